Source: an optimization exercise on an open RTL-to-GDS flow (aim: small area). Production flows keep margins and buffers that such runs may drop.
RTL that was checked went through simulation tests only; none was proved equivalent to the original.
Order is by start time. A run may have started before the one above it ended, and the first run may already hold edits.
Some runs may be left out. An edit can pass the tests and still lose a function that they never use.
For run 4, only the layout was checked, not whether the RTL still works.
Power and IR drop assume default switching activity.

## flow/config.mk

```make
export PLATFORM = sky130hd
export DESIGN_NAME = sinc_df
export DESIGN_NICKNAME = sinc_df
export VERILOG_FILES = /design/flow/design.v
export SDC_FILE = /design/flow/constraint.sdc
export NUM_CORES = 4
export LEC_CHECK = 0
export CAP_MARGIN = 20
export CORE_MARGIN = 2
export CORE_UTILIZATION = 40
export SLEW_MARGIN = 20
```

## flow/constraint.sdc

```tcl
create_clock -name core_clock -period 22.0 [get_ports {clk}]
set_input_delay 4.4000 -clock core_clock [delete_from_list [all_inputs] [get_ports {clk}]]
set_output_delay 4.4000 -clock core_clock [all_outputs]
set_load 0.01 [all_outputs]
```

## flow/design.v

```verilog
module sinc_df (
    input  wire        clk,
    input  wire        rst,           
    input  wire [2:0]  cfg_ord,       
    input  wire [8:0]  cfg_osr,       
    input  wire [23:0] cfg_ofs,       
    input  wire [23:0] cfg_gain,      
    input  wire        restart,       
    input  wire        clk_loss,      
    input  wire        bit_valid,     
    input  wire        bit_in,
    output reg         out_stb,       
    output reg  [15:0] df_result,     
    output reg         df_valid,
    output reg  [6:0]  df_count,      
    output wire        settling,
    output reg         stuck,
    output reg  [15:0] loss_count     
);
    localparam W = 33;                
    reg       run_bit;
    reg [6:0] run_len;                
    wire       same_bit    = (run_len != 7'd0) && (bit_in == run_bit);
    wire [6:0] run_len_nxt = same_bit ? ((run_len == 7'd64) ? 7'd64 : run_len + 7'd1) : 7'd1;
    wire stuck_detect = bit_valid && !stuck && (run_len_nxt == 7'd64);
    wire stuck_end    = bit_valid && stuck && !same_bit;
    wire bit_take = bit_valid && (stuck ? stuck_end : !stuck_detect);
    wire flush = restart || clk_loss || stuck_detect;
    reg [W-1:0] integ [0:3];
    reg [8:0]   phase;                
    wire [W-1:0] i0 = integ[0] + {{(W-1){1'b0}}, bit_in};
    wire [W-1:0] i1 = integ[1] + i0;
    wire [W-1:0] i2 = integ[2] + i1;
    wire [W-1:0] i3 = integ[3] + i2;
    reg [W-1:0] i_sel;
    always @(*) begin
        case (cfg_ord)
            3'd1:    i_sel = i0;
            3'd2:    i_sel = i1;
            3'd3:    i_sel = i2;
            default: i_sel = i3;
        endcase
    end
    wire window_end = bit_take && (phase == cfg_osr - 9'd1);
    reg [2:0]   out_n;                
    reg         samp_stb;             
    reg         samp_ok;              
    reg [W-1:0] samp;
    reg [W-1:0] cz [0:3];             
    wire [W-1:0] c0 = samp - cz[0];
    wire [W-1:0] c1 = c0 - cz[1];
    wire [W-1:0] c2 = c1 - cz[2];
    wire [W-1:0] c3 = c2 - cz[3];
    reg [W-1:0] c_sel;
    always @(*) begin
        case (cfg_ord)
            3'd1:    c_sel = c0;
            3'd2:    c_sel = c1;
            3'd3:    c_sel = c2;
            default: c_sel = c3;
        endcase
    end
    wire [17:0] osr2 = cfg_osr * cfg_osr;
    wire [26:0] osr3 = osr2 * cfg_osr;
    wire [35:0] osr4 = osr3 * cfg_osr;
    reg [W-1:0] fs_comb;
    always @(*) begin
        case (cfg_ord)
            3'd1:    fs_comb = {{(W-9){1'b0}}, cfg_osr};
            3'd2:    fs_comb = {{(W-18){1'b0}}, osr2};
            3'd3:    fs_comb = {{(W-27){1'b0}}, osr3};
            default: fs_comb = osr4[W-1:0];
        endcase
    end
    reg [W-1:0] full_scale;
    always @(posedge clk)
        full_scale <= fs_comb;
    localparam QW = 25;
    reg              div_busy;
    reg  [4:0]       div_cnt;
    reg  [W:0]       div_rem;         
    reg  [QW-1:0]    div_low;         
    reg  [QW-1:0]    div_q;
    reg              mul_stb;
    wire [W+QW-1:0]  dividend = {1'b0, c_sel, {QW{1'b0}}} + {{QW{1'b0}}, full_scale};
    wire [W:0]       divisor  = {full_scale, 1'b0};
    wire [W+1:0]     trial     = {div_rem, div_low[QW-1]};
    wire             trial_ge  = trial >= {1'b0, divisor};
    wire [W+1:0]     trial_sub = trial - {1'b0, divisor};
    wire signed [24:0] norm_raw = $signed({1'b0, div_q}) - 25'sd8388608;
    wire signed [24:0] norm     = (norm_raw > 25'sd8388607) ? 25'sd8388607 : norm_raw;
    wire signed [24:0] diff     = norm - {cfg_ofs[23], cfg_ofs};
    wire signed [48:0] prod     = diff * $signed(cfg_gain);
    wire signed [48:0] prod_r   = prod + 49'sd1073741824;           
    wire signed [17:0] res_full = prod_r[48:31];
    reg signed [15:0] res_sat;
    always @(*) begin
        if (res_full > 18'sd32767)
            res_sat = 16'sh7fff;
        else if (res_full < -18'sd32768)
            res_sat = 16'sh8000;
        else
            res_sat = res_full[15:0];
    end
    assign settling = !df_valid && !stuck;
    integer k;
    always @(posedge clk) begin
        if (rst) begin
            run_bit    <= 1'b0;
            run_len    <= 7'd0;
            stuck      <= 1'b0;
            phase      <= 9'd0;
            out_n      <= 3'd0;
            samp_stb   <= 1'b0;
            samp_ok    <= 1'b0;
            samp       <= {W{1'b0}};
            div_busy   <= 1'b0;
            div_cnt    <= 5'd0;
            div_rem    <= {(W+1){1'b0}};
            div_low    <= {QW{1'b0}};
            div_q      <= {QW{1'b0}};
            mul_stb    <= 1'b0;
            out_stb    <= 1'b0;
            df_result  <= 16'd0;
            df_valid   <= 1'b0;
            df_count   <= 7'd0;
            loss_count <= 16'd0;
            for (k = 0; k < 4; k = k + 1) begin
                integ[k] <= {W{1'b0}};
                cz[k]    <= {W{1'b0}};
            end
        end else begin
            out_stb <= 1'b0;
            if (bit_valid) begin
                run_bit <= bit_in;
                run_len <= run_len_nxt;
            end
            if (stuck_detect)
                stuck <= 1'b1;
            else if (stuck_end)
                stuck <= 1'b0;
            if (flush) begin
                phase    <= 9'd0;
                out_n    <= 3'd0;
                samp_stb <= 1'b0;
                div_busy <= 1'b0;
                mul_stb  <= 1'b0;
                df_valid <= 1'b0;
                for (k = 0; k < 4; k = k + 1) begin
                    integ[k] <= {W{1'b0}};
                    cz[k]    <= {W{1'b0}};
                end
                if ((clk_loss || stuck_detect) && loss_count != 16'hffff)
                    loss_count <= loss_count + 16'd1;
            end else begin
                if (bit_take) begin
                    integ[0] <= i0;
                    integ[1] <= i1;
                    integ[2] <= i2;
                    integ[3] <= i3;
                    phase    <= window_end ? 9'd0 : phase + 9'd1;
                end
                samp_stb <= window_end;
                if (window_end) begin
                    samp    <= i_sel;
                    samp_ok <= ({1'b0, out_n} + 4'd1 >= {1'b0, cfg_ord});
                    if (out_n != 3'd4)
                        out_n <= out_n + 3'd1;
                end
                if (samp_stb) begin
                    cz[0] <= samp;
                    cz[1] <= c0;
                    cz[2] <= c1;
                    cz[3] <= c2;
                    if (samp_ok) begin
                        div_busy <= 1'b1;
                        div_cnt  <= 5'd0;
                        div_rem  <= dividend[W+QW-1:QW];
                        div_low  <= dividend[QW-1:0];
                        div_q    <= {QW{1'b0}};
                    end
                end
                mul_stb <= 1'b0;
                if (div_busy) begin
                    div_rem <= trial_ge ? trial_sub[W:0] : trial[W:0];
                    div_low <= {div_low[QW-2:0], 1'b0};
                    div_q   <= {div_q[QW-2:0], trial_ge};
                    div_cnt <= div_cnt + 5'd1;
                    if (div_cnt == QW - 1) begin
                        div_busy <= 1'b0;
                        mul_stb  <= 1'b1;
                    end
                end
                if (mul_stb) begin
                    df_result <= res_sat;
                    df_valid  <= 1'b1;
                    df_count  <= df_count + 7'd1;
                    out_stb   <= 1'b1;
                end
            end
        end
    end
endmodule
```

## flow/run.sh

```bash
#!/bin/bash
# synth_recipe.tcl (not shown) runs the flow's synth.tcl, then flattens the netlist and writes it again
# the make line also repeats each setting of config.mk as NAME=value (left out here)
make -C /OpenROAD-flow-scripts/flow DESIGN_CONFIG=/design/flow/config.mk WORK_HOME=/design/flow/orfs CLKGATE_MAP_FILE= SYNTH_SCRIPT=/design/flow/synth_recipe.tcl finish
```

==> results of run 1 <==
worst paths after layout:
path                              startpoint              to
worst min register to register  integ[1][18]    integ[1][18]
worst max-delay path              cfg_osr[7]  full_scale[29]
worst min-delay path            integ[1][18]    integ[1][18]
worst max register to register     div_q[22]    df_result[4]
cells in the mapped netlist (33+ instances only):
| library cell | number |
|---|---|
| dfxtp_1 | 485 |
| and2_1 | 457 |
| clkbuf_1 | 319 |
| o21bai_1 | 33 |
| a211oi_1 | 68 |
| nor3_1 | 113 |
| nand2b_1 | 81 |
| nand2_1 | 950 |
| o21a_1 | 42 |
| and3_1 | 42 |
| a22oi_1 | 38 |
| nor2b_1 | 90 |
| a21oi_1 | 472 |
| fa_1 | 943 |
| mux2i_1 | 164 |
| inv_1 | 1377 |
| xor2_1 | 174 |
| nand4_1 | 50 |
| o21ai_0 | 191 |
| a21o_1 | 143 |
| a222oi_1 | 34 |
| or2_2 | 53 |
| xnor2_1 | 293 |
| nand3_1 | 122 |
| a31oi_1 | 41 |
| nor2_1 | 638 |
| ha_1 | 581 |
| or3_1 | 35 |
final cells by class:
| cell class | count | area [µm²] |
|---|---|---|
| tap | 2340 | 2930 |
| antenna | 3 | 7.51 |
| sequential | 485 | 9710 |
| clock buffer | 72 | 1600 |
| clock inverter | 36 | 478 |
| timing repair buffer | 199 | 1680 |
| inverter | 1383 | 5190 |
| multi-input combinational | 6287 | 54600 |
| fill | 17600 | 99500 |
state kept, by name (all words and copies together), names as in the netlist, 3 cells and up:
signal and cells:
cz 132, integ 132, div_rem 34, full_scale 33, samp 33, div_low 25, div_q 25, df_result 16
loss_count 16, phase 9, df_count 7, run_len 7, div_cnt 5, out_n 3
worst reg2reg max path, delay by kind of cell (launching register included):
kind,cells,cell delay (ns)
simple gates,12,3.23
xor+xnor,1,0.23
compound gates,21,5.51
mux,1,0.33
flops,1,0.38
buf+inv,4,0.21
fa+ha+maj,9,4.06
cell families (layout without fill, tap and decap cells):
family	count (synthesis)	in the layout	share of synthesized area [%]
compound gates	1408	1408	13.3
mux	189	189	2.73
flops	485	485	13.8
other cells	0	3	0
simple gates	2694	2694	18.0
xor+xnor	472	472	5.94
buf+inv	1736	1690	9.24
fa+ha+maj	1524	1524	37.0
metrics by stage:
| step | setup slack, ns | hold WS [ns] | util, % | instances | cell area [µm²] |
|---|---|---|---|---|---|
| detailed placement | 2.31 | 0.453 | 42.2 | 10700 | 74100 |
| global placement | 2.50 | 0.445 | 42.2 | 10700 | 74100 |
| floorplan | 4.40 | 0.435 | - | 8508 | 70600 |
| CTS | 3.00 | 0.462 | 43.4 | 10800 | 76200 |
| global route | 1.85 | 0.478 | 43.4 | 10800 | 76200 |
| finish | 2.85 | 0.460 | 43.4 | 10800 | 76200 |
cells in the final DEF (no fill, tap or decap), types with 27 or more instances in the layout:
cell type	count
a211oi_1	67
a21o_1	143
a21oi_1	471
a221oi_1	27
a222oi_1	34
a22oi_1	38
a31oi_1	41
and2_1	456
and3_1	41
buf_4	92
clkbuf_16	58
clkdlybuf4s50_1	87
dfxtp_1	484
fa_1	943
ha_1	581
inv_1	1377
mux2i_1	164
nand2_1	948
nand2b_1	81
nand3_1	121
nand4_1	50
nor2_1	633
nor2b_1	90
nor3_1	113
o211ai_1	29
o21a_1	42
o21ai_0	189
o21bai_1	33
o22ai_1	30
o31ai_1	30
or2_2	53
or3_1	35
xnor2_1	282
xor2_1	172
metal layers:
metal  track usage (%)  vias up
met3              1.98      282
li1                  -    27300
met5                 0        -
met2              37.8     1412
met1              30.4    28300
met4              6.02        0
==> results.txt, run 1 <==
Seq/Total Area, Yosys around 14%; ys async rst share 0%; arrival time worst endpoint approximately 20 ns; wire per inst around 18 µm; fin crit share between 80 and 90%; Vias per Instance 5.30; Clock Skews roughly 0.07 ns; largest net degree at the start of global routing 88; Setup violations, final 0; layout cell share with drive strength beyond 1 under 10%; Crit. End Element register; die width 424 µm; RSZ-0062 raised after global routing no; FMAX between 50 and 60 MHz; syn nets slightly above 10000; TritonCTS buffer count between 50 and 60; # resized after CTS 0; Chip Height between 400 and 500 µm; CTS hold repair buffers 0; FF-to-FF path depth 48; Synth area leader fa_1; Crit Path Max Fanout between 40 and 50; Post-CTS Setup Repair Bufs 0; #FFs+latches synth between 400 and 500; number of synthesized flops with an enable pin 0; vias in the first global route a little under 60000; startpoint types primary input; worst-margin pin slew 1.20 ns; Distinct cells, synth 110; met2 routed WL around 95000 µm; hold violation total from the final report 0; Min-Delay Path Class reg -> reg; Rows approximately 150; number of port buffers between 100 and 150; first-pass iteration count of the detailed router 9; run status no timing/DRC/antenna violations; Tmin final approximately 19 ns; Max Cap Violations 0; core region area between 150000 and 200000 µm²; Synth Area per Inst just over 8 µm²; CP max stage cell xnor2_1; top sig layer met4; die area 180000 µm²; clk buf depth 3; clk sinks ~490; I/O pin cnt around 110; cells after synthesis ~8500; leading post-synthesis cells by cell area fa_1 27%, dfxtp_1 14%, ha_1 10%, inv_1 7.3%, nand2_1 5.1%; Initial Utilization about two fifths; Overall Global Routing Usage 22.3%; final wirelength roughly 200000 µm; global-route wire length before repair between 300000 and 400000 µm; Bufs and invs on worst path 11; Final Max Slew Viols 0; Clk Latency, worst-skew pair about 0.7 ns; gr ovfl total 0; Hold Path Stages 2; Synth Flop Type dfxtp_1; critical path depth 53; Fin Setup TNS 0 ns; Residual DRC 0; Worst-path clk slew around 0.060 ns; H-tree levels 2; met3 wire len around 10000 µm; TritonCTS clock tree done; Most common cell on crit path fa_1; relative slew slack around a fifth; Final nets around 10000; initial antenna violation count 7; Syn Std Cell Area a little over 70000 µm²; M1 WL 89600 µm; via count about 57000; root buffer cell clkbuf_16; Crit path required time 22.49 ns; top cell type's share of synthesized area roughly a quarter; R2R setup slack approximately 8.0 ns; synth-to-layout area growth 7.92%; routability cong. a little under 0.9; Slowest Stage Delay on Critical Path 0.69 ns; violation count after the first detailed-route iteration 3927; HPWL Detailed 152000 µm; Crit Path Class in -> reg; synth warn 3; Final ANT Viol Nets 0; CP delay by family, top adder cells
Power of run 1 is left out: the tool's default activity adds up to more than one toggle a clock period on the data nets, which glitch-free logic cannot reach.
==> run 2: changes to the inputs <==
==> flow/design.v (replaced) <==
module sinc_df (
    input  wire        clk,
    input  wire        rst,           
    input  wire [2:0]  cfg_ord,       
    input  wire [8:0]  cfg_osr,       
    input  wire [23:0] cfg_ofs,       
    input  wire [23:0] cfg_gain,      
    input  wire        restart,       
    input  wire        clk_loss,      
    input  wire        bit_valid,     
    input  wire        bit_in,
    output reg         out_stb,       
    output reg  [15:0] df_result,     
    output reg         df_valid,
    output reg  [6:0]  df_count,      
    output wire        settling,
    output reg         stuck,
    output reg  [15:0] loss_count     
);
    reg       run_bit;
    reg [5:0] run_len;                
    wire same_bit     = (bit_in == run_bit) && (stuck || run_len != 6'd0);
    wire stuck_detect = bit_valid && !stuck && same_bit && (run_len == 6'd63);
    wire stuck_end    = bit_valid && stuck && !same_bit;
    wire bit_take     = bit_valid && (stuck ? !same_bit : !stuck_detect);
    wire flush = restart || clk_loss || stuck_detect;
    wire [1:0] nm1 = cfg_ord[2] ? 2'd3 : (cfg_ord[1:0] - 2'd1);
    reg  [7:0] phase;
    wire [8:0] phase_inc  = {1'b0, phase} + 9'd1;
    wire       window_end = bit_take && (phase_inc == cfg_osr);
    reg  [1:0] out_n;                 
    reg        pend;                  
    reg        pend_ok;               
    reg [31:0] integ1, integ2, integ3, integ4;
    reg [31:0] z1, z2, z3;
    wire [31:0] a1 = integ1 + {31'd0, bit_in};
    wire [31:0] a2 = integ2 + a1;
    wire [31:0] a3 = integ3 + a2;
    wire [31:0] a4 = integ4 + a3;
    wire [31:0] c1 = integ4 - z1;
    wire [31:0] c2 = c1 - z2;
    wire [31:0] d  = c2 - z3;
    reg [32:0] p;
    reg [8:0]  pacc;
    reg [1:0]  pm;                    
    reg [5:0]  pcnt;
    wire [9:0] psum = {1'b0, pacc} + (p[0] ? {1'b0, cfg_osr} : 10'd0);
    reg        busy;
    reg [4:0]  cnt;                   
    reg [31:0] r;
    reg        qb1, qb2, allones;
    reg [47:0] acc;
    wire [33:0] trial = {1'b0, r, 1'b0} - {1'b0, p};
    wire        ge    = !trial[33];
    wire [25:0] cx   = {2'b00, ~cfg_ofs[23], cfg_ofs[22:0]};
    wire        cbit = cx[cnt];
    wire        rnd  = (cnt == 5'd0) && qb1 && !allones;
    wire        dneg = !qb2 && cbit && !rnd;
    wire        dtwo = qb2 && !cbit && rnd;
    wire        dnz  = rnd ? (qb2 || !cbit) : (qb2 ^ cbit);
    wire [24:0] g2   = dtwo ? {cfg_gain, 1'b0} : {cfg_gain[23], cfg_gain};
    wire [24:0] gop  = (g2 & {25{dnz}}) ^ {25{dneg}};
    wire [48:0] hsum = {acc, dneg} + {{24{gop[24]}}, gop};
    wire        res_ok  = (hsum[48] == hsum[47]) && (hsum[47] == hsum[46]);
    wire [15:0] res_sat = res_ok ? hsum[46:31] : (hsum[48] ? 16'h8000 : 16'h7fff);
    assign settling = !df_valid && !stuck;
    always @(posedge clk) begin
        if (rst) begin
            run_bit    <= 1'b0;
            run_len    <= 6'd0;
            stuck      <= 1'b0;
            phase      <= 8'd0;
            out_n      <= 2'd0;
            pend       <= 1'b0;
            pend_ok    <= 1'b0;
            integ1     <= 32'd0;
            integ2     <= 32'd0;
            integ3     <= 32'd0;
            integ4     <= 32'd0;
            z1         <= 32'd0;
            z2         <= 32'd0;
            z3         <= 32'd0;
            busy       <= 1'b0;
            out_stb    <= 1'b0;
            df_result  <= 16'd0;
            df_valid   <= 1'b0;
            df_count   <= 7'd0;
            loss_count <= 16'd0;
        end else begin
            out_stb <= 1'b0;
            if (bit_valid) begin
                run_bit <= bit_in;
                run_len <= same_bit ? run_len + 6'd1 : 6'd1;
            end
            if (stuck_detect)
                stuck <= 1'b1;
            else if (stuck_end)
                stuck <= 1'b0;
            if (flush) begin
                phase   <= 8'd0;
                out_n   <= 2'd0;
                pend    <= 1'b0;
                busy    <= 1'b0;
                df_valid <= 1'b0;
                integ1  <= 32'd0;
                integ2  <= 32'd0;
                integ3  <= 32'd0;
                integ4  <= 32'd0;
                z1      <= 32'd0;
                z2      <= 32'd0;
                z3      <= 32'd0;
                if ((clk_loss || stuck_detect) && loss_count != 16'hffff)
                    loss_count <= loss_count + 16'd1;
            end else begin
                if (bit_take) begin
                    integ1 <= (nm1 != 2'd3) ? 32'd0 : a1;
                    integ2 <= (nm1[1] == 1'b0) ? 32'd0 : a2;
                    integ3 <= (nm1 == 2'd0) ? 32'd0 : a3;
                    integ4 <= a4;
                    phase  <= window_end ? 8'd0 : phase_inc[7:0];
                end
                pend <= window_end;
                if (window_end) begin
                    pend_ok <= (out_n >= nm1);
                    if (out_n != 2'd3)
                        out_n <= out_n + 2'd1;
                end
                if (pend) begin
                    integ4 <= 32'd0;
                    z1 <= (nm1 == 2'd0) ? 32'd0 : integ4;
                    z2 <= (nm1[1] == 1'b0) ? 32'd0 : c1;
                    z3 <= (nm1 != 2'd3) ? 32'd0 : c2;
                end
                if (busy && cnt == 5'd0) begin
                    busy      <= 1'b0;
                    df_result <= res_sat;
                    df_valid  <= 1'b1;
                    df_count  <= df_count + 7'd1;
                    out_stb   <= 1'b1;
                end
                if (pend && pend_ok)
                    busy <= 1'b1;
            end
        end
    end
    always @(posedge clk) begin
        if (pend) begin
            r       <= d;
            cnt     <= 5'd25;
            qb1     <= 1'b0;
            qb2     <= 1'b0;
            allones <= 1'b1;
            acc     <= 48'd16;
        end else begin
            r       <= ge ? trial[31:0] : {r[30:0], 1'b0};
            cnt     <= cnt - 5'd1;
            qb1     <= ge;
            qb2     <= qb1;
            allones <= allones & (ge | (cnt == 5'd1));
            acc     <= hsum[47:0];
        end
        if (rst || restart) begin
            p    <= {24'd0, cfg_osr};
            pacc <= 9'd0;
            pm   <= nm1;
            pcnt <= 6'd0;
        end else if (pm != 2'd0) begin
            p    <= {psum[0], p[32:1]};
            pacc <= psum[9:1];
            pcnt <= (pcnt == 6'd32) ? 6'd0 : pcnt + 6'd1;
            if (pcnt == 6'd32)
                pm <= pm - 2'd1;
        end
    end
endmodule
==> run 2 against run 1 <==
- global-route usage down 3.3 points
- core utilization up 2.0 points
- sequential cell count down 61
- fmax up 63%
- register-to-register slack better by 6.3 ns
- via count down 54%
- die area down 57%
- critical path type unchanged
- non-clock buffer count down 71
==> results.txt, run 2 <==
run status no timing/DRC/antenna violations; wire per inst about 16 µm; Hold Path Stages 2; synth warn 1; most frequent cells in the layout 413 x nor2_1, 412 x dfxtp_1, 384 x nand2_1; clk buf depth 3; TritonCTS clock tree done; worst vdd rail ir drop between 0.1 and 0.15 mV; Seq pwr share about 22%; Max Cap Violations 0; number of flip-flops in the largest register 48; Placed Area between 30000 and 40000 µm²; Synth area leader dfxtp_1; Crit path required time roughly 23 ns; Most common cell on crit path ha_1; fin crit share a little over half; Worst-path clk slew around 0.060 ns; Fin Setup TNS 0 ns; CP max stage cell clkdlybuf4s50_1; cells after synthesis 3804; Tmin final 11.76 ns; largest net degree at the start of global routing 86; commonest cells in the netlist 416 x nor2_1, 413 x dfxtp_1, 385 x nand2_1, 330 x a21oi_1, 295 x ha_1; first-pass iteration count of the detailed router 5; Largest regs acc (48), p (33); Final nets roughly 4200; PnR worst setup slack about 10 ns; number of port buffers 108; # resized after CTS 0; number of synthesized flops with an enable pin 11; ant diodes 0; leading post-synthesis cells by cell area dfxtp_1 27%, ha_1 12%, xnor2_1 6.0%, a21oi_1 5.5%, nor2_1 5.2%; Crit Path Class in -> reg; TritonCTS buffer count 51; FMAX approximately 85 MHz; hold violation total from the final report 0; Syn Std Cell Area approximately 30000 µm²; relative slew slack roughly a third; ys async rst share 0%; top-count cell post-synth nor2_1; Hold Startpoint integ1[0]; Final Max Slew Viols 0; P_int 0.00240 W; reg2reg end integ4[31]; Min-Delay Path Class reg -> reg; routability cong. about 0.9; Synth Flop Type dfxtp_1; Fill cells roughly 7400; FF-to-FF path depth 33; Clock Skews 0.0396 ns; Hold Path Sink integ1[0]; root buffer cell clkbuf_16; Initial Utilization about two fifths; layout cell share with drive strength beyond 1 approximately 4.3%; Setup violations, final 0; NetSw about 0.0018 W; CTS hold repair buffers 0; die area 77500 µm²; largest register by flop count acc; Setup WS pre-CTS 9.77 ns; Final ANT Viol Nets 0; via count ~26000; Distinct cells, synth 97; Static Leak 14.1 nW; most common cell after layout, fill and taps aside nor2_1; Rows 100; Clk pwr share between 20% and 30%; gr ovfl total 0; Seq/Total Area, Yosys between 20% and 30%; Residual DRC 0; R2R setup slack 14.27 ns; pwr/cell area 124 nW/µm²; Slowest Stage Delay on Critical Path between 0.5 and 0.6 ns; syn nets around 4200; I/O pin cnt ~110; final wirelength about 76000 µm; Sw Share 42.7%; combinational power share between 50 and 60%; synth-to-layout area growth 12.1%; arrival time worst endpoint 12.29 ns; H-tree levels 2; HPWL Detailed 55700 µm; post-layout instance area roughly 34000 µm²; worst-margin pin slew ~1 ns; Post-CTS Setup Repair Bufs 0; initial antenna violation count 0; vias in the first global route approximately 24000; Clk Latency, worst-skew pair slightly above 0.6 ns; Crit Path Max Fanout 6; total power 0.00419 W; clk sinks around 420; RSZ-0062 raised after global routing no; die width between 200 and 300 µm; #FFs+latches synth 424; Crit. End Element register; Chip Height around 280 µm; top cell type's share of synthesized area roughly 27%; R2R Path Start integ1[0]; global-route wire length before repair 124000 µm; core region area 74400 µm²; Overall Global Routing Usage a little under a fifth; violation count after the first detailed-route iteration 1459; startpoint types primary input; Vias per Instance 5.40; Synth Area per Inst just under 8 µm²
==> run 2: worst max path at each step <==
stage                 from  slack [ns]    endpoint
floorplan           bit_in       11.47  integ4[31]
global placement    bit_in        9.92  integ4[31]
detailed placement  bit_in        9.77  integ4[31]
CTS                 bit_in       10.36  integ4[31]
global route        bit_in        9.64  integ4[31]
finish              bit_in       10.24  integ4[31]
==> run 2: cells by family (layout without fill, tap and decap cells) <==
kind of cell,count (synthesis),in the layout,synth area share (%)
buffers and inverters,349,422,4.41
DFF,424,424,28.5
adders and majority gates,304,304,12.9
xor gates and xnor gates,331,331,9.72
muxes,56,56,2.17
AOI/OAI and AO/OA,1099,1099,23.3
and+or+nand+nor,1241,1241,19.0
==> run 2: power by group through the flow <==
stage	sequential [W]	clock (W)	combinational, W
floorplan	0.000939	0	0.00191
global placement	0.000953	0	0.00235
detailed placement	0.000953	0	0.00236
CTS	0.000938	0.000896	0.00238
global route	0.000947	0.000925	0.00269
finish	0.000938	0.000870	0.00238
==> run 2: final cells by class <==
cell class / count / area [µm²] / area share, %
tap: 969 / 1210 / 3.59
sequential: 424 / 8600 / 25.5
timing repair buffer: 128 / 1230 / 3.65
clock inverter: 18 / 205 / 0.608
inverter: 202 / 758 / 2.25
clock buffer: 74 / 1510 / 4.48
multi-input combinational: 3031 / 20200 / 60.0
==> run 2: per-layer routing <==
layer  vias to the layer above  share of wire, %  GRT usage [%]  wire, µm
li1                      13500                 -              -         -
met1                     12200                50           26.6     37600
met2                       420                45           31.1     33700
met3                        87               4.1           2.47      3080
met4                         0               1.6           3.88      1200
met5                         -                 0              0         0
==> run 2: through the flow <==
step                      std cells  util (%)  hold WS (ns)
after global placement         4754      43.0         0.442
final                          4846      45.4         0.458
after floorplan                3804         -         0.432
after global routing           4846      45.4         0.472
after detailed placement       4754      43.0         0.451
after CTS                      4846      45.4         0.461
==> run 2: worst max-delay path: cells and delay by family <==
kind	cells	cell delay [ns]
xor+xnor	3	0.65
mux	3	0.49
compound gates	13	3.05
simple gates	9	1.53
buf+inv	1	0.54
fa+ha+maj	5	1.62
==> run 3: changes to the inputs <==
==> flow/design.v (replaced) <==
module sinc_df_add #(parameter W = 32) (
    input  wire [W-1:0] a,
    input  wire [W-1:0] b,
    input  wire         ci,
    output wire [W-1:0] s,
    output wire         co
);
    wire [W:0] c;
    assign c[0] = ci;
    genvar i;
    generate
        for (i = 0; i < W; i = i + 1) begin : g
            assign s[i]   = a[i] ^ b[i] ^ c[i];
            assign c[i+1] = (a[i] & b[i]) | (c[i] & (a[i] ^ b[i]));
        end
    endgenerate
    assign co = c[W];
endmodule
module sinc_df_inc #(parameter W = 32) (
    input  wire [W-1:0] a,
    input  wire         ci,
    output wire [W-1:0] s,
    output wire         co
);
    wire [W:0] c;
    assign c[0] = ci;
    genvar i;
    generate
        for (i = 0; i < W; i = i + 1) begin : g
            assign s[i]   = a[i] ^ c[i];
            assign c[i+1] = a[i] & c[i];
        end
    endgenerate
    assign co = c[W];
endmodule
module sinc_df (
    input  wire        clk,
    input  wire        rst,           
    input  wire [2:0]  cfg_ord,       
    input  wire [8:0]  cfg_osr,       
    input  wire [23:0] cfg_ofs,       
    input  wire [23:0] cfg_gain,      
    input  wire        restart,       
    input  wire        clk_loss,      
    input  wire        bit_valid,     
    input  wire        bit_in,
    output reg         out_stb,       
    output reg  [15:0] df_result,     
    output reg         df_valid,
    output reg  [6:0]  df_count,      
    output wire        settling,
    output reg         stuck,
    output reg  [15:0] loss_count     
);
    reg       run_bit;
    reg [5:0] run_len;                
    wire same_bit     = (bit_in == run_bit) && (stuck || run_len != 6'd0);
    wire stuck_detect = bit_valid && !stuck && same_bit && (run_len == 6'd63);
    wire stuck_end    = bit_valid && stuck && !same_bit;
    wire bit_take     = bit_valid && (stuck ? !same_bit : !stuck_detect);
    wire flush = restart || clk_loss || stuck_detect;
    wire [5:0] run_inc;
    sinc_df_inc #(6) u_run (.a(run_len), .ci(1'b1), .s(run_inc), .co());
    wire [1:0] nm1 = cfg_ord[2] ? 2'd3 : (cfg_ord[1:0] - 2'd1);    
    wire       n4  = (nm1 == 2'd3);
    wire       n3p = nm1[1];                                       
    wire       n2p = (nm1 != 2'd0);                                
    reg  [7:0] phase;
    wire [7:0] phase_inc;
    wire       phase_co;
    sinc_df_inc #(8) u_phase (.a(phase), .ci(1'b1), .s(phase_inc), .co(phase_co));
    wire       window_end = bit_take && ({phase_co, phase_inc} == cfg_osr);
    reg  [1:0] out_n;                 
    reg        pend;                  
    reg        pend_ok;               
    reg [31:0] integ1, integ2, integ3, integ4;
    reg [31:0] zc1, zc2, zc3;         
    wire [31:0] a1, a2, a3, a4;
    wire [31:0] tk = {32{bit_take}};
    sinc_df_inc #(32) u_i1 (.a(integ1), .ci(bit_take & bit_in), .s(a1), .co());
    sinc_df_add #(32) u_i2 (.a(integ2), .b(a1 & tk), .ci(1'b0), .s(a2), .co());
    sinc_df_add #(32) u_i3 (.a(integ3), .b(a2 & tk), .ci(1'b0), .s(a3), .co());
    sinc_df_add #(32) u_i4 (.a(integ4), .b(a3 & tk), .ci(1'b0), .s(a4), .co());
    wire [31:0] c1, c2, d;
    sinc_df_add #(32) u_c1 (.a(integ4), .b(zc1), .ci(1'b1), .s(c1), .co());
    sinc_df_add #(32) u_c2 (.a(c1),     .b(zc2), .ci(1'b1), .s(c2), .co());
    sinc_df_add #(32) u_c3 (.a(c2),     .b(zc3), .ci(1'b1), .s(d),  .co());
    reg [32:0] pc;                    
    reg [8:0]  pacc;
    reg [1:0]  pm;                    
    reg [5:0]  pcnt;
    wire [8:0] psum;
    wire       psum_co;
    sinc_df_add #(9) u_pm (.a(pacc), .b(cfg_osr & {9{~pc[0]}}), .ci(1'b0), .s(psum), .co(psum_co));
    wire [5:0] pcnt_inc;
    sinc_df_inc #(6) u_pcnt (.a(pcnt), .ci(1'b1), .s(pcnt_inc), .co());
    reg        busy;
    reg [4:0]  cnt;                   
    reg [31:0] r;
    reg        qb1, qb2, allones;
    reg [47:0] acc;
    wire [32:0] trial;
    wire        ge;                   
    sinc_df_add #(33) u_div (.a({r, 1'b0}), .b(pc), .ci(1'b1), .s(trial), .co(ge));
    wire [25:0] cx   = {2'b00, ~cfg_ofs[23], cfg_ofs[22:0]};
    wire        cbit = cx[cnt];
    wire        rnd  = (cnt == 5'd0) && qb1 && !allones;
    wire        dneg = !qb2 && cbit && !rnd;
    wire        dtwo = qb2 && !cbit && rnd;
    wire        dnz  = rnd ? (qb2 || !cbit) : (qb2 ^ cbit);
    wire [24:0] g2   = dtwo ? {cfg_gain, 1'b0} : {cfg_gain[23], cfg_gain};
    wire [24:0] gop  = (g2 & {25{dnz}}) ^ {25{dneg}};
    wire [48:0] hsum;
    sinc_df_add #(49) u_h (.a({acc, dneg}), .b({{24{gop[24]}}, gop}), .ci(1'b0), .s(hsum), .co());
    wire        res_ok  = (hsum[48] == hsum[47]) && (hsum[47] == hsum[46]);
    wire [15:0] res_sat = res_ok ? hsum[46:31] : (hsum[48] ? 16'h8000 : 16'h7fff);
    wire [15:0] loss_inc;
    wire        loss_co;
    sinc_df_inc #(16) u_loss (.a(loss_count), .ci(1'b1), .s(loss_inc), .co(loss_co));
    wire [6:0]  count_inc;
    sinc_df_inc #(7) u_count (.a(df_count), .ci(1'b1), .s(count_inc), .co());
    assign settling = !df_valid && !stuck;
    always @(posedge clk) begin
        integ1 <= (rst || flush || !n4)  ? 32'd0 : a1;
        integ2 <= (rst || flush || !n3p) ? 32'd0 : a2;
        integ3 <= (rst || flush || !n2p) ? 32'd0 : a3;
        integ4 <= (rst || flush || pend) ? 32'd0 : a4;
        if (rst || flush) begin
            zc1 <= 32'hffffffff;
            zc2 <= 32'hffffffff;
            zc3 <= 32'hffffffff;
        end else if (pend) begin
            zc1 <= n2p ? ~integ4 : 32'hffffffff;
            zc2 <= n3p ? ~c1     : 32'hffffffff;
            zc3 <= n4  ? ~c2     : 32'hffffffff;
        end
    end
    always @(posedge clk) begin
        if (rst) begin
            run_bit    <= 1'b0;
            run_len    <= 6'd0;
            stuck      <= 1'b0;
            phase      <= 8'd0;
            out_n      <= 2'd0;
            pend       <= 1'b0;
            pend_ok    <= 1'b0;
            busy       <= 1'b0;
            out_stb    <= 1'b0;
            df_result  <= 16'd0;
            df_valid   <= 1'b0;
            df_count   <= 7'd0;
            loss_count <= 16'd0;
        end else begin
            out_stb <= 1'b0;
            if (bit_valid) begin
                run_bit <= bit_in;
                run_len <= same_bit ? run_inc : 6'd1;
            end
            if (stuck_detect)
                stuck <= 1'b1;
            else if (stuck_end)
                stuck <= 1'b0;
            if (flush) begin
                phase    <= 8'd0;
                out_n    <= 2'd0;
                pend     <= 1'b0;
                busy     <= 1'b0;
                df_valid <= 1'b0;
                if ((clk_loss || stuck_detect) && !loss_co)
                    loss_count <= loss_inc;
            end else begin
                if (bit_take)
                    phase <= window_end ? 8'd0 : phase_inc;
                pend <= window_end;
                if (window_end) begin
                    pend_ok <= (out_n >= nm1);
                    if (out_n != 2'd3)
                        out_n <= out_n + 2'd1;
                end
                if (busy && cnt == 5'd0) begin
                    busy      <= 1'b0;
                    df_result <= res_sat;
                    df_valid  <= 1'b1;
                    df_count  <= count_inc;
                    out_stb   <= 1'b1;
                end
                if (pend && pend_ok)
                    busy <= 1'b1;
            end
        end
    end
    always @(posedge clk) begin
        if (pend) begin
            r       <= d;
            cnt     <= 5'd25;
            qb1     <= 1'b0;
            qb2     <= 1'b0;
            allones <= 1'b1;
            acc     <= 48'd16;
        end else begin
            r       <= ge ? trial[31:0] : {r[30:0], 1'b0};
            cnt     <= cnt - 5'd1;
            qb1     <= ge;
            qb2     <= qb1;
            allones <= allones & (ge | (cnt == 5'd1));
            acc     <= hsum[47:0];
        end
        if (rst || restart) begin
            pc   <= ~{24'd0, cfg_osr};
            pacc <= 9'd0;
            pm   <= nm1;
            pcnt <= 6'd0;
        end else if (pm != 2'd0) begin
            pc   <= {~psum[0], pc[32:1]};
            pacc <= {psum_co, psum[8:1]};
            pcnt <= (pcnt == 6'd32) ? 6'd0 : pcnt_inc;
            if (pcnt == 6'd32)
                pm <= pm - 2'd1;
        end
    end
endmodule
==> run 3 against run 2 <==
- the layout now fails its checks (setup timing)
- sequential cell count stayed put
- core utilization up 1.3 points
- synthesized area decreased by 23%
- hold slack got worse by 0.00089 ns
- sequential power down 0.9%
- critical endpoint is now df_result[4]
- clock skew is 0.021 ns higher
- critical path type unchanged
- largest cell class unchanged
- fmax shrank 49%
- final area shrank 21%
- final cell count fell by 35%
- combinational power is 57% lower
- total power down 35%
==> results.txt, run 3 <==
post-layout instance area 26800 µm²; SO Viols setup timing; worst vdd rail ir drop approximately 0.079 mV; HPWL Detailed roughly 32000 µm; Synth area leader dfxtp_1; Max Cap Violations 0; Crit Path Max Fanout 7; RSZ-0062 raised after global routing yes; Finished Layout Cells roughly 3100; Final ANT Viol Nets 0; vias in the first global route 15900; Slowest Stage Delay on Critical Path ~0.48 ns; leading post-synthesis cells by cell area dfxtp_1 34%, fa_1 23%, and2_1 4.9%, ha_1 4.6%, edfxtp_1 4.5%; Final Max Slew Viols 0; R2R setup slack between 2 and 2.5 ns; register area between 8000 and 9000 µm²; R2R Path Start cnt[0]; Vias per Instance around 4.8; clk sinks 424; Most common cell on crit path fa_2; top-count cell post-synth dfxtp_1; pwr/cell area approximately 100 nW/µm²; FMAX 43.3 MHz; Setup WS pre-CTS -2.15 ns; startpoint types primary input; cells after synthesis roughly 2300; top cell type's share of synthesized area approximately a third; largest register by flop count acc; die width between 200 and 250 µm; FF-to-FF path depth 63; Cell Count Post-Placement about 3100; synth-to-layout area growth 15.5%; Distinct cells, synth 62; synth warn 1; Min-Delay Path Class reg -> reg; Crit Path Class in -> reg; layout cell share with drive strength beyond 1 9.67%; Overall Global Routing Usage between 10% and 20%; Final nets approximately 2800; Placed Area approximately 25000 µm²; most frequent cells in the layout 388 x dfxtp_1, 236 x inv_1, 219 x fa_1; number of synthesized flops with an enable pin 35; gr ovfl total 0; run status complete, but fails checks; syn nets roughly 2700; relative slew slack 30.3%; Clk pwr share 28.6%; core region area around 57000 µm²; first-pass iteration count of the detailed router 5; most common cell after layout, fill and taps aside dfxtp_1; TritonCTS buffer count 48; via count 15000; Chip Height around 240 µm; hold violation total from the final report 0; Synth Area per Inst approximately 10 µm²; #FFs+latches synth about 420; Multi-input gate area roughly 13000 µm²; ys async rst share 0%; I/O pin cnt around 110; H-tree levels 2; CP max stage cell mux4_2; Crit. End Element register; largest net degree at the start of global routing roughly 130; Syn Std Cell Area around 23000 µm²; TritonCTS clock tree done; Residual DRC 0; Critical Path Start cfg_ofs[11]; Setup violations, final 18; Seq pwr share between 30% and 40%; Synth Flop Type dfxtp_1; Seq/Total Area, Yosys between 30% and 40%; die area 59900 µm²; Worst Hold Slack 0.457 ns; initial antenna violation count 4; PnR worst setup slack -1.08 ns; violation count after the first detailed-route iteration between 700 and 800; final wirelength 45700 µm; number of flip-flops in the largest register 48; Clk Latency, worst-skew pair a little over 0.6 ns; Initial Utilization between 40% and 50%; worst-margin pin slew 1.05 ns; Tmin final 23.08 ns; global-route wire length before repair roughly 80000 µm; fin crit share 105%; routability cong. 0.780; root buffer cell clkbuf_16; clk buf depth 3; reg2reg end df_result[4]; CP endpoint df_result[4]; commonest cells in the netlist 389 x dfxtp_1, 266 x fa_1, 243 x inv_1, 180 x and2_1, 164 x nand2_1; P_int approximately 0.0018 W; Clock Skews 0.0602 ns; combinational power share around 37%; Fill cells about 5400; Fin Setup TNS -17.28 ns; wire per inst 14.5 µm; NetSw ~0.00092 W; Sw Share ~34%; number of port buffers approximately 110; Crit path required time between 20 and 25 ns; arrival time worst endpoint between 20 and 25 ns; Static Leak 11.7 nW; Largest regs acc (48), pc (33); Worst-path clk slew ~0.060 ns; Rows 88
## run 3: changes by cell type after synthesis, moves of 109 or more
cell	delta
o21ai_0	-116
and2_1	+161
nand2_1	-221
xnor2_1	-168
a21o_1	-143
xor2_1	-109
fa_1	+257
a21oi_1	-221
nor2_1	-254
ha_1	-209
## run 3: worst min path at each step
stage,startpoint,endpoint,slack [ns],depth (start not counted)
after floorplan,allones,allones,0.43,1
after global placement,allones,allones,0.44,1
after detailed placement,allones,allones,0.45,1
after CTS,allones,allones,0.46,1
after global routing,phase[6],phase[6],0.47,2
final,allones,allones,0.46,1
## run 3: area by class of cell
type                            count  area share [%]
Multi-Input combinational cell   1479            49.3
Sequential cell                   424            33.0
Clock buffer                       76            5.21
Timing Repair Buffer              143            4.87
Tap cell                          765            3.57
Inverter                          244            3.44
Clock inverter                     13           0.523
Antenna cell                        4          0.0374
## run 3: routing by layer
layer | wire length [µm] | vias up | track usage [%] | share of wire (%)
li1 | - | 7419 | - | -
met3 | 1370 | 69 | 2.46 | 3.0
met5 | 0 | - | 0 | 0
met1 | 21000 | 7378 | 21.1 | 46
met2 | 22400 | 163 | 26.6 | 49
met4 | 973 | 0 | 4.73 | 2.1
## run 3: cell families after synthesis
logic type	after synthesis	share of synthesized area [%]
flip-flops	424	38.1
XOR/XNOR	53	2.06
AND/OR/NAND/NOR	744	16.7
buffers and inverters	370	6.21
multiplexers	29	1.63
AO/OA/AOI/OAI	299	7.72
adder cells (fa/ha/maj)	352	27.6
## run 3: what timing repair did
action | 4_1_cts | 5_1_grt
hold buffers | 0 | 0
cloned | 2 | 0
pin swaps | 10 | 12
resized for setup | 70 | 6
setup buffers | 2 | 1
endpoints found under the setup margin | 19 | 20
## run 3: power by group through the flow
stage,registers (W),logic [W],clock network (W)
2_1_floorplan,0.000934,0.000726,0
3_3_place_gp,0.000944,0.000930,0
3_5_place_dp,0.000946,0.000977,0
4_1_cts,0.000931,0.00103,0.000806
5_1_grt,0.000940,0.00117,0.000837
6_report,0.000930,0.00102,0.000782
## run 3: metrics by stage
step                      utilization (%)  total power, W
final                                46.6         0.00273
after global routing                 46.6         0.00295
after CTS                            46.5         0.00276
after detailed placement             43.8         0.00192
after global placement               43.8         0.00187
after floorplan                         -         0.00166
## run 3: worst max-delay path, delay by kind of cell
kind,cells,cell delay (ns)
xor gates and xnor gates,1,0.17
adders and majority gates,49,16.31
AOI/OAI and AO/OA,2,0.64
buffers and inverters,6,0.32
and+or+nand+nor,2,0.27
muxes,4,1.43
==> run 4: changes to the inputs <==
--- a/flow/design.v
+++ b/flow/design.v
@@ -67,9 +67,8 @@
     wire       n2p = (nm1 != 2'd0);                                
     reg  [7:0] phase;
     wire [7:0] phase_inc;
-    wire       phase_co;
-    sinc_df_inc #(8) u_phase (.a(phase), .ci(1'b1), .s(phase_inc), .co(phase_co));
-    wire       window_end = bit_take && ({phase_co, phase_inc} == cfg_osr);
+    sinc_df_inc #(8) u_phase (.a(phase), .ci(1'b1), .s(phase_inc), .co());
+    wire       window_end = bit_take && (phase == 8'hfe);
     reg  [1:0] out_n;                 
     reg        pend;                  
     reg        pend_ok;               
@@ -85,35 +84,40 @@
     sinc_df_add #(32) u_c1 (.a(integ4), .b(zc1), .ci(1'b1), .s(c1), .co());
     sinc_df_add #(32) u_c2 (.a(c1),     .b(zc2), .ci(1'b1), .s(c2), .co());
     sinc_df_add #(32) u_c3 (.a(c2),     .b(zc3), .ci(1'b1), .s(d),  .co());
-    reg [32:0] pc;                    
+    reg [31:0] pc;                    
     reg [8:0]  pacc;
     reg [1:0]  pm;                    
-    reg [5:0]  pcnt;
+    wire       p32 = cfg_osr[8] & n4;
     wire [8:0] psum;
     wire       psum_co;
     sinc_df_add #(9) u_pm (.a(pacc), .b(cfg_osr & {9{~pc[0]}}), .ci(1'b0), .s(psum), .co(psum_co));
-    wire [5:0] pcnt_inc;
-    sinc_df_inc #(6) u_pcnt (.a(pcnt), .ci(1'b1), .s(pcnt_inc), .co());
+    reg  [4:0] cnt;
     reg        busy;
-    reg [4:0]  cnt;                   
     reg [31:0] r;
-    reg        qb1, qb2, allones;
-    reg [47:0] acc;
+    reg        qb1, allones;
+    wire [31:0] x = pend ? d : r;
     wire [32:0] trial;
     wire        ge;                   
-    sinc_df_add #(33) u_div (.a({r, 1'b0}), .b(pc), .ci(1'b1), .s(trial), .co(ge));
-    wire [25:0] cx   = {2'b00, ~cfg_ofs[23], cfg_ofs[22:0]};
+    sinc_df_add #(33) u_div (.a({x, 1'b0}), .b({~p32, pc}), .ci(1'b1), .s(trial), .co(ge));
+    reg [24:0] accl;
+    reg [22:0] acck;
+    reg        ta, tb, ts;
+    reg        dg_neg, dg_nz, dg_two;  
+    wire [27:0] cx   = {2'b00, ~cfg_ofs[23], cfg_ofs[22:0], 2'b00};
     wire        cbit = cx[cnt];
-    wire        rnd  = (cnt == 5'd0) && qb1 && !allones;
-    wire        dneg = !qb2 && cbit && !rnd;
-    wire        dtwo = qb2 && !cbit && rnd;
-    wire        dnz  = rnd ? (qb2 || !cbit) : (qb2 ^ cbit);
-    wire [24:0] g2   = dtwo ? {cfg_gain, 1'b0} : {cfg_gain[23], cfg_gain};
-    wire [24:0] gop  = (g2 & {25{dnz}}) ^ {25{dneg}};
-    wire [48:0] hsum;
-    sinc_df_add #(49) u_h (.a({acc, dneg}), .b({{24{gop[24]}}, gop}), .ci(1'b0), .s(hsum), .co());
-    wire        res_ok  = (hsum[48] == hsum[47]) && (hsum[47] == hsum[46]);
-    wire [15:0] res_sat = res_ok ? hsum[46:31] : (hsum[48] ? 16'h8000 : 16'h7fff);
+    wire        rnd  = (cnt == 5'd2) && ge && !(allones && qb1);
+    wire        n_neg = !qb1 && cbit && !rnd;
+    wire        n_two = qb1 && !cbit && rnd;
+    wire        n_nz  = rnd ? (qb1 || !cbit) : (qb1 ^ cbit);
+    wire [24:0] g2   = dg_two ? {cfg_gain, 1'b0} : {cfg_gain[23], cfg_gain};
+    wire [24:0] gop  = (g2 & {25{dg_nz}}) ^ {25{dg_neg}};
+    wire [24:0] lsum;
+    wire        lco;
+    sinc_df_add #(25) u_hl (.a({accl[23:0], dg_neg}), .b(gop), .ci(1'b0), .s(lsum), .co(lco));
+    wire [23:0] ksum;                 
+    sinc_df_add #(24) u_hk (.a({acck, ta}), .b({24{ts}}), .ci(tb), .s(ksum), .co());
+    wire        res_ok  = (ksum[23] == ksum[22]) && (ksum[22] == ksum[21]);
+    wire [15:0] res_sat = res_ok ? ksum[21:6] : (ksum[23] ? 16'h8000 : 16'h7fff);
     wire [15:0] loss_inc;
     wire        loss_co;
     sinc_df_inc #(16) u_loss (.a(loss_count), .ci(1'b1), .s(loss_inc), .co(loss_co));
@@ -140,7 +144,6 @@
             run_bit    <= 1'b0;
             run_len    <= 6'd0;
             stuck      <= 1'b0;
-            phase      <= 8'd0;
             out_n      <= 2'd0;
             pend       <= 1'b0;
             pend_ok    <= 1'b0;
@@ -161,7 +164,6 @@
             else if (stuck_end)
                 stuck <= 1'b0;
             if (flush) begin
-                phase    <= 8'd0;
                 out_n    <= 2'd0;
                 pend     <= 1'b0;
                 busy     <= 1'b0;
@@ -169,8 +171,6 @@
                 if ((clk_loss || stuck_detect) && !loss_co)
                     loss_count <= loss_inc;
             end else begin
-                if (bit_take)
-                    phase <= window_end ? 8'd0 : phase_inc;
                 pend <= window_end;
                 if (window_end) begin
                     pend_ok <= (out_n >= nm1);
@@ -190,32 +190,48 @@
         end
     end
     always @(posedge clk) begin
+        if (rst || flush || window_end)
+            phase <= ~cfg_osr[7:0];
+        else if (bit_take)
+            phase <= phase_inc;
+        r   <= ge ? trial[31:0] : {x[30:0], 1'b0};
+        qb1 <= ge;
         if (pend) begin
-            r       <= d;
-            cnt     <= 5'd25;
-            qb1     <= 1'b0;
-            qb2     <= 1'b0;
             allones <= 1'b1;
-            acc     <= 48'd16;
+            dg_neg  <= 1'b0;
+            dg_nz   <= 1'b0;
+            dg_two  <= 1'b0;
+            accl    <= 25'd32;
+            acck    <= 23'd0;
+            ta      <= 1'b0;
+            tb      <= 1'b0;
+            ts      <= 1'b0;
         end else begin
-            r       <= ge ? trial[31:0] : {r[30:0], 1'b0};
-            cnt     <= cnt - 5'd1;
-            qb1     <= ge;
-            qb2     <= qb1;
-            allones <= allones & (ge | (cnt == 5'd1));
-            acc     <= hsum[47:0];
+            allones <= allones & qb1;
+            dg_neg  <= n_neg;
+            dg_nz   <= n_nz;
+            dg_two  <= n_two;
+            accl    <= lsum;
+            acck    <= ksum[22:0];
+            ta      <= accl[24];
+            tb      <= lco;
+            ts      <= gop[24];
         end
         if (rst || restart) begin
-            pc   <= ~{24'd0, cfg_osr};
+            pc   <= ~{23'd0, cfg_osr};
             pacc <= 9'd0;
             pm   <= nm1;
-            pcnt <= 6'd0;
-        end else if (pm != 2'd0) begin
-            pc   <= {~psum[0], pc[32:1]};
-            pacc <= {psum_co, psum[8:1]};
-            pcnt <= (pcnt == 6'd32) ? 6'd0 : pcnt_inc;
-            if (pcnt == 6'd32)
-                pm <= pm - 2'd1;
+            cnt  <= 5'd31;
+        end else if (pend && pend_ok) begin
+            cnt  <= 5'd25;
+        end else begin
+            cnt  <= cnt - 5'd1;
+            if (pm != 2'd0) begin
+                pc   <= {~psum[0], pc[31:1]};
+                pacc <= {psum_co, psum[8:1]};
+                if (cnt == 5'd0)
+                    pm <= pm - 2'd1;
+            end
         end
     end
 endmodule
==> run 4 against run 3 <==
- the run now finishes clean
- final area fell by 3.1%
- count of clock-buffer cells in the layout decreased by 4
- total power decreased by 18%
- routed wire length is 4.6% lower
- clock power increased by 0.5%
- critical path depth down 21
- sequential cell count shrank 2
- synthesized area fell by 2.2%
- die area fell by 2.1%
- critical endpoint is now integ4[31]
==> results.txt, run 4 <==
Worst-path clk slew 0.06 ns; Bufs and invs on worst path 1; number of port buffers about 110; Synth Flop Type dfxtp_1; Vias per Instance around 4.8; clk sinks 422; Crit. End Element register; TritonCTS clock tree done; synth-to-layout area growth 14.4%; Final ANT Viol Nets 0; worst vdd rail ir drop 0.0621 mV; final wirelength ~44000 µm; Clock Skews approximately 0.026 ns; Fill cells about 5200; Synth Area per Inst 10.6 µm²; Final Max Slew Viols 0; Post-CTS Setup Repair Bufs 0; ys async rst share 0%; worst-margin pin slew around 1 ns; Worst Hold Slack about 0.46 ns; Fin Setup TNS 0 ns; violation count after the first detailed-route iteration 728; number of synthesized flops with an enable pin 42; Seq/Total Area, Yosys 39.1%; Static Leak about 12 nW; hold violation total from the final report 0; syn nets about 2500; Min-Delay Path Class reg -> reg; run status no timing/DRC/antenna violations; cells after synthesis between 2000 and 2500; Hold Path Stages 2; commonest cells in the netlist 380 x dfxtp_1, 266 x fa_1, 191 x inv_1, 179 x nand2_1, 151 x and2_1; die width approximately 240 µm; startpoint types primary input; arrival time worst endpoint approximately 20 ns; post-layout instance area ~26000 µm²; TritonCTS buffer count 48; clk buf depth 3; mux cell area share after synthesis about 5.0%; largest net degree at the start of global routing 99; most common cell after layout, fill and taps aside dfxtp_1; fin crit share 90.0%; Clk Latency, worst-skew pair approximately 0.58 ns; HPWL Detailed 30100 µm; root buffer cell clkbuf_16; FF-to-FF path depth 43; Placed Area roughly 24000 µm²; H-tree levels 2; top-count cell post-synth dfxtp_1; first-pass iteration count of the detailed router 5; via count roughly 14000; initial antenna violation count 1; Crit Path Class in -> reg; CP max stage cell clkdlybuf4s50_1; total power around 0.0022 W; top cell type's share of synthesized area roughly a third; pwr/cell area between 80 and 90 nW/µm²; Compound-Gate Fraction of Synth Area ~4.9%; largest family of logic cells by synthesized area adder cells; Cell Count Post-Placement a little under 3000; die area 58600 µm²; Overall Global Routing Usage approximately 16%; Max Cap Violations 0; relative slew slack about 33%; RSZ-0062 raised after global routing no; CP delay by family, top adder cells; Rows 87; Slowest Stage Delay on Critical Path approximately 0.83 ns; critical path depth 43; core region area around 56000 µm²; Most common cell on crit path fa_1; Initial Utilization between 40 and 50%; wire per inst between 10 and 15 µm; Setup violations, final 0; # resized after CTS 0; adder-cell share of the synthesized area roughly 28%; CTS hold repair buffers 0; leading post-synthesis cells by cell area dfxtp_1 34%, fa_1 23%, edfxtp_1 5.6%, ha_1 4.3%, and2_1 4.2%; most frequent cells in the layout 379 x dfxtp_1, 266 x fa_1, 191 x inv_1; register area 8870 µm²; Finished Layout Cells 2980; routability cong. 0.763; vias in the first global route between 15000 and 20000; FMAX around 50 MHz; I/O pin cnt 109; gr ovfl total 0; Distinct cells, synth 52; post-synthesis simple-gate area fraction about 16%; #FFs+latches synth between 400 and 500; Crit Path Max Fanout 13; Tmin final a little under 20 ns; Chip Height between 200 and 250 µm; layout cell share with drive strength beyond 1 under 10%; xor and xnor fraction of the mapped netlist area under 10%; Crit path required time approximately 22 ns; synth warn 1; Final nets 2598; global-route wire length before repair between 70000 and 80000 µm; Multi-input gate area roughly 13000 µm²; Synth area leader dfxtp_1; Residual DRC 0; Syn Std Cell Area 22700 µm²
run 4: cell type report:
type	count	share of cell area, %
diodes	2	0.0193
clock buffers	72	5.33
clock inverters	12	0.593
inverters	191	2.76
multi-input cells	1396	48.7
flip-flops and latches	422	34.2
well taps	756	3.64
repair buffers	129	4.75
run 4: stage by stage:
step / setup WS, ns / utilization, %
2_1_floorplan: 3.45 / -
3_3_place_gp: 1.80 / 43.4
3_5_place_dp: 1.59 / 43.4
4_1_cts: 2.13 / 46.1
5_1_grt: 1.59 / 46.1
6_report: 2.20 / 46.1
run 4: routing by layer:
metal	share of wire (%)	track usage, %	vias up
met5	0	0	-
met4	1.7	3.34	0
met3	3.1	2.51	57
met2	47	25.8	138
met1	48	21.6	7076
li1	-	-	6972
run 4: path summary, 6_finish.rpt:
kind                   from    endpoint  slack (ns)
setup / recovery  bit_valid  integ4[31]        2.20
hold / removal      allones     allones        0.46
setup reg to reg  integ4[0]       r[31]        4.71
hold reg to reg     allones     allones        0.46
run 4: cell families after synthesis:
group                      Yosys count
DFF                                422
muxes                              104
buffers and inverters              312
xor gates and xnor gates            55
AOI/OAI and AO/OA                  191
adders and majority gates          344
and+or+nand+nor                    702
run 4: tightest hold or removal path: stages, from the launching register on:
cell and delay [ns]:
dfxtp_1 0.30, nand2_1 0.06, nand2b_1 0.06
run 4: power by group:
part           total (W)  switching (W)  internal (W)
combinational   0.000535       0.000302      0.000233
sequential      0.000916      0.0000397      0.000876
clock           0.000786       0.000317      0.000468
total            0.00224       0.000659       0.00158
==> run 5: changes to the inputs <==
--- a/flow/design.v
+++ b/flow/design.v
@@ -70,20 +70,23 @@
     sinc_df_inc #(8) u_phase (.a(phase), .ci(1'b1), .s(phase_inc), .co());
     wire       window_end = bit_take && (phase == 8'hfe);
     reg  [1:0] out_n;                 
-    reg        pend;                  
     reg        pend_ok;               
     reg [31:0] integ1, integ2, integ3, integ4;
-    reg [31:0] zc1, zc2, zc3;         
+    reg [31:0] z1, z2, z3;
+    reg [2:0]  cs;                    
+    wire s1 = (cs == 3'd1) || (cs == 3'd6);    
+    wire s2 = (cs == 3'd2) || (cs == 3'd5);    
+    wire s3 = (cs == 3'd3) || (cs == 3'd4);    
+    wire csub = cs[2];                         
     wire [31:0] a1, a2, a3, a4;
     wire [31:0] tk = {32{bit_take}};
+    wire [31:0] b4 = ((a3 & tk) | (z3 & {32{s1}}) | (z2 & {32{s2}}) | (z1 & {32{s3}})) ^ {32{csub}};
     sinc_df_inc #(32) u_i1 (.a(integ1), .ci(bit_take & bit_in), .s(a1), .co());
     sinc_df_add #(32) u_i2 (.a(integ2), .b(a1 & tk), .ci(1'b0), .s(a2), .co());
     sinc_df_add #(32) u_i3 (.a(integ3), .b(a2 & tk), .ci(1'b0), .s(a3), .co());
-    sinc_df_add #(32) u_i4 (.a(integ4), .b(a3 & tk), .ci(1'b0), .s(a4), .co());
-    wire [31:0] c1, c2, d;
-    sinc_df_add #(32) u_c1 (.a(integ4), .b(zc1), .ci(1'b1), .s(c1), .co());
-    sinc_df_add #(32) u_c2 (.a(c1),     .b(zc2), .ci(1'b1), .s(c2), .co());
-    sinc_df_add #(32) u_c3 (.a(c2),     .b(zc3), .ci(1'b1), .s(d),  .co());
+    sinc_df_add #(32) u_i4 (.a(integ4), .b(b4), .ci(csub), .s(a4), .co());
+    wire [31:0] d = integ4;
+    wire        pend = (cs == 3'd1);    
     reg [31:0] pc;                    
     reg [8:0]  pacc;
     reg [1:0]  pm;                    
@@ -128,15 +131,20 @@
         integ1 <= (rst || flush || !n4)  ? 32'd0 : a1;
         integ2 <= (rst || flush || !n3p) ? 32'd0 : a2;
         integ3 <= (rst || flush || !n2p) ? 32'd0 : a3;
-        integ4 <= (rst || flush || pend) ? 32'd0 : a4;
+        integ4 <= (rst || flush || cs == 3'd3) ? 32'd0 : a4;
         if (rst || flush) begin
-            zc1 <= 32'hffffffff;
-            zc2 <= 32'hffffffff;
-            zc3 <= 32'hffffffff;
-        end else if (pend) begin
-            zc1 <= n2p ? ~integ4 : 32'hffffffff;
-            zc2 <= n3p ? ~c1     : 32'hffffffff;
-            zc3 <= n4  ? ~c2     : 32'hffffffff;
+            z1 <= 32'd0;
+            z2 <= 32'd0;
+            z3 <= 32'd0;
+            cs <= 3'd0;
+        end else begin
+            if (cs == 3'd1) z3 <= n4  ? a4 : 32'd0;
+            if (cs == 3'd2) z2 <= n3p ? a4 : 32'd0;
+            if (cs == 3'd3) z1 <= n2p ? a4 : 32'd0;
+            if (window_end)
+                cs <= 3'd1;
+            else if (cs != 3'd0)
+                cs <= (cs == 3'd6) ? 3'd0 : cs + 3'd1;
         end
     end
     always @(posedge clk) begin
@@ -145,7 +153,6 @@
             run_len    <= 6'd0;
             stuck      <= 1'b0;
             out_n      <= 2'd0;
-            pend       <= 1'b0;
             pend_ok    <= 1'b0;
             busy       <= 1'b0;
             out_stb    <= 1'b0;
@@ -165,13 +172,11 @@
                 stuck <= 1'b0;
             if (flush) begin
                 out_n    <= 2'd0;
-                pend     <= 1'b0;
                 busy     <= 1'b0;
                 df_valid <= 1'b0;
                 if ((clk_loss || stuck_detect) && !loss_co)
                     loss_count <= loss_inc;
             end else begin
-                pend <= window_end;
                 if (window_end) begin
                     pend_ok <= (out_n >= nm1);
                     if (out_n != 2'd3)
--- a/flow/config.mk
+++ b/flow/config.mk
@@ -7,5 +7,8 @@
 export LEC_CHECK = 0
 export CAP_MARGIN = 20
 export CORE_MARGIN = 2
-export CORE_UTILIZATION = 40
+export CORE_UTILIZATION = 70
+export CTS_BUF_LIST = sky130_fd_sc_hd__clkbuf_8
+export CTS_CLUSTER_DIAMETER = 60
+export CTS_CLUSTER_SIZE = 20
 export SLEW_MARGIN = 20
==> run 5 against run 4 <==
- still clean
- worst setup slack worse by 1.2 ns
- hold slack got worse by 0.017 ns
- synthesized cell count down 1.4%
- clock power fell by about 40%
- clock skew increased by 0.0091 ns
- sequential cell count up 2
- final cell count decreased by 15%
- final area shrank 8.1%
- critical endpoint is now z1[31]
- highest routed layer unchanged
==> results.txt, run 5 <==
run status no timing/DRC/antenna violations; Static Leak 9.74 nW; Tmin final 21.00 ns; synth warn 1; hold violation total from the final report 0; Residual DRC 0; Seq/Total Area, Yosys between 40 and 50%; most common cell after layout, fill and taps aside dfxtp_1; CP max stage cell clkdlybuf4s50_1; syn nets ~2400; Overall Global Routing Usage between 20% and 30%; Min-Delay Path Class reg -> reg; die width 181 µm; combinational power share 29.1%; clk buf depth 3; #FFs+latches synth roughly 420; vias in the first global route 15600; Setup violations, final 0; first-pass iteration count of the detailed router 7; largest net degree at the start of global routing a little under 80; number of synthesized flops with an enable pin 42; final wirelength approximately 46000 µm; Worst-path clk slew about 0.12 ns; Crit Path Max Fanout 8; FMAX approximately 48 MHz; Final nets 2440; via count around 15000; pwr/cell area roughly 82 nW/µm²; I/O pin cnt 109; Util after Layout approximately 80%; NetSw between 0.0006 and 0.0007 W; ant diodes 0; Synth Flop Type dfxtp_1; synth-to-layout area growth 8.99%; post-layout instance area ~24000 µm²; Clk pwr share 24.2%; Crit path required time approximately 22 ns; arrival time worst endpoint roughly 21 ns; Syn Std Cell Area ~22000 µm²; HPWL Detailed approximately 31000 µm; Clock Skews 0.0352 ns; PnR worst setup slack 0.998 ns; global-route wire length before repair 77600 µm; Synth Area per Inst between 10 and 15 µm²; commonest cells in the netlist 382 x dfxtp_1, 188 x nand2_1, 176 x fa_1, 163 x nor2_1, 116 x and2_1; Setup WS pre-CTS ~0.5 ns; worst vdd rail ir drop between 0.08 and 0.09 mV; Seq pwr share a little under half; clk sinks about 420; Chip Height approximately 180 µm; Critical Path Start bit_in; root buffer cell clkbuf_8; ys async rst share 0%; Crit Path Class in -> reg; Distinct cells, synth 55; Initial Utilization a little under three quarters; Most common cell on crit path fa_1; Worst Hold Slack 0.439 ns; CTS hold repair buffers 0; relative slew slack just over 30%; Hold Startpoint accl[24]; Final ANT Viol Nets 0; initial antenna violation count 0; TritonCTS clock tree done; leading post-synthesis cells by cell area dfxtp_1 35%, fa_1 16%, edfxtp_1 5.8%, mux2i_1 4.6%, ha_1 4.3%; RSZ-0062 raised after global routing no; worst-margin pin slew between 1 and 1.5 ns; Clk Latency, worst-skew pair 0.57 ns; Crit. End Element register; top-count cell post-synth dfxtp_1; Rows 64; Bufs and invs on worst path 3; most frequent cells in the layout 380 x dfxtp_1, 187 x nand2_1, 176 x fa_1; number of port buffers roughly 110; Slowest Stage Delay on Critical Path 0.65 ns; TritonCTS buffer count 36; startpoint types primary input; R2R Path Start run_len[0]; H-tree levels 2; Vias per Instance roughly 6; routability cong. 0.831; # resized after CTS 0; top cell type's share of synthesized area 35.0%; CP delay by family, top adder cells; P_int 0.00134 W; fin crit share 95.5%; cells after synthesis about 2100; Placed Area ~23000 µm²; Max Cap Violations 0; Final Max Slew Viols 0; layout cell share with drive strength beyond 1 approximately 8.0%; die area between 30000 and 40000 µm²; Post-CTS Setup Repair Bufs 0; Synth area leader dfxtp_1; Fin Setup TNS 0 ns; violation count after the first detailed-route iteration approximately 1000; gr ovfl total 0; core region area just over 30000 µm²; Sw Share 32.0%; wire per inst roughly 18 µm
==> run 5: changes by cell type in the layout (fill, tap and decap cells not counted), sizes merged, moves of 32 or more <==
cell / change
inv: -114
and2: -36
fa: -90
clkbuf: -35
a21oi: +62
nor3b: -32
nor2: +40
o21ai: -93
==> run 5: path summary, 6_finish.rpt <==
kind	slack [ns]	endpoint	cells past startpoint
hold / removal	0.44	ta	1
setup / recovery	1.0	z1[31]	47
hold reg to reg	0.44	ta	1
setup reg to reg	4.68	z1[31]	47
==> run 5: cells by family after synthesis <==
family / synth area share [%]
AND/OR/NAND/NOR: 16.3
flip-flops: 40.7
adder cells (fa/ha/maj): 20.4
AO/OA/AOI/OAI: 7.27
buffers and inverters: 4.07
multiplexers: 7.92
XOR/XNOR: 3.32
==> run 5: area by class of cell <==
cell class / count / area, µm²
Fill cell: 2101 / 6830
Multi-Input combinational cell: 1459 / 12200
Inverter: 70 / 263
Clock buffer: 37 / 509
Tap cell: 396 / 495
Clock inverter: 26 / 241
Timing Repair Buffer: 132 / 1260
Sequential cell: 424 / 8910
==> run 5: metrics by stage <==
step	power, W	instances
after floorplan	0.00136	2101
final	0.00196	2544
after global routing	0.00210	2544
after detailed placement	0.00151	2481
after CTS	0.00198	2544
after global placement	0.00146	2481
==> run 5: power by group through the flow <==
stage / sequential [W] / combinational, W / clock, W
2_1_floorplan: 0.000927 / 0.000437 / 0
3_3_place_gp: 0.000932 / 0.000532 / 0
3_5_place_dp: 0.000936 / 0.000574 / 0
4_1_cts: 0.000918 / 0.000575 / 0.000483
5_1_grt: 0.000927 / 0.000664 / 0.000507
6_report: 0.000917 / 0.000572 / 0.000475
==> run 5: worst reg2reg max path, delay by kind of cell (launching register included) <==
family / cells / cell delay [ns]
adders and majority gates: 34 / 14.13
AOI/OAI and AO/OA: 3 / 0.92
xor gates and xnor gates: 4 / 0.81
and+or+nand+nor: 4 / 0.78
DFF: 1 / 0.42
buffers and inverters: 2 / 0.13
==> run 5: per-layer routing <==
layer,routed length [µm],up-vias,GRT usage [%]
met5,0,-,0
met3,2160,81,3.29
met1,20000,7452,39.6
li1,-,7100,-
met4,1290,0,8.23
met2,22400,392,48.0
==> run 6: changes to the inputs <==
==> flow/flow/run.sh (new file) <==
#!/bin/bash
# Standard layout, with two changes to how it is made:
#  - ports are buffered with sky130_fd_sc_hd__buf_1,
#  - CTS inserts no dummy loads.
cp standard.sh standard_sh_copy.log
export BUFFER_PORTS_ARGS="-buffer_cell sky130_fd_sc_hd__buf_1"
export CTS_ARGS="-sink_clustering_enable -repair_clock_nets -sink_clustering_size 20 -sink_clustering_max_diameter 60 -buf_list sky130_fd_sc_hd__clkbuf_8 -dont_use_dummy_load"
bash standard.sh > standard.log 2>&1
==> flow/standard.sh (new file) <==
#!/bin/bash
# synth_recipe.tcl (not shown) runs the flow's synth.tcl, then flattens the netlist and writes it again
# the make line also repeats each setting of config.mk as NAME=value (left out here)
make -C /OpenROAD-flow-scripts/flow DESIGN_CONFIG=/design/flow/config.mk WORK_HOME=/design/flow/orfs CLKGATE_MAP_FILE= SYNTH_SCRIPT=/design/flow/synth_recipe.tcl "${@:-finish}"
removed: flow/run.sh
==> run 6 against run 5 <==
- fmax up 1.8%
- critical path type unchanged
- combinational power shrank 1%
- count of clock-buffer cells in the layout fell by 2
- die area unchanged
- synthesized cell count stayed put
- core utilization is 3.0 points lower
- sequential power hardly changed
- worst setup slack better by 0.37 ns
- clock power shrank 19%
==> results.txt, run 6 <==
synth warn 1; leading post-synthesis cells by cell area dfxtp_1 35%, fa_1 16%, edfxtp_1 5.8%, mux2i_1 4.6%, ha_1 4.3%; Min-Delay Path Class reg -> reg; layout cell share with drive strength beyond 1 ~7.2%; Crit. End Element register; via count 14900; most frequent cells in the layout 380 x dfxtp_1, 186 x nand2_1, 176 x fa_1; Chip Height approximately 180 µm; Clk Latency, worst-skew pair between 0.5 and 0.6 ns; clk sinks between 400 and 500; ant diodes 0; Final ANT Viol Nets 0; Placed Area roughly 22000 µm²; top cell type's share of synthesized area 35.0%; post-synthesis simple-gate area fraction 16.3%; Synth Flop Type dfxtp_1; Static Leak between 9 and 10 nW; relative slew slack about 34%; largest family of logic cells by synthesized area adder cells; Worst-path clk slew around 0.10 ns; wire per inst about 18 µm; H-tree levels 2; xor and xnor fraction of the mapped netlist area 3.32%; die width 181 µm; Rows 64; startpoint types primary input; total power 0.00186 W; ys async rst share 0%; die area roughly 33000 µm²; pwr/cell area between 80 and 90 nW/µm²; HPWL Detailed ~31000 µm; Setup violations, final 0; Most common cell on crit path fa_1; TritonCTS clock tree done; Crit path required time 22.45 ns; # resized after CTS 0; Crit Path Class in -> reg; adder-cell share of the synthesized area between 20% and 30%; number of synthesized flops with an enable pin 42; #FFs+latches synth approximately 420; Synth area leader dfxtp_1; worst-margin pin slew about 0.99 ns; syn nets ~2400; synth-to-layout area growth 4.74%; RSZ-0062 raised after global routing no; worst vdd rail ir drop ~0.056 mV; Slowest Stage Delay on Critical Path 0.49 ns; hold violation total from the final report 0; TritonCTS buffer count 35; arrival time worst endpoint roughly 21 ns; Initial Utilization between 70% and 80%; commonest cells in the netlist 382 x dfxtp_1, 188 x nand2_1, 176 x fa_1, 163 x nor2_1, 116 x and2_1; fin crit share a little over nine tenths; Final Max Slew Viols 0; CTS hold repair buffers 0; run status no timing/DRC/antenna violations; violation count after the first detailed-route iteration a little over 900; final wirelength 46300 µm; Distinct cells, synth between 50 and 60; initial antenna violation count 0; I/O pin cnt 109; Seq/Total Area, Yosys about two fifths; vias in the first global route around 16000; Compound-Gate Fraction of Synth Area 7.27%; routability cong. approximately 0.81; global-route wire length before repair between 70000 and 80000 µm; largest net degree at the start of global routing 69; clk buf depth 3; CP max stage cell fa_1; number of port buffers about 110; cells after synthesis 2101; Vias per Instance between 5 and 6; core region area roughly 31000 µm²; Syn Std Cell Area 21900 µm²; mux cell area share after synthesis between 7 and 8%; most common cell after layout, fill and taps aside dfxtp_1; Fin Setup TNS 0 ns; Tmin final ~21 ns; FMAX ~48 MHz; Max Cap Violations 0; Post-CTS Setup Repair Bufs 0; post-layout instance area approximately 23000 µm²; gr ovfl total 0; top-count cell post-synth dfxtp_1; Crit Path Max Fanout 8; Synth Area per Inst between 10 and 15 µm²; Residual DRC 0; Clock Skews slightly above 0.05 ns; first-pass iteration count of the detailed router 5; Final nets 2442; Overall Global Routing Usage roughly 29%; root buffer cell clkbuf_8
run 6: cell count changes in the layout (fill, tap and decap cells not counted), sizes merged, moves of 2 or more:
cell | before | now
inv | 79 | 70
clkinv | 12 | 0
bufinv | 2 | 0
clkinvlp | 3 | 0
buf | 25 | 134
clkdlybuf4s50 | 107 | 0
run 6: where the power goes:
part / switching, W / internal [W] / leakage [nW]
clock network: 0.000240 / 0.000144 / 0.252
logic: 0.000307 / 0.000256 / 5.61
registers: 0.0000389 / 0.000878 / 3.49
total: 0.000586 / 0.00128 / 9.35
run 6: stage by stage:
step / std cells / utilization (%) / hold slack (ns) / setup WS, ns
floorplan: 2101 / - / 0.406 / 1.79
global placement: 2484 / 73.1 / 0.408 / 1.01
detailed placement: 2484 / 73.1 / 0.425 / 0.710
CTS: 2519 / 74.7 / 0.439 / 1.27
global route: 2519 / 74.7 / 0.467 / 0.605
finish: 2519 / 74.7 / 0.443 / 1.37
run 6: kinds of logic after synthesis:
family          after synthesis
flops                       424
buf+inv                     218
simple gates                722
xor+xnor                     82
compound gates              245
mux                         159
fa+ha+maj                   251
run 6: worst paths after layout:
kind                            slack, ns       start  depth (start not counted)  endpoint
worst max-delay path                 1.37      bit_in                         46    z2[31]
worst min-delay path                 0.44    accl[24]                          1        ta
worst max register to register       4.79  run_len[0]                         46    z2[31]
worst min register to register       0.44    accl[24]                          1        ta
run 6: final cells by class:
class	count	area, µm²
well taps	396	495
fillers	2225	7760
repair buffers	135	609
flip-flops and latches	424	8910
multi-input cells	1459	12200
inverters	70	263
clock buffers	35	482
run 6: critical path: cells and delay by family:
family                     cells  cell delay (ns)
and+or+nand+nor                3             0.45
adders and majority gates     33            13.99
buffers and inverters          2             0.34
xor gates and xnor gates       5             0.90
AOI/OAI and AO/OA              3             1.01
run 6: per-layer routing:
metal / up-vias / track usage (%) / wire length, µm
met3: 88 / 3.14 / 2170
li1: 7093 / - / -
met1: 7368 / 40.1 / 20300
met2: 384 / 48.2 / 22200
met5: - / 0 / 0
met4: 0 / 10.0 / 1640
==> run 7: changes to the inputs <==
==> flow/flow/run.sh (replaced) <==
#!/bin/bash
# Standard layout, with two changes to how it is made:
#  - ports are buffered with sky130_fd_sc_hd__buf_1,
#  - CTS inserts no dummy loads.
export BUFFER_PORTS_ARGS="-buffer_cell sky130_fd_sc_hd__buf_1"
export CTS_ARGS="-sink_clustering_enable -repair_clock_nets -sink_clustering_size 30 -sink_clustering_max_diameter 60 -buf_list sky130_fd_sc_hd__clkbuf_16 -dont_use_dummy_load"
bash standard.sh > standard.log 2>&1
==> flow/config.mk (replaced) <==
export PLATFORM = sky130hd
export DESIGN_NAME = sinc_df
export DESIGN_NICKNAME = sinc_df
export VERILOG_FILES = /design/flow/design.v
export SDC_FILE = /design/flow/constraint.sdc
export NUM_CORES = 4
export LEC_CHECK = 0
export ABC_AREA = 1
export CAP_MARGIN = 20
export CORE_MARGIN = 2
export CORE_UTILIZATION = 70
export SLEW_MARGIN = 20
==> run 7 against run 6 <==
- die area shrank 1.8%
- clock power increased by 39%
- synthesized area down 1.9%
- hold slack worse by 0.024 ns
- worst setup slack worse by 0.38 ns
- sequential power hardly changed
- critical path depth grew 9
- synthesized cell count grew 13%
- via count rose by 2.6%
- sequential share of layout area up 0.12 points
==> results.txt, run 7 <==
run status no timing/DRC/antenna violations; Vias per Instance approximately 5.5; clk buf depth 3; Seq pwr share 44.4%; top-count cell post-synth dfxtp_1; TritonCTS buffer count 34; Sw Share a little under a third; Distinct cells, synth 51; gr ovfl total 0; Crit Path Max Fanout 12; most common cell after layout, fill and taps aside dfxtp_1; Final Max Slew Viols 0; arrival time worst endpoint about 21 ns; cells after synthesis about 2400; Static Leak 9.51 nW; Max Cap Violations 0; Slowest Stage Delay on Critical Path about 0.52 ns; startpoint types primary input; number of synthesized flops with an enable pin between 40 and 50; Setup violations, final 0; Bufs and invs on worst path 7; commonest cells in the netlist 382 x dfxtp_1, 379 x nand2_1, 329 x inv_1, 302 x nor2_1, 176 x fa_1; Initial Utilization between 70% and 80%; pwr/cell area roughly 90 nW/µm²; Tmin final ~21 ns; number of port buffers 108; Most common cell on crit path fa_1; RSZ-0062 raised after global routing no; violation count after the first detailed-route iteration 991; layout cell share with drive strength beyond 1 just under 7%; # resized after CTS 0; Final nets about 2700; worst-margin pin slew between 1 and 1.5 ns; root buffer cell clkbuf_16; largest net degree at the start of global routing 70; Seq/Total Area, Yosys 41.5%; CTS hold repair buffers 0; Chip Height roughly 180 µm; wire per inst approximately 16 µm; Min-Delay Path Class reg -> reg; first-pass iteration count of the detailed router 5; synth warn 1; core region area 30400 µm²; Synth area leader dfxtp_1; Syn Std Cell Area between 20000 and 25000 µm²; Final ANT Viol Nets 0; Fin Setup TNS 0 ns; synth-to-layout area growth 6.36%; top cell type's share of synthesized area 35.6%; CP delay by family, top adder cells; Worst Hold Slack roughly 0.42 ns; Crit Path Class in -> reg; ant diodes 0; hold violation total from the final report 0; leading post-synthesis cells by cell area dfxtp_1 36%, fa_1 16%, nand2_1 6.6%, edfxtp_1 5.9%, inv_1 5.8%; global-route wire length before repair ~74000 µm; P_int 0.00142 W; vias in the first global route 15500; TritonCTS clock tree done; Crit. End Element register; FMAX 47.6 MHz; H-tree levels 2; syn nets 2683; via count 15300; combinational power share about 30%; ys async rst share 0%; Residual DRC 0; routability cong. around 0.82; Clk Latency, worst-skew pair ~0.53 ns; clk sinks 424; total power a little over 0.002 W; Worst-path clk slew 0.07 ns; die width between 150 and 200 µm; CP max stage cell fa_1; Synth Area per Inst 9.07 µm²; Clock Skews 0.0341 ns; Overall Global Routing Usage ~29%; Clk pwr share about a quarter; relative slew slack a little under a third; worst vdd rail ir drop between 0.07 and 0.08 mV; die area ~32000 µm²; I/O pin cnt 109; NetSw approximately 0.00064 W; Crit path required time around 22 ns; #FFs+latches synth about 420; final wirelength around 44000 µm; fin crit share 95.5%; Synth Flop Type dfxtp_1; HPWL Detailed 29900 µm; Rows 64; Fill cells 2269; Post-CTS Setup Repair Bufs 0; most frequent cells in the layout 382 x dfxtp_1, 375 x nand2_1, 328 x inv_1; initial antenna violation count 0
[run 7: changes by cell type in the layout (fill, tap and decap cells not counted), sizes merged, moves of 39 or more]
cell | before | now
mux2 | 53 | 0
xnor2 | 52 | 5
and3 | 91 | 1
mux2i | 100 | 4
or2 | 5 | 47
nand2b | 39 | 0
and2 | 116 | 0
nand2 | 188 | 384
nor2 | 165 | 304
o21ai | 12 | 111
inv | 70 | 335
[run 7: power groups by stage]
stage          registers (W)  logic, W  clock network [W]
2_1_floorplan       0.000924  0.000488                  0
3_3_place_gp        0.000929  0.000582                  0
3_5_place_dp        0.000932  0.000607                  0
4_1_cts             0.000915  0.000622           0.000542
5_1_grt             0.000923  0.000729           0.000569
6_report            0.000914  0.000614           0.000532
[run 7: cell families after synthesis]
family | share of synthesized area, %
compound gates | 11.1
xor+xnor | 2.77
fa+ha+maj | 20.8
buf+inv | 8.57
flops | 41.5
mux | 0.187
simple gates | 15.1
[run 7: cell type report]
class                   instances  area, µm²  area share, %
repair buffers                127        549           2.41
inverters                     336       1260           5.53
flip-flops and latches        424       8910           39.0
well taps                     396        495           2.17
clock buffers                  34        851           3.73
multi-input cells            1488      10800           47.1
[run 7: stage by stage]
stage | worst slack (ns) | cell area [µm²] | std cells | utilization, %
after floorplan | 1.41 | 21500 | 2366 | -
after global placement | 0.746 | 22000 | 2771 | 72.2
after detailed placement | 0.495 | 22000 | 2771 | 72.2
after CTS | 0.940 | 22800 | 2805 | 75.0
after global routing | 0.240 | 22800 | 2805 | 75.0
final | 0.988 | 22800 | 2805 | 75.0
[run 7: path summary, 6_finish.rpt]
check        startpoint  endpoint  slack (ns)  cells after the start
min reg2reg    accl[24]        ta        0.42                      2
max reg2reg  run_len[0]    z3[31]        4.58                     58
min            accl[24]        ta        0.42                      2
max              bit_in    z3[31]        0.99                     55
[run 7: per-layer routing]
metal | vias to the layer above | global-route usage, % | routed length (µm)
li1 | 7475 | - | -
met1 | 7430 | 37.0 | 19000
met2 | 332 | 50.1 | 21700
met3 | 88 | 3.69 | 2000
met4 | 0 | 10.1 | 1570
met5 | - | 0 | 0
[run 7: tightest hold or removal path: stages (launching register included)]
cell and delay (ns):
dfxtp_1 0.31, nand2_1 0.05, inv_1 0.04
==> run 8: changes to the inputs <==
==> flow/flow/run.sh (replaced) <==
#!/bin/bash
# Standard layout, with two changes to how it is made:
#  - ports are buffered with sky130_fd_sc_hd__buf_1,
#  - CTS inserts no dummy loads.
export BUFFER_PORTS_ARGS="-buffer_cell sky130_fd_sc_hd__buf_1"
export CTS_ARGS="-sink_clustering_enable -repair_clock_nets -sink_clustering_size 16 -sink_clustering_max_diameter 50 -buf_list sky130_fd_sc_hd__clkbuf_8 -dont_use_dummy_load"
bash standard.sh > standard.log 2>&1
==> run 8 against run 7 <==
- critical endpoint unchanged
- critical path depth shrank 4
- final area fell by 1.3%
- largest cell class unchanged
- total power decreased by 6.6%
- highest routed layer unchanged
- still clean on timing, DRC and antenna
- non-clock buffer count is 1 higher
- count of clock-buffer cells in the layout up 5
==> results.txt, run 8 <==
run status no timing/DRC/antenna violations; NetSw about 0.00062 W; HPWL Detailed about 30000 µm; Crit Path Max Fanout 12; P_int around 0.0013 W; RSZ-0062 raised after global routing no; Final nets 2734; Crit. End Element register; syn nets approximately 2700; Rows 64; die width around 180 µm; Tmin final 20.98 ns; synth-to-layout area growth 4.95%; via count between 15000 and 20000; cells after synthesis between 2000 and 2500; Synth area leader dfxtp_1; clk buf depth 3; Clock Skews between 0.06 and 0.07 ns; number of port buffers between 100 and 150; CP endpoint z3[31]; Worst Hold Slack approximately 0.42 ns; Clk pwr share between 20% and 30%; met2 routed WL between 20000 and 25000 µm; first-pass iteration count of the detailed router 5; violation count after the first detailed-route iteration between 1000 and 1500; R2R setup slack 4.57 ns; Distinct cells, synth 51; Final ANT Viol Nets 0; gr ovfl total 0; most common cell after layout, fill and taps aside dfxtp_1; Synth Area per Inst 9.07 µm²; root buffer cell clkbuf_8; initial antenna violation count 0; combinational power share 31.5%; Worst-path clk slew around 0.080 ns; routability cong. between 0.8 and 0.9; top cell type's share of synthesized area 35.6%; final wirelength roughly 43000 µm; Syn Std Cell Area ~21000 µm²; Initial Utilization a little over 70%; Max Cap Violations 0; relative slew slack between 30% and 40%; global-route wire length before repair 72400 µm; I/O pin cnt around 110; synth warn 1; top-count cell post-synth dfxtp_1; # resized after CTS 0; vias in the first global route roughly 15000; Crit Path Class in -> reg; Util after Layout 74.0%; M1 WL roughly 19000 µm; worst-margin pin slew 1.04 ns; arrival time worst endpoint ~21 ns; largest net degree at the start of global routing 70; FMAX between 40 and 50 MHz; ant diodes 0; Setup violations, final 0; commonest cells in the netlist 382 x dfxtp_1, 379 x nand2_1, 329 x inv_1, 302 x nor2_1, 176 x fa_1; Vias per Instance approximately 5.4; CTS hold repair buffers 0; die area roughly 32000 µm²; Most common cell on crit path fa_1; Slowest Stage Delay on Critical Path around 0.46 ns; Chip Height around 180 µm; Fill cells roughly 2400; TritonCTS clock tree done; Critical Path Start bit_in; layout cell share with drive strength beyond 1 ~7.0%; Crit path required time ~22 ns; Fin Setup TNS 0 ns; Post-CTS Setup Repair Bufs 0; FF-to-FF path depth 54; Finished Layout Cells approximately 2800; number of synthesized flops with an enable pin 42; TritonCTS buffer count 39; worst vdd rail ir drop between 0.06 and 0.07 mV; wire per inst roughly 15 µm; H-tree levels 2; startpoint types primary input; Sw Share 32.4%; ys async rst share 0%; Seq pwr share 47.5%; core region area around 30000 µm²; R2R Path Start run_len[0]; Clk Latency, worst-skew pair about 0.58 ns; Static Leak 9.38 nW; CP max stage cell fa_1; leading post-synthesis cells by cell area dfxtp_1 36%, fa_1 16%, nand2_1 6.6%, edfxtp_1 5.9%, inv_1 5.8%; Final Max Slew Viols 0; pwr/cell area between 80 and 90 nW/µm²; Min-Delay Path Class reg -> reg; Synth Flop Type dfxtp_1; most frequent cells in the layout 382 x dfxtp_1, 376 x nand2_1, 328 x inv_1; fin crit share between 90 and 100%; Cell Count Post-Placement about 2800; met3 wire len 2140 µm; Seq/Total Area, Yosys 41.5%; reg2reg end z3[31]; Residual DRC 0; hold violation total from the final report 0; Overall Global Routing Usage around 28%; #FFs+latches synth around 420; clk sinks 424; top sig layer met4
run 8: worst min-delay path by stage:
stage	start	end	slack, ns	cells past startpoint
finish	accl[24]	ta	0.42	2
global route	accl[24]	ta	0.45	2
CTS	accl[24]	ta	0.42	2
detailed placement	accl[24]	ta	0.40	2
global placement	accl[24]	ta	0.40	2
floorplan	accl[24]	ta	0.39	2
run 8: critical path: cells and delay by family:
| family | cells | cell delay (ns) |
|---|---|---|
| fa+ha+maj | 33 | 13.90 |
| compound gates | 2 | 0.45 |
| xor+xnor | 4 | 0.75 |
| buf+inv | 3 | 0.45 |
| simple gates | 9 | 1.44 |
run 8: cells by family (layout without fill, tap and decap cells):
| group | Yosys count | count (layout) | synth area share (%) |
|---|---|---|---|
| adders and majority gates | 251 | 251 | 20.8 |
| and+or+nand+nor | 791 | 791 | 15.1 |
| AOI/OAI and AO/OA | 374 | 374 | 11.1 |
| DFF | 424 | 424 | 41.5 |
| xor gates and xnor gates | 68 | 68 | 2.77 |
| muxes | 4 | 4 | 0.187 |
| buffers and inverters | 454 | 503 | 8.57 |
run 8: per-layer routing:
metal  track usage (%)  vias up
met4              9.91        0
met5                 0        -
met1              36.8     7323
li1                  -     7483
met3              3.29       90
met2              49.0      366
run 8: per-stage QoR:
stage / setup WS [ns] / total power [W] / instance area (µm²)
global route: 0.273 / 0.00209 / 22500
CTS: 0.978 / 0.00194 / 22500
finish: 1.02 / 0.00192 / 22500
global placement: 0.746 / 0.00151 / 22000
detailed placement: 0.495 / 0.00154 / 22000
floorplan: 1.41 / 0.00141 / 21500
run 8: cell type report:
class / instances / area, µm² / share of cell area, %
multi-input cells: 1488 / 10800 / 47.8
flip-flops and latches: 424 / 8910 / 39.5
inverters: 336 / 1260 / 5.61
repair buffers: 128 / 564 / 2.50
clock buffers: 39 / 537 / 2.38
well taps: 396 / 495 / 2.20
run 8: power by group through the flow:
stage	combinational (W)	clock, W	sequential, W
after floorplan	0.000488	0	0.000924
after global placement	0.000582	0	0.000929
after detailed placement	0.000607	0	0.000932
after CTS	0.000613	0.000413	0.000914
after global routing	0.000724	0.000440	0.000924
final	0.000607	0.000404	0.000913
==> run 9: changes to the inputs <==
--- a/flow/design.v
+++ b/flow/design.v
@@ -74,17 +74,23 @@
     reg [31:0] integ1, integ2, integ3, integ4;
     reg [31:0] z1, z2, z3;
     reg [2:0]  cs;                    
-    wire s1 = (cs == 3'd1) || (cs == 3'd6);    
-    wire s2 = (cs == 3'd2) || (cs == 3'd5);    
-    wire s3 = (cs == 3'd3) || (cs == 3'd4);    
+    wire s1 = ((cs == 3'd1) || (cs == 3'd6)) && n4;     
+    wire s2 = ((cs == 3'd2) || (cs == 3'd5)) && n3p;    
+    wire s3 = ((cs == 3'd3) || (cs == 3'd4)) && n2p;    
+    reg  fl1;                         
+    reg  xs;                          
     wire csub = cs[2];                         
     wire [31:0] a1, a2, a3, a4;
     wire [31:0] tk = {32{bit_take}};
-    wire [31:0] b4 = ((a3 & tk) | (z3 & {32{s1}}) | (z2 & {32{s2}}) | (z1 & {32{s3}})) ^ {32{csub}};
+    wire [31:0] i2in = n4  ? a1 : {31'd0, bit_in};
+    wire [31:0] i3in = n3p ? a2 : {31'd0, bit_in};
+    wire [31:0] i4in = n2p ? a3 : {31'd0, bit_in};
+    wire [31:0] tk4 = {32{(bit_take && !fl1) || (xs && n2p)}};
+    wire [31:0] b4 = ((i4in & tk4) | (z3 & {32{s1}}) | (z2 & {32{s2}}) | (z1 & {32{s3}})) ^ {32{csub}};
     sinc_df_inc #(32) u_i1 (.a(integ1), .ci(bit_take & bit_in), .s(a1), .co());
-    sinc_df_add #(32) u_i2 (.a(integ2), .b(a1 & tk), .ci(1'b0), .s(a2), .co());
-    sinc_df_add #(32) u_i3 (.a(integ3), .b(a2 & tk), .ci(1'b0), .s(a3), .co());
-    sinc_df_add #(32) u_i4 (.a(integ4), .b(b4), .ci(csub), .s(a4), .co());
+    sinc_df_add #(32) u_i2 (.a(integ2), .b(i2in & tk), .ci(1'b0), .s(a2), .co());
+    sinc_df_add #(32) u_i3 (.a(integ3), .b(i3in & tk), .ci(1'b0), .s(a3), .co());
+    sinc_df_add #(32) u_i4 (.a(integ4), .b(b4), .ci(csub | (xs && !n2p)), .s(a4), .co());
     wire [31:0] d = integ4;
     wire        pend = (cs == 3'd1);    
     reg [31:0] pc;                    
@@ -128,19 +134,18 @@
     sinc_df_inc #(7) u_count (.a(df_count), .ci(1'b1), .s(count_inc), .co());
     assign settling = !df_valid && !stuck;
     always @(posedge clk) begin
-        integ1 <= (rst || flush || !n4)  ? 32'd0 : a1;
-        integ2 <= (rst || flush || !n3p) ? 32'd0 : a2;
-        integ3 <= (rst || flush || !n2p) ? 32'd0 : a3;
+        integ1 <= a1;
+        integ2 <= a2;
+        integ3 <= a3;
         integ4 <= (rst || flush || cs == 3'd3) ? 32'd0 : a4;
+        fl1 <= rst || flush;
+        xs  <= fl1 && bit_take && (n2p || bit_in);
+        if (cs == 3'd1 || fl1) z3 <= a4;
+        if (cs == 3'd2 || fl1) z2 <= a4;
+        if (cs == 3'd3 || fl1) z1 <= a4;
         if (rst || flush) begin
-            z1 <= 32'd0;
-            z2 <= 32'd0;
-            z3 <= 32'd0;
             cs <= 3'd0;
         end else begin
-            if (cs == 3'd1) z3 <= n4  ? a4 : 32'd0;
-            if (cs == 3'd2) z2 <= n3p ? a4 : 32'd0;
-            if (cs == 3'd3) z1 <= n2p ? a4 : 32'd0;
             if (window_end)
                 cs <= 3'd1;
             else if (cs != 3'd0)
==> run 9 against run 8 <==
- combinational power grew 36%
- final cell count shrank 10%
- clock skew shrank 0.025 ns
- routed wire length shrank 13%
- fmax grew 1.1%
- sequential cell count grew 2
- total power grew 19%
- still clean on timing, DRC and antenna
- highest routed layer unchanged
- die area shrank 3.3%
==> results.txt, run 9 <==
register area about 9900 µm²; Static Leak about 9.6 nW; arrival time worst endpoint 21.03 ns; Final ANT Viol Nets 0; Synth Flop Type dfxtp_1; commonest cells in the netlist 417 x nand2_1, 288 x dfxtp_1, 235 x inv_1, 177 x fa_1, 172 x nor2_1; first-pass iteration count of the detailed router 5; Vias per Instance roughly 5.3; Clock Skews slightly below 0.04 ns; CTS hold repair buffers 0; Syn Std Cell Area 20700 µm²; Final Max Slew Viols 0; cells after synthesis approximately 2100; Multi-input gate area between 9000 and 10000 µm²; I/O pin cnt approximately 110; number of synthesized flops with an enable pin ~140; Sw Share between 30 and 40%; Post-CTS Setup Repair Bufs 0; Chip Height between 150 and 200 µm; TritonCTS clock tree done; reg2reg end z2[31]; Synth Area per Inst 10.1 µm²; worst-margin pin slew between 0.9 and 1 ns; NetSw ~0.0008 W; # resized after CTS 0; layout cell share with drive strength beyond 1 about 6.6%; relative slew slack between 30% and 40%; Critical Path Start bit_valid; routability cong. 0.795; Clk pwr share approximately 18%; Rows between 60 and 70; Util after Layout about three quarters; Residual DRC 0; post-layout instance area between 20000 and 25000 µm²; Placed Area approximately 21000 µm²; Crit path required time ~22 ns; violation count after the first detailed-route iteration ~730; CP max stage cell fa_1; wire per inst about 15 µm; Slowest Stage Delay on Critical Path 0.50 ns; worst vdd rail ir drop just over 0.06 mV; Max Cap Violations 0; Initial Utilization a little over two thirds; startpoint types primary input; Clk Latency, worst-skew pair roughly 0.56 ns; pwr/cell area roughly 100 nW/µm²; fin crit share 94.3%; ys async rst share 0%; clk sinks between 400 and 500; number of port buffers 108; FMAX 48.2 MHz; top cell type's share of synthesized area between 20 and 30%; leading post-synthesis cells by cell area dfxtp_1 28%, edfxtp_1 20%, fa_1 17%, nand2_1 7.5%, ha_1 4.5%; most frequent cells in the layout 414 x nand2_1, 288 x dfxtp_1, 235 x inv_1; syn nets 2369; Crit. End Element register; Fin Setup TNS 0 ns; Seq pwr share between 40% and 50%; gr ovfl total 0; global-route wire length before repair around 64000 µm; R2R Path Start run_len[0]; initial antenna violation count 0; R2R setup slack about 5 ns; Crit Path Class in -> reg; CP endpoint z2[31]; Worst-path clk slew ~0.070 ns; Most common cell on crit path fa_1; hold violation total from the final report 0; Crit Path Max Fanout 11; P_int around 0.0015 W; clk buf depth 3; synth-to-layout area growth 5.81%; Setup violations, final 0; Min-Delay Path Class reg -> reg; most common cell after layout, fill and taps aside nand2_1; root buffer cell clkbuf_8; Distinct cells, synth 44; Seq/Total Area, Yosys between 40% and 50%; RSZ-0062 raised after global routing no; core region area slightly below 30000 µm²; via count between 10000 and 15000; Final nets roughly 2500; Fill cells ~2100; Tmin final between 20 and 25 ns; Overall Global Routing Usage around a quarter; die width 176 µm; Synth area leader dfxtp_1; H-tree levels 2; ant diodes 0; synth warn 1; run status no timing/DRC/antenna violations; TritonCTS buffer count 42; top-count cell post-synth nand2_1; HPWL Detailed 26400 µm; final wirelength 37700 µm; die area approximately 31000 µm²; #FFs+latches synth between 400 and 500; combinational power share 35.8%; vias in the first global route about 13000; largest net degree at the start of global routing 91; FF-to-FF path depth 59
## run 9: layer usage
layer	vias to the layer above	track usage (%)	routed length (µm)
li1	6599	-	-
met4	0	5.17	543
met5	-	0	0
met3	46	3.45	1950
met2	275	40.5	17300
met1	6552	38.4	17900
## run 9: layout make-up
class / count / share of cell area [%]
flip-flops and latches: 426 / 45.2
multi-input cells: 1292 / 43.3
inverters: 247 / 4.23
clock buffers: 42 / 2.63
repair buffers: 126 / 2.46
well taps: 390 / 2.22
## run 9: through the flow
stage          total power [W]  worst slack (ns)  hold WS, ns  cells
2_1_floorplan          0.00170              1.64        0.390   2051
3_3_place_gp           0.00186             0.945        0.396   2481
3_5_place_dp           0.00190             0.513        0.402   2481
4_1_cts                0.00232              1.13        0.418   2523
5_1_grt                0.00251             0.406        0.459   2523
6_report               0.00230              1.26        0.418   2523
## run 9: critical path: cells and delay by family
family / cells / cell delay [ns]
buffers and inverters: 8 / 0.87
AND/OR/NAND/NOR: 10 / 1.11
AO/OA/AOI/OAI: 2 / 0.15
adder cells (fa/ha/maj): 33 / 13.98
XOR/XNOR: 3 / 0.52
## run 9: worst min-delay path by stage
| stage | to | slack (ns) | from | cells past startpoint |
|---|---|---|---|---|
| final | ta | 0.42 | accl[24] | 2 |
| after global routing | ta | 0.46 | accl[24] | 2 |
| after CTS | ta | 0.42 | accl[24] | 2 |
| after detailed placement | ta | 0.40 | accl[24] | 2 |
| after global placement | ta | 0.40 | accl[24] | 2 |
| after floorplan | ta | 0.39 | accl[24] | 2 |
## run 9: power groups by stage
stage	clock (W)	sequential, W	combinational (W)
finish	0.000413	0.00106	0.000823
global route	0.000451	0.00108	0.000977
CTS	0.000422	0.00106	0.000832
detailed placement	0	0.00108	0.000822
global placement	0	0.00108	0.000786
floorplan	0	0.00108	0.000628
## run 9: logic make-up after synthesis
group	share of synthesized area, %
buf+inv	6.50
xor+xnor	2.79
mux	0.145
flops	47.8
simple gates	14.9
fa+ha+maj	21.6
compound gates	6.24
==> run 10: changes to the inputs <==
--- a/flow/design.v
+++ b/flow/design.v
@@ -82,15 +82,12 @@
     wire csub = cs[2];                         
     wire [31:0] a1, a2, a3, a4;
     wire [31:0] tk = {32{bit_take}};
-    wire [31:0] i2in = n4  ? a1 : {31'd0, bit_in};
-    wire [31:0] i3in = n3p ? a2 : {31'd0, bit_in};
-    wire [31:0] i4in = n2p ? a3 : {31'd0, bit_in};
-    wire [31:0] tk4 = {32{(bit_take && !fl1) || (xs && n2p)}};
-    wire [31:0] b4 = ((i4in & tk4) | (z3 & {32{s1}}) | (z2 & {32{s2}}) | (z1 & {32{s3}})) ^ {32{csub}};
+    wire [31:0] tk4 = {32{bit_take && !fl1}};
+    wire [31:0] b4 = ((a3 & tk4) | (z3 & {32{s1}}) | (z2 & {32{s2}}) | (z1 & {32{s3}})) ^ {32{csub}};
     sinc_df_inc #(32) u_i1 (.a(integ1), .ci(bit_take & bit_in), .s(a1), .co());
-    sinc_df_add #(32) u_i2 (.a(integ2), .b(i2in & tk), .ci(1'b0), .s(a2), .co());
-    sinc_df_add #(32) u_i3 (.a(integ3), .b(i3in & tk), .ci(1'b0), .s(a3), .co());
-    sinc_df_add #(32) u_i4 (.a(integ4), .b(b4), .ci(csub | (xs && !n2p)), .s(a4), .co());
+    sinc_df_add #(32) u_i2 (.a(integ2), .b(a1 & tk), .ci(1'b0), .s(a2), .co());
+    sinc_df_add #(32) u_i3 (.a(integ3), .b(a2 & tk), .ci(1'b0), .s(a3), .co());
+    sinc_df_add #(32) u_i4 (.a(integ4), .b(b4), .ci(csub | xs), .s(a4), .co());
     wire [31:0] d = integ4;
     wire        pend = (cs == 3'd1);    
     reg [31:0] pc;                    
@@ -134,12 +131,12 @@
     sinc_df_inc #(7) u_count (.a(df_count), .ci(1'b1), .s(count_inc), .co());
     assign settling = !df_valid && !stuck;
     always @(posedge clk) begin
-        integ1 <= a1;
-        integ2 <= a2;
-        integ3 <= a3;
+        integ1 <= (rst || flush || !n4)  ? 32'd0 : a1;
+        integ2 <= (rst || flush || !n3p) ? 32'd0 : a2;
+        integ3 <= (rst || flush || !n2p) ? 32'd0 : a3;
         integ4 <= (rst || flush || cs == 3'd3) ? 32'd0 : a4;
         fl1 <= rst || flush;
-        xs  <= fl1 && bit_take && (n2p || bit_in);
+        xs  <= fl1 && bit_take && bit_in;
         if (cs == 3'd1 || fl1) z3 <= a4;
         if (cs == 3'd2 || fl1) z2 <= a4;
         if (cs == 3'd3 || fl1) z1 <= a4;
==> run 10 against run 9 <==
- first-iteration DRC count is 7.4% lower
- critical path depth is 4 lower
- hold slack better by 0.00067 ns
- synthesized cell count is 4.2% higher
- die area is 1.9% higher
- count of clock-buffer cells in the layout is 2 lower
- worst setup slack worse by 0.36 ns
- largest cell class unchanged
- largest power group unchanged
- critical path type unchanged
==> results.txt, run 10 <==
first-pass iteration count of the detailed router 5; top-count cell post-synth inv_1; Vias per Instance about 5.2; Initial Utilization a little under three quarters; layout cell share with drive strength beyond 1 approximately 6.4%; fin crit share 95.9%; largest net degree at the start of global routing 91; reg2reg end z2[31]; RSZ-0062 raised after global routing no; Crit path required time between 20 and 25 ns; CTS hold repair buffers 0; Synth area leader dfxtp_1; ant diodes 0; P_int about 0.0013 W; Crit Path Max Fanout 11; Chip Height approximately 180 µm; syn nets between 2000 and 2500; CP max stage cell fa_1; final wirelength 38400 µm; Rows between 60 and 70; #FFs+latches synth 426; startpoint types primary input; routability cong. roughly 0.84; synth-to-layout area growth 5.58%; initial antenna violation count 2; violation count after the first detailed-route iteration roughly 670; most common cell after layout, fill and taps aside inv_1; Synth Area per Inst just under 10 µm²; TritonCTS clock tree done; top cell type's share of synthesized area between 20% and 30%; commonest cells in the netlist 321 x inv_1, 310 x nand2_1, 288 x dfxtp_1, 269 x nor2_1, 177 x fa_1; gr ovfl total 0; combinational power share a little under a third; Hold Path Sink ta; Most common cell on crit path fa_1; Min-Delay Path Class reg -> reg; Final Max Slew Viols 0; pwr/cell area a little under 90 nW/µm²; vias in the first global route 13200; cells after synthesis around 2100; hold violation total from the final report 0; Post-CTS Setup Repair Bufs 0; Hold Startpoint accl[24]; Hold Path Stages 2; Clk pwr share between 20 and 25%; die area about 32000 µm²; Setup violations, final 0; Residual DRC 0; R2R Path Start run_len[0]; synth warn 1; FF-to-FF path depth 55; Worst Hold Slack 0.419 ns; worst-margin pin slew around 1.1 ns; met3 Track Usage GR approximately 3.7%; TritonCTS buffer count 40; Max Cap Violations 0; grt met1 use 37.9%; Clk Latency, worst-skew pair roughly 0.57 ns; Syn Std Cell Area around 21000 µm²; Crit Path Class in -> reg; Tmin final between 20 and 25 ns; Final ANT Viol Nets 0; Fill cells 2157; run status no timing/DRC/antenna violations; # resized after CTS 0; clk sinks approximately 430; NetSw between 0.0006 and 0.0007 W; HPWL Detailed roughly 28000 µm; root buffer cell clkbuf_8; Fin Setup TNS 0 ns; Final nets 2534; Slowest Stage Delay on Critical Path approximately 0.55 ns; clk buf depth 3; Distinct cells, synth between 40 and 50; most frequent cells in the layout 321 x inv_1, 305 x nand2_1, 288 x dfxtp_1; global routing's busiest layer met2; arrival time worst endpoint approximately 21 ns; I/O pin cnt 109; ys async rst share 0%; number of synthesized flops with an enable pin about 140; Worst-path clk slew 0.09 ns; number of port buffers approximately 110; die width approximately 180 µm; R2R setup slack between 4 and 5 ns; GR Layer Usage met2 around two fifths; core region area 29700 µm²; leading post-synthesis cells by cell area dfxtp_1 27%, edfxtp_1 20%, fa_1 17%, inv_1 5.7%, nand2_1 5.5%; via count between 10000 and 15000; wire per inst 14.7 µm; Crit. End Element register; global-route wire length before repair roughly 64000 µm; Seq pwr share between 40% and 50%; FMAX about 47 MHz; Sw Share about a third; Clock Skews roughly 0.06 ns; relative slew slack around 30%; Seq/Total Area, Yosys a little under half; Static Leak around 9.6 nW; worst vdd rail ir drop between 0.05 and 0.06 mV; H-tree levels 2; Synth Flop Type dfxtp_1; Overall Global Routing Usage approximately a quarter
## run 10: cell count changes after synthesis, sizes merged, moves of 4 or more
cell   before  now
buf        34   38
nand2     425  316
a22o        1   16
nor2      176  274
nand3      49   38
o21ai     136  149
a21oi      61   66
inv       247  328
nand4      26   18
## run 10: cell families after synthesis
family                     count (synthesis)  synth area share, %
AOI/OAI and AO/OA                        267                 7.24
muxes                                      3                0.142
xor gates and xnor gates                  67                 2.78
adders and majority gates                252                 21.2
DFF                                      426                 46.9
and+or+nand+nor                          704                 13.9
buffers and inverters                    418                 7.85
## run 10: worst max-delay path by stage
stage,startpoint,to,slack [ns],cells after the start
after global placement,bit_valid,z2[31],0.52,52
after floorplan,bit_in,z1[31],1.05,51
after global routing,bit_valid,z2[31],0.11,51
final,bit_valid,z2[31],0.90,52
after CTS,bit_in,z2[31],0.76,52
after detailed placement,bit_valid,z3[31],0.14,52
## run 10: metrics by stage
| step | utilization [%] | total power (W) | area (µm²) | std cells | setup WS, ns |
|---|---|---|---|---|---|
| CTS | 75.0 | 0.00197 | 22300 | 2603 | 0.762 |
| detailed placement | 73.2 | 0.00156 | 21700 | 2563 | 0.143 |
| global placement | 73.2 | 0.00153 | 21700 | 2563 | 0.515 |
| floorplan | - | 0.00144 | 21100 | 2137 | 1.05 |
| finish | 75.1 | 0.00194 | 22300 | 2604 | 0.900 |
| global route | 75.1 | 0.00211 | 22300 | 2604 | 0.114 |
## run 10: power groups by stage
stage	clock, W	combinational, W	sequential [W]
6_report	0.000401	0.000587	0.000953
3_5_place_dp	0	0.000592	0.000972
5_1_grt	0.000442	0.000708	0.000964
2_1_floorplan	0	0.000471	0.000965
3_3_place_gp	0	0.000563	0.000969
4_1_cts	0.000414	0.000598	0.000954
## run 10: routing by layer
metal	routed length [µm]	vias to the layer above
met5	25	-
li1	-	6781
met4	731	4
met1	18500	6477
met2	17200	306
met3	2000	65
## run 10: area by class of cell
type                    count  area, µm²  share of cell area, %
multi-input cells        1293       9580                   42.9
well taps                 390        488                   2.19
flip-flops and latches    426       9910                   44.4
repair buffers            125        541                   2.42
inverters                 330       1240                   5.56
clock buffers              40        551                   2.47
## run 10: critical path: cells and delay by family
kind / cells / cell delay (ns)
AOI/OAI and AO/OA: 2 / 0.26
xor gates and xnor gates: 4 / 0.63
adders and majority gates: 32 / 14.57
buffers and inverters: 7 / 0.89
and+or+nand+nor: 7 / 0.60
==> run 11: changes to the inputs <==
--- a/flow/design.v
+++ b/flow/design.v
@@ -82,12 +82,15 @@
     wire csub = cs[2];                         
     wire [31:0] a1, a2, a3, a4;
     wire [31:0] tk = {32{bit_take}};
-    wire [31:0] tk4 = {32{bit_take && !fl1}};
-    wire [31:0] b4 = ((a3 & tk4) | (z3 & {32{s1}}) | (z2 & {32{s2}}) | (z1 & {32{s3}})) ^ {32{csub}};
+    wire [31:0] i2in = n4  ? a1 : {31'd0, bit_in};
+    wire [31:0] i3in = n3p ? a2 : {31'd0, bit_in};
+    wire [31:0] i4in = n2p ? a3 : {31'd0, bit_in};
+    wire [31:0] tk4 = {32{(bit_take && !fl1) || (xs && n2p)}};
+    wire [31:0] b4 = ((i4in & tk4) | (z3 & {32{s1}}) | (z2 & {32{s2}}) | (z1 & {32{s3}})) ^ {32{csub}};
     sinc_df_inc #(32) u_i1 (.a(integ1), .ci(bit_take & bit_in), .s(a1), .co());
-    sinc_df_add #(32) u_i2 (.a(integ2), .b(a1 & tk), .ci(1'b0), .s(a2), .co());
-    sinc_df_add #(32) u_i3 (.a(integ3), .b(a2 & tk), .ci(1'b0), .s(a3), .co());
-    sinc_df_add #(32) u_i4 (.a(integ4), .b(b4), .ci(csub | xs), .s(a4), .co());
+    sinc_df_add #(32) u_i2 (.a(integ2), .b(i2in & tk), .ci(1'b0), .s(a2), .co());
+    sinc_df_add #(32) u_i3 (.a(integ3), .b(i3in & tk), .ci(1'b0), .s(a3), .co());
+    sinc_df_add #(32) u_i4 (.a(integ4), .b(b4), .ci(csub | (xs && !n2p)), .s(a4), .co());
     wire [31:0] d = integ4;
     wire        pend = (cs == 3'd1);    
     reg [31:0] pc;                    
@@ -131,12 +134,12 @@
     sinc_df_inc #(7) u_count (.a(df_count), .ci(1'b1), .s(count_inc), .co());
     assign settling = !df_valid && !stuck;
     always @(posedge clk) begin
-        integ1 <= (rst || flush || !n4)  ? 32'd0 : a1;
-        integ2 <= (rst || flush || !n3p) ? 32'd0 : a2;
-        integ3 <= (rst || flush || !n2p) ? 32'd0 : a3;
+        integ1 <= a1;
+        integ2 <= a2;
+        integ3 <= a3;
         integ4 <= (rst || flush || cs == 3'd3) ? 32'd0 : a4;
         fl1 <= rst || flush;
-        xs  <= fl1 && bit_take && bit_in;
+        xs  <= fl1 && bit_take && (n2p || bit_in);
         if (cs == 3'd1 || fl1) z3 <= a4;
         if (cs == 3'd2 || fl1) z2 <= a4;
         if (cs == 3'd3 || fl1) z1 <= a4;
--- a/flow/config.mk
+++ b/flow/config.mk
@@ -6,7 +6,9 @@
 export NUM_CORES = 4
 export LEC_CHECK = 0
 export ABC_AREA = 1
-export CAP_MARGIN = 20
+export CAP_MARGIN = 0
 export CORE_MARGIN = 2
 export CORE_UTILIZATION = 70
-export SLEW_MARGIN = 20
+export GPL_ROUTABILITY_DRIVEN = 0
+export GPL_TIMING_DRIVEN = 0
+export SLEW_MARGIN = 0
==> run 11 against run 10 <==
- largest power group unchanged
- critical endpoint unchanged
- core utilization increased by 0.38 points
- largest cell class unchanged
- combinational power increased by 42%
- total power is 19% higher
==> results.txt, run 11 <==
via count between 10000 and 15000; Syn Std Cell Area 20700 µm²; I/O pin cnt 109; TritonCTS clock tree done; Crit Path Max Fanout 10; core region area 29400 µm²; Setup violations, final 0; root buffer cell clkbuf_8; layout cell share with drive strength beyond 1 under 10%; Slowest Stage Delay on Critical Path about 0.5 ns; Initial Utilization 70.5%; most frequent cells in the layout 414 x nand2_1, 287 x dfxtp_1, 235 x inv_1; Distinct cells, synth 44; Crit path required time 22.30 ns; TritonCTS buffer count 40; RSZ-0062 raised after global routing no; hold violation total from the final report 0; CTS hold repair buffers 0; synth-to-layout area growth 6.99%; Most common cell on crit path fa_1; vias in the first global route between 10000 and 15000; Hold Startpoint accl[24]; H-tree levels 2; ant diodes 0; Synth Area per Inst ~10 µm²; initial antenna violation count 0; commonest cells in the netlist 417 x nand2_1, 288 x dfxtp_1, 235 x inv_1, 177 x fa_1, 172 x nor2_1; Critical Path Start bit_in; Seq/Total Area, Yosys a little under half; synth warn 1; top-count cell post-synth nand2_1; violation count after the first detailed-route iteration 804; most common cell after layout, fill and taps aside nand2_1; Clk Latency, worst-skew pair a little under 0.6 ns; ys async rst share 0%; Final nets about 2500; cells after synthesis ~2100; leading post-synthesis cells by cell area dfxtp_1 28%, edfxtp_1 20%, fa_1 17%, nand2_1 7.5%, ha_1 4.5%; largest net degree at the start of global routing 33; Crit Path Class in -> reg; Post-CTS Setup Repair Bufs 0; Final ANT Viol Nets 0; wire per inst approximately 16 µm; Overall Global Routing Usage 27.0%; Worst Hold Slack between 0.4 and 0.5 ns; final wirelength between 40000 and 50000 µm; top cell type's share of synthesized area approximately 28%; startpoint types primary input; Min-Delay Path Class reg -> reg; CP max stage cell fa_1; die area ~31000 µm²; Rows between 60 and 70; Chip Height 176 µm; Max Cap Violations 0; R2R Path Start run_len[0]; FMAX 47.8 MHz; Synth area leader dfxtp_1; # resized after CTS 0; number of port buffers around 110; arrival time worst endpoint roughly 21 ns; Clock Skews 0.0670 ns; Synth Flop Type dfxtp_1; fin crit share a little over nine tenths; run status no timing/DRC/antenna violations; number of synthesized flops with an enable pin around 140; Residual DRC 0; global-route wire length before repair ~67000 µm; pwr/cell area approximately 100 nW/µm²; clk buf depth 3; first-pass iteration count of the detailed router 7; Worst-path clk slew approximately 0.08 ns; Static Leak 9.76 nW; worst vdd rail ir drop around 0.074 mV; worst-margin pin slew between 1 and 1.5 ns; relative slew slack approximately an eighth; die width between 150 and 200 µm; Final Max Slew Viols 0; gr ovfl total 0; syn nets between 2000 and 2500; Vias per Instance around 5.3; #FFs+latches synth around 430; Tmin final around 21 ns; Crit. End Element register; HPWL Detailed 30700 µm; clk sinks roughly 430; Fin Setup TNS 0 ns
==> run 11: cell count changes in the layout (fill, tap and decap cells not counted), moves of 6 or more <==
cell and delta:
buf_2 +22, buf_4 -13, a22o_1 -15, nor2_1 -96, clkbuf_1 +52, nand4_1 +8
buf_6 +8, nand2_1 +109, nand3_1 +12, o21ai_2 -6, inv_2 +6, inv_1 -86
==> run 11: cell families after synthesis <==
family	count (synthesis)	share of synthesized area, %
xor gates and xnor gates	66	2.79
muxes	3	0.145
and+or+nand+nor	736	14.9
buffers and inverters	333	6.50
adders and majority gates	252	21.6
AOI/OAI and AO/OA	235	6.24
DFF	426	47.8
==> run 11: metal layers <==
metal	share of wire [%]	wire, µm	GRT usage [%]	vias up
met5	0	0	0	-
met4	1.5	586	5.48	0
met3	5.8	2320	4.05	50
met2	47	18800	44.1	349
met1	46	18600	39.1	6625
li1	-	-	-	6737
==> run 11: final timing paths <==
check	end	slack, ns	depth (start not counted)
min	ta	0.43	2
max reg2reg	z2[31]	4.56	59
max	z2[31]	1.07	56
min reg2reg	ta	0.43	2
==> run 11: layout make-up <==
| type | instances | area [µm²] |
|---|---|---|
| sequential | 426 | 9910 |
| buffer | 86 | 422 |
| multi-input combinational | 1292 | 9480 |
| fill | 2112 | 7220 |
| timing repair buffer | 107 | 402 |
| tap | 390 | 488 |
| inverter | 247 | 927 |
| clock buffer | 40 | 551 |
==> run 11: power breakdown <==
part | internal [W] | switching, W
combinational | 0.000350 | 0.000486
clock | 0.000163 | 0.000241
sequential | 0.00101 | 0.0000651
total | 0.00152 | 0.000792
==> run 11: worst max-delay path, delay by kind of cell <==
family / cells / cell delay, ns
buffers and inverters: 7 / 0.79
adder cells (fa/ha/maj): 33 / 14.10
AND/OR/NAND/NOR: 11 / 1.09
AO/OA/AOI/OAI: 1 / 0.07
XOR/XNOR: 4 / 0.79
==> run 11: stage by stage <==
step           cell area (µm²)  power, W  setup WS, ns  instances  utilization, %
2_1_floorplan            20700   0.00170          1.64       2051               -
3_3_place_gp             21600   0.00186         0.649       2548            73.5
3_5_place_dp             21600   0.00192         0.404       2548            73.6
4_1_cts                  22200   0.00232         0.993       2588            75.4
5_1_grt                  22200   0.00251         0.341       2588            75.4
6_report                 22200   0.00231          1.07       2588            75.4
==> run 12: changes to the inputs <==
--- a/flow/config.mk
+++ b/flow/config.mk
@@ -9,6 +9,4 @@
 export CAP_MARGIN = 0
 export CORE_MARGIN = 2
 export CORE_UTILIZATION = 70
-export GPL_ROUTABILITY_DRIVEN = 0
-export GPL_TIMING_DRIVEN = 0
 export SLEW_MARGIN = 0
==> run 12 against run 11 <==
- clock skew fell by 0.028 ns
- worst setup slack improved by 0.19 ns
- largest power group unchanged
- hold slack got worse by 0.0096 ns
- final area fell by 1.1%
- clock power rose by 2%
- still clean on timing, DRC and antenna
- die area did not move
- largest cell class unchanged
- routed wire length fell by 6.4%
- synthesized cell count did not move
- combinational power fell by 2%
==> results.txt, run 12 <==
arrival time worst endpoint roughly 21 ns; Syn Std Cell Area 20700 µm²; Clk Latency, worst-skew pair 0.56 ns; Crit. End Element register; Bufs and invs on worst path 8; I/O pin cnt approximately 110; Vias per Instance about 5.3; H-tree levels 2; synth warn 1; Post-CTS Setup Repair Bufs 0; FMAX 48.2 MHz; routability cong. between 0.7 and 0.8; Residual DRC 0; Most common cell on crit path fa_1; Util after Layout between 70 and 80%; synth-to-layout area growth 5.81%; initial antenna violation count 0; run status no timing/DRC/antenna violations; vias in the first global route ~13000; Setup violations, final 0; Distinct cells, synth 44; HPWL Detailed 26400 µm; top-count cell post-synth nand2_1; Final nets ~2500; Multi-input gate area roughly 9500 µm²; combinational power share between 30% and 40%; root buffer cell clkbuf_8; Chip Height about 180 µm; Rows 63; Final ANT Viol Nets 0; number of port buffers about 110; syn nets 2369; RSZ-0062 raised after global routing no; R2R Path Start run_len[0]; ant diodes 0; Placed Area about 21000 µm²; P_int 0.00152 W; gr ovfl total 0; mux cell area share after synthesis less than 1%; Tmin final between 20 and 25 ns; Compound-Gate Fraction of Synth Area 6.24%; Crit path required time roughly 22 ns; Seq pwr share between 40% and 50%; Synth Area per Inst slightly above 10 µm²; Clk pwr share 18.0%; TritonCTS buffer count 42; CP delay by family, top adder cells; startpoint types primary input; global-route wire length before repair roughly 64000 µm; die width around 180 µm; #FFs+latches synth between 400 and 500; worst vdd rail ir drop between 0.05 and 0.06 mV; wire per inst around 15 µm; Worst-path clk slew about 0.070 ns; die area 31000 µm²; CP max stage cell fa_1; most frequent cells in the layout 414 x nand2_1, 288 x dfxtp_1, 235 x inv_1; clk buf depth 3; largest net degree at the start of global routing slightly above 90; Initial Utilization between 70% and 80%; final wirelength roughly 38000 µm; adder-cell share of the synthesized area about 22%; Fin Setup TNS 0 ns; # resized after CTS 0; Final Max Slew Viols 0; Worst Hold Slack approximately 0.42 ns; worst-margin pin slew around 1.1 ns; NetSw ~0.0008 W; core region area just under 30000 µm²; via count 13500; post-synthesis simple-gate area fraction between 10% and 20%; Synth area leader dfxtp_1; pwr/cell area approximately 100 nW/µm²; Min-Delay Path Class reg -> reg; Slowest Stage Delay on Critical Path 0.50 ns; Critical Path Start bit_valid; Fill cells ~2100; top cell type's share of synthesized area between 20% and 30%; Sw Share around 34%; number of synthesized flops with an enable pin 138; Overall Global Routing Usage roughly a quarter; first-pass iteration count of the detailed router 5; Max Cap Violations 0; CTS hold repair buffers 0; Clock Skews slightly below 0.04 ns; ys async rst share 0%; fin crit share a little over nine tenths; Seq/Total Area, Yosys a little under half; Synth Flop Type dfxtp_1; largest family of logic cells by synthesized area adder cells; Static Leak around 9.6 nW; hold violation total from the final report 0; commonest cells in the netlist 417 x nand2_1, 288 x dfxtp_1, 235 x inv_1, 177 x fa_1, 172 x nor2_1; Hold Startpoint accl[24]; layout cell share with drive strength beyond 1 6.61%; Crit Path Max Fanout 11; xor and xnor fraction of the mapped netlist area between 2 and 3%; TritonCTS clock tree done; relative slew slack ~26%; clk sinks 426; post-layout instance area around 22000 µm²; Crit Path Class in -> reg; register area approximately 10000 µm²; leading post-synthesis cells by cell area dfxtp_1 28%, edfxtp_1 20%, fa_1 17%, nand2_1 7.5%, ha_1 4.5%; cells after synthesis 2051; most common cell after layout, fill and taps aside nand2_1; violation count after the first detailed-route iteration 725
run 12: cell counts after synthesis:
No cell type changed its count.
run 12: worst paths after layout:
kind                  to  slack (ns)  depth (start not counted)
setup / recovery  z2[31]        1.26                         56
hold / removal        ta        0.42                          2
setup reg to reg  z2[31]        4.86                         59
hold reg to reg       ta        0.42                          2
run 12: cell type report:
class,count,area share (%)
clock buffer,42,2.63
sequential,426,45.2
timing repair buffer,126,2.46
tap,390,2.22
inverter,247,4.23
multi-input combinational,1292,43.3
run 12: logic make-up after synthesis:
| logic type | count (synthesis) |
|---|---|
| AND/OR/NAND/NOR | 736 |
| flip-flops | 426 |
| buffers and inverters | 333 |
| adder cells (fa/ha/maj) | 252 |
| AO/OA/AOI/OAI | 235 |
| XOR/XNOR | 66 |
| multiplexers | 3 |
run 12: stage by stage:
| step | worst slack, ns | total power [W] | cells |
|---|---|---|---|
| floorplan | 1.64 | 0.00170 | 2051 |
| global placement | 0.945 | 0.00186 | 2481 |
| detailed placement | 0.513 | 0.00190 | 2481 |
| CTS | 1.13 | 0.00232 | 2523 |
| global route | 0.406 | 0.00251 | 2523 |
| finish | 1.26 | 0.00230 | 2523 |
run 12: power by group through the flow:
stage	Clock [W]	Sequential [W]	Combinational [W]
finish	0.000413	0.00106	0.000822
global route	0.000451	0.00108	0.000977
CTS	0.000422	0.00106	0.000832
detailed placement	0	0.00108	0.000822
global placement	0	0.00108	0.000786
floorplan	0	0.00108	0.000628
run 12: layer usage:
metal  global-route usage [%]  vias to the layer above  part of all wire (%)
met2                     40.5                      274                    46
met5                        0                        -                     0
met1                     38.4                     6534                    47
li1                         -                     6600                     -
met3                     3.45                       46                   5.2
met4                     5.17                        0                   1.4
run 12: worst register-to-register path: cells and delay by family (launching register included):
family / cells / cell delay, ns
AO/OA/AOI/OAI: 1 / 0.07
AND/OR/NAND/NOR: 13 / 1.34
XOR/XNOR: 3 / 0.52
flip-flops: 1 / 0.31
adder cells (fa/ha/maj): 34 / 14.14
buffers and inverters: 8 / 0.54
==> run 13: changes to the inputs <==
--- a/flow/design.v
+++ b/flow/design.v
@@ -60,19 +60,19 @@
     wire bit_take     = bit_valid && (stuck ? !same_bit : !stuck_detect);
     wire flush = restart || clk_loss || stuck_detect;
     wire [5:0] run_inc;
-    sinc_df_inc #(6) u_run (.a(run_len), .ci(1'b1), .s(run_inc), .co());
+    sinc_df_inc #(6) u_run (.a(run_len), .ci(bit_valid && same_bit), .s(run_inc), .co());
     wire [1:0] nm1 = cfg_ord[2] ? 2'd3 : (cfg_ord[1:0] - 2'd1);    
     wire       n4  = (nm1 == 2'd3);
     wire       n3p = nm1[1];                                       
     wire       n2p = (nm1 != 2'd0);                                
     reg  [7:0] phase;
     wire [7:0] phase_inc;
-    sinc_df_inc #(8) u_phase (.a(phase), .ci(1'b1), .s(phase_inc), .co());
+    sinc_df_inc #(8) u_phase (.a(phase), .ci(bit_take), .s(phase_inc), .co());
     wire       window_end = bit_take && (phase == 8'hfe);
     reg  [1:0] out_n;                 
     reg        pend_ok;               
     reg [31:0] integ1, integ2, integ3, integ4;
-    reg [31:0] z1, z2, z3;
+    reg [31:0] z1, z2, z3;           
     reg [2:0]  cs;                    
     wire s1 = ((cs == 3'd1) || (cs == 3'd6)) && n4;     
     wire s2 = ((cs == 3'd2) || (cs == 3'd5)) && n3p;    
@@ -86,7 +86,7 @@
     wire [31:0] i3in = n3p ? a2 : {31'd0, bit_in};
     wire [31:0] i4in = n2p ? a3 : {31'd0, bit_in};
     wire [31:0] tk4 = {32{(bit_take && !fl1) || (xs && n2p)}};
-    wire [31:0] b4 = ((i4in & tk4) | (z3 & {32{s1}}) | (z2 & {32{s2}}) | (z1 & {32{s3}})) ^ {32{csub}};
+    wire [31:0] b4 = ((i4in & tk4) | (~z3 & {32{s1}}) | (~z2 & {32{s2}}) | (~z1 & {32{s3}})) ^ {32{csub}};
     sinc_df_inc #(32) u_i1 (.a(integ1), .ci(bit_take & bit_in), .s(a1), .co());
     sinc_df_add #(32) u_i2 (.a(integ2), .b(i2in & tk), .ci(1'b0), .s(a2), .co());
     sinc_df_add #(32) u_i3 (.a(integ3), .b(i3in & tk), .ci(1'b0), .s(a3), .co());
@@ -127,11 +127,12 @@
     sinc_df_add #(24) u_hk (.a({acck, ta}), .b({24{ts}}), .ci(tb), .s(ksum), .co());
     wire        res_ok  = (ksum[23] == ksum[22]) && (ksum[22] == ksum[21]);
     wire [15:0] res_sat = res_ok ? ksum[21:6] : (ksum[23] ? 16'h8000 : 16'h7fff);
+    wire        out_now  = busy && (cnt == 5'd0) && !flush;
+    wire        loss_now = (clk_loss || stuck_detect) && !(&loss_count);
     wire [15:0] loss_inc;
-    wire        loss_co;
-    sinc_df_inc #(16) u_loss (.a(loss_count), .ci(1'b1), .s(loss_inc), .co(loss_co));
+    sinc_df_inc #(16) u_loss (.a(loss_count), .ci(loss_now), .s(loss_inc), .co());
     wire [6:0]  count_inc;
-    sinc_df_inc #(7) u_count (.a(df_count), .ci(1'b1), .s(count_inc), .co());
+    sinc_df_inc #(7) u_count (.a(df_count), .ci(out_now), .s(count_inc), .co());
     assign settling = !df_valid && !stuck;
     always @(posedge clk) begin
         integ1 <= a1;
@@ -140,9 +141,9 @@
         integ4 <= (rst || flush || cs == 3'd3) ? 32'd0 : a4;
         fl1 <= rst || flush;
         xs  <= fl1 && bit_take && (n2p || bit_in);
-        if (cs == 3'd1 || fl1) z3 <= a4;
-        if (cs == 3'd2 || fl1) z2 <= a4;
-        if (cs == 3'd3 || fl1) z1 <= a4;
+        if (cs == 3'd1 || fl1) z3 <= ~a4;
+        if (cs == 3'd2 || fl1) z2 <= ~a4;
+        if (cs == 3'd3 || fl1) z1 <= ~a4;
         if (rst || flush) begin
             cs <= 3'd0;
         end else begin
@@ -167,10 +168,11 @@
             loss_count <= 16'd0;
         end else begin
             out_stb <= 1'b0;
-            if (bit_valid) begin
+            if (bit_valid)
                 run_bit <= bit_in;
-                run_len <= same_bit ? run_inc : 6'd1;
-            end
+            run_len <= (bit_valid && !same_bit) ? 6'd1 : run_inc;
+            loss_count <= loss_inc;
+            df_count   <= count_inc;
             if (stuck_detect)
                 stuck <= 1'b1;
             else if (stuck_end)
@@ -179,8 +181,6 @@
                 out_n    <= 2'd0;
                 busy     <= 1'b0;
                 df_valid <= 1'b0;
-                if ((clk_loss || stuck_detect) && !loss_co)
-                    loss_count <= loss_inc;
             end else begin
                 if (window_end) begin
                     pend_ok <= (out_n >= nm1);
@@ -191,7 +191,6 @@
                     busy      <= 1'b0;
                     df_result <= res_sat;
                     df_valid  <= 1'b1;
-                    df_count  <= count_inc;
                     out_stb   <= 1'b1;
                 end
                 if (pend && pend_ok)
@@ -202,7 +201,7 @@
     always @(posedge clk) begin
         if (rst || flush || window_end)
             phase <= ~cfg_osr[7:0];
-        else if (bit_take)
+        else
             phase <= phase_inc;
         r   <= ge ? trial[31:0] : {x[30:0], 1'b0};
         qb1 <= ge;
--- a/flow/config.mk
+++ b/flow/config.mk
@@ -6,7 +6,7 @@
 export NUM_CORES = 4
 export LEC_CHECK = 0
 export ABC_AREA = 1
-export CAP_MARGIN = 0
+export CAP_MARGIN = 20
 export CORE_MARGIN = 2
 export CORE_UTILIZATION = 70
-export SLEW_MARGIN = 0
+export SLEW_MARGIN = 20
==> run 13 against run 12 <==
- sequential share of layout area decreased by 0.16 points
- core utilization rose by 1.1 points
- routed wire length grew 0.70%
- final area shrank 0.46%
- via count fell by 2.9%
- fmax increased by 0.93%
- combinational power up 3.9%
- global-route usage up 0.49 points
- count of clock-buffer cells in the layout shrank 3
- still clean
- largest cell class unchanged
- non-clock buffer count is 2 lower
- critical path depth unchanged
- critical endpoint is now z1[31]
==> results.txt, run 13 <==
H-tree levels 2; Bufs and invs on worst path 7; ant diodes 0; RSZ-0062 raised after global routing no; Worst-path clk slew about 0.1 ns; TritonCTS buffer count 39; Final ANT Viol Nets 0; root buffer cell clkbuf_8; Fill cells ~2100; Overall Global Routing Usage a little over a quarter; Rows 62; fin crit share roughly 93%; Compound-Gate Fraction of Synth Area 7.52%; Setup violations, final 0; Tmin final ~21 ns; mux cell area share after synthesis 0.194%; clk sinks 426; Residual DRC 0; worst vdd rail ir drop 0.0708 mV; Worst Hold Slack 0.418 ns; Most common cell on crit path fa_1; register area roughly 9800 µm²; initial antenna violation count 0; global-route wire length before repair about 65000 µm; cells after synthesis 1973; Initial Utilization between 70% and 80%; run status no timing/DRC/antenna violations; die width around 180 µm; CP delay by family, top adder cells; top cell type's share of synthesized area ~29%; startpoint types primary input; Synth Flop Type dfxtp_1; Min-Delay Path Class reg -> reg; worst-margin pin slew around 0.98 ns; Max Cap Violations 0; Clock Skews 0.0686 ns; synth-to-layout area growth 5.81%; die area around 30000 µm²; Chip Height 176 µm; CP max stage cell fa_1; layout cell share with drive strength beyond 1 9.82%; Synth area leader dfxtp_1; violation count after the first detailed-route iteration slightly above 800; relative slew slack between 30% and 40%; Seq/Total Area, Yosys a little under half; FMAX around 50 MHz; first-pass iteration count of the detailed router 5; # resized after CTS 0; Slowest Stage Delay on Critical Path around 0.50 ns; Distinct cells, synth 45; largest net degree at the start of global routing 65; Crit Path Max Fanout 9; clk buf depth 3; PnR worst setup slack 1.45 ns; Crit Path Class in -> reg; #FFs+latches synth 426; syn nets roughly 2300; most frequent cells in the layout 296 x dfxtp_1, 293 x nand2_1, 237 x inv_1; number of synthesized flops with an enable pin 130; adder-cell share of the synthesized area between 20 and 25%; via count 13100; number of port buffers ~110; Multi-input gate area around 9500 µm²; top-count cell post-synth nand2_1; Syn Std Cell Area 20600 µm²; Vias per Instance about 5.3; core region area ~29000 µm²; final wirelength between 30000 and 40000 µm; hold violation total from the final report 0; wire per inst between 15 and 20 µm; synth warn 1; xor and xnor fraction of the mapped netlist area approximately 3%; vias in the first global route 13500; routability cong. between 0.8 and 0.9; Fin Setup TNS 0 ns; TritonCTS clock tree done; Final nets 2379; gr ovfl total 0; commonest cells in the netlist 297 x nand2_1, 296 x dfxtp_1, 237 x inv_1, 236 x nor2_1, 177 x fa_1; leading post-synthesis cells by cell area dfxtp_1 29%, edfxtp_1 19%, fa_1 17%, nand2_1 5.4%, ha_1 4.6%; Synth Area per Inst 10.5 µm²; Crit path required time between 20 and 25 ns; total power approximately 0.0023 W; arrival time worst endpoint between 20 and 25 ns; Static Leak 9.59 nW; most common cell after layout, fill and taps aside dfxtp_1; post-synthesis simple-gate area fraction about 14%; Final Max Slew Viols 0; Crit. End Element register; Clk Latency, worst-skew pair a little under 0.6 ns; Setup WS pre-CTS ~0.75 ns; CTS hold repair buffers 0; pwr/cell area roughly 110 nW/µm²; HPWL Detailed ~27000 µm; I/O pin cnt roughly 110; ys async rst share 0%; Post-CTS Setup Repair Bufs 0; largest family of logic cells by synthesized area adder cells
==> run 13: changes by cell type in the layout (fill, tap and decap cells not counted), moves of 26 or more <==
cell     delta
nand2_1   -121
nor2_1     +66
or2_2      +50
nand3_1    -35
o21ai_0    -28
a31oi_1    +27
a21oi_1    -26
==> run 13: cell type report <==
class / instances / share of cell area [%]
multi-input combinational: 1222 / 43.7
sequential: 426 / 45.0
timing repair buffer: 124 / 2.41
clock buffer: 39 / 2.46
tap: 384 / 2.20
inverter: 247 / 4.25
==> run 13: worst paths after layout <==
check	start	endpoint	slack, ns	cells past startpoint
setup / recovery	bit_in	z1[31]	1.45	56
hold / removal	accl[24]	ta	0.42	2
setup reg to reg	stuck	z1[31]	5.00	57
hold reg to reg	accl[24]	ta	0.42	2
==> run 13: tightest hold or removal path: cells and delay by family (launching register included) <==
kind / cells / cell delay, ns
buffers and inverters: 1 / 0.04
flip-flops: 1 / 0.31
AND/OR/NAND/NOR: 1 / 0.05
==> run 13: metal layers <==
layer,global-route usage [%],wire (µm),up-vias
li1,-,-,6375
met1,36.9,17600,6406
met2,44.0,18200,229
met3,3.01,1570,53
met4,5.51,622,0
met5,0,0,-
==> run 13: power by group <==
group	leakage, nW	switching, W	internal, W	total [W]
logic	5.77	0.000497	0.000357	0.000854
clock network	0.280	0.000240	0.000159	0.000398
registers	3.54	0.0000629	0.00100	0.00107
==> run 13: cell families after synthesis <==
group,after synthesis
muxes,4
adders and majority gates,253
AOI/OAI and AO/OA,231
DFF,426
buffers and inverters,325
xor gates and xnor gates,69
and+or+nand+nor,665
==> run 13: metrics by stage <==
stage	area, µm²	instances	utilization [%]
2_1_floorplan	20600	1973	-
3_3_place_gp	21300	2403	73.8
3_5_place_dp	21300	2403	73.8
4_1_cts	21800	2442	75.7
5_1_grt	21800	2442	75.7
6_report	21800	2442	75.7
==> run 14: changes to the inputs <==
--- a/flow/design.v
+++ b/flow/design.v
@@ -122,7 +122,7 @@
     wire [24:0] gop  = (g2 & {25{dg_nz}}) ^ {25{dg_neg}};
     wire [24:0] lsum;
     wire        lco;
-    sinc_df_add #(25) u_hl (.a({accl[23:0], dg_neg}), .b(gop), .ci(1'b0), .s(lsum), .co(lco));
+    sinc_df_add #(25) u_hl (.a({~accl[23:0], dg_neg}), .b(gop), .ci(1'b0), .s(lsum), .co(lco));
     wire [23:0] ksum;                 
     sinc_df_add #(24) u_hk (.a({acck, ta}), .b({24{ts}}), .ci(tb), .s(ksum), .co());
     wire        res_ok  = (ksum[23] == ksum[22]) && (ksum[22] == ksum[21]);
@@ -210,7 +210,7 @@
             dg_neg  <= 1'b0;
             dg_nz   <= 1'b0;
             dg_two  <= 1'b0;
-            accl    <= 25'd32;
+            accl    <= ~25'd32;
             acck    <= 23'd0;
             ta      <= 1'b0;
             tb      <= 1'b0;
@@ -220,9 +220,9 @@
             dg_neg  <= n_neg;
             dg_nz   <= n_nz;
             dg_two  <= n_two;
-            accl    <= lsum;
+            accl    <= ~lsum;
             acck    <= ksum[22:0];
-            ta      <= accl[24];
+            ta      <= ~accl[24];
             tb      <= lco;
             ts      <= gop[24];
         end
==> flow/flow/run.sh (replaced) <==
#!/bin/bash
# Standard layout, with three changes to how it is made:
#  - after the standard synthesis, its combinational logic is re-mapped for
#    area by ABC (registers, adder cells and tie cells untouched),
#  - ports are buffered with sky130_fd_sc_hd__buf_1,
#  - CTS inserts no dummy loads.
set -euo pipefail
export BUFFER_PORTS_ARGS="-buffer_cell sky130_fd_sc_hd__buf_1"
export CTS_ARGS="-sink_clustering_enable -repair_clock_nets -sink_clustering_size 16 -sink_clustering_max_diameter 50 -buf_list sky130_fd_sc_hd__clkbuf_8 -dont_use_dummy_load"
bash standard.sh synth > standard_synth.log 2>&1
R=$PWD/orfs/results/$FLOW_PLATFORM/sinc_df/base
LIB=$FLOW_HOME/platforms/sky130hd/lib/sky130_fd_sc_hd__tt_025C_1v80.lib
cp $R/1_2_yosys.v standard_synth_netlist.v
sed -e "s#@LIB@#$LIB#g" -e "s#@IN@#$PWD/standard_synth_netlist.v#" -e "s#@OUT@#$PWD/reopt_netlist.v#" -e "s#@FLOW@#$PWD/flow#" flow/reopt.ys.in > reopt.ys
yosys -s reopt.ys > reopt.log 2>&1
cp reopt_netlist.v $R/1_2_yosys.v
bash standard.sh > standard.log 2>&1
==> flow/flow/abc_reopt.script (new file) <==
strash
dch -f
map -a
mfs2
strash
dch -f
map -a
mfs2
strash
dch -f
map -a
topo
==> flow/flow/reopt.ys.in (new file) <==
# Re-map the combinational logic of the standard synthesis for area.
# Registers, full and half adders and tie cells are kept as they are.
read_liberty -ignore_miss_func @LIB@
read_verilog @IN@
hierarchy -top sinc_df
setattr -mod -set keep_hierarchy 1 sky130_fd_sc_hd__dfxtp_1 sky130_fd_sc_hd__edfxtp_1 sky130_fd_sc_hd__fa_1 sky130_fd_sc_hd__ha_1 sky130_fd_sc_hd__conb_1
flatten
opt_clean
abc -script @FLOW@/abc_reopt.script -liberty @LIB@ -dont_use sky130_fd_sc_hd__lpflow_bleeder_1 -dont_use sky130_fd_sc_hd__lpflow_clkbufkapwr_1 -dont_use sky130_fd_sc_hd__lpflow_clkbufkapwr_16 -dont_use sky130_fd_sc_hd__lpflow_clkbufkapwr_2 -dont_use sky130_fd_sc_hd__lpflow_clkbufkapwr_4 -dont_use sky130_fd_sc_hd__lpflow_clkbufkapwr_8 -dont_use sky130_fd_sc_hd__lpflow_clkinvkapwr_1 -dont_use sky130_fd_sc_hd__lpflow_clkinvkapwr_16 -dont_use sky130_fd_sc_hd__lpflow_clkinvkapwr_2 -dont_use sky130_fd_sc_hd__lpflow_clkinvkapwr_4 -dont_use sky130_fd_sc_hd__lpflow_clkinvkapwr_8 -dont_use sky130_fd_sc_hd__lpflow_decapkapwr_12 -dont_use sky130_fd_sc_hd__lpflow_decapkapwr_3 -dont_use sky130_fd_sc_hd__lpflow_decapkapwr_4 -dont_use sky130_fd_sc_hd__lpflow_decapkapwr_6 -dont_use sky130_fd_sc_hd__lpflow_decapkapwr_8 -dont_use sky130_fd_sc_hd__lpflow_inputiso0n_1 -dont_use sky130_fd_sc_hd__lpflow_inputiso0p_1 -dont_use sky130_fd_sc_hd__lpflow_inputiso1n_1 -dont_use sky130_fd_sc_hd__lpflow_inputiso1p_1 -dont_use sky130_fd_sc_hd__lpflow_inputisolatch_1 -dont_use sky130_fd_sc_hd__lpflow_isobufsrc_1 -dont_use sky130_fd_sc_hd__lpflow_isobufsrc_16 -dont_use sky130_fd_sc_hd__lpflow_isobufsrc_2 -dont_use sky130_fd_sc_hd__lpflow_isobufsrc_4 -dont_use sky130_fd_sc_hd__lpflow_isobufsrc_8 -dont_use sky130_fd_sc_hd__lpflow_isobufsrckapwr_16 -dont_use sky130_fd_sc_hd__lpflow_lsbuf_lh_hl_isowell_tap_1 -dont_use sky130_fd_sc_hd__lpflow_lsbuf_lh_hl_isowell_tap_2 -dont_use sky130_fd_sc_hd__lpflow_lsbuf_lh_hl_isowell_tap_4 -dont_use sky130_fd_sc_hd__lpflow_lsbuf_lh_isowell_4 -dont_use sky130_fd_sc_hd__lpflow_lsbuf_lh_isowell_tap_1 -dont_use sky130_fd_sc_hd__lpflow_lsbuf_lh_isowell_tap_2 -dont_use sky130_fd_sc_hd__lpflow_lsbuf_lh_isowell_tap_4 -dont_use sky130_fd_sc_hd__probe_p_8 -dont_use sky130_fd_sc_hd__probec_p_8 
opt_clean -purge
hilomap -singleton -hicell sky130_fd_sc_hd__conb_1 HI -locell sky130_fd_sc_hd__conb_1 LO
insbuf -buf sky130_fd_sc_hd__buf_4 A X
splitnets
opt_clean -purge
select sinc_df
write_verilog -noattr -nohex -nodec -selected @OUT@
==> run 14 against run 13 <==
- synthesized area shrank 4.7%
- first-iteration DRC count grew 2.9%
- clock skew shrank 0.011 ns
- routed wire length shrank 4.5%
- critical path depth shrank 3
- sequential cell count is the same
- core utilization grew 0.20 points
- total power shrank 2.5%
- worst setup slack lost 0.37 ns
==> results.txt, run 14 <==
layout cell share with drive strength beyond 1 between 5 and 6%; Crit. End Element register; worst-margin pin slew ~0.93 ns; FMAX around 48 MHz; Overall Global Routing Usage approximately a quarter; run status no timing/DRC/antenna violations; CP max stage cell fa_1; Syn Std Cell Area approximately 20000 µm²; wire per inst between 15 and 20 µm; Clk pwr share roughly 18%; Crit path required time about 22 ns; initial antenna violation count 0; ant diodes 0; clk sinks 426; Critical Path Start bit_in; Static Leak 8.23 nW; Setup violations, final 0; relative slew slack a little under two fifths; post-layout instance area 21000 µm²; Crit Path Class in -> reg; final wirelength between 30000 and 40000 µm; combinational power share about a third; Fin Setup TNS 0 ns; CP endpoint z2[31]; Worst Hold Slack approximately 0.39 ns; Sw Share 33.3%; synth warn 1; # resized after CTS 0; Most common cell on crit path fa_1; Tmin final 20.92 ns; NetSw ~0.00075 W; most common cell after layout, fill and taps aside dfxtp_1; H-tree levels 2; Util after Layout 75.9%; TritonCTS clock tree done; routability cong. roughly 0.81; synth-to-layout area growth 6.91%; syn nets between 2000 and 2500; violation count after the first detailed-route iteration between 800 and 900; Clock Skews 0.0572 ns; Post-CTS Setup Repair Bufs 0; Rows between 60 and 70; cells after synthesis around 1800; HPWL Detailed between 20000 and 30000 µm; root buffer cell clkbuf_8; Clk Latency, worst-skew pair 0.58 ns; pwr/cell area ~110 nW/µm²; core region area roughly 28000 µm²; global-route wire length before repair approximately 61000 µm; Placed Area a little over 20000 µm²; arrival time worst endpoint 21.30 ns; via count between 10000 and 15000; Crit Path Max Fanout 4; Slowest Stage Delay on Critical Path ~0.55 ns; Chip Height ~170 µm; startpoint types primary input; reg2reg end z2[31]; Seq pwr share 47.4%; FF-to-FF path depth 53; R2R Path Start run_len[5]; Synth Area per Inst around 11 µm²; Final nets ~2200; Final Max Slew Viols 0; gr ovfl total 0; RSZ-0062 raised after global routing no; largest net degree at the start of global routing 88; clk buf depth 3; Initial Utilization between 70 and 80%; most frequent cells in the layout 296 x dfxtp_1, 271 x nor2_1, 223 x clkinv_1; die width between 150 and 200 µm; CTS hold repair buffers 0; worst vdd rail ir drop about 0.061 mV; Min-Delay Path Class reg -> reg; hold violation total from the final report 0; first-pass iteration count of the detailed router 7; total power between 0.002 and 0.0025 W; P_int about 0.0015 W; number of port buffers between 100 and 150; Worst-path clk slew around 0.1 ns; die area slightly below 30000 µm²; Residual DRC 0; Max Cap Violations 0; TritonCTS buffer count 40; I/O pin cnt about 110; Vias per Instance 5.39; fin crit share a little over nine tenths; R2R setup slack about 4.4 ns; Final ANT Viol Nets 0; vias in the first global route around 13000
-- run 14: worst min path at each step --
stage | cells past startpoint | start | end
after global placement | 1 | accl[24] | ta
after floorplan | 1 | accl[24] | ta
final | 1 | accl[24] | ta
after CTS | 1 | accl[24] | ta
after detailed placement | 1 | accl[24] | ta
after global routing | 1 | accl[24] | ta
-- run 14: per-layer routing --
metal	vias up	part of all wire [%]	GRT usage (%)
met2	245	50	46.6
met5	-	0	0
met1	6032	43	34.2
met3	54	4.1	3.27
li1	6066	-	-
met4	0	2.4	7.63
-- run 14: area by class of cell --
cell class | count | area (µm²)
Fill cell | 2012 | 6680
Clock buffer | 40 | 551
Inverter | 223 | 837
Sequential cell | 426 | 9830
Multi-Input combinational cell | 1108 | 8790
Tap cell | 378 | 473
Timing Repair Buffer | 126 | 541
-- run 14: metrics by stage --
stage / cells / setup WS, ns
CTS: 2301 / 0.804
global placement: 2261 / 0.640
detailed placement: 2261 / 0.347
global route: 2301 / 0.0176
finish: 2301 / 1.08
floorplan: 1790 / 0.715
-- run 14: critical path: cells and delay by family --
family	cells	cell delay (ns)
xor gates and xnor gates	5	1.00
and+or+nand+nor	5	0.68
AOI/OAI and AO/OA	4	0.60
adders and majority gates	33	13.94
buffers and inverters	6	0.66
-- run 14: power by group through the flow --
stage	logic [W]	clock network [W]	registers, W
2_1_floorplan	0.000591	0	0.00108
3_3_place_gp	0.000763	0	0.00109
3_5_place_dp	0.000792	0	0.00109
4_1_cts	0.000801	0.000414	0.00107
5_1_grt	0.000919	0.000445	0.00109
6_report	0.000786	0.000403	0.00107
==> run 15: changes to the inputs <==
--- a/flow/flow/run.sh
+++ b/flow/flow/run.sh
@@ -1,7 +1,7 @@
 #!/bin/bash
 # Standard layout, with three changes to how it is made:
 #  - after the standard synthesis, its combinational logic is re-mapped for
-#    area by ABC (registers, adder cells and tie cells untouched),
+#    area by ABC (registers, full adder cells and tie cells untouched),
 #  - ports are buffered with sky130_fd_sc_hd__buf_1,
 #  - CTS inserts no dummy loads.
 set -euo pipefail
==> flow/flow/abc_reopt.script (replaced) <==
strash
&get -n
&deepsyn -T 60
&put
dch -f
map -a
mfs2
strash
dch -f
map -a
topo
==> flow/flow/reopt.ys.in (replaced) <==
# Re-map the combinational logic of the standard synthesis for area.
# Registers, full adders and tie cells are kept as they are.
read_liberty -ignore_miss_func @LIB@
read_verilog @IN@
hierarchy -top sinc_df
setattr -mod -set keep_hierarchy 1 sky130_fd_sc_hd__dfxtp_1 sky130_fd_sc_hd__edfxtp_1 sky130_fd_sc_hd__fa_1 sky130_fd_sc_hd__conb_1
flatten
opt_clean
abc -script @FLOW@/abc_reopt.script -liberty @LIB@ -dont_use sky130_fd_sc_hd__lpflow_bleeder_1 -dont_use sky130_fd_sc_hd__lpflow_clkbufkapwr_1 -dont_use sky130_fd_sc_hd__lpflow_clkbufkapwr_16 -dont_use sky130_fd_sc_hd__lpflow_clkbufkapwr_2 -dont_use sky130_fd_sc_hd__lpflow_clkbufkapwr_4 -dont_use sky130_fd_sc_hd__lpflow_clkbufkapwr_8 -dont_use sky130_fd_sc_hd__lpflow_clkinvkapwr_1 -dont_use sky130_fd_sc_hd__lpflow_clkinvkapwr_16 -dont_use sky130_fd_sc_hd__lpflow_clkinvkapwr_2 -dont_use sky130_fd_sc_hd__lpflow_clkinvkapwr_4 -dont_use sky130_fd_sc_hd__lpflow_clkinvkapwr_8 -dont_use sky130_fd_sc_hd__lpflow_decapkapwr_12 -dont_use sky130_fd_sc_hd__lpflow_decapkapwr_3 -dont_use sky130_fd_sc_hd__lpflow_decapkapwr_4 -dont_use sky130_fd_sc_hd__lpflow_decapkapwr_6 -dont_use sky130_fd_sc_hd__lpflow_decapkapwr_8 -dont_use sky130_fd_sc_hd__lpflow_inputiso0n_1 -dont_use sky130_fd_sc_hd__lpflow_inputiso0p_1 -dont_use sky130_fd_sc_hd__lpflow_inputiso1n_1 -dont_use sky130_fd_sc_hd__lpflow_inputiso1p_1 -dont_use sky130_fd_sc_hd__lpflow_inputisolatch_1 -dont_use sky130_fd_sc_hd__lpflow_isobufsrc_1 -dont_use sky130_fd_sc_hd__lpflow_isobufsrc_16 -dont_use sky130_fd_sc_hd__lpflow_isobufsrc_2 -dont_use sky130_fd_sc_hd__lpflow_isobufsrc_4 -dont_use sky130_fd_sc_hd__lpflow_isobufsrc_8 -dont_use sky130_fd_sc_hd__lpflow_isobufsrckapwr_16 -dont_use sky130_fd_sc_hd__lpflow_lsbuf_lh_hl_isowell_tap_1 -dont_use sky130_fd_sc_hd__lpflow_lsbuf_lh_hl_isowell_tap_2 -dont_use sky130_fd_sc_hd__lpflow_lsbuf_lh_hl_isowell_tap_4 -dont_use sky130_fd_sc_hd__lpflow_lsbuf_lh_isowell_4 -dont_use sky130_fd_sc_hd__lpflow_lsbuf_lh_isowell_tap_1 -dont_use sky130_fd_sc_hd__lpflow_lsbuf_lh_isowell_tap_2 -dont_use sky130_fd_sc_hd__lpflow_lsbuf_lh_isowell_tap_4 -dont_use sky130_fd_sc_hd__probe_p_8 -dont_use sky130_fd_sc_hd__probec_p_8 
opt_clean -purge
hilomap -singleton -hicell sky130_fd_sc_hd__conb_1 HI -locell sky130_fd_sc_hd__conb_1 LO
insbuf -buf sky130_fd_sc_hd__buf_4 A X
splitnets
opt_clean -purge
select sinc_df
write_verilog -noattr -nohex -nodec -selected @OUT@
==> run 15 against run 14 <==
- still clean
- clock power decreased by 2%
- clock skew down 0.0039 ns
- combinational power decreased by 25%
- non-clock buffer count grew 2
- routed wire length is 2.0% higher
- sequential power is essentially flat
- synthesized cell count increased by 3.0%
- total power down 10%
- count of clock-buffer cells in the layout shrank 2
- final area shrank 1.6%
- fmax down 0.29%
- synthesized area decreased by 1.4%
- critical path type unchanged
- critical endpoint unchanged
==> results.txt, run 15 <==
run status no timing/DRC/antenna violations; I/O pin cnt between 100 and 150; worst-margin pin slew about 1 ns; first-pass iteration count of the detailed router 7; Final ANT Viol Nets 0; global routing's busiest layer met2; GR Layer Usage met2 ~46%; routability cong. 0.830; Clk Latency, worst-skew pair 0.55 ns; Initial Utilization 71.6%; core region area about 27000 µm²; FMAX 47.7 MHz; vias in the first global route 12900; final wirelength 37000 µm; CP max stage cell fa_1; TritonCTS clock tree done; Bufs and invs on worst path 10; Fill cells about 1900; Most common cell on crit path fa_1; initial antenna violation count 0; Final nets around 2200; via count roughly 13000; synth-to-layout area growth 6.62%; Hold Path Stages 1; Vias per Instance approximately 5.4; Crit path required time between 20 and 25 ns; Setup violations, final 0; ant diodes 0; clk buf depth 3; Setup WS pre-CTS 0.196 ns; pwr/cell area between 90 and 100 nW/µm²; Static Leak 7.60 nW; cells after synthesis around 1800; layout cell share with drive strength beyond 1 ~6%; Tmin final 20.98 ns; relative slew slack about a third; arrival time worst endpoint around 21 ns; root buffer cell clkbuf_8; PnR worst setup slack approximately 1.0 ns; critical path depth 60; clk sinks roughly 430; Multi-input gate area between 8000 and 9000 µm²; FF-to-FF path depth between 50 and 60; grt met1 use a little under two fifths; Cell Count Post-Placement between 2000 and 2500; gr ovfl total 0; most frequent cells in the layout 296 x dfxtp_1, 279 x nor2_1, 249 x clkinv_1; Worst-path clk slew ~0.09 ns; Crit. End Element register; syn nets ~2100; most common cell after layout, fill and taps aside dfxtp_1; HPWL Detailed 26000 µm; number of port buffers 108; Chip Height between 150 and 200 µm; startpoint types primary input; largest net degree at the start of global routing 84; H-tree levels 2; Max Cap Violations 0; wire per inst about 16 µm; Crit Path Max Fanout 5; Syn Std Cell Area approximately 19000 µm²; Slowest Stage Delay on Critical Path 0.51 ns; CP delay by family, top adder cells; CTS hold repair buffers 0; die width between 150 and 200 µm; Final Max Slew Viols 0; Residual DRC 0; fin crit share 95.4%; Finished Layout Cells roughly 2300; register area slightly below 10000 µm²; synth warn 1; Crit Path Class in -> reg; Overall Global Routing Usage a little over a quarter; hold violation total from the final report 0; worst vdd rail ir drop 0.0783 mV; die area between 20000 and 30000 µm²; Fin Setup TNS 0 ns; Synth Area per Inst 10.5 µm²; met3 Track Usage GR under 10%; global-route wire length before repair 62400 µm; TritonCTS buffer count 38; Clock Skews about 0.053 ns; Rows 60; Min-Delay Path Class reg -> reg; violation count after the first detailed-route iteration 780
[run 15: layout make-up]
cell class              instances  share of cell area (%)
repair buffers                128                    2.69
multi-input cells            1128                    40.5
well taps                     372                    2.25
flip-flops and latches        426                    47.5
clock buffers                  38                    2.53
inverters                     250                    4.54
[run 15: worst paths after layout]
check	from	endpoint	slack (ns)
min reg2reg	accl[24]	ta	0.35
max reg2reg	run_len[0]	z2[31]	4.62
max	bit_valid	z2[31]	1.02
min	accl[24]	ta	0.35
[run 15: worst register-to-register path: cells and delay by family, from the launching register on]
| family | cells | cell delay, ns |
|---|---|---|
| buffers and inverters | 9 | 0.72 |
| DFF | 1 | 0.34 |
| adders and majority gates | 32 | 13.96 |
| and+or+nand+nor | 13 | 1.13 |
| xor gates and xnor gates | 4 | 0.80 |
| AOI/OAI and AO/OA | 1 | 0.29 |
[run 15: metal layers]
metal  vias to the layer above  routed length, µm
met5                         -                  0
met4                         0                872
met1                      6151              16200
met2                       258              18500
met3                        66               1480
li1                       6221                  -
[run 15: what timing repair did]
item                                    in CTS  in global routing
resized for setup                            0                  3
endpoints found under the setup margin       0                  4
setup buffers                                0                  0
[run 15: where the power goes]
group          internal (W)  switching, W
clock              0.000155      0.000239
combinational      0.000261      0.000327
sequential         0.000977     0.0000652
total               0.00139      0.000632
[run 15: metrics by stage]
| stage | cell area [µm²] | hold slack (ns) | total power, W | utilization [%] |
|---|---|---|---|---|
| 2_1_floorplan | 19400 | 0.368 | 0.00150 | - |
| 3_3_place_gp | 20100 | 0.371 | 0.00161 | 74.3 |
| 3_5_place_dp | 20100 | 0.396 | 0.00165 | 74.3 |
| 4_1_cts | 20700 | 0.349 | 0.00204 | 76.3 |
| 5_1_grt | 20700 | 0.352 | 0.00218 | 76.3 |
| 6_report | 20700 | 0.346 | 0.00202 | 76.3 |
==> run 16: changes to the inputs <==
--- a/flow/design.v
+++ b/flow/design.v
@@ -82,15 +82,12 @@
     wire csub = cs[2];                         
     wire [31:0] a1, a2, a3, a4;
     wire [31:0] tk = {32{bit_take}};
-    wire [31:0] i2in = n4  ? a1 : {31'd0, bit_in};
-    wire [31:0] i3in = n3p ? a2 : {31'd0, bit_in};
-    wire [31:0] i4in = n2p ? a3 : {31'd0, bit_in};
-    wire [31:0] tk4 = {32{(bit_take && !fl1) || (xs && n2p)}};
-    wire [31:0] b4 = ((i4in & tk4) | (~z3 & {32{s1}}) | (~z2 & {32{s2}}) | (~z1 & {32{s3}})) ^ {32{csub}};
+    wire [31:0] tk4 = {32{bit_take && !fl1}};
+    wire [31:0] b4 = ((a3 & tk4) | (~z3 & {32{s1}}) | (~z2 & {32{s2}}) | (~z1 & {32{s3}})) ^ {32{csub}};
     sinc_df_inc #(32) u_i1 (.a(integ1), .ci(bit_take & bit_in), .s(a1), .co());
-    sinc_df_add #(32) u_i2 (.a(integ2), .b(i2in & tk), .ci(1'b0), .s(a2), .co());
-    sinc_df_add #(32) u_i3 (.a(integ3), .b(i3in & tk), .ci(1'b0), .s(a3), .co());
-    sinc_df_add #(32) u_i4 (.a(integ4), .b(b4), .ci(csub | (xs && !n2p)), .s(a4), .co());
+    sinc_df_add #(32) u_i2 (.a(integ2), .b(a1 & tk), .ci(1'b0), .s(a2), .co());
+    sinc_df_add #(32) u_i3 (.a(integ3), .b(a2 & tk), .ci(1'b0), .s(a3), .co());
+    sinc_df_add #(32) u_i4 (.a(integ4), .b(b4), .ci(csub | xs), .s(a4), .co());
     wire [31:0] d = integ4;
     wire        pend = (cs == 3'd1);    
     reg [31:0] pc;                    
@@ -135,12 +132,12 @@
     sinc_df_inc #(7) u_count (.a(df_count), .ci(out_now), .s(count_inc), .co());
     assign settling = !df_valid && !stuck;
     always @(posedge clk) begin
-        integ1 <= a1;
-        integ2 <= a2;
-        integ3 <= a3;
+        integ1 <= (rst || flush || !n4)  ? 32'd0 : a1;
+        integ2 <= (rst || flush || !n3p) ? 32'd0 : a2;
+        integ3 <= (rst || flush || !n2p) ? 32'd0 : a3;
         integ4 <= (rst || flush || cs == 3'd3) ? 32'd0 : a4;
         fl1 <= rst || flush;
-        xs  <= fl1 && bit_take && (n2p || bit_in);
+        xs  <= fl1 && bit_take && bit_in;
         if (cs == 3'd1 || fl1) z3 <= ~a4;
         if (cs == 3'd2 || fl1) z2 <= ~a4;
         if (cs == 3'd3 || fl1) z1 <= ~a4;
==> run 16 against run 15 <==
- register-to-register slack lost 0.17 ns
- worst setup slack worse by 0.14 ns
- largest cell class unchanged
- die area is 2.8% higher
- via count rose by 7.3%
- first-iteration DRC count fell by 1.7%
- clock skew shrank 0.0027 ns
- synthesized area grew 2.9%
- synthesized cell count rose by 9.2%
- sequential cell count stayed put
- sequential share of layout area is 1.7 points lower
==> results.txt, run 16 <==
Critical Path Start bit_valid; HPWL Detailed 27100 µm; initial antenna violation count 0; clk buf depth 3; run status no timing/DRC/antenna violations; FMAX ~47 MHz; I/O pin cnt ~110; CP delay by family, top adder cells; Tmin final 21.12 ns; Rows between 60 and 70; cells after synthesis slightly above 2000; startpoint types primary input; gr ovfl total 0; Most common cell on crit path fa_1; Cell Count Post-Placement between 2000 and 2500; Finished Layout Cells around 2500; total power ~0.0018 W; CP max stage cell fa_1; die width about 170 µm; via count ~14000; Crit Path Max Fanout 5; Hold Startpoint accl[24]; TritonCTS buffer count 39; worst-margin pin slew between 0.9 and 1 ns; CTS hold repair buffers 0; largest net degree at the start of global routing 62; routability cong. about 0.84; Crit Path Class in -> reg; clk sinks around 430; violation count after the first detailed-route iteration ~770; vias in the first global route around 14000; ant diodes 0; syn nets ~2300; synth warn 1; root buffer cell clkbuf_8; Synth Area per Inst 9.91 µm²; Slowest Stage Delay on Critical Path about 0.49 ns; synth-to-layout area growth 7.48%; most common cell after layout, fill and taps aside nor2_1; Max Cap Violations 0; Syn Std Cell Area 19900 µm²; die area approximately 30000 µm²; Overall Global Routing Usage 27.1%; hold violation total from the final report 0; Crit path required time 22.34 ns; layout cell share with drive strength beyond 1 6.77%; Chip Height 173 µm; R2R Path Start run_len[0]; H-tree levels 2; Util after Layout 76.8%; most frequent cells in the layout 382 x nor2_1, 315 x clkinv_1, 295 x dfxtp_1; fin crit share 96.0%; Final Max Slew Viols 0; Clock Skews 0.0505 ns; Vias per Instance 5.38; core region area about 28000 µm²; Residual DRC 0; arrival time worst endpoint approximately 21 ns; Worst Hold Slack slightly below 0.4 ns; first-pass iteration count of the detailed router 7; pwr/cell area approximately 83 nW/µm²; Crit. End Element register; Min-Delay Path Class reg -> reg; Final ANT Viol Nets 0; final wirelength about 39000 µm; worst vdd rail ir drop 0.0675 mV; Worst-path clk slew about 0.1 ns; Setup violations, final 0; Bufs and invs on worst path 8; wire per inst around 15 µm; Static Leak around 8.0 nW; Clk Latency, worst-skew pair approximately 0.56 ns; number of port buffers ~110; relative slew slack approximately a third; Initial Utilization 71.4%; TritonCTS clock tree done; global-route wire length before repair ~66000 µm; Final nets approximately 2400; RSZ-0062 raised after global routing no
run 16: path summary, 6_finish.rpt:
| kind | end | slack [ns] | cells past startpoint |
|---|---|---|---|
| min | ta | 0.40 | 1 |
| min reg2reg | ta | 0.40 | 1 |
| max reg2reg | z1[31] | 4.45 | 57 |
| max | z1[31] | 0.88 | 58 |
run 16: stage by stage:
step / TNS (ns) / cell area [µm²] / setup slack (ns)
2_1_floorplan: 0 / 20000 / 0.132
3_3_place_gp: 0 / 20800 / 0.0543
3_5_place_dp: -1.92 / 20800 / -0.333
4_1_cts: 0 / 21400 / 0.208
5_1_grt: 0 / 21400 / 0.0533
6_report: 0 / 21400 / 0.877
run 16: layer usage:
layer / vias up / wire (µm) / part of all wire, % / track usage (%)
met1: 6595 / 16400 / 42 / 35.1
met4: 0 / 989 / 2.6 / 8.51
li1: 6664 / - / - / -
met3: 77 / 1570 / 4.1 / 3.19
met5: - / 0 / 0 / 0
met2: 285 / 19700 / 51 / 48.0
run 16: what timing repair did:
action / CTS / global route
resized for setup: 0 / 11
setup buffers: 0 / 2
setup endpoints to repair: 0 / 8
run 16: area by class of cell:
class | count | area (µm²)
Multi-Input combinational cell | 1232 | 8730
Clock buffer | 39 | 537
Inverter | 316 | 1190
Tap cell | 378 | 473
Timing Repair Buffer | 143 | 681
Sequential cell | 426 | 9830
Fill cell | 2009 | 6490
run 16: power by group:
group | switching [W] | internal (W) | total, W
clock | 0.000240 | 0.000159 | 0.000399
combinational | 0.000236 | 0.000197 | 0.000433
sequential | 0.0000385 | 0.000901 | 0.000939
total | 0.000514 | 0.00126 | 0.00177
==> run 17: changes to the inputs <==
--- a/flow/flow/run.sh
+++ b/flow/flow/run.sh
@@ -6,7 +6,7 @@
 #  - CTS inserts no dummy loads.
 set -euo pipefail
 export BUFFER_PORTS_ARGS="-buffer_cell sky130_fd_sc_hd__buf_1"
-export CTS_ARGS="-sink_clustering_enable -repair_clock_nets -sink_clustering_size 16 -sink_clustering_max_diameter 50 -buf_list sky130_fd_sc_hd__clkbuf_8 -dont_use_dummy_load"
+export CTS_ARGS="-sink_clustering_enable -repair_clock_nets -sink_clustering_size 8 -sink_clustering_max_diameter 30 -buf_list sky130_fd_sc_hd__clkbuf_4 -dont_use_dummy_load"
 bash standard.sh synth > standard_synth.log 2>&1
 R=$PWD/orfs/results/$FLOW_PLATFORM/sinc_df/base
 LIB=$FLOW_HOME/platforms/sky130hd/lib/sky130_fd_sc_hd__tt_025C_1v80.lib
==> run 17 against run 16 <==
- clock skew up 0.040 ns
- clock power grew 8.3%
- sequential cell count unchanged
- hold slack worse by 0.0031 ns
- worst setup slack worse by 0.0082 ns
- fmax is essentially flat
- core utilization grew 0.26 points
- via count is 1.6% higher
- register-to-register slack worse by 0.15 ns
- critical path depth fell by 3
- global-route usage increased by 0.37 points
- still clean
==> results.txt, run 17 <==
Syn Std Cell Area between 15000 and 20000 µm²; Crit path required time around 22 ns; Slowest Stage Delay on Critical Path 0.49 ns; FMAX approximately 47 MHz; Final nets ~2400; gr ovfl total 0; most common cell after layout, fill and taps aside nor2_1; Setup violations, final 0; reg2reg end z2[31]; H-tree levels 3; largest net degree at the start of global routing between 60 and 70; Clk Latency, worst-skew pair about 0.73 ns; Vias per Instance between 5 and 6; fin crit share roughly 96%; Tmin final approximately 21 ns; Synth Area per Inst 9.91 µm²; clk buf depth 3; Min-Delay Path Class reg -> reg; Crit Path Max Fanout 5; Rows 61; relative slew slack 33.5%; Crit Path Class in -> reg; Hold Startpoint accl[24]; Worst-path clk slew roughly 0.07 ns; I/O pin cnt 109; Chip Height 173 µm; Multi-input gate area roughly 8700 µm²; initial antenna violation count 1; Final ANT Viol Nets 0; routability cong. 0.840; pwr/cell area around 84 nW/µm²; Clock Skews about 0.090 ns; worst-margin pin slew between 0.9 and 1 ns; Static Leak about 8 nW; Finished Layout Cells between 2000 and 3000; CTS hold repair buffers 0; hold violation total from the final report 0; Cell Count Post-Placement between 2000 and 2500; worst vdd rail ir drop roughly 0.064 mV; via count 13800; most frequent cells in the layout 382 x nor2_1, 315 x clkinv_1, 295 x dfxtp_1; die area roughly 30000 µm²; HPWL Detailed between 20000 and 30000 µm; final wirelength approximately 39000 µm; global-route wire length before repair 66800 µm; Crit. End Element register; run status no timing/DRC/antenna violations; syn nets roughly 2300; violation count after the first detailed-route iteration about 790; synth-to-layout area growth 7.84%; root buffer cell clkbuf_4; R2R Path Start run_len[0]; Hold Path Sink ta; TritonCTS clock tree done; Final Max Slew Viols 0; synth warn 1; Fill cells about 2000; Residual DRC 0; die width between 150 and 200 µm; layout cell share with drive strength beyond 1 between 8 and 9%; CP delay by family, top adder cells; RSZ-0062 raised after global routing no; vias in the first global route about 14000; clk sinks around 430; Bufs and invs on worst path 7; Initial Utilization 71.4%; register area approximately 10000 µm²; R2R setup slack roughly 4.3 ns; Hold Path Stages 1; Util after Layout 77.0%; FF-to-FF path depth between 50 and 60; first-pass iteration count of the detailed router 5; Max Cap Violations 0; startpoint types primary input; arrival time worst endpoint approximately 22 ns; Overall Global Routing Usage 27.4%; core region area 27900 µm²; CP max stage cell fa_1; Critical Path Start bit_valid; cells after synthesis 2013; Most common cell on crit path fa_1; TritonCTS buffer count 84; wire per inst 15.1 µm; number of port buffers ~110
run 17: changes by cell type in the layout (fill, tap and decap cells not counted):
cell and delta:
diode_2 +3, fa_1 +4, buf_12 -1, clkbuf_8 -39, fa_2 -4, clkbuf_4 +84
run 17: worst max path at each step:
| stage | endpoint | slack, ns | depth (start not counted) |
|---|---|---|---|
| after floorplan | z1[31] | 0.13 | 54 |
| after global placement | z2[31] | 0.05 | 55 |
| after detailed placement | integ4[31] | -0.33 | 56 |
| after CTS | z2[31] | 0.41 | 55 |
| after global routing | z2[31] | 0.01 | 55 |
| final | z2[31] | 0.87 | 55 |
run 17: area by class of cell:
class,count,area share [%]
Tap cell,378,2.20
Antenna cell,3,0.0349
Clock buffer,84,2.93
Timing Repair Buffer,142,3.07
Sequential cell,426,45.7
Multi-Input combinational cell,1232,40.5
Inverter,316,5.54
run 17: metrics by stage:
step	total power, W	worst slack [ns]	hold slack, ns	TNS (ns)	instance area, µm²
floorplan	0.00129	0.132	0.368	0	20000
global placement	0.00137	0.0543	0.375	0	20800
detailed placement	0.00139	-0.333	0.386	-1.92	20800
CTS	0.00182	0.410	0.397	0	21500
global route	0.00194	0.0119	0.413	0	21500
finish	0.00180	0.868	0.395	0	21500
run 17: report_power, final:
group	switching, W	total [W]	internal, W
registers	0.0000384	0.000940	0.000901
logic	0.000235	0.000431	0.000196
clock network	0.000257	0.000432	0.000174
run 17: what timing repair did:
action                                  CTS  global route
gates resized for setup                   0             7
endpoints found under the setup margin    0             8
endpoints found under the hold margin     0             0
setup buffers                             0             1
run 17: routing by layer:
layer  wire length (µm)  vias to the layer above  GRT usage, %
li1                   -                     6773             -
met1              16200                     6581          34.6
met2              19300                      367          47.0
met3               2150                      114          5.17
met4               1450                        0          11.3
met5                  0                        -             0
run 17: worst register-to-register path, delay by kind of cell, from the launching register on:
| family | cells | cell delay, ns |
|---|---|---|
| buf+inv | 6 | 0.42 |
| simple gates | 10 | 1.18 |
| fa+ha+maj | 32 | 14.66 |
| flops | 1 | 0.34 |
| xor+xnor | 3 | 0.58 |
| compound gates | 3 | 0.31 |
==> run 18: changes to the inputs <==
--- a/flow/design.v
+++ b/flow/design.v
@@ -72,7 +72,7 @@
     reg  [1:0] out_n;                 
     reg        pend_ok;               
     reg [31:0] integ1, integ2, integ3, integ4;
-    reg [31:0] z1, z2, z3;           
+    reg [31:0] z1, z2, z3;            
     reg [2:0]  cs;                    
     wire s1 = ((cs == 3'd1) || (cs == 3'd6)) && n4;     
     wire s2 = ((cs == 3'd2) || (cs == 3'd5)) && n3p;    
@@ -91,12 +91,11 @@
     wire [31:0] d = integ4;
     wire        pend = (cs == 3'd1);    
     reg [31:0] pc;                    
-    reg [8:0]  pacc;
+    reg [7:0]  pacc;                  
     reg [1:0]  pm;                    
     wire       p32 = cfg_osr[8] & n4;
-    wire [8:0] psum;
-    wire       psum_co;
-    sinc_df_add #(9) u_pm (.a(pacc), .b(cfg_osr & {9{~pc[0]}}), .ci(1'b0), .s(psum), .co(psum_co));
+    wire [8:0] psum;                  
+    sinc_df_add #(9) u_pm (.a({1'b0, pacc}), .b(cfg_osr & {9{~pc[0]}}), .ci(1'b0), .s(psum), .co());
     reg  [4:0] cnt;
     reg        busy;
     reg [31:0] r;
@@ -105,7 +104,7 @@
     wire [32:0] trial;
     wire        ge;                   
     sinc_df_add #(33) u_div (.a({x, 1'b0}), .b({~p32, pc}), .ci(1'b1), .s(trial), .co(ge));
-    reg [24:0] accl;
+    reg [24:0] accl;                  
     reg [22:0] acck;
     reg        ta, tb, ts;
     reg        dg_neg, dg_nz, dg_two;  
@@ -225,7 +224,7 @@
         end
         if (rst || restart) begin
             pc   <= ~{23'd0, cfg_osr};
-            pacc <= 9'd0;
+            pacc <= 8'd0;
             pm   <= nm1;
             cnt  <= 5'd31;
         end else if (pend && pend_ok) begin
@@ -234,7 +233,7 @@
             cnt  <= cnt - 5'd1;
             if (pm != 2'd0) begin
                 pc   <= {~psum[0], pc[31:1]};
-                pacc <= {psum_co, psum[8:1]};
+                pacc <= psum[8:1];
                 if (cnt == 5'd0)
                     pm <= pm - 2'd1;
             end
--- a/flow/flow/run.sh
+++ b/flow/flow/run.sh
@@ -6,7 +6,7 @@
 #  - CTS inserts no dummy loads.
 set -euo pipefail
 export BUFFER_PORTS_ARGS="-buffer_cell sky130_fd_sc_hd__buf_1"
-export CTS_ARGS="-sink_clustering_enable -repair_clock_nets -sink_clustering_size 8 -sink_clustering_max_diameter 30 -buf_list sky130_fd_sc_hd__clkbuf_4 -dont_use_dummy_load"
+export CTS_ARGS="-sink_clustering_enable -repair_clock_nets -sink_clustering_size 16 -sink_clustering_max_diameter 50 -buf_list sky130_fd_sc_hd__clkbuf_8 -dont_use_dummy_load"
 bash standard.sh synth > standard_synth.log 2>&1
 R=$PWD/orfs/results/$FLOW_PLATFORM/sinc_df/base
 LIB=$FLOW_HOME/platforms/sky130hd/lib/sky130_fd_sc_hd__tt_025C_1v80.lib
==> run 18 against run 17 <==
- register-to-register slack gained 0.45 ns
- final area shrank 1.5%
- total power fell by 1.7%
- synthesized cell count down 3.0%
- highest routed layer unchanged
==> results.txt, run 18 <==
initial antenna violation count 0; Clk pwr share between 20% and 30%; synth-to-layout area growth 6.75%; P_int approximately 0.0013 W; wire per inst about 16 µm; H-tree levels 2; Max Cap Violations 0; Sw Share slightly below 30%; TritonCTS buffer count 40; global-route wire length before repair ~65000 µm; layout cell share with drive strength beyond 1 roughly 5.6%; Crit Path Max Fanout 7; HPWL Detailed approximately 28000 µm; Crit. End Element register; largest net degree at the start of global routing 65; syn nets ~2200; cells after synthesis 1953; Fin Setup TNS 0 ns; Post-CTS Setup Repair Bufs 0; relative slew slack 34.1%; Most common cell on crit path fa_1; root buffer cell clkbuf_8; Clk Latency, worst-skew pair between 0.5 and 0.6 ns; Synth Area per Inst ~10 µm²; Final Max Slew Viols 0; Crit Path Class in -> reg; I/O pin cnt between 100 and 150; Static Leak ~7.9 nW; GR Layer Usage met2 between 40% and 50%; die width about 170 µm; Slowest Stage Delay on Critical Path ~0.52 ns; final wirelength approximately 39000 µm; routability cong. a little over 0.8; Initial Utilization a little under three quarters; worst vdd rail ir drop roughly 0.056 mV; Worst-path clk slew roughly 0.090 ns; Setup violations, final 0; FMAX 47.6 MHz; CP max stage cell fa_1; first-pass iteration count of the detailed router 6; grt met1 use between 30% and 40%; Residual DRC 0; Overall Global Routing Usage 27.8%; vias in the first global route between 10000 and 15000; Seq pwr share between 50% and 60%; clk buf depth 3; Clock Skews ~0.053 ns; TritonCTS clock tree done; Fill cells 2017; violation count after the first detailed-route iteration 809; Vias per Instance ~5.5; core region area ~28000 µm²; global routing's busiest layer met2; NetSw roughly 0.00052 W; run status no timing/DRC/antenna violations; most common cell after layout, fill and taps aside nor2_1; arrival time worst endpoint 21.37 ns; met3 Track Usage GR under 10%; startpoint types primary input; Crit path required time roughly 22 ns; fin crit share between 90% and 100%; Min-Delay Path Class reg -> reg; Chip Height approximately 170 µm; clk sinks approximately 430; Tmin final between 20 and 25 ns; Rows 61; combinational power share between 20% and 30%; via count 13500; Final nets roughly 2300; gr ovfl total 0; ant diodes 0; synth warn 1; number of port buffers about 110; pwr/cell area ~84 nW/µm²; Final ANT Viol Nets 0; Syn Std Cell Area slightly below 20000 µm²; worst-margin pin slew slightly below 1 ns; total power between 0.0015 and 0.002 W; RSZ-0062 raised after global routing no; hold violation total from the final report 0; most frequent cells in the layout 364 x nor2_1, 294 x dfxtp_1, 275 x clkinv_1; die area 29700 µm²
## run 18: changes by cell type in the layout (fill, tap and decap cells not counted), sizes merged, moves of 23 or more
cell / change
clkinv: -40
xor2: +23
a31oi: +33
nor3: +34
a21oi: -32
clkbuf: -44
nand2: -28
## run 18: cell type report
| class | instances | area [µm²] | share of cell area, % |
|---|---|---|---|
| clock buffers | 40 | 551 | 2.60 |
| inverters | 276 | 1040 | 4.91 |
| multi-input cells | 1213 | 8740 | 41.3 |
| flip-flops and latches | 425 | 9810 | 46.3 |
| well taps | 378 | 473 | 2.23 |
| repair buffers | 130 | 571 | 2.69 |
## run 18: through the flow
stage / hold slack, ns / std cells / setup WS [ns] / instance area, µm² / utilization, %
after global placement: 0.376 / 2422 / 0.670 / 20600 / 74.0
after CTS: 0.363 / 2462 / 0.726 / 21200 / 76.0
after global routing: 0.393 / 2462 / 0.121 / 21200 / 76.0
after floorplan: 0.368 / 1953 / 0.0142 / 19900 / -
after detailed placement: 0.378 / 2422 / 0.121 / 20600 / 74.0
final: 0.360 / 2462 / 1.00 / 21200 / 76.0
## run 18: power by group through the flow
| stage | clock network, W | logic, W | registers, W |
|---|---|---|---|
| 2_1_floorplan | 0 | 0.000327 | 0.000952 |
| 3_3_place_gp | 0 | 0.000406 | 0.000953 |
| 3_5_place_dp | 0 | 0.000429 | 0.000956 |
| 4_1_cts | 0.000413 | 0.000436 | 0.000938 |
| 5_1_grt | 0.000441 | 0.000504 | 0.000949 |
| 6_report | 0.000405 | 0.000429 | 0.000937 |
## run 18: worst paths after layout
kind	slack, ns	endpoint	cells past startpoint	start
max	1.00	z1[31]	56	bit_valid
min	0.36	ta	1	accl[24]
min reg2reg	0.36	ta	1	accl[24]
max reg2reg	4.75	z1[31]	55	run_len[0]
## run 18: critical path, delay by kind of cell
kind,cells,cell delay (ns)
AO/OA/AOI/OAI,2,0.39
XOR/XNOR,3,0.70
adder cells (fa/ha/maj),32,13.80
buffers and inverters,8,0.79
AND/OR/NAND/NOR,11,1.32
## run 18: routing by layer
layer  up-vias  wire [µm]
li1       6552          -
met1      6552      16200
met2       358      20000
met3        79       1970
met4         0       1150
met5         -          0
## run 18: timing repair
item / 4_1_cts / 5_1_grt
resized for setup: 0 / 1
endpoints found under the setup margin: 0 / 4
hold buffers: 0 / 0
==> run 19: changes to the inputs <==
--- a/flow/design.v
+++ b/flow/design.v
@@ -82,12 +82,15 @@
     wire csub = cs[2];                         
     wire [31:0] a1, a2, a3, a4;
     wire [31:0] tk = {32{bit_take}};
-    wire [31:0] tk4 = {32{bit_take && !fl1}};
-    wire [31:0] b4 = ((a3 & tk4) | (~z3 & {32{s1}}) | (~z2 & {32{s2}}) | (~z1 & {32{s3}})) ^ {32{csub}};
+    wire [31:0] i2in = n4  ? a1 : {31'd0, bit_in};
+    wire [31:0] i3in = n3p ? a2 : {31'd0, bit_in};
+    wire [31:0] i4in = n2p ? a3 : {31'd0, bit_in};
+    wire [31:0] tk4 = {32{(bit_take && !fl1) || (xs && n2p)}};
+    wire [31:0] b4 = ((i4in & tk4) | (~z3 & {32{s1}}) | (~z2 & {32{s2}}) | (~z1 & {32{s3}})) ^ {32{csub}};
     sinc_df_inc #(32) u_i1 (.a(integ1), .ci(bit_take & bit_in), .s(a1), .co());
-    sinc_df_add #(32) u_i2 (.a(integ2), .b(a1 & tk), .ci(1'b0), .s(a2), .co());
-    sinc_df_add #(32) u_i3 (.a(integ3), .b(a2 & tk), .ci(1'b0), .s(a3), .co());
-    sinc_df_add #(32) u_i4 (.a(integ4), .b(b4), .ci(csub | xs), .s(a4), .co());
+    sinc_df_add #(32) u_i2 (.a(integ2), .b(i2in & tk), .ci(1'b0), .s(a2), .co());
+    sinc_df_add #(32) u_i3 (.a(integ3), .b(i3in & tk), .ci(1'b0), .s(a3), .co());
+    sinc_df_add #(32) u_i4 (.a(integ4), .b(b4), .ci(csub | (xs && !n2p)), .s(a4), .co());
     wire [31:0] d = integ4;
     wire        pend = (cs == 3'd1);    
     reg [31:0] pc;                    
@@ -131,12 +134,12 @@
     sinc_df_inc #(7) u_count (.a(df_count), .ci(out_now), .s(count_inc), .co());
     assign settling = !df_valid && !stuck;
     always @(posedge clk) begin
-        integ1 <= (rst || flush || !n4)  ? 32'd0 : a1;
-        integ2 <= (rst || flush || !n3p) ? 32'd0 : a2;
-        integ3 <= (rst || flush || !n2p) ? 32'd0 : a3;
+        integ1 <= a1;
+        integ2 <= a2;
+        integ3 <= a3;
         integ4 <= (rst || flush || cs == 3'd3) ? 32'd0 : a4;
         fl1 <= rst || flush;
-        xs  <= fl1 && bit_take && bit_in;
+        xs  <= fl1 && bit_take && (n2p || bit_in);
         if (cs == 3'd1 || fl1) z3 <= ~a4;
         if (cs == 3'd2 || fl1) z2 <= ~a4;
         if (cs == 3'd3 || fl1) z1 <= ~a4;
==> run 19 against run 18 <==
- global-route usage fell by 0.99 points
- hold slack improved by 0.018 ns
- clock skew fell by 0.0090 ns
- critical path depth rose by 4
- count of clock-buffer cells in the layout fell by 1
==> results.txt, run 19 <==
run status no timing/DRC/antenna violations; fin crit share 95.1%; met2 routed WL about 19000 µm; CP max stage cell fa_1; FF-to-FF path depth a little under 60; Bufs and invs on worst path 10; reg2reg end z1[31]; Clk pwr share a little under a fifth; critical path depth 60; core region area 27000 µm²; TritonCTS buffer count 39; Post-CTS Setup Repair Bufs 0; Residual DRC 0; Fin Setup TNS 0 ns; Rows 60; met3 wire len ~1500 µm; Tmin final between 20 and 25 ns; gr ovfl total 0; Slowest Stage Delay on Critical Path about 0.54 ns; NetSw approximately 0.00068 W; Hold Startpoint accl[24]; Seq pwr share about half; Crit Path Class in -> reg; CP delay by family, top adder cells; layout cell share with drive strength beyond 1 5.94%; cells after synthesis 1825; FMAX 47.8 MHz; initial antenna violation count 0; Overall Global Routing Usage ~27%; arrival time worst endpoint 21.28 ns; Crit path required time approximately 22 ns; Chip Height roughly 170 µm; Util after Layout 76.0%; via count roughly 13000; Crit. End Element register; largest net degree at the start of global routing 87; Vias per Instance 5.48; first-pass iteration count of the detailed router 5; die width around 170 µm; final wirelength between 30000 and 40000 µm; Setup violations, final 0; worst vdd rail ir drop 0.0873 mV; Hold Path Sink ta; synth-to-layout area growth 6.54%; H-tree levels 2; TritonCTS clock tree done; die area ~29000 µm²; clk buf depth 3; hold violation total from the final report 0; M1 WL roughly 16000 µm; most frequent cells in the layout 294 x dfxtp_1, 275 x nor2_1, 235 x clkinv_1; Worst-path clk slew about 0.10 ns; R2R setup slack about 4.8 ns; combinational power share between 30% and 40%; violation count after the first detailed-route iteration 773; I/O pin cnt between 100 and 150; pwr/cell area between 100 and 150 nW/µm²; most common cell after layout, fill and taps aside dfxtp_1; Max Cap Violations 0; routability cong. between 0.8 and 0.9; root buffer cell clkbuf_8; syn nets about 2100; HPWL Detailed between 20000 and 30000 µm; startpoint types primary input; Crit Path Max Fanout 7; Min-Delay Path Class reg -> reg; ant diodes 0; Synth Area per Inst about 11 µm²; vias in the first global route around 13000; Final Max Slew Viols 0; wire per inst approximately 16 µm; global-route wire length before repair between 60000 and 70000 µm; Initial Utilization a little under three quarters; clk sinks between 400 and 500; Sw Share approximately a third; Final nets ~2200; Static Leak 7.76 nW; synth warn 1; number of port buffers around 110; worst-margin pin slew between 0.9 and 1 ns; R2R Path Start run_len[1]; Syn Std Cell Area 19200 µm²; P_int about 0.0014 W; Clock Skews around 0.044 ns; Clk Latency, worst-skew pair approximately 0.56 ns; Hold Path Stages 1; Final ANT Viol Nets 0; RSZ-0062 raised after global routing no; top sig layer met4; relative slew slack a little under 40%; Most common cell on crit path fa_1
[run 19: worst max-delay path by stage]
| stage | endpoint | from | slack (ns) |
|---|---|---|---|
| 2_1_floorplan | dg_nz | cs[2] | 0.28 |
| 3_3_place_gp | z3[31] | bit_valid | 0.62 |
| 3_5_place_dp | integ4[31] | bit_valid | 0.32 |
| 4_1_cts | z3[31] | bit_valid | 0.78 |
| 5_1_grt | z3[31] | bit_valid | 0.08 |
| 6_report | z1[31] | bit_valid | 1.08 |
[run 19: cell type report]
type / instances / area [µm²]
clock buffer: 39 / 537
inverter: 236 / 886
tap: 341 / 427
fill: 1924 / 6460
sequential: 425 / 9810
timing repair buffer: 129 / 564
multi-input combinational: 1125 / 8270
[run 19: metal layers]
layer	up-vias	track usage (%)
met4	0	6.24
met2	234	47.4
met5	-	0
met1	6131	35.8
li1	6145	-
met3	57	3.22
[run 19: per-stage QoR]
stage          power (W)  cells  area (µm²)  setup WS, ns  hold WS [ns]
3_5_place_dp     0.00175   2256       19900         0.319         0.395
2_1_floorplan    0.00157   1825       19200         0.284         0.368
5_1_grt          0.00228   2295       20500        0.0794         0.392
3_3_place_gp     0.00170   2256       19900         0.616         0.369
4_1_cts          0.00215   2295       20500         0.781         0.383
6_report         0.00212   2295       20500          1.08         0.378
[run 19: power groups by stage]
| stage | clock network [W] | registers, W | logic, W |
|---|---|---|---|
| after global placement | 0 | 0.00106 | 0.000643 |
| after CTS | 0.000408 | 0.00105 | 0.000691 |
| after global routing | 0.000433 | 0.00106 | 0.000788 |
| final | 0.000400 | 0.00104 | 0.000678 |
| after floorplan | 0 | 0.00106 | 0.000507 |
| after detailed placement | 0 | 0.00106 | 0.000683 |
[run 19: timing repair]
action / CTS / global route
hold buffers: 0 / 0
endpoints found under the hold margin: 0 / 0
endpoints found under the setup margin: 0 / 4
gates resized for setup: 0 / 4
==> run 20: changes to the inputs <==
--- a/flow/flow/run.sh
+++ b/flow/flow/run.sh
@@ -1,7 +1,7 @@
 #!/bin/bash
 # Standard layout, with three changes to how it is made:
 #  - after the standard synthesis, its combinational logic is re-mapped for
-#    area by ABC (registers, full adder cells and tie cells untouched),
+#    area by ABC with its area mapper (registers, full adder cells and tie cells untouched),
 #  - ports are buffered with sky130_fd_sc_hd__buf_1,
 #  - CTS inserts no dummy loads.
 set -euo pipefail
==> flow/flow/abc_reopt.script (replaced) <==
strash
&get -n
&deepsyn -T 30
&put
dch -f
amap
mfs2
strash
dch -f
amap
topo
==> run 20 against run 19 <==
- hold slack improved by 0.027 ns
- first-iteration DRC count is 11% lower
- fmax is essentially flat
- core utilization decreased by 0.50 points
- worst setup slack got worse by 0.0028 ns
- critical endpoint is now z3[31]
==> results.txt, run 20 <==
clk buf depth 3; Setup violations, final 0; Clk pwr share 18.9%; Seq pwr share between 50% and 60%; Crit Path Class in -> reg; via count approximately 12000; Residual DRC 0; number of port buffers 108; RSZ-0062 raised after global routing no; fin crit share 95.1%; Final nets about 2100; reg2reg end dg_nz; Min-Delay Path Class reg -> reg; FF-to-FF path depth 48; Slowest Stage Delay on Critical Path approximately 0.50 ns; final wirelength around 36000 µm; arrival time worst endpoint between 20 and 25 ns; Post-CTS Setup Repair Bufs 0; Max Cap Violations 0; Tmin final around 21 ns; violation count after the first detailed-route iteration a little under 700; worst-margin pin slew ~1.0 ns; TritonCTS clock tree done; R2R Path Start cs[2]; Worst-path clk slew roughly 0.10 ns; routability cong. about 0.82; Crit. End Element register; most common cell after layout, fill and taps aside dfxtp_1; Overall Global Routing Usage 26.8%; Crit path required time 22.37 ns; Most common cell on crit path fa_1; gr ovfl total 0; pwr/cell area 101 nW/µm²; TritonCTS buffer count 37; ant diodes 0; Sw Share 30.3%; cells after synthesis 1689; worst vdd rail ir drop approximately 0.055 mV; die width 169 µm; run status no timing/DRC/antenna violations; H-tree levels 2; largest net degree at the start of global routing 72; Crit Path Max Fanout 4; Finished Layout Cells 2162; syn nets 1931; total power ~0.0020 W; Vias per Instance around 5.6; Synth Area per Inst about 11 µm²; root buffer cell clkbuf_8; most frequent cells in the layout 294 x dfxtp_1, 194 x nor2_1, 187 x clkinv_1; global-route wire length before repair around 61000 µm; Worst Hold Slack 0.405 ns; core region area 26800 µm²; startpoint types primary input; synth-to-layout area growth 6.74%; hold violation total from the final report 0; first-pass iteration count of the detailed router 5; Cell Count Post-Placement roughly 2100; # resized after CTS 0; Initial Utilization a little over two thirds; clk sinks 425; R2R setup slack around 4.6 ns; Fin Setup TNS 0 ns; I/O pin cnt about 110; Syn Std Cell Area between 15000 and 20000 µm²; die area approximately 28000 µm²; CTS hold repair buffers 0; Hold Path Sink ta; Clk Latency, worst-skew pair between 0.5 and 0.6 ns; Static Leak 7.33 nW; HPWL Detailed 24600 µm; Clock Skews 0.0599 ns; relative slew slack 30.3%; Hold Startpoint accl[24]; Final Max Slew Viols 0; combinational power share approximately 30%; vias in the first global route 12500; synth warn 1; initial antenna violation count 0; NetSw a little over 0.0006 W; wire per inst 16.7 µm; Chip Height ~170 µm; Hold Path Stages 1; Rows 60; CP max stage cell fa_1; layout cell share with drive strength beyond 1 around 3.7%; Final ANT Viol Nets 0; P_int about 0.0014 W; FMAX between 40 and 50 MHz
## run 20: layer usage
metal / routed length [µm] / track usage, % / vias to the layer above
met5: 0 / 0 / -
met1: 16300 / 38.2 / 5815
met3: 1500 / 2.99 / 61
met4: 814 / 7.68 / 0
met2: 17400 / 44.5 / 303
li1: - / - / 5970
## run 20: power by group through the flow
| stage | registers (W) | clock network (W) | logic (W) |
|---|---|---|---|
| after floorplan | 0.00105 | 0 | 0.000449 |
| after global placement | 0.00106 | 0 | 0.000576 |
| after detailed placement | 0.00106 | 0 | 0.000613 |
| after CTS | 0.00104 | 0.000394 | 0.000622 |
| after global routing | 0.00106 | 0.000420 | 0.000719 |
| final | 0.00104 | 0.000385 | 0.000613 |
## run 20: critical path, delay by kind of cell
| kind | cells | cell delay [ns] |
|---|---|---|
| AO/OA/AOI/OAI | 7 | 1.09 |
| adder cells (fa/ha/maj) | 32 | 14.11 |
| AND/OR/NAND/NOR | 11 | 1.44 |
| buffers and inverters | 3 | 0.22 |
## run 20: final cells by class
type | count | area, µm²
clock buffers | 37 | 509
fillers | 1888 | 6560
inverters | 188 | 706
multi-input cells | 1037 | 8170
flip-flops and latches | 425 | 9810
well taps | 341 | 427
repair buffers | 134 | 621
## run 20: how the worst max path moves through the flow
stage	startpoint	endpoint	slack, ns	cells past startpoint
3_5_place_dp	bit_valid	z1[31]	0.28	52
3_3_place_gp	bit_valid	z2[31]	0.65	52
5_1_grt	bit_valid	integ4[31]	0.02	54
2_1_floorplan	cs[2]	dg_nz	0.02	44
4_1_cts	bit_valid	z1[31]	0.81	52
6_report	bit_valid	z3[31]	1.08	53
## run 20: per-stage QoR
stage	instance area (µm²)	utilization (%)	worst slack (ns)
after floorplan	19000	-	0.0230
after CTS	20200	75.4	0.807
after global routing	20200	75.5	0.0222
after global placement	19700	73.5	0.652
after detailed placement	19700	73.5	0.282
final	20200	75.5	1.08
==> run 21: changes to the inputs <==
--- a/flow/design.v
+++ b/flow/design.v
@@ -82,15 +82,12 @@
     wire csub = cs[2];                         
     wire [31:0] a1, a2, a3, a4;
     wire [31:0] tk = {32{bit_take}};
-    wire [31:0] i2in = n4  ? a1 : {31'd0, bit_in};
-    wire [31:0] i3in = n3p ? a2 : {31'd0, bit_in};
-    wire [31:0] i4in = n2p ? a3 : {31'd0, bit_in};
-    wire [31:0] tk4 = {32{(bit_take && !fl1) || (xs && n2p)}};
-    wire [31:0] b4 = ((i4in & tk4) | (~z3 & {32{s1}}) | (~z2 & {32{s2}}) | (~z1 & {32{s3}})) ^ {32{csub}};
+    wire [31:0] tk4 = {32{bit_take && !fl1}};
+    wire [31:0] b4 = ((a3 & tk4) | (~z3 & {32{s1}}) | (~z2 & {32{s2}}) | (~z1 & {32{s3}})) ^ {32{csub}};
     sinc_df_inc #(32) u_i1 (.a(integ1), .ci(bit_take & bit_in), .s(a1), .co());
-    sinc_df_add #(32) u_i2 (.a(integ2), .b(i2in & tk), .ci(1'b0), .s(a2), .co());
-    sinc_df_add #(32) u_i3 (.a(integ3), .b(i3in & tk), .ci(1'b0), .s(a3), .co());
-    sinc_df_add #(32) u_i4 (.a(integ4), .b(b4), .ci(csub | (xs && !n2p)), .s(a4), .co());
+    sinc_df_add #(32) u_i2 (.a(integ2), .b(a1 & tk), .ci(1'b0), .s(a2), .co());
+    sinc_df_add #(32) u_i3 (.a(integ3), .b(a2 & tk), .ci(1'b0), .s(a3), .co());
+    sinc_df_add #(32) u_i4 (.a(integ4), .b(b4), .ci(csub | xs), .s(a4), .co());
     wire [31:0] d = integ4;
     wire        pend = (cs == 3'd1);    
     reg [31:0] pc;                    
@@ -134,12 +131,12 @@
     sinc_df_inc #(7) u_count (.a(df_count), .ci(out_now), .s(count_inc), .co());
     assign settling = !df_valid && !stuck;
     always @(posedge clk) begin
-        integ1 <= a1;
-        integ2 <= a2;
-        integ3 <= a3;
+        integ1 <= (rst || flush || !n4)  ? 32'd0 : a1;
+        integ2 <= (rst || flush || !n3p) ? 32'd0 : a2;
+        integ3 <= (rst || flush || !n2p) ? 32'd0 : a3;
         integ4 <= (rst || flush || cs == 3'd3) ? 32'd0 : a4;
         fl1 <= rst || flush;
-        xs  <= fl1 && bit_take && (n2p || bit_in);
+        xs  <= fl1 && bit_take && bit_in;
         if (cs == 3'd1 || fl1) z3 <= ~a4;
         if (cs == 3'd2 || fl1) z2 <= ~a4;
         if (cs == 3'd3 || fl1) z1 <= ~a4;
==> run 21 against run 20 <==
- still clean
- sequential power fell by 8%
- clock skew rose by 0.0025 ns
- hold slack better by 0.026 ns
- global-route usage up 0.49 points
- fmax fell by 1.5%
- critical endpoint unchanged
==> results.txt, run 21 <==
synth-to-layout area growth 6.77%; Sw Share 28.9%; Cell Count Post-Placement approximately 2300; Setup violations, final 0; die area between 20000 and 30000 µm²; cells after synthesis roughly 1800; Chip Height 171 µm; startpoint types primary input; arrival time worst endpoint ~22 ns; most common cell after layout, fill and taps aside nor2_1; Setup WS pre-CTS -0.0906 ns; combinational power share 24.4%; TritonCTS buffer count 38; global-route wire length before repair approximately 64000 µm; ant diodes 0; Post-CTS Setup Repair Bufs 0; Crit Path Max Fanout 5; total power between 0.0015 and 0.002 W; Min-Delay Path Class reg -> reg; first-pass iteration count of the detailed router 7; Final nets between 2000 and 2500; Crit. End Element register; Residual DRC 0; P_int roughly 0.0013 W; Tmin final between 20 and 25 ns; pwr/cell area between 80 and 90 nW/µm²; I/O pin cnt 109; Most common cell on crit path fa_1; Initial Utilization between 70% and 80%; die width between 150 and 200 µm; Seq pwr share between 50% and 60%; layout cell share with drive strength beyond 1 3.57%; PnR worst setup slack around 0.76 ns; worst vdd rail ir drop between 0.08 and 0.09 mV; Max Cap Violations 0; GR Layer Usage met2 a little under half; Final Max Slew Viols 0; fin crit share a little over nine tenths; core region area about 28000 µm²; relative slew slack about a third; Syn Std Cell Area between 15000 and 20000 µm²; routability cong. between 0.8 and 0.9; initial antenna violation count 0; Final ANT Viol Nets 0; most frequent cells in the layout 336 x nor2_1, 294 x dfxtp_1, 232 x clkinv_1; CTS hold repair buffers 0; syn nets ~2100; TritonCTS clock tree done; violation count after the first detailed-route iteration around 800; global routing's busiest layer met2; synth warn 1; Static Leak approximately 7.3 nW; Slowest Stage Delay on Critical Path approximately 0.54 ns; Finished Layout Cells between 2000 and 2500; Fill cells between 2000 and 2500; final wirelength between 30000 and 40000 µm; Clk pwr share roughly 22%; largest net degree at the start of global routing between 70 and 80; HPWL Detailed roughly 26000 µm; vias in the first global route about 13000; wire per inst between 15 and 20 µm; clk buf depth 3; run status no timing/DRC/antenna violations; clk sinks ~430; hold violation total from the final report 0; root buffer cell clkbuf_8; worst-margin pin slew between 0.9 and 1 ns; Vias per Instance about 5.5; Crit Path Class in -> reg; RSZ-0062 raised after global routing no; grt met1 use a little under two fifths; NetSw 0.000518 W; met3 Track Usage GR between 3 and 4%; FMAX 47.1 MHz; gr ovfl total 0; Overall Global Routing Usage between 20% and 30%; Clock Skews 0.0624 ns; H-tree levels 2; CP max stage cell fa_1; number of port buffers 108; Crit path required time between 20 and 25 ns; Rows roughly 60; Fin Setup TNS 0 ns; Worst-path clk slew 0.10 ns; Clk Latency, worst-skew pair 0.57 ns; Synth Area per Inst ~11 µm²; via count between 10000 and 15000
-- run 21: path summary, 6_finish.rpt --
path	from	end	slack, ns	cells past startpoint
setup / recovery	bit_valid	z3[31]	0.76	58
setup reg to reg	run_len[1]	z3[31]	4.40	57
hold / removal	accl[24]	ta	0.43	1
hold reg to reg	accl[24]	ta	0.43	1
-- run 21: power by group through the flow --
| stage | Combinational [W] | Sequential (W) | Clock (W) |
|---|---|---|---|
| after global routing | 0.000510 | 0.000970 | 0.000429 |
| after floorplan | 0.000344 | 0.000968 | 0 |
| after global placement | 0.000415 | 0.000973 | 0 |
| after detailed placement | 0.000436 | 0.000976 | 0 |
| final | 0.000436 | 0.000957 | 0.000395 |
| after CTS | 0.000443 | 0.000959 | 0.000403 |
-- run 21: metal layers --
metal  share of wire [%]  wire length, µm  vias up
li1                    -                -     6356
met2                  48            18300      301
met4                 1.9              738        0
met1                  45            17200     6224
met5                   0                0        -
met3                 4.9             1850       59
-- run 21: area by class of cell --
class	instances	area, µm²	share of cell area [%]
sequential	425	9810	47.1
inverter	233	875	4.20
tap	378	473	2.27
multi-input combinational	1135	8580	41.2
timing repair buffer	131	586	2.81
clock buffer	38	523	2.51
-- run 21: critical path, delay by kind of cell --
family                     cells  cell delay (ns)
adders and majority gates     32            13.87
AOI/OAI and AO/OA              6             0.86
xor gates and xnor gates       1             0.18
buffers and inverters          7             0.64
and+or+nand+nor               12             1.55
-- run 21: what timing repair did --
action,CTS,global route
gates resized for setup,0,2
hold endpoints to repair,0,0
setup endpoints to repair,0,4
-- run 21: per-stage QoR --
step           hold slack, ns  utilization (%)  cell area [µm²]
2_1_floorplan           0.368                -            19500
3_3_place_gp            0.373             73.5            20300
3_5_place_dp            0.396             73.5            20300
4_1_cts                 0.438             75.4            20800
5_1_grt                 0.437             75.4            20800
6_report                0.431             75.4            20800
==> run 22: changes to the inputs <==
--- a/flow/design.v
+++ b/flow/design.v
@@ -72,24 +72,28 @@
     reg  [1:0] out_n;                 
     reg        pend_ok;               
     reg [31:0] integ1, integ2, integ3, integ4;
-    reg [31:0] z1, z2, z3;            
+    reg [31:0] zr0, zr1, zr2;         
+    reg [1:0]  zp;
     reg [2:0]  cs;                    
-    wire s1 = ((cs == 3'd1) || (cs == 3'd6)) && n4;     
-    wire s2 = ((cs == 3'd2) || (cs == 3'd5)) && n3p;    
-    wire s3 = ((cs == 3'd3) || (cs == 3'd4)) && n2p;    
-    reg  fl1;                         
-    reg  xs;                          
-    wire csub = cs[2];                         
+    reg        zwait;                 
+    reg        pend;                  
+    wire [1:0] zp_next = (zp == 2'd2) ? 2'd0 : zp + 2'd1;
+    wire zuse = (zp == 2'd0) ? n4 : ((zp == 2'd1) ? n3p : n2p);
+    wire sread = (cs != 3'd0) && zuse;
+    wire csub = cs[2];                
+    reg [1:0]  zc;                    
+    reg        xs;                    
+    wire       zclr = (zc != 2'd0);
+    wire       zwr  = zclr || (cs == 3'd1) || (cs == 3'd2) || (cs == 3'd3);
     wire [31:0] a1, a2, a3, a4;
     wire [31:0] tk = {32{bit_take}};
-    wire [31:0] tk4 = {32{bit_take && !fl1}};
-    wire [31:0] b4 = ((a3 & tk4) | (~z3 & {32{s1}}) | (~z2 & {32{s2}}) | (~z1 & {32{s3}})) ^ {32{csub}};
+    wire [31:0] tk4 = {32{bit_take && !zclr}};
+    wire [31:0] b4 = ((a3 & tk4) | (~zr2 & {32{sread}})) ^ {32{csub}};
     sinc_df_inc #(32) u_i1 (.a(integ1), .ci(bit_take & bit_in), .s(a1), .co());
     sinc_df_add #(32) u_i2 (.a(integ2), .b(a1 & tk), .ci(1'b0), .s(a2), .co());
     sinc_df_add #(32) u_i3 (.a(integ3), .b(a2 & tk), .ci(1'b0), .s(a3), .co());
-    sinc_df_add #(32) u_i4 (.a(integ4), .b(b4), .ci(csub | xs), .s(a4), .co());
+    sinc_df_add #(32) u_i4 (.a(integ4), .b(b4), .ci(csub | (!zclr && xs)), .s(a4), .co());
     wire [31:0] d = integ4;
-    wire        pend = (cs == 3'd1);    
     reg [31:0] pc;                    
     reg [7:0]  pacc;                  
     reg [1:0]  pm;                    
@@ -135,18 +139,29 @@
         integ2 <= (rst || flush || !n3p) ? 32'd0 : a2;
         integ3 <= (rst || flush || !n2p) ? 32'd0 : a3;
         integ4 <= (rst || flush || cs == 3'd3) ? 32'd0 : a4;
-        fl1 <= rst || flush;
-        xs  <= fl1 && bit_take && bit_in;
-        if (cs == 3'd1 || fl1) z3 <= ~a4;
-        if (cs == 3'd2 || fl1) z2 <= ~a4;
-        if (cs == 3'd3 || fl1) z1 <= ~a4;
+        zr0 <= zwr ? ~a4 : zr2;
+        zr1 <= zr0;
+        zr2 <= zr1;
+        zp  <= rst ? 2'd0 : zp_next;
+        xs  <= !(rst || flush) && zclr && (xs || (bit_take && bit_in));
         if (rst || flush) begin
-            cs <= 3'd0;
-        end else begin
-            if (window_end)
-                cs <= 3'd1;
-            else if (cs != 3'd0)
-                cs <= (cs == 3'd6) ? 3'd0 : cs + 3'd1;
+            zc    <= 2'd3;
+            cs    <= 3'd0;
+            zwait <= 1'b0;
+            pend  <= 1'b0;
+        end else begin
+            if (zclr)
+                zc <= zc - 2'd1;
+            pend <= window_end;
+            if ((window_end || zwait) && zp_next == 2'd0) begin
+                cs    <= 3'd1;
+                zwait <= 1'b0;
+            end else begin
+                if (window_end)
+                    zwait <= 1'b1;
+                if (cs != 3'd0)
+                    cs <= (cs == 3'd6) ? 3'd0 : cs + 3'd1;
+            end
         end
     end
     always @(posedge clk) begin
==> run 22 against run 21 <==
- final area is 5.3% lower
- first-iteration DRC count is 14% higher
- synthesized cell count is 2.0% lower
- routed wire length is 7.3% lower
- clock power hardly changed
- final cell count is 3.4% lower
- critical path depth is 1 higher
- sequential share of layout area is 1.7 points lower
- die area is 5.2% lower
- via count is 3.3% lower
==> results.txt, run 22 <==
Critical Path Start bit_in; HPWL Detailed about 25000 µm; I/O pin cnt 109; Residual DRC 0; worst-margin pin slew roughly 0.92 ns; H-tree levels 2; layout cell share with drive strength beyond 1 ~3.6%; FF-to-FF path depth between 50 and 60; R2R setup slack 5.10 ns; Crit. End Element register; die area 27700 µm²; Syn Std Cell Area around 18000 µm²; Clk Latency, worst-skew pair 0.57 ns; combinational power share between 20% and 30%; hold violation total from the final report 0; Static Leak roughly 7.4 nW; Worst-path clk slew ~0.090 ns; Tmin final 20.83 ns; core region area between 20000 and 30000 µm²; Clock Skews 0.0562 ns; Cell Count Post-Placement 2223; Hold Path Stages 0; Seq pwr share between 50% and 60%; Max Cap Violations 0; Sw Share ~28%; synth-to-layout area growth 6.87%; synth warn 1; most common cell after layout, fill and taps aside dfxtp_1; Overall Global Routing Usage a little over a quarter; number of port buffers 108; fin crit share a little over nine tenths; Fin Setup TNS 0 ns; reg2reg end zr0[31]; Crit Path Max Fanout 7; pwr/cell area just under 90 nW/µm²; root buffer cell clkbuf_8; TritonCTS clock tree done; initial antenna violation count 0; Setup WS pre-CTS 0.724 ns; Crit Path Class in -> reg; Setup violations, final 0; via count between 10000 and 15000; Post-CTS Setup Repair Bufs 0; Chip Height about 170 µm; ant diodes 0; total power roughly 0.0017 W; Finished Layout Cells roughly 2300; startpoint types primary input; Most common cell on crit path fa_1; R2R Path Start run_bit; P_int about 0.0012 W; largest net degree at the start of global routing 86; clk sinks between 400 and 500; vias in the first global route 12500; cells after synthesis approximately 1800; Min-Delay Path Class reg -> reg; Synth Area per Inst a little over 10 µm²; routability cong. around 0.84; violation count after the first detailed-route iteration between 800 and 900; Final ANT Viol Nets 0; Final Max Slew Viols 0; arrival time worst endpoint approximately 21 ns; CTS hold repair buffers 0; PnR worst setup slack 1.17 ns; NetSw 0.000481 W; Final nets between 2000 and 2500; Initial Utilization 71.1%; RSZ-0062 raised after global routing no; Slowest Stage Delay on Critical Path about 0.56 ns; wire per inst between 15 and 20 µm; gr ovfl total 0; Hold Startpoint zr1[5]; run status no timing/DRC/antenna violations; Crit path required time 22.51 ns; TritonCTS buffer count 38; final wirelength roughly 35000 µm; Util after Layout between 70% and 80%; syn nets between 2000 and 2500; worst vdd rail ir drop around 0.087 mV; # resized after CTS 0; Rows slightly below 60; Hold Path Sink zr2[5]; Vias per Instance between 5 and 6; first-pass iteration count of the detailed router 7; die width 166 µm; FMAX 48.0 MHz; relative slew slack roughly two fifths; Clk pwr share a little under a quarter; global-route wire length before repair between 60000 and 70000 µm; CP max stage cell fa_1; clk buf depth 3; most frequent cells in the layout 395 x dfxtp_1, 293 x nor2_1, 189 x clkinv_1
## run 22: how the worst max path moves through the flow
stage	end	slack, ns
6_report	zr0[31]	1.17
5_1_grt	zr0[31]	0.49
4_1_cts	zr0[31]	1.28
3_5_place_dp	zr0[31]	0.72
3_3_place_gp	zr0[31]	1.0
2_1_floorplan	integ4[31]	0.59
## run 22: worst max-delay path: cells and delay by family
family / cells / cell delay [ns]
AOI/OAI and AO/OA: 9 / 1.31
adders and majority gates: 32 / 13.06
buffers and inverters: 5 / 0.65
and+or+nand+nor: 13 / 1.89
## run 22: power groups by stage
| stage | logic, W | registers (W) | clock network [W] |
|---|---|---|---|
| after floorplan | 0.000298 | 0.000935 | 0 |
| after global placement | 0.000371 | 0.000938 | 0 |
| after detailed placement | 0.000393 | 0.000941 | 0 |
| after CTS | 0.000399 | 0.000923 | 0.000403 |
| after global routing | 0.000461 | 0.000934 | 0.000431 |
| final | 0.000392 | 0.000922 | 0.000394 |
## run 22: area by class of cell
cell class,instances,area (µm²)
Tap cell,335,419
Inverter,191,717
Clock buffer,38,523
Fill cell,1905,6240
Multi-Input combinational cell,1136,8550
Sequential cell,430,8950
Timing Repair Buffer,131,583
## run 22: routing by layer
| layer | track usage [%] | routed length (µm) | vias up |
|---|---|---|---|
| li1 | - | - | 6179 |
| met1 | 41.3 | 17300 | 6026 |
| met2 | 39.6 | 15600 | 260 |
| met3 | 3.90 | 1790 | 54 |
| met4 | 6.18 | 695 | 0 |
| met5 | 0 | 0 | - |
## run 22: per-stage QoR
stage / hold slack [ns] / area (µm²)
after detailed placement: 0.312 / 19200
after floorplan: 0.310 / 18500
after global routing: 0.329 / 19700
final: 0.329 / 19700
after CTS: 0.323 / 19700
after global placement: 0.310 / 19200
==> run 23: changes to the inputs <==
--- a/flow/design.v
+++ b/flow/design.v
@@ -87,12 +87,15 @@
     wire       zwr  = zclr || (cs == 3'd1) || (cs == 3'd2) || (cs == 3'd3);
     wire [31:0] a1, a2, a3, a4;
     wire [31:0] tk = {32{bit_take}};
-    wire [31:0] tk4 = {32{bit_take && !zclr}};
-    wire [31:0] b4 = ((a3 & tk4) | (~zr2 & {32{sread}})) ^ {32{csub}};
+    wire [31:0] i2in = n4  ? a1 : {31'd0, bit_in};
+    wire [31:0] i3in = n3p ? a2 : {31'd0, bit_in};
+    wire [31:0] i4in = n2p ? a3 : {31'd0, bit_in};
+    wire [31:0] tk4 = {32{!zclr && (bit_take || (xs && n2p))}};
+    wire [31:0] b4 = ((i4in & tk4) | (~zr2 & {32{sread}})) ^ {32{csub}};
     sinc_df_inc #(32) u_i1 (.a(integ1), .ci(bit_take & bit_in), .s(a1), .co());
-    sinc_df_add #(32) u_i2 (.a(integ2), .b(a1 & tk), .ci(1'b0), .s(a2), .co());
-    sinc_df_add #(32) u_i3 (.a(integ3), .b(a2 & tk), .ci(1'b0), .s(a3), .co());
-    sinc_df_add #(32) u_i4 (.a(integ4), .b(b4), .ci(csub | (!zclr && xs)), .s(a4), .co());
+    sinc_df_add #(32) u_i2 (.a(integ2), .b(i2in & tk), .ci(1'b0), .s(a2), .co());
+    sinc_df_add #(32) u_i3 (.a(integ3), .b(i3in & tk), .ci(1'b0), .s(a3), .co());
+    sinc_df_add #(32) u_i4 (.a(integ4), .b(b4), .ci(csub | (!zclr && xs && !n2p)), .s(a4), .co());
     wire [31:0] d = integ4;
     reg [31:0] pc;                    
     reg [7:0]  pacc;                  
@@ -135,15 +138,15 @@
     sinc_df_inc #(7) u_count (.a(df_count), .ci(out_now), .s(count_inc), .co());
     assign settling = !df_valid && !stuck;
     always @(posedge clk) begin
-        integ1 <= (rst || flush || !n4)  ? 32'd0 : a1;
-        integ2 <= (rst || flush || !n3p) ? 32'd0 : a2;
-        integ3 <= (rst || flush || !n2p) ? 32'd0 : a3;
+        integ1 <= a1;
+        integ2 <= a2;
+        integ3 <= a3;
         integ4 <= (rst || flush || cs == 3'd3) ? 32'd0 : a4;
         zr0 <= zwr ? ~a4 : zr2;
         zr1 <= zr0;
         zr2 <= zr1;
         zp  <= rst ? 2'd0 : zp_next;
-        xs  <= !(rst || flush) && zclr && (xs || (bit_take && bit_in));
+        xs  <= !(rst || flush) && zclr && (xs || (bit_take && (n2p || bit_in)));
         if (rst || flush) begin
             zc    <= 2'd3;
             cs    <= 3'd0;
==> run 23 against run 22 <==
- via count is 5.3% lower
- synthesized area is 1.6% lower
- clock skew is 0.00079 ns lower
- still clean on timing, DRC and antenna
- synthesized cell count is 5.3% lower
- global-route usage is 0.66 points lower
- hold slack worse by 0.011 ns
- critical path type unchanged
- first-iteration DRC count is 24% lower
- combinational power is 28% higher
- fmax is 1.5% lower
==> results.txt, run 23 <==
die area 27300 µm²; Vias per Instance around 5.5; Max Cap Violations 0; Finished Layout Cells 2159; first-pass iteration count of the detailed router 5; Slowest Stage Delay on Critical Path 0.58 ns; Setup WS pre-CTS 0.0683 ns; Rows slightly below 60; number of port buffers around 110; syn nets between 1500 and 2000; Crit. End Element register; fin crit share a little over nine tenths; Crit Path Max Fanout 4; Overall Global Routing Usage about a quarter; Final nets about 2100; CP delay by family, top adder cells; reg2reg end zr0[31]; Cell Count Post-Placement roughly 2100; Initial Utilization between 70 and 80%; most common cell after layout, fill and taps aside dfxtp_1; initial antenna violation count 0; via count between 10000 and 15000; Syn Std Cell Area 18200 µm²; Most common cell on crit path fa_1; Setup violations, final 0; Crit Path Class in -> reg; Bufs and invs on worst path 3; ant diodes 0; run status no timing/DRC/antenna violations; Clock Skews 0.0554 ns; violation count after the first detailed-route iteration 681; final wirelength approximately 33000 µm; PnR worst setup slack between 0.8 and 0.9 ns; cells after synthesis 1700; pwr/cell area between 90 and 100 nW/µm²; largest net degree at the start of global routing a little over 80; most frequent cells in the layout 395 x dfxtp_1, 194 x clkinv_1, 175 x fa_1; synth-to-layout area growth 6.95%; arrival time worst endpoint about 22 ns; critical path depth 57; Residual DRC 0; startpoint types primary input; Synth Area per Inst 10.7 µm²; Final Max Slew Viols 0; global-route wire length before repair around 56000 µm; die width 165 µm; Worst-path clk slew around 0.10 ns; synth warn 1; wire per inst between 15 and 20 µm; core region area between 20000 and 30000 µm²; TritonCTS buffer count 38; vias in the first global route around 12000; R2R Path Start run_bit; Chip Height ~170 µm; Worst Hold Slack between 0.3 and 0.4 ns; worst-margin pin slew approximately 0.87 ns; CTS hold repair buffers 0; TritonCTS clock tree done; root buffer cell clkbuf_8; clk sinks 430; layout cell share with drive strength beyond 1 approximately 3.8%; Util after Layout 76.8%; I/O pin cnt 109; Fill cells approximately 1800; Critical Path Start bit_in; Tmin final roughly 21 ns; Clk Latency, worst-skew pair around 0.57 ns; H-tree levels 2; register area about 9000 µm²; CP max stage cell fa_1; worst vdd rail ir drop 0.0682 mV; Final ANT Viol Nets 0; R2R setup slack between 4 and 5 ns; Static Leak approximately 7.4 nW; FMAX around 47 MHz; HPWL Detailed between 20000 and 25000 µm; Min-Delay Path Class reg -> reg; relative slew slack a little over two fifths; FF-to-FF path depth between 50 and 60; routability cong. ~0.86; clk buf depth 3; hold violation total from the final report 0; Multi-input gate area about 8300 µm²; gr ovfl total 0; CP endpoint zr0[31]; total power approximately 0.0019 W; Crit path required time approximately 22 ns
[run 23: layout make-up]
type	instances	area share [%]
Timing Repair Buffer	130	2.97
Clock buffer	38	2.69
Tap cell	330	2.12
Multi-Input combinational cell	1037	42.5
Inverter	194	3.74
Sequential cell	430	46.0
[run 23: where the power goes]
| part | internal [W] | switching, W | leakage, nW |
|---|---|---|---|
| Sequential | 0.000911 | 0.0000537 | 3.52 |
| Clock | 0.000155 | 0.000235 | 0.273 |
| Combinational | 0.000233 | 0.000268 | 3.57 |
| Total | 0.00130 | 0.000557 | 7.36 |
[run 23: worst min path at each step]
stage / from / endpoint / slack (ns) / cells after the start
2_1_floorplan: zr0[0] / zr1[0] / 0.31 / 0
3_3_place_gp: zr0[23] / zr1[23] / 0.31 / 0
3_5_place_dp: zr0[22] / zr1[22] / 0.31 / 0
4_1_cts: zr1[29] / zr2[29] / 0.32 / 0
5_1_grt: zr1[29] / zr2[29] / 0.32 / 0
6_report: zr1[29] / zr2[29] / 0.32 / 0
[run 23: repair_timing]
| action | in CTS | in global routing |
|---|---|---|
| resized for setup | 0 | 7 |
| endpoints found under the setup margin | 0 | 2 |
| hold endpoints to repair | 0 | 0 |
| setup buffers | 0 | 0 |
[run 23: routing by layer]
metal  global-route usage, %  up-vias  part of all wire [%]
li1                        -     5907                     -
met1                    36.3     5709                    48
met2                    42.5      192                    46
met3                    4.35       42                   4.4
met4                    5.77        0                   1.6
met5                       0        -                     0
[run 23: worst reg2reg max path: cells and delay by family, from the launching register on]
kind	cells	cell delay, ns
AOI/OAI and AO/OA	9	1.26
adders and majority gates	32	13.98
buffers and inverters	2	0.15
DFF	1	0.37
and+or+nand+nor	13	1.68
[run 23: per-stage QoR]
| stage | instance area [µm²] | TNS [ns] |
|---|---|---|
| finish | 19500 | 0 |
| global route | 19500 | -0.0420 |
| CTS | 19400 | 0 |
| detailed placement | 18900 | 0 |
| global placement | 18900 | 0 |
| floorplan | 18200 | 0 |
==> run 24: changes to the inputs <==
--- a/flow/flow/run.sh
+++ b/flow/flow/run.sh
@@ -6,7 +6,7 @@
 #  - CTS inserts no dummy loads.
 set -euo pipefail
 export BUFFER_PORTS_ARGS="-buffer_cell sky130_fd_sc_hd__buf_1"
-export CTS_ARGS="-sink_clustering_enable -repair_clock_nets -sink_clustering_size 16 -sink_clustering_max_diameter 50 -buf_list sky130_fd_sc_hd__clkbuf_8 -dont_use_dummy_load"
+export CTS_ARGS="-sink_clustering_enable -repair_clock_nets -sink_clustering_size 22 -sink_clustering_max_diameter 40 -buf_list sky130_fd_sc_hd__clkbuf_8 -dont_use_dummy_load"
 bash standard.sh synth > standard_synth.log 2>&1
 R=$PWD/orfs/results/$FLOW_PLATFORM/sinc_df/base
 LIB=$FLOW_HOME/platforms/sky130hd/lib/sky130_fd_sc_hd__tt_025C_1v80.lib
==> run 24 against run 23 <==
- final cell count is 0.42% higher
- core utilization grew 0.55 points
- register-to-register slack got worse by 0.05 ns
- count of clock-buffer cells in the layout increased by 8
- hold slack worse by 0.043 ns
- die area stayed put
- synthesized cell count unchanged
- global-route usage increased by 0.062 points
- non-clock buffer count increased by 1
- routed wire length up 1.1%
==> results.txt, run 24 <==
Chip Height between 150 and 200 µm; Syn Std Cell Area roughly 18000 µm²; Setup violations, final 0; Hold Path Sink zr2[6]; R2R Path Start run_bit; startpoint types primary input; hold violation total from the final report 0; violation count after the first detailed-route iteration slightly above 700; global-route wire length before repair roughly 57000 µm; Crit. End Element register; root buffer cell clkbuf_8; most frequent cells in the layout 395 x dfxtp_1, 194 x clkinv_1, 174 x fa_1; Vias per Instance 5.52; die width between 150 and 200 µm; Crit Path Max Fanout 4; Static Leak 7.43 nW; worst vdd rail ir drop roughly 0.075 mV; Clk Latency, worst-skew pair 0.58 ns; FMAX around 47 MHz; ant diodes 0; I/O pin cnt around 110; wire per inst roughly 15 µm; Final ANT Viol Nets 0; Synth Area per Inst around 11 µm²; fin crit share about 96%; Initial Utilization between 70 and 80%; synth warn 1; Max Cap Violations 0; Fill cells approximately 1800; TritonCTS buffer count 46; run status no timing/DRC/antenna violations; most common cell after layout, fill and taps aside dfxtp_1; Worst-path clk slew approximately 0.11 ns; arrival time worst endpoint roughly 22 ns; Rows between 50 and 60; Overall Global Routing Usage 25.8%; vias in the first global route about 12000; CTS hold repair buffers 0; first-pass iteration count of the detailed router 5; clk sinks between 400 and 500; via count between 10000 and 15000; PnR worst setup slack 0.793 ns; Min-Delay Path Class reg -> reg; relative slew slack between 40% and 50%; Crit path required time 22.44 ns; TritonCTS clock tree done; Slowest Stage Delay on Critical Path about 0.58 ns; CP delay by family, top adder cells; clk buf depth 3; CP max stage cell fa_1; Final Max Slew Viols 0; layout cell share with drive strength beyond 1 under 10%; cells after synthesis 1700; H-tree levels 2; Tmin final approximately 21 ns; Hold Path Stages 0; core region area between 20000 and 30000 µm²; Residual DRC 0; Most common cell on crit path fa_1; Hold Startpoint zr1[6]; Crit Path Class in -> reg; syn nets slightly below 2000; routability cong. 0.857; worst-margin pin slew between 0.8 and 0.9 ns; Cell Count Post-Placement 2120; reg2reg end zr0[31]; final wirelength roughly 33000 µm; synth-to-layout area growth 7.71%; Util after Layout ~77%; Fin Setup TNS 0 ns; Setup WS pre-CTS approximately 0.068 ns; die area around 27000 µm²; number of port buffers about 110; Bufs and invs on worst path 3; Finished Layout Cells around 2200; Final nets 2082; gr ovfl total 0; largest net degree at the start of global routing 83; initial antenna violation count 0; pwr/cell area ~97 nW/µm²; FF-to-FF path depth between 50 and 60; Clock Skews between 0.05 and 0.06 ns; HPWL Detailed around 23000 µm; R2R setup slack around 4.4 ns
==> run 24: cell types whose count changed in the layout (fill, tap and decap cells not counted), sizes merged <==
cell | previous run | this run
buf | 130 | 131
clkbuf | 38 | 46
==> run 24: routing by layer <==
metal  vias up  global-route usage [%]  share of wire (%)
met4         0                    6.28                2.0
met3        57                    3.70                4.2
met2       241                    42.9                 47
met5         -                       0                  0
met1      5734                    36.4                 47
li1       5931                       -                  -
==> run 24: power breakdown <==
group | internal [W] | leakage (nW) | switching, W | total, W
Sequential | 0.000911 | 3.52 | 0.0000539 | 0.000965
Combinational | 0.000235 | 3.58 | 0.000271 | 0.000506
Clock | 0.000186 | 0.331 | 0.000244 | 0.000430
Total | 0.00133 | 7.43 | 0.000568 | 0.00190
==> run 24: layout make-up <==
cell class / count / area, µm² / area share (%)
timing repair buffer: 131 / 598 / 3.05
tap: 330 / 413 / 2.11
inverter: 194 / 728 / 3.72
multi-input combinational: 1037 / 8270 / 42.2
sequential: 430 / 8950 / 45.7
clock buffer: 46 / 633 / 3.23
==> run 24: worst max path at each step <==
stage | start | endpoint | slack [ns] | cells past startpoint
3_3_place_gp | bit_in | zr0[31] | 0.41 | 55
6_report | bit_in | zr0[31] | 0.79 | 57
2_1_floorplan | bit_in | zr0[31] | 0.88 | 56
4_1_cts | bit_in | zr0[31] | 0.57 | 55
3_5_place_dp | bit_in | zr0[31] | 0.07 | 55
5_1_grt | bit_in | zr0[31] | -0.05 | 59
==> run 24: stage by stage <==
step / power [W] / hold WS [ns] / area (µm²)
after floorplan: 0.00134 / 0.310 / 18200
after global placement: 0.00146 / 0.309 / 18900
after detailed placement: 0.00148 / 0.312 / 18900
after CTS: 0.00192 / 0.281 / 19500
after global routing: 0.00204 / 0.288 / 19600
final: 0.00190 / 0.275 / 19600
==> run 24: what timing repair did <==
item                                    CTS  global route
gates resized for setup                   0            11
setup buffers                             0             1
endpoints found under the setup margin    0             2

[afterwards: timing with drivers on the ports]
No port has a modelled driver above. Below, the same layouts with a new extraction and two added sets of constraints.
Step 1: set_driving_cell puts a clkbuf_16 on clk and a buf_2 on each other input, an assumption about the parent block.
Step 2 adds t to the input delays and takes it off the output delays; t is the mean of the earliest and latest rising clock arrival at the registers after step 1. Input paths then give back, and output paths get back, about the clock's delay inside the block.
Three values: ideal ports, drivers, drivers and shift; two values: the first two.
run	t (ns)	setup WS [ns]	worst setup path after step 2	worst slew at a driven data input, ns
run 1	0.727	2.854 / 2.911 / 2.184	input to register	0.26
run 2	0.664	10.244 / 10.245 / 9.581	input to register	0.07
run 3	0.637	-1.084 / -1.061 / -1.698	input to register	0.10
run 4	0.625	2.198 / 2.187 / 1.562	input to register	0.08
run 5	0.603	0.998 / 0.987 / 0.383	input to register	0.06
run 6	0.580	1.370 / 1.355 / 0.775	input to register	0.06
run 7	0.561	0.988 / 1.014 / 0.452	input to register	0.06
run 8	0.596	1.023 / 1.046 / 0.450	input to register	0.06
run 9	0.594	1.260 / 1.280 / 0.686	input to register	0.04
run 10	0.595	0.900 / 0.894 / 0.299	input to register	0.07
run 11	0.587	1.068 / 1.091 / 0.504	input to register	0.04
run 12	0.593	1.260 / 1.280 / 0.687	input to register	0.04
run 13	0.596	1.451 / 1.463 / 0.867	input to register	0.05
run 14	0.596	1.080 / 1.059 / 0.464	input to register	0.06
run 15	0.582	1.019 / 1.044 / 0.462	input to register	0.06
run 16	0.582	0.877 / 0.893 / 0.311	input to register	0.06
run 17	0.731	0.868 / 0.886 / 0.155	input to register	0.06
run 18	0.607	1.000 / 1.033 / 0.426	input to register	0.05
run 19	0.586	1.084 / 1.110 / 0.524	input to register	0.04
run 20	0.576	1.082 / 1.106 / 0.530	input to register	0.05
run 21	0.590	0.761 / 0.788 / 0.198	input to register	0.05
run 22	0.586	1.174 / 1.158 / 0.572	input to register	0.06
run 23	0.589	0.855 / 0.875 / 0.286	input to register	0.04
run 24	0.597	0.793 / 0.811 / 0.214	input to register	0.04
For run 17, which loses most, drivers alone change the setup slack by +0.018 ns; drivers and shift together by -0.713 ns.
